Context: an optimization exercise on an open-source flow, tuned for small area. The choices shown serve that exercise and are no tape-out recipe. Where RTL was checked, it was by simulation tests only, not by an equivalence proof against the original. Order is by start time. A run may have started before the one above it ended, and the first run may already hold edits. Some runs may be left out. An edit can pass the tests and still lose a function that they never use. Only the layout flow was run in runs 2, 6 and 10; the RTL was not checked for function there. Power figures rest on the tool's default switching activity, not on a simulated workload.

===== flow/run.sh =====
#!/bin/bash
# synth_recipe.tcl (not shown) runs the flow's synth.tcl, then flattens the netlist and writes it again
# the make line also repeats each setting of config.mk as NAME=value (left out here)
make -C /OpenROAD-flow-scripts/flow DESIGN_CONFIG=/design/flow/config.mk WORK_HOME=/design/flow/orfs CLKGATE_MAP_FILE= SYNTH_SCRIPT=/design/flow/synth_recipe.tcl finish

===== flow/config.mk =====
export PLATFORM = sky130hd
export DESIGN_NAME = tense_check
export DESIGN_NICKNAME = tense_check
export VERILOG_FILES = /design/flow/design.v
export SDC_FILE = /design/flow/constraint.sdc
export NUM_CORES = 4
export LEC_CHECK = 0
export CAP_MARGIN = 20
export CORE_MARGIN = 2
export CORE_UTILIZATION = 40
export SLEW_MARGIN = 20

===== flow/constraint.sdc =====
create_clock -name core_clock -period 15.0 [get_ports {clk}]
set_input_delay 3.0000 -clock core_clock [delete_from_list [all_inputs] [get_ports {clk}]]
set_output_delay 3.0000 -clock core_clock [all_outputs]
set_load 0.01 [all_outputs]

===== flow/design.v =====
module tense_edges_ok (
    input  wire [31:0] period,
    input  wire        rz,         
    input  wire [31:0] drv_on,
    input  wire [31:0] data,
    input  wire [31:0] ret,
    input  wire [31:0] drv_off,
    input  wire [31:0] stb_open,
    input  wire [31:0] stb_close,
    input  wire [23:0] shift,      
    output wire        ok
);
    wire signed [35:0] s   = {{12{shift[23]}}, shift};
    wire signed [35:0] p   = {4'd0, period};
    wire signed [35:0] p4  = {2'd0, period, 2'b00};
    wire signed [35:0] on  = $signed({4'd0, drv_on})    + s;
    wire signed [35:0] da  = $signed({4'd0, data})      + s;
    wire signed [35:0] rt  = $signed({4'd0, ret})       + s;
    wire signed [35:0] off = $signed({4'd0, drv_off})   + s;
    wire signed [35:0] so  = $signed({4'd0, stb_open})  + s;
    wire signed [35:0] sc  = $signed({4'd0, stb_close}) + s;
    wire neg = on < 0 || da < 0 || off < 0 || so < 0 || sc < 0 || (rz && rt < 0);
    wire r2 = on <= da && da < p && off < p;
    wire r3 = !rz || (da < rt && rt < p);
    wire r4 = so <= sc && so < p4 && (sc - so) < p;
    assign ok = !neg && r2 && r3 && r4;
endmodule
module tense_check (
    input  wire        clk,
    input  wire        rst,         
    input  wire        in_valid,
    input  wire        s16,         
    input  wire [63:0] item0,
    input  wire [63:0] item1,
    input  wire [63:0] item2,
    input  wire [63:0] item3,
    input  wire [63:0] item4,
    input  wire [63:0] item5,
    output reg         out_valid,
    output reg         tense_valid,
    output reg         base_bad,
    output reg  [3:0]  u_bad
);
    reg        v_q;
    reg        s16_q;
    reg [63:0] it0, it1, it2, it3, it4, it5;
    always @(posedge clk) begin
        if (rst) v_q <= 1'b0;
        else     v_q <= in_valid;
        if (in_valid) begin
            s16_q <= s16;
            it0 <= item0;
            it1 <= item1;
            it2 <= item2;
            it3 <= item3;
            it4 <= item4;
            it5 <= item5;
        end
    end
    wire [1:0]  format    = it0[33:32];
    wire [31:0] period    = it0[31:0];
    wire [31:0] data      = it1[63:32];
    wire [31:0] drv_on    = it1[31:0];
    wire [31:0] drv_off   = it2[63:32];
    wire [31:0] ret       = it2[31:0];
    wire [31:0] stb_close = it3[63:32];
    wire [31:0] stb_open  = it3[31:0];
    wire [31:0] udef [0:3];
    assign udef[0] = it4[31:0];
    assign udef[1] = it4[63:32];
    assign udef[2] = it5[31:0];
    assign udef[3] = it5[63:32];
    wire rz = format != 2'b00;
    wire [31:0] min_period = s16_q ? 32'd4096 : 32'd2048;
    wire r1 = period >= min_period;
    wire base_ok;
    tense_edges_ok u_base (
        .period(period), .rz(rz),
        .drv_on(drv_on), .data(data), .ret(ret), .drv_off(drv_off),
        .stb_open(stb_open), .stb_close(stb_close),
        .shift(24'd0), .ok(base_ok)
    );
    wire [3:0] u_ok;
    genvar k;
    generate
        for (k = 0; k < 4; k = k + 1) begin : g_u
            wire edges_ok;
            tense_edges_ok u_edges (
                .period(period), .rz(rz),
                .drv_on(drv_on), .data(data), .ret(ret), .drv_off(drv_off),
                .stb_open(stb_open), .stb_close(stb_close),
                .shift(udef[k][23:0]), .ok(edges_ok)
            );
            wire def_ok = udef[k][31:28] <= 4'hB && udef[k][27:24] == 4'h0;
            assign u_ok[k] = def_ok && edges_ok;
        end
    endgenerate
    wire       base_bad_c = !(r1 && base_ok);
    wire [3:0] u_bad_c    = ~u_ok;
    always @(posedge clk) begin
        if (rst) out_valid <= 1'b0;
        else     out_valid <= v_q;
        tense_valid <= !base_bad_c && (u_bad_c == 4'b0000);
        base_bad    <= base_bad_c;
        u_bad       <= u_bad_c;
    end
endmodule

==> results.yml, run 1 <==
floorplan:
  coreArea_um2: 199500
  num_rows: 164
  chipHeight_um: 451.7
  full_die_area_um2: 204000
  top_level_ports: 395
  die-width_um: 451.7
  starting_density_of_the_core_pct: 40.20
timing:
  min_period_over_period_pct: 62.92
  max_clock_freq_mhz: 106.0
  setup_repair_after_global_routing_missed_its_margin: "no"
  total_of_endpoints_with_negative_setup_slack_in_the_final_report: 0
  finalWorstSetupSlack_ps: 5562
  final_hold_viol_count: 0
  timing.setup.tns_ps: 0
  timing.slew.headroom_pct: 19.11
  tightestPinTransition_ps: 1183
  timing.final.crit_period_ps: 9438
  final_slew_violations: 0
  final.setup_skew_ps: 45.85
worst_hold_path:
  hold_class: "flop to flop"
detailed_routing:
  routedWlPerCell_um: 25.45
  vias_per_cell: 6.051
  ant_nets: 0
  detailedRoute.firstIterationViolations: 5849
  vias: 77451
  route.final.wire_length_um: 325700
  drt_pre_antenna_iters: 8
  remaining_design_rule_violation_count: 0
cells_and_area:
  syn_to_final_growth_pct: 11.41
  drive_gt1_share_pct: 2.959
  fin_cells: 12799
  fin_nets: 12584
clock_tree:
  h-tree-depth: 2
  insertion_delay_to_the_later_sink_of_the_worst_skew_pair_ps: 700
  post-cts-setup-buffer-count: 0
  cts.reportedPaths.clkPinSlew_ps: 60
  clock-root-buffer: "sky130_fd_sc_hd__clkbuf_16"
  tritoncts: "done"
  cts-resized-gates: 0
  cts.hold.buffers_added: 0
  cts_inserted_buffers: 44
  clkSinkCount: 355
  ctsLongestPathBuffers: 3
setup_path:
  end_kind: "flop"
  biggest_cell_delay_along_the_critical_path_ps: 910
  critPathKind: "flop to flop"
  worst-path-max-fanout: 9
  cp-start-kind: "flop"
  arrival_ps: 10020
  timing.critical_path.slowest_stage_cell: "sky130_fd_sc_hd__nor4_2"
  required_ps: 15580
logic_synthesis:
  number_of_distinct_standard_cells_referenced_by_the_synthesized_netlist: 99
  synth-seq-cells: 355
  proportion_of_synthesized_flip_flops_having_asynchronous_set_or_reset_pct: 0
  number_of_flops_mapped_to_enable_cells_by_yosys: 347
  yosys_most_used_dff: "sky130_fd_sc_hd__edfxtp_1"
  syn_area_per_cell_um2: 8.335
  post_synth_instance_area_um2: 80170
  warnings_from_yosys: 1
  mappedNetlistNets: 12099
  synth_sequential_area_ratio_pct: 13.20
  netlist_instances: 9619
place:
  gp_congestion: 0.9943
  place_ws_ps: 5477
  detailedPlacementHpwl_um: 273700
  post-place-cells: 12713
  port_buffers: 356
power:
  p_switching_mw: 5.754
  ir_worst_vdd_v: 0.0001428
  netSwitchingFraction_pct: 51.35
  share_clk_of_total_power_pct: 10.1
  power.density_nw_per_um2: 125.5
  sequentialPowerShare_pct: 12.8
  power_report.internal_total_mw: 5.452
  power.combinational.fraction_pct: 77.1
  total_leakage_power_nw: 42.74
run_status:
  status: "timing/DRC/antenna clean"
job:
  maxCapViolCount: 0
global_routing:
  antenna_violations_before_repair: 25
  fraction_of_met3_tracks_used_by_global_routing_pct: 3.021
  global_route.usage.met2_pct: 53.77
  grt_first_pass_wirelength_um: 470700
  grt_pass1_vias: 78149
  groute.layer.met1.usage_pct: 35.86
  grt_max_degree: 76
  global_route.overflow_total: 0
  grt_usage_pct: 30.82
  grt_busiest_layer: "met2"
==> metal layers <==
metal,part of all wire [%],vias to the layer above
met3,5.4,706
met4,7.4,4
met5,0.0074,-
li1,-,37193
met2,47,2339
met1,40,37209
==> cell type report <==
class | count | area [um2]
Clock inverter | 30 | 316.6
Timing Repair Buffer | 475 | 4474
Fill cell | 19685 | 110100
Multi-Input combinational cell | 8462 | 66600
Antenna cell | 4 | 10.01
Clock buffer | 51 | 1137
Tap cell | 2656 | 3323
Sequential cell | 355 | 10580
Inverter | 766 | 2875
==> sequential cells by signal, indices dropped and copies added (netlist names) <==
signal,flops
it3,64
it0,34
it5,60
it2,64
tense_valid,1
base_bad,1
s16_q,1
u_bad,4
it1,64
out_valid,1
v_q,1
it4,60
==> synthesized netlist by cell type, types with 13 or more instances <==
| master | n | area [um2] |
|---|---|---|
| sky130_fd_sc_hd__ha_1 | 2063 | 25810 |
| sky130_fd_sc_hd__a21oi_1 | 1004 | 5025 |
| sky130_fd_sc_hd__inv_1 | 764 | 2868 |
| sky130_fd_sc_hd__a21o_1 | 616 | 4624 |
| sky130_fd_sc_hd__xnor2_1 | 586 | 5132 |
| sky130_fd_sc_hd__o21ai_0 | 562 | 2813 |
| sky130_fd_sc_hd__nor2_1 | 542 | 2034 |
| sky130_fd_sc_hd__nand2_1 | 376 | 1411 |
| sky130_fd_sc_hd__edfxtp_1 | 347 | 10420 |
| sky130_fd_sc_hd__xor2_1 | 260 | 2277 |
| sky130_fd_sc_hd__nor2b_1 | 216 | 1351 |
| sky130_fd_sc_hd__nand2b_1 | 204 | 1276 |
| sky130_fd_sc_hd__nand4_1 | 204 | 1276 |
| sky130_fd_sc_hd__nand3_1 | 192 | 960.9 |
| sky130_fd_sc_hd__nor3_1 | 164 | 820.8 |
| sky130_fd_sc_hd__o21a_1 | 164 | 1231 |
| sky130_fd_sc_hd__o21bai_1 | 156 | 1171 |
| sky130_fd_sc_hd__a211oi_1 | 126 | 945.9 |
| sky130_fd_sc_hd__a31oi_1 | 97 | 606.8 |
| sky130_fd_sc_hd__and3_1 | 86 | 538.0 |
| sky130_fd_sc_hd__o211ai_1 | 64 | 480.5 |
| sky130_fd_sc_hd__and2_1 | 56 | 350.3 |
| sky130_fd_sc_hd__nor4_1 | 50 | 312.8 |
| sky130_fd_sc_hd__or2_2 | 47 | 294.0 |
| sky130_fd_sc_hd__a211o_1 | 42 | 367.9 |
| sky130_fd_sc_hd__o31ai_1 | 39 | 292.8 |
| sky130_fd_sc_hd__or3_1 | 37 | 231.5 |
| sky130_fd_sc_hd__o2111ai_1 | 32 | 280.3 |
| sky130_fd_sc_hd__clkbuf_1 | 31 | 116.4 |
| sky130_fd_sc_hd__a2111oi_0 | 30 | 262.8 |
| sky130_fd_sc_hd__a21boi_0 | 29 | 217.7 |
| sky130_fd_sc_hd__and4_1 | 29 | 254.0 |
| sky130_fd_sc_hd__fa_1 | 29 | 580.6 |
| sky130_fd_sc_hd__a221oi_1 | 27 | 236.5 |
| sky130_fd_sc_hd__o31a_1 | 21 | 183.9 |
| sky130_fd_sc_hd__a311oi_1 | 16 | 140.1 |
| sky130_fd_sc_hd__a31o_2 | 15 | 131.4 |
| sky130_fd_sc_hd__nand3b_1 | 15 | 112.6 |
| sky130_fd_sc_hd__nor3b_1 | 15 | 112.6 |
| sky130_fd_sc_hd__o311ai_0 | 15 | 131.4 |
| sky130_fd_sc_hd__o41ai_1 | 14 | 122.6 |
| sky130_fd_sc_hd__o22ai_1 | 13 | 81.33 |
==> final timing paths <==
check                             from           to  slack (ps)  cells past startpoint
worst min register to register     v_q    out_valid         440                      1
worst max-delay path            it1[1]  tense_valid        5560                     28
worst max register to register  it1[1]  tense_valid        5560                     28
worst min-delay path               v_q    out_valid         440                      1
==> layout by cell type (no fill, tap or decap), types with 38 or more instances in the layout <==
master / count
sky130_fd_sc_hd__o21a_1: 164
sky130_fd_sc_hd__nor2_1: 542
sky130_fd_sc_hd__nand2b_1: 204
sky130_fd_sc_hd__o21ai_0: 561
sky130_fd_sc_hd__nor4_1: 49
sky130_fd_sc_hd__a21o_1: 616
sky130_fd_sc_hd__nor3_1: 164
sky130_fd_sc_hd__xnor2_1: 586
sky130_fd_sc_hd__and3_1: 86
sky130_fd_sc_hd__edfxtp_1: 347
sky130_fd_sc_hd__a211o_1: 42
sky130_fd_sc_hd__nand3_1: 192
sky130_fd_sc_hd__ha_1: 2063
sky130_fd_sc_hd__clkdlybuf4s50_1: 355
sky130_fd_sc_hd__or2_2: 47
sky130_fd_sc_hd__inv_1: 764
sky130_fd_sc_hd__nand4_1: 204
sky130_fd_sc_hd__a31oi_1: 97
sky130_fd_sc_hd__a211oi_1: 126
sky130_fd_sc_hd__o211ai_1: 64
sky130_fd_sc_hd__nor2b_1: 216
sky130_fd_sc_hd__a21oi_1: 1004
sky130_fd_sc_hd__nand2_1: 376
sky130_fd_sc_hd__o21bai_1: 156
sky130_fd_sc_hd__o31ai_1: 38
sky130_fd_sc_hd__and2_1: 56
sky130_fd_sc_hd__buf_4: 117
sky130_fd_sc_hd__clkbuf_16: 44
sky130_fd_sc_hd__xor2_1: 260
==> power by group through the flow <==
| stage | Combinational (mW) | Sequential (mW) | Clock, mW |
|---|---|---|---|
| detailed placement | 8.50 | 1.44 | 0 |
| finish | 8.64 | 1.43 | 1.14 |
| global placement | 8.28 | 1.44 | 0 |
| floorplan | 6.18 | 1.30 | 0 |
| CTS | 8.55 | 1.42 | 1.19 |
| global route | 9.62 | 1.43 | 1.21 |
==> metrics by stage <==
stage	area [um2]	power, mW	utilization (%)	hold slack (ps)
2_1_floorplan	80170	7.481	-	413.8
3_3_place_gp	87840	9.724	44.04	422.3
3_5_place_dp	87840	9.938	44.04	426.4
4_1_cts	89300	11.16	44.77	448.0
5_1_grt	89310	12.26	44.78	459.9
6_report	89320	11.21	44.78	441.3
==> critical path, delay by kind of cell (launching register included) <==
kind,cells,cell delay [ps]
AO/OA/AOI/OAI,14,4260
AND/OR/NAND/NOR,10,3220
flip-flops,1,790
adder cells (fa/ha/maj),2,670
buffers and inverters,1,250
XOR/XNOR,1,120
==> cells by family (layout without fill, tap and decap cells) <==
kind of cell    count (synthesis)  after routing  share of synthesized area, %
compound gates               3222           3222                         25.84
xor+xnor                      852            852                         9.409
fa+ha+maj                    2092           2092                         32.92
buf+inv                       802           1322                         3.760
flops                         355            355                         13.20
mux                            12             12                        0.1561
other cells                     0              4                             0
simple gates                 2284           2284                         14.72
==> run 2: changes to the inputs <==
==> flow/design.v (replaced) <==
module tense_edges_ok (
    input  wire        s16,
    input  wire [63:0] item0,
    input  wire [63:0] item1,
    input  wire [63:0] item2,
    input  wire [63:0] item3,
    input  wire [63:0] item4,
    input  wire [63:0] item5,
    output wire        base_bad,
    output wire [3:0]  u_bad
);
    localparam UMODE = 0;
    localparam LMODE = 0;
    wire [31:0] period    = item0[31:0];
    wire        rz        = item0[33:32] != 2'b00;
    wire [31:0] data      = item1[63:32];
    wire [31:0] drv_on    = item1[31:0];
    wire [31:0] drv_off   = item2[63:32];
    wire [31:0] ret       = item2[31:0];
    wire [31:0] stb_close = item3[63:32];
    wire [31:0] stb_open  = item3[31:0];
    wire [31:0] udef [0:3];
    assign udef[0] = item4[31:0];
    assign udef[1] = item4[63:32];
    assign udef[2] = item5[31:0];
    assign udef[3] = item5[63:32];
    function automatic cy32(input [31:0] a, input [31:0] b, input ci);
        integer i;
        reg c;
        begin
            c = ci;
            for (i = 0; i < 32; i = i + 1)
                c = (a[i] & b[i]) | (c & (a[i] | b[i]));
            cy32 = c;
        end
    endfunction
    function automatic cy24(input [23:0] a, input [23:0] b);
        integer i;
        reg c;
        begin
            c = 1'b0;
            for (i = 0; i < 24; i = i + 1)
                c = (a[i] & b[i]) | (c & (a[i] | b[i]));
            cy24 = c;
        end
    endfunction
    function automatic [32:0] sub33(input [31:0] a, input [31:0] b);
        integer i;
        reg c;
        reg [32:0] r;
        begin
            c = 1'b1;
            for (i = 0; i < 32; i = i + 1) begin
                r[i] = a[i] ^ ~b[i] ^ c;
                c = (a[i] & ~b[i]) | (c & (a[i] | ~b[i]));
            end
            r[32] = ~c;
            sub33 = r;
        end
    endfunction
    wire r1 = (|period[31:12]) || (period[11] && !s16);
    wire [31:0] cs_t = stb_open ^ period ^ ~stb_close;
    wire [32:0] cs_u = {(stb_open & period) | (stb_open & ~stb_close) | (period & ~stb_close), 1'b0};
    wire win_ok = cs_u[32] | cy32(cs_t, cs_u[31:0], 1'b0);
    wire inv = cy32(data, ~drv_on, 1'b1) && (!rz || cy32(ret, ~data, 1'b0)) &&
               cy32(stb_close, ~stb_open, 1'b1) && win_ok;
    wire [31:0] x  = rz ? ret : data;
    wire [32:0] dx = sub33(x, period);
    wire [32:0] df = sub33(drv_off, period);
    wire [32:0] ds_hi = sub33({2'b00, stb_open[31:2]}, period);    
    wire [34:0] ds = {ds_hi, stb_open[1:0]};
    wire x_m1 = &dx[32:24], x_z = ~|dx[32:24], x_le2 = dx[32] & ~x_m1;
    wire f_m1 = &df[32:24], f_z = ~|df[32:24], f_le2 = df[32] & ~f_m1;
    wire s_m1 = &ds[34:24], s_z = ~|ds[34:24], s_le2 = ds[34] & ~s_m1;
    wire up0 = dx[32] & df[32] & ds[34];
    assign base_bad = !(r1 && inv && up0);
    genvar k;
    generate
        for (k = 0; k < 4; k = k + 1) begin : g_u
            wire [23:0] su  = udef[k][23:0];
            wire        s23 = udef[k][23];
            wire def_ok = udef[k][31:28] <= 4'hB && udef[k][27:24] == 4'h0;
            wire cx = cy24(dx[23:0], su);
            wire cf = cy24(df[23:0], su);
            wire cs = cy24(ds[23:0], su);
            wire hi_x = s23 ? (x_le2 | x_m1 | (x_z & ~cx)) : (x_le2 | (x_m1 & ~cx));
            wire hi_f = s23 ? (f_le2 | f_m1 | (f_z & ~cf)) : (f_le2 | (f_m1 & ~cf));
            wire hi_s = s23 ? (s_le2 | s_m1 | (s_z & ~cs)) : (s_le2 | (s_m1 & ~cs));
            wire lo = ~s23 | (((|drv_on[31:24])   | cy24(drv_on[23:0], su)) &
                              ((|drv_off[31:24])  | cy24(drv_off[23:0], su)) &
                              ((|stb_open[31:24]) | cy24(stb_open[23:0], su)));
            assign u_bad[k] = !(def_ok && inv && lo && hi_x && hi_f && hi_s);
        end
    endgenerate
endmodule
module tense_check (
    input  wire        clk,
    input  wire        rst,         
    input  wire        in_valid,
    input  wire        s16,         
    input  wire [63:0] item0,
    input  wire [63:0] item1,
    input  wire [63:0] item2,
    input  wire [63:0] item3,
    input  wire [63:0] item4,
    input  wire [63:0] item5,
    output reg         out_valid,
    output wire        tense_valid,
    output reg         base_bad,
    output reg  [3:0]  u_bad
);
    wire base_bad_c;
    wire [3:0] u_bad_c;
    tense_edges_ok u_chk (
        .s16(s16), .item0(item0), .item1(item1), .item2(item2),
        .item3(item3), .item4(item4), .item5(item5),
        .base_bad(base_bad_c), .u_bad(u_bad_c)
    );
    reg       v_q;
    reg       bb_q;
    reg [3:0] ub_q;
    always @(posedge clk) begin
        if (rst) begin
            v_q       <= 1'b0;
            out_valid <= 1'b0;
        end else begin
            v_q       <= in_valid;
            out_valid <= v_q;
        end
        bb_q     <= base_bad_c;
        ub_q     <= u_bad_c;
        base_bad <= bb_q;
        u_bad    <= ub_q;
    end
    assign tense_valid = !base_bad && (u_bad == 4'b0000);
endmodule
==> run 2 against run 1 <==
  * The layout now fails its checks (setup timing)
  * Critical path depth increased by 24
  * Maximum frequency is 39% lower
  * Cell count down 78%
  * Critical path type is now input port to flop
==> results.yml, run 2 <==
logic_synthesis:
  syn_area_per_cell_um2: 6.776
  synthTopCellsByArea: "sky130_fd_sc_hd__fa_1 (16%), sky130_fd_sc_hd__nand2_1 (4.9%), sky130_fd_sc_hd__nor2_1 (4.8%)"
  synth.top_cells.by_count: "sky130_fd_sc_hd__nand2_1 (194), sky130_fd_sc_hd__nor2_1 (190), sky130_fd_sc_hd__clkbuf_1 (178)"
  synth-seq-cells: 12
  synth_sequential_area_ratio_pct: 1.608
  mappedNetlistNets: 2720
  warnings_from_yosys: 2
  synth.most_common_cell: "sky130_fd_sc_hd__nand2_1"
  proportion_of_synthesized_flip_flops_having_asynchronous_set_or_reset_pct: 0
  yosys_most_used_dff: "sky130_fd_sc_hd__dfxtp_1"
  post_synth_instance_area_um2: 14940
  netlist_instances: 2205
  number_of_distinct_standard_cells_referenced_by_the_synthesized_netlist: 92
  number_of_flops_mapped_to_enable_cells_by_yosys: 0
  netlist.area_leader.share_pct: 16.35
  synth.largest_area_cell: "sky130_fd_sc_hd__fa_1"
setup_path:
  critPathKind: "input port to flop"
  end_kind: "flop"
  timing.critical_path.slowest_stage_cell: "sky130_fd_sc_hd__fa_2"
  biggest_cell_delay_along_the_critical_path_ps: 530
  cp-start-kind: "input port"
  required_ps: 15180
  arrival_ps: 15720
  crit_top_cell: "sky130_fd_sc_hd__fa_2"
  worst-path-max-fanout: 3
clock_tree:
  cts.hold.buffers_added: 0
  cts_inserted_buffers: 3
  clkSinkCount: 12
  ctsLongestPathBuffers: 2
  h-tree-depth: 1
  insertion_delay_to_the_later_sink_of_the_worst_skew_pair_ps: 240
  clock-root-buffer: "sky130_fd_sc_hd__clkbuf_16"
  tritoncts: "done"
  cts.reportedPaths.clkPinSlew_ps: 40
global_routing:
  grt_pass1_vias: 18558
  grt_max_degree: 35
  global_route.overflow_total: 0
  antenna_violations_before_repair: 5
  grt_first_pass_wirelength_um: 111200
  grt_usage_pct: 37.62
cells_and_area:
  syn_to_final_growth_pct: 27.87
  largestRegisters: "u_bad x4, ub_q x4"
  final_common_cell: "sky130_fd_sc_hd__clkdlybuf4s50_1"
  drive_gt1_share_pct: 11.93
  most-common-layout-cells: "sky130_fd_sc_hd__clkdlybuf4s50_1 (345), sky130_fd_sc_hd__nand2_1 (194), sky130_fd_sc_hd__nor2_1 (188), sky130_fd_sc_hd__inv_1 (141), sky130_fd_sc_hd__o21ai_0 (138)"
  finalInstanceArea_um2: 19110
  fin_nets: 2921
  fin_cells: 2876
run_status:
  check-failures: "setup timing"
  status: "finished with violations"
floorplan:
  chipHeight_um: 197.3
  top_level_ports: 395
  starting_density_of_the_core_pct: 40.72
  full_die_area_um2: 38920
  coreArea_um2: 36700
  die-width_um: 197.3
  num_rows: 70
place:
  place_ws_ps: -1350
  postPlaceCellArea_um2: 18780
  detailedPlacementHpwl_um: 62930
  gp_congestion: 0.9993
  port_buffers: 356
  post-place-cells: 2863
detailed_routing:
  detailedRoute.firstIterationViolations: 2469
  vias_per_cell: 6.856
  route.final.wire_length_um: 76520
  routedWlPerCell_um: 26.61
  remaining_design_rule_violation_count: 0
  drt_pre_antenna_iters: 9
  ant_nets: 0
  vias: 19718
timing:
  setup_repair_after_global_routing_missed_its_margin: "yes"
  hold_ws_ps: 322.4
  final_slew_violations: 0
  finalWorstSetupSlack_ps: -542.8
  total_of_endpoints_with_negative_setup_slack_in_the_final_report: 5
  timing.slew.headroom_pct: 31.39
  timing.final.crit_period_ps: 15540
  final_hold_viol_count: 0
  max_clock_freq_mhz: 64.34
  min_period_over_period_pct: 103.6
  tightestPinTransition_ps: 1003
  final.setup_skew_ps: 4.214
power:
  power.density_nw_per_um2: 56.03
  total_leakage_power_nw: 6.786
  ir_worst_vdd_v: 0.00004698
worst_hold_path:
  hold_class: "flop to flop"
job:
  maxCapViolCount: 0
[run 2: cell count changes in the layout (fill, tap and decap cells not counted), moves of 177 or more]
cell	previous run	this run
sky130_fd_sc_hd__ha_1	2063	2
sky130_fd_sc_hd__a21oi_1	1004	133
sky130_fd_sc_hd__inv_1	764	141
sky130_fd_sc_hd__a21o_1	616	10
sky130_fd_sc_hd__xnor2_1	586	0
sky130_fd_sc_hd__o21ai_0	561	138
sky130_fd_sc_hd__nor2_1	542	188
sky130_fd_sc_hd__edfxtp_1	347	0
sky130_fd_sc_hd__xor2_1	260	0
sky130_fd_sc_hd__nand2_1	376	194
sky130_fd_sc_hd__nand4_1	204	23
sky130_fd_sc_hd__nor2b_1	216	39
[run 2: cell families (layout without fill, tap and decap cells)]
group           after synthesis  after routing  synth area share [%]
flops                        12             12                 1.608
buf+inv                     390            590                 10.58
compound gates              888            888                 41.61
simple gates                676            676                 21.61
mux                          27             27                 1.985
fa+ha+maj                   212            212                 22.60
other cells                   0              3                     0
[run 2: final cells by class]
type	instances	area, um2
tap	468	585.6
fill	3643	17590
multi-input combinational	1803	13490
clock buffer	4	88.84
sequential	12	240.2
antenna	3	7.507
timing repair buffer	423	4076
inverter	163	614.3
[run 2: worst paths after layout]
path,start,to,slack [ps],cells after the start
max,item0[32],ub_q[3],-540,52
min,bb_q,base_bad,320,0
max reg2reg,v_q,out_valid,14500,1
min reg2reg,bb_q,base_bad,320,0
[run 2: what timing repair did]
action	4_1_cts	5_1_grt
pin swaps	20	6
setup endpoints to repair	5	5
cloned	0	0
setup buffers	6	1
resized for setup	90	10
[run 2: metal layers]
layer / up-vias / share of wire [%] / global-route usage (%)
li1: 8729 / - / -
met1: 9589 / 41 / 53.17
met2: 1254 / 43 / 57.42
met3: 142 / 13 / 8.520
met4: 4 / 2.9 / 10.05
met5: - / 0.035 / 0
[run 2: critical path, delay by kind of cell]
kind / cells / cell delay [ps]
buffers and inverters: 10 / 670
and+or+nand+nor: 6 / 880
adders and majority gates: 32 / 10370
muxes: 1 / 230
AOI/OAI and AO/OA: 3 / 530
[run 2: power by group]
| part | switching, mW | total, mW | internal (mW) | leakage, nW |
|---|---|---|---|---|
| Combinational | 0.576 | 0.985 | 0.410 | 6.64 |
| Clock | 0.0127 | 0.0528 | 0.0401 | 0.0442 |
| Sequential | 0.000118 | 0.0326 | 0.0325 | 0.0976 |
| Total | 0.588 | 1.07 | 0.482 | 6.79 |
[run 2: stage by stage]
step	total power [mW]	setup TNS, ps	utilization [%]
after global routing	1.141	-2997	52.05
final	1.071	-1509	52.06
after CTS	1.040	-1231	51.90
after floorplan	0.6186	-412.3	-
after detailed placement	0.9713	-5644	51.19
after global placement	0.9557	-5252	51.19
==> run 3: changes to the inputs <==
--- a/flow/design.v
+++ b/flow/design.v
@@ -9,8 +9,7 @@
     output wire        base_bad,
     output wire [3:0]  u_bad
 );
-    localparam UMODE = 0;
-    localparam LMODE = 0;
+    localparam LMIN = 1;    
     wire [31:0] period    = item0[31:0];
     wire        rz        = item0[33:32] != 2'b00;
     wire [31:0] data      = item1[63:32];
@@ -44,18 +43,39 @@
             cy24 = c;
         end
     endfunction
-    function automatic [32:0] sub33(input [31:0] a, input [31:0] b);
+    function automatic [24:0] sub24(input [23:0] a, input [23:0] b);
         integer i;
         reg c;
-        reg [32:0] r;
+        reg [23:0] r;
         begin
             c = 1'b1;
-            for (i = 0; i < 32; i = i + 1) begin
+            for (i = 0; i < 24; i = i + 1) begin
                 r[i] = a[i] ^ ~b[i] ^ c;
                 c = (a[i] & ~b[i]) | (c & (a[i] | ~b[i]));
             end
-            r[32] = ~c;
-            sub33 = r;
+            sub24 = {c, r};
+        end
+    endfunction
+    function automatic [10:0] sub11(input [10:0] a, input [10:0] b);
+        integer i;
+        reg c;
+        reg [10:0] r;
+        begin
+            c = 1'b1;
+            for (i = 0; i < 11; i = i + 1) begin
+                r[i] = a[i] ^ ~b[i] ^ c;
+                c = (a[i] & ~b[i]) | (c & (a[i] | ~b[i]));
+            end
+            sub11 = r;
+        end
+    endfunction
+    function automatic [3:0] dflags(input [10:0] d);
+        reg z, p1, m1;
+        begin
+            z  = d == 11'd0;
+            p1 = d == 11'd1;
+            m1 = d == 11'h7FF;
+            dflags = {d[10] | z | p1, d[10] | z, d[10], d[10] & ~m1};
         end
     endfunction
     wire r1 = (|period[31:12]) || (period[11] && !s16);
@@ -65,14 +85,34 @@
     wire inv = cy32(data, ~drv_on, 1'b1) && (!rz || cy32(ret, ~data, 1'b0)) &&
                cy32(stb_close, ~stb_open, 1'b1) && win_ok;
     wire [31:0] x  = rz ? ret : data;
-    wire [32:0] dx = sub33(x, period);
-    wire [32:0] df = sub33(drv_off, period);
-    wire [32:0] ds_hi = sub33({2'b00, stb_open[31:2]}, period);    
-    wire [34:0] ds = {ds_hi, stb_open[1:0]};
-    wire x_m1 = &dx[32:24], x_z = ~|dx[32:24], x_le2 = dx[32] & ~x_m1;
-    wire f_m1 = &df[32:24], f_z = ~|df[32:24], f_le2 = df[32] & ~f_m1;
-    wire s_m1 = &ds[34:24], s_z = ~|ds[34:24], s_le2 = ds[34] & ~s_m1;
-    wire up0 = dx[32] & df[32] & ds[34];
+    wire [24:0] lx = sub24(x[23:0], period[23:0]);
+    wire [24:0] lf = sub24(drv_off[23:0], period[23:0]);
+    wire [24:0] ls = sub24(stb_open[23:0], {period[21:0], 2'b00});
+    wire [3:0] fx = dflags(sub11({3'b000, x[31:24]},        {3'b000, period[31:24]}));
+    wire [3:0] ff = dflags(sub11({3'b000, drv_off[31:24]},  {3'b000, period[31:24]}));
+    wire [3:0] fs = dflags(sub11({3'b000, stb_open[31:24]}, {1'b0, period[31:22]}));
+    wire [31:0] m;
+    generate
+        if (LMIN) begin : g_min
+            wire [31:0] m1 = cy32(drv_on, ~drv_off, 1'b1) ? drv_off : drv_on;
+            assign m = cy32(m1, ~stb_open, 1'b1) ? stb_open : m1;
+        end else begin : g_nomin
+            assign m = 32'd0;
+        end
+    endgenerate
+    function automatic up_ok(input [3:0] f, input c, input ck, input s23);
+        begin
+            case ({s23, c, ck})
+                3'b100:         up_ok = f[3];
+                3'b101, 3'b110,
+                3'b000:         up_ok = f[2];
+                3'b111, 3'b001,
+                3'b010:         up_ok = f[1];
+                default:        up_ok = f[0];
+            endcase
+        end
+    endfunction
+    wire up0 = (lx[24] ? fx[1] : fx[2]) && (lf[24] ? ff[1] : ff[2]) && (ls[24] ? fs[1] : fs[2]);
     assign base_bad = !(r1 && inv && up0);
     genvar k;
     generate
@@ -80,16 +120,18 @@
             wire [23:0] su  = udef[k][23:0];
             wire        s23 = udef[k][23];
             wire def_ok = udef[k][31:28] <= 4'hB && udef[k][27:24] == 4'h0;
-            wire cx = cy24(dx[23:0], su);
-            wire cf = cy24(df[23:0], su);
-            wire cs = cy24(ds[23:0], su);
-            wire hi_x = s23 ? (x_le2 | x_m1 | (x_z & ~cx)) : (x_le2 | (x_m1 & ~cx));
-            wire hi_f = s23 ? (f_le2 | f_m1 | (f_z & ~cf)) : (f_le2 | (f_m1 & ~cf));
-            wire hi_s = s23 ? (s_le2 | s_m1 | (s_z & ~cs)) : (s_le2 | (s_m1 & ~cs));
-            wire lo = ~s23 | (((|drv_on[31:24])   | cy24(drv_on[23:0], su)) &
-                              ((|drv_off[31:24])  | cy24(drv_off[23:0], su)) &
-                              ((|stb_open[31:24]) | cy24(stb_open[23:0], su)));
-            assign u_bad[k] = !(def_ok && inv && lo && hi_x && hi_f && hi_s);
+            wire hi = up_ok(fx, lx[24], cy24(lx[23:0], su), s23) &&
+                      up_ok(ff, lf[24], cy24(lf[23:0], su), s23) &&
+                      up_ok(fs, ls[24], cy24(ls[23:0], su), s23);
+            wire lo;
+            if (LMIN) begin : g_lo1
+                assign lo = ~s23 | (|m[31:24]) | cy24(m[23:0], su);
+            end else begin : g_lo3
+                assign lo = ~s23 | (((|drv_on[31:24])   | cy24(drv_on[23:0], su)) &
+                                    ((|drv_off[31:24])  | cy24(drv_off[23:0], su)) &
+                                    ((|stb_open[31:24]) | cy24(stb_open[23:0], su)));
+            end
+            assign u_bad[k] = !(def_ok && inv && lo && hi);
         end
     endgenerate
 endmodule
--- a/flow/config.mk
+++ b/flow/config.mk
@@ -5,6 +5,7 @@
 export SDC_FILE = /design/flow/constraint.sdc
 export NUM_CORES = 4
 export LEC_CHECK = 0
+export ABC_AREA = 1
 export CAP_MARGIN = 20
 export CORE_MARGIN = 2
 export CORE_UTILIZATION = 40
==> run 3 against run 2 <==
  * The run now finishes clean
  * Clock-buffer cell count unchanged
  * Clock power up 2%
  * Global-route usage down 1.0 points
  * Register-to-register slack better by 30 ps
  * Critical path type unchanged
  * Via count down 14%
  * Cell area down 15%
  * Sequential power about the same
  * Core utilization up 2.6 points
  * Combinational power down 7.3%
  * Worst setup slack better by 1000 ps
  * Hold slack worse by 3.8 ps
  * Non-clock buffer count down 61
==> results.yml, run 3 <==
power:
  p_total_mw: 0.9990
  ir_worst_vdd_v: 0.00005159
  total_leakage_power_nw: 7.418
  power.density_nw_per_um2: 61.31
timing:
  final_slew_violations: 0
  timing.final.crit_period_ps: 14540
  final.setup_skew_ps: 4.098
  total_of_endpoints_with_negative_setup_slack_in_the_final_report: 0
  hold_ws_ps: 318.5
  max_clock_freq_mhz: 68.76
  tightestPinTransition_ps: 913.9
  setup_repair_after_global_routing_missed_its_margin: "no"
  timing.slew.headroom_pct: 38.43
  timing.setup.tns_ps: 0
  final_hold_viol_count: 0
  min_period_over_period_pct: 96.96
detailed_routing:
  ant_nets: 0
  remaining_design_rule_violation_count: 0
  route.final.wire_length_um: 59420
  vias: 17008
  vias_per_cell: 6.165
  detailedRoute.firstIterationViolations: 2064
  drt_pre_antenna_iters: 6
  routedWlPerCell_um: 21.54
logic_synthesis:
  synth.top_cells.by_count: "sky130_fd_sc_hd__nand2_1 (471), sky130_fd_sc_hd__inv_1 (465), sky130_fd_sc_hd__o21ai_0 (223)"
  syn_area_per_cell_um2: 6.038
  post_synth_instance_area_um2: 12170
  yosys.area_share.adder_pct: 20.56
  number_of_distinct_standard_cells_referenced_by_the_synthesized_netlist: 47
  synth-seq-cells: 12
  synth.largest_area_cell: "sky130_fd_sc_hd__fa_1"
  muxShareOfSynthArea_pct: 0
  number_of_flops_mapped_to_enable_cells_by_yosys: 0
  largest_family_of_logic_cells_by_synthesized_area: "compound AO/OA/AOI/OAI gates"
  proportion_of_synthesized_flip_flops_having_asynchronous_set_or_reset_pct: 0
  mappedNetlistNets: 2531
  synth_sequential_area_ratio_pct: 1.974
  yosys.area_share.xor_xnor_pct: 0.07196
  netlist.area_leader.share_pct: 19.57
  synth_simple_gate_area_share_pct: 25.03
  synthTopCellsByArea: "sky130_fd_sc_hd__fa_1 (20%), sky130_fd_sc_hd__nand2_1 (15%), sky130_fd_sc_hd__inv_1 (14%)"
  warnings_from_yosys: 2
  synth.most_common_cell: "sky130_fd_sc_hd__nand2_1"
  synth-compound-area-share_pct: 36.92
  yosys_most_used_dff: "sky130_fd_sc_hd__dfxtp_1"
  netlist_instances: 2016
global_routing:
  grt_usage_pct: 36.60
  grt_pass1_vias: 16396
  grt_max_degree: 61
  global_route.overflow_total: 0
  antenna_violations_before_repair: 15
  grt_first_pass_wirelength_um: 90590
worst_hold_path:
  hold_class: "flop to flop"
  whs_path_depth: 0
  hold_path_end: "u_bad[3]"
  min-delay-start: "ub_q[3]"
clock_tree:
  insertion_delay_to_the_later_sink_of_the_worst_skew_pair_ps: 240
  cts.reportedPaths.clkPinSlew_ps: 40
  clkSinkCount: 12
  h-tree-depth: 1
  clock-root-buffer: "sky130_fd_sc_hd__clkbuf_16"
  tritoncts: "done"
  cts_inserted_buffers: 3
  ctsLongestPathBuffers: 2
place:
  detailedPlacementHpwl_um: 51400
  port_buffers: 356
  gp_congestion: 1.086
  postPlaceCellArea_um2: 16160
cells_and_area:
  largestRegisters: "u_bad x4, ub_q x4"
  syn_to_final_growth_pct: 33.86
  fillers: 3003
  most-common-layout-cells: "sky130_fd_sc_hd__nand2_1 (471), sky130_fd_sc_hd__inv_1 (465), sky130_fd_sc_hd__clkdlybuf4s50_1 (356), sky130_fd_sc_hd__o21ai_0 (222), sky130_fd_sc_hd__o221ai_1 (181)"
  drive_gt1_share_pct: 2.671
  fin_nets: 2875
  multi_input_area_um2: 10070
  final_common_cell: "sky130_fd_sc_hd__nand2_1"
  seqCellArea_um2: 240.2
  final_core_utilization_pct: 54.68
  finalInstanceArea_um2: 16290
setup_path:
  critical_path.top_delay_family: "adder cells"
  arrival_ps: 14680
  end_kind: "flop"
  r2r_setup_slack_ps: 14530
  required_ps: 15130
  rr_startpoint: "v_q"
  worst-path-max-fanout: 4
  critical_path_buf_inv_count: 5
  biggest_cell_delay_along_the_critical_path_ps: 620
  cp-start-kind: "input port"
  crit_top_cell: "sky130_fd_sc_hd__fa_1"
  timing.critical_path.slowest_stage_cell: "sky130_fd_sc_hd__fa_2"
  critPathKind: "input port to flop"
  critical_path.reg2reg.endpoint: "out_valid"
  number_of_cells_on_the_worst_reg_to_reg_path: 2
floorplan:
  coreArea_um2: 29800
  top_level_ports: 395
  die-width_um: 178.4
  starting_density_of_the_core_pct: 40.85
  chipHeight_um: 178.4
  num_rows: 63
  full_die_area_um2: 31840
run_status:
  status: "timing/DRC/antenna clean"
job:
  maxCapViolCount: 0
## run 3: changes by cell type in the layout (fill, tap and decap cells not counted), sizes merged, moves of 66 or more
cell and change:
inv +307, nand3 +81, nand2 +285, o221ai +141
a21oi -77, nor2 -151, buf -66, o21ai +93
maj3 -83
## run 3: per-stage QoR
stage	setup slack (ps)	cells
2_1_floorplan	1181	2016
3_3_place_gp	232.3	2744
3_5_place_dp	91.68	2744
4_1_cts	343.4	2748
5_1_grt	61.89	2756
6_report	455.8	2759
## run 3: report_power, final
| group | switching, mW | internal (mW) | leakage (nW) |
|---|---|---|---|
| Combinational | 0.553 | 0.360 | 7.28 |
| Sequential | 0.000189 | 0.0326 | 0.0976 |
| Clock | 0.0135 | 0.0402 | 0.0442 |
## run 3: area by class of cell
type                            count  area share, %
Sequential cell                    12          1.474
Multi-Input combinational cell   1510          61.81
Clock buffer                        4         0.5452
Inverter                          471          10.85
Timing Repair Buffer              362          22.17
Tap cell                          390          2.995
Antenna cell                       10         0.1536
## run 3: per-layer routing
layer  global-route usage [%]  vias up  part of all wire [%]
li1                         -     7767                     -
met1                    48.11     7904                    40
met2                    60.79     1140                    45
met3                    5.179      187                    10
met4                    13.69       10                   4.3
met5                        0        -                  0.10
## run 3: worst reg2reg max path, delay by kind of cell, from the launching register on
| kind | cells | cell delay, ps |
|---|---|---|
| simple gates | 1 | 30 |
| flops | 1 | 290 |
| buf+inv | 1 | 40 |
## run 3: repair_timing
item,CTS,global route
resized for setup,0,6
endpoints found under the setup margin,0,2
setup buffers,0,1
hold buffers,0,0
## run 3: worst max path at each step
stage / cells after the start / to / from
final: 38 / ub_q[1] / item0[32]
after global routing: 38 / ub_q[1] / item0[32]
after CTS: 38 / ub_q[1] / item0[33]
after detailed placement: 38 / ub_q[1] / item0[33]
after global placement: 38 / ub_q[1] / item0[33]
after floorplan: 36 / ub_q[1] / item0[33]
## run 3: cell families after synthesis
family | Yosys count
compound gates | 680
xor+xnor | 1
fa+ha+maj | 129
buf+inv | 494
flops | 12
simple gates | 700
==> run 4: changes to the inputs <==
==> flow/flow/run.sh (new file) <==
#!/bin/bash
# The standard layout, with the smallest buffer on each input and output port
# instead of the delay cell buffer_ports picks by default.
set -euo pipefail
bash standard.sh BUFFER_PORTS_ARGS="-buffer_cell sky130_fd_sc_hd__buf_1" finish > standard_make.log 2>&1
==> flow/standard.sh (new file) <==
#!/bin/bash
# synth_recipe.tcl (not shown) runs the flow's synth.tcl, then flattens the netlist and writes it again
# the make line also repeats each setting of config.mk as NAME=value (left out here)
make -C /OpenROAD-flow-scripts/flow DESIGN_CONFIG=/design/flow/config.mk WORK_HOME=/design/flow/orfs CLKGATE_MAP_FILE= SYNTH_SCRIPT=/design/flow/synth_recipe.tcl "${@:-finish}"
removed: flow/run.sh
==> run 4 against run 3 <==
  * Still clean on timing, DRC and antenna
  * Critical path depth is 1 lower
  * Sequential share of layout area grew 0.24 points
  * Clock-buffer cell count stayed put
  * Cell count unchanged
  * Combinational power decreased by 7.6%
  * Sequential cell count unchanged
  * Synthesized area did not move
  * Power fell by 7.0%
  * Critical endpoint unchanged
  * Highest routed layer unchanged
==> results.yml, run 4 <==
floorplan:
  starting_density_of_the_core_pct: 40.85
  num_rows: 63
  die-width_um: 178.4
  full_die_area_um2: 31840
  chipHeight_um: 178.4
  coreArea_um2: 29800
  top_level_ports: 395
clock_tree:
  tritoncts: "done"
  ctsLongestPathBuffers: 2
  insertion_delay_to_the_later_sink_of_the_worst_skew_pair_ps: 240
  post-cts-setup-buffer-count: 0
  clkSinkCount: 12
  clock-root-buffer: "sky130_fd_sc_hd__clkbuf_16"
  cts_inserted_buffers: 3
  h-tree-depth: 1
  cts.hold.buffers_added: 0
  cts.reportedPaths.clkPinSlew_ps: 40
  cts-resized-gates: 0
place:
  gp_congestion: 1.030
  postPlaceCellArea_um2: 13910
  port_buffers: 356
  detailedPlacementHpwl_um: 50740
setup_path:
  critical_path.top_delay_family: "adder cells"
  critical_path_buf_inv_count: 4
  worst-path-max-fanout: 8
  biggest_cell_delay_along_the_critical_path_ps: 640
  cp-start-kind: "input port"
  required_ps: 15100
  timing.critical_path.slowest_stage_cell: "sky130_fd_sc_hd__a2111oi_0"
  critPathKind: "input port to flop"
  rr_startpoint: "v_q"
  crit_top_cell: "sky130_fd_sc_hd__fa_1"
  critPathLaunch: "item0[33]"
  arrival_ps: 14710
  end_kind: "flop"
detailed_routing:
  remaining_design_rule_violation_count: 0
  vias: 16615
  route.final.wire_length_um: 58230
  vias_per_cell: 6.022
  drt_pre_antenna_iters: 5
  ant_nets: 0
  detailedRoute.firstIterationViolations: 1765
  routedWlPerCell_um: 21.10
timing:
  total_of_endpoints_with_negative_setup_slack_in_the_final_report: 0
  timing.slew.headroom_pct: 45.47
  timing.setup.tns_ps: 0
  min_period_over_period_pct: 97.44
  setup_repair_after_global_routing_missed_its_margin: "no"
  final_hold_viol_count: 0
  max_clock_freq_mhz: 68.42
  tightestPinTransition_ps: 809.4
  timing.final.crit_period_ps: 14620
  final.setup_skew_ps: 1.642
  final_slew_violations: 0
logic_synthesis:
  yosys.area_share.xor_xnor_pct: 0.07196
  post_synth_instance_area_um2: 12170
  number_of_flops_mapped_to_enable_cells_by_yosys: 0
  proportion_of_synthesized_flip_flops_having_asynchronous_set_or_reset_pct: 0
  synth.largest_area_cell: "sky130_fd_sc_hd__fa_1"
  largest_family_of_logic_cells_by_synthesized_area: "compound AO/OA/AOI/OAI gates"
  synth.most_common_cell: "sky130_fd_sc_hd__nand2_1"
  yosys_most_used_dff: "sky130_fd_sc_hd__dfxtp_1"
  synth_simple_gate_area_share_pct: 25.03
  number_of_distinct_standard_cells_referenced_by_the_synthesized_netlist: 47
  mappedNetlistNets: 2531
  synthTopCellsByArea: "sky130_fd_sc_hd__fa_1 (20%), sky130_fd_sc_hd__nand2_1 (15%), sky130_fd_sc_hd__inv_1 (14%)"
  netlist_instances: 2016
  synth-compound-area-share_pct: 36.92
  syn_area_per_cell_um2: 6.038
  synth_sequential_area_ratio_pct: 1.974
  netlist.area_leader.share_pct: 19.57
  warnings_from_yosys: 2
  yosys.area_share.adder_pct: 20.56
  synth-seq-cells: 12
  muxShareOfSynthArea_pct: 0
  synth.top_cells.by_count: "sky130_fd_sc_hd__nand2_1 (471), sky130_fd_sc_hd__inv_1 (465), sky130_fd_sc_hd__o21ai_0 (223)"
global_routing:
  global_route.overflow_total: 0
  grt_max_degree: 61
  antenna_violations_before_repair: 17
  grt_first_pass_wirelength_um: 87640
  grt_usage_pct: 35.65
  grt_pass1_vias: 15547
cells_and_area:
  fillers: 3390
  multi_input_area_um2: 10060
  drive_gt1_share_pct: 2.378
  final_common_cell: "sky130_fd_sc_hd__nand2_1"
  most-common-layout-cells: "sky130_fd_sc_hd__nand2_1 (471), sky130_fd_sc_hd__inv_1 (465), sky130_fd_sc_hd__buf_1 (356), sky130_fd_sc_hd__o21ai_0 (223), sky130_fd_sc_hd__o221ai_1 (181)"
  finalInstanceArea_um2: 14030
  syn_to_final_growth_pct: 15.28
  fin_nets: 2871
  largestRegisters: "u_bad x4, ub_q x4"
  seqCellArea_um2: 240.2
power:
  total_leakage_power_nw: 6.424
  ir_worst_vdd_v: 0.00005553
  power.density_nw_per_um2: 66.24
worst_hold_path:
  min-delay-start: "ub_q[3]"
  hold_class: "flop to flop"
run_status:
  status: "timing/DRC/antenna clean"
job:
  maxCapViolCount: 0
## run 4: layout make-up
class | instances | area share, %
diodes | 14 | 0.2497
well taps | 390 | 3.478
inverters | 471 | 12.60
repair buffers | 358 | 9.631
multi-input cells | 1510 | 71.70
flip-flops and latches | 12 | 1.712
clock buffers | 4 | 0.6331
## run 4: worst paths after layout
check,depth (start not counted),to,slack [ps]
max,37,ub_q[1],380
min,0,u_bad[3],320
max reg2reg,2,out_valid,14540
min reg2reg,0,u_bad[3],320
## run 4: metrics by stage
step,power [mW],setup WS [ps],util (%),std cells,hold WS (ps)
after CTS,0.9087,506.0,46.97,2745,321.9
after floorplan,0.5846,1181,-,2016,309.6
after global placement,0.8467,391.8,46.67,2741,311.4
final,0.9294,383.7,47.09,2759,321.8
after detailed placement,0.8523,263.6,46.67,2741,312.1
after global routing,1.018,54.85,47.05,2754,325.4
## run 4: where the power goes
group | switching, mW | internal [mW] | total [mW]
combinational | 0.547 | 0.297 | 0.844
clock | 0.0126 | 0.0401 | 0.0526
sequential | 0.000152 | 0.0326 | 0.0328
## run 4: cell families (layout without fill, tap and decap cells)
logic type                 count (synthesis)  in the layout
AOI/OAI and AO/OA                        680            680
xor gates and xnor gates                   1              1
adders and majority gates                129            129
buffers and inverters                    494            833
DFF                                       12             12
other                                      0             14
and+or+nand+nor                          700            700
## run 4: metal layers
metal	part of all wire (%)	up-vias	global-route usage (%)
met5	0.10	-	0
met4	2.3	10	8.164
met3	8.9	86	3.964
met2	47	918	60.96
met1	42	7824	48.13
li1	-	7777	-
==> run 5: changes to the inputs <==
==> flow/flow/run.sh (replaced) <==
#!/bin/bash
# The standard layout (standard.sh), with two changes:
#  - synthesis maps with flow/abc_map.script, an area-oriented ABC script
#    (everything else in synth_recipe.tcl, the standard synthesis, is kept);
#  - buffer_ports puts the smallest buffer on each input and output port
#    instead of the delay-cell buffer it picks by default.
set -euo pipefail
W=$PWD
cat > $W/own_synth.tcl <<EOT
proc abc {args} {
  set i [lsearch -exact \$args -script]
  if {\$i >= 0} { set args [lreplace \$args \$i [expr {\$i + 1}] -script $W/flow/abc_map.script] }
  yosys abc {*}\$args
}
source $W/synth_recipe.tcl
EOT
bash standard.sh SYNTH_SCRIPT=$W/own_synth.tcl \
  BUFFER_PORTS_ARGS="-buffer_cell sky130_fd_sc_hd__buf_1" finish > standard_make.log 2>&1
==> flow/flow/abc_map.script (new file) <==
&get -n
&st
&syn2
&dch
&nf -R 1000 -p
&put
topo
==> run 5 against run 4 <==
  * The layout now fails its checks (setup timing)
  * Core utilization increased by 5.9 points
  * Power decreased by 3.2%
  * Register-to-register slack got worse by 50 ps
  * Combinational power shrank 3.7%
  * Sequential power is essentially flat
  * First-iteration DRC count down 26%
  * Sequential share of layout area barely moved
  * Maximum frequency is 38% lower
  * Critical path type unchanged
  * Largest power group unchanged
==> results.yml, run 5 <==
logic_synthesis:
  post_synth_instance_area_um2: 10420
  netlist.area_leader.share_pct: 22.87
  number_of_flops_mapped_to_enable_cells_by_yosys: 0
  proportion_of_synthesized_flip_flops_having_asynchronous_set_or_reset_pct: 0
  warnings_from_yosys: 2
  mappedNetlistNets: 1831
  synth.largest_area_cell: "sky130_fd_sc_hd__fa_1"
  netlist_instances: 1316
  number_of_distinct_standard_cells_referenced_by_the_synthesized_netlist: 51
  syn_area_per_cell_um2: 7.915
  synth.top_cells.by_count: "sky130_fd_sc_hd__maj3_1 (191), sky130_fd_sc_hd__a21oi_1 (143), sky130_fd_sc_hd__clkinv_1 (140)"
  synth.most_common_cell: "sky130_fd_sc_hd__maj3_1"
  synthTopCellsByArea: "sky130_fd_sc_hd__fa_1 (23%), sky130_fd_sc_hd__maj3_1 (18%), sky130_fd_sc_hd__o22ai_1 (7.2%)"
  synth-seq-cells: 12
  yosys_most_used_dff: "sky130_fd_sc_hd__dfxtp_1"
  synth_sequential_area_ratio_pct: 2.306
clock_tree:
  clkSinkCount: 12
  cts.reportedPaths.clkPinSlew_ps: 40
  ctsLongestPathBuffers: 2
  insertion_delay_to_the_later_sink_of_the_worst_skew_pair_ps: 240
  clock-root-buffer: "sky130_fd_sc_hd__clkbuf_16"
  cts.hold.buffers_added: 0
  tritoncts: "done"
  h-tree-depth: 1
  cts_inserted_buffers: 3
setup_path:
  arrival_ps: 23610
  critPathKind: "input port to flop"
  worst-path-max-fanout: 6
  timing.critical_path.slowest_stage_cell: "sky130_fd_sc_hd__maj3_4"
  end_kind: "flop"
  number_of_cells_on_the_worst_reg_to_reg_path: 1
  critical_path.reg2reg.endpoint: "out_valid"
  crit_top_cell: "sky130_fd_sc_hd__maj3_2"
  required_ps: 15180
  biggest_cell_delay_along_the_critical_path_ps: 410
  rr_startpoint: "v_q"
  endpoint: "ub_q[2]"
  critPathLaunch: "item2[33]"
  cp-start-kind: "input port"
  r2r_setup_slack_ps: 14490
floorplan:
  top_level_ports: 395
  full_die_area_um2: 27350
  starting_density_of_the_core_pct: 40.31
  num_rows: 59
  chipHeight_um: 165.4
  die-width_um: 165.4
  coreArea_um2: 25840
timing:
  finalWorstSetupSlack_ps: -8437
  final_slew_violations: 0
  min_period_over_period_pct: 156.2
  final.setup_skew_ps: 3.621
  final_hold_viol_count: 0
  tightestPinTransition_ps: 978.5
  max_clock_freq_mhz: 42.67
  hold_ws_ps: 329.5
  timing.slew.headroom_pct: 33.08
  timing.final.crit_period_ps: 23440
  setup_repair_after_global_routing_missed_its_margin: "yes"
  total_of_endpoints_with_negative_setup_slack_in_the_final_report: 4
place:
  port_buffers: 356
  gp_congestion: 0.9971
  postPlaceCellArea_um2: 13370
  detailedPlacementHpwl_um: 40080
cells_and_area:
  drive_gt1_share_pct: 16.78
  fin_nets: 2328
  final_common_cell: "sky130_fd_sc_hd__buf_1"
  syn_to_final_growth_pct: 31.56
  final_core_utilization_pct: 53.04
  fillers: 2642
  largestRegisters: "u_bad x4, ub_q x4"
  most-common-layout-cells: "sky130_fd_sc_hd__buf_1 (353), sky130_fd_sc_hd__clkinv_1 (137), sky130_fd_sc_hd__buf_4 (133), sky130_fd_sc_hd__a21oi_1 (124)"
  finalInstanceArea_um2: 13700
power:
  netSwitchingFraction_pct: 52.60
  power_report.internal_total_mw: 0.4264
  p_switching_mw: 0.4731
  power.combinational.fraction_pct: 90.4
  power.density_nw_per_um2: 65.64
  share_clk_of_total_power_pct: 5.9
  ir_worst_vdd_v: 0.00005825
  sequentialPowerShare_pct: 3.6
  total_leakage_power_nw: 4.547
global_routing:
  antenna_violations_before_repair: 6
  global_route.overflow_total: 0
  grt_pass1_vias: 12439
  grt_usage_pct: 32.59
  grt_first_pass_wirelength_um: 69320
  grt_max_degree: 35
run_status:
  status: "finished with violations"
  check-failures: "setup timing"
detailed_routing:
  ant_nets: 0
  remaining_design_rule_violation_count: 0
  route.final.wire_length_um: 46600
  vias: 13354
  routedWlPerCell_um: 21.67
  drt_pre_antenna_iters: 9
  vias_per_cell: 6.208
  detailedRoute.firstIterationViolations: 1313
job:
  maxCapViolCount: 0
worst_hold_path:
  hold_class: "flop to flop"
## run 5: kinds of logic (layout without fill, tap and decap cells)
family	after synthesis	count (layout)	share of synthesized area, %
AO/OA/AOI/OAI	592	592	36.68
buffers and inverters	140	636	5.045
other	0	4	0
AND/OR/NAND/NOR	209	209	9.502
flip-flops	12	12	2.306
XOR/XNOR	5	5	0.4204
adder cells (fa/ha/maj)	318	318	42.19
multiplexers	40	40	3.856
## run 5: metal layers
metal	part of all wire (%)	track usage (%)	vias up	routed length (um)
li1	-	-	6196	-
met1	42	44.59	6354	19520
met2	46	53.39	688	21480
met3	8.0	4.246	110	3741
met4	3.9	10.46	6	1822
met5	0.082	0	-	38
## run 5: critical path, delay by kind of cell
family          cells  cell delay, ps
compound gates     28            3040
fa+ha+maj          55           16830
buf+inv             2             130
mux                 1             230
simple gates        3             390
## run 5: final cells by class
class	count	area, um2	area share, %
Antenna cell	4	10.01	0.07305
Clock buffer	4	88.84	0.6483
Inverter	140	538.0	3.926
Multi-Input combinational cell	1164	10020	73.16
Sequential cell	12	240.2	1.753
Tap cell	335	419.2	3.059
Timing Repair Buffer	492	2382	17.38
## run 5: metrics by stage
| stage | std cells | TNS [ps] | power, mW | setup slack [ps] |
|---|---|---|---|---|
| floorplan | 1316 | -30990 | 0.5322 | -8093 |
| global placement | 2141 | -34050 | 0.7998 | -8638 |
| detailed placement | 2141 | -34840 | 0.8087 | -8837 |
| CTS | 2148 | -32470 | 0.8763 | -8457 |
| global route | 2147 | -35160 | 0.9700 | -9149 |
| finish | 2151 | -32350 | 0.8995 | -8437 |
## run 5: how the worst min path moves through the flow
stage	from	to	depth (start not counted)
after CTS	bb_q	base_bad	0
after detailed placement	bb_q	base_bad	0
final	bb_q	base_bad	0
after global placement	bb_q	base_bad	0
after global routing	bb_q	base_bad	0
after floorplan	bb_q	base_bad	0
## run 5: power groups by stage
stage | clock network [mW] | logic (mW) | registers (mW)
after detailed placement | 0 | 0.776 | 0.0332
after CTS | 0.0534 | 0.790 | 0.0327
after global placement | 0 | 0.767 | 0.0332
final | 0.0534 | 0.813 | 0.0326
after global routing | 0.0549 | 0.882 | 0.0327
after floorplan | 0 | 0.499 | 0.0333
## run 5: what timing repair did
| action | in CTS | in global routing |
|---|---|---|
| setup endpoints to repair | 5 | 5 |
| setup buffers | 3 | 1 |
| hold endpoints to repair | 0 | 0 |
| pin swaps | 83 | 79 |
| gates resized for setup | 39 | 41 |
==> run 6: changes to the inputs <==
--- a/flow/design.v
+++ b/flow/design.v
@@ -87,9 +87,12 @@
     wire [31:0] x  = rz ? ret : data;
     wire [24:0] lx = sub24(x[23:0], period[23:0]);
     wire [24:0] lf = sub24(drv_off[23:0], period[23:0]);
+    wire        x_ge = cy32(x, ~drv_off, 1'b1);
+    wire [24:0] ly = x_ge ? lx : lf;
     wire [24:0] ls = sub24(stb_open[23:0], {period[21:0], 2'b00});
     wire [3:0] fx = dflags(sub11({3'b000, x[31:24]},        {3'b000, period[31:24]}));
     wire [3:0] ff = dflags(sub11({3'b000, drv_off[31:24]},  {3'b000, period[31:24]}));
+    wire [3:0] fy = x_ge ? fx : ff;
     wire [3:0] fs = dflags(sub11({3'b000, stb_open[31:24]}, {1'b0, period[31:22]}));
     wire [31:0] m;
     generate
@@ -112,7 +115,7 @@
             endcase
         end
     endfunction
-    wire up0 = (lx[24] ? fx[1] : fx[2]) && (lf[24] ? ff[1] : ff[2]) && (ls[24] ? fs[1] : fs[2]);
+    wire up0 = (ly[24] ? fy[1] : fy[2]) && (ls[24] ? fs[1] : fs[2]);
     assign base_bad = !(r1 && inv && up0);
     genvar k;
     generate
@@ -120,8 +123,7 @@
             wire [23:0] su  = udef[k][23:0];
             wire        s23 = udef[k][23];
             wire def_ok = udef[k][31:28] <= 4'hB && udef[k][27:24] == 4'h0;
-            wire hi = up_ok(fx, lx[24], cy24(lx[23:0], su), s23) &&
-                      up_ok(ff, lf[24], cy24(lf[23:0], su), s23) &&
+            wire hi = up_ok(fy, ly[24], cy24(ly[23:0], su), s23) &&
                       up_ok(fs, ls[24], cy24(ls[23:0], su), s23);
             wire lo;
             if (LMIN) begin : g_lo1
==> run 6 against run 5 <==
  * Still fails the layout checks on setup timing
  * Core utilization increased by 1.8 points
  * Die area decreased by 3.0%
  * Register-to-register slack about the same
  * Sequential power increased by 1%
  * Critical path depth increased by 2
==> results.yml, run 6 <==
run_status:
  check-failures: "setup timing"
  status: "finished with violations"
timing:
  final_hold_viol_count: 0
  setup_repair_after_global_routing_missed_its_margin: "yes"
  timing.setup.tns_ps: -12040
  final_slew_violations: 0
  timing.slew.headroom_pct: 26.48
  timing.final.crit_period_ps: 18460
  final.setup_skew_ps: 4.765
  hold_ws_ps: 321.3
  tightestPinTransition_ps: 1093
  total_of_endpoints_with_negative_setup_slack_in_the_final_report: 4
  finalWorstSetupSlack_ps: -3455
  min_period_over_period_pct: 123.0
  max_clock_freq_mhz: 54.19
floorplan:
  die-width_um: 162.8
  full_die_area_um2: 26520
  top_level_ports: 395
  starting_density_of_the_core_pct: 40.43
  coreArea_um2: 24960
  chipHeight_um: 162.8
  num_rows: 58
setup_path:
  required_ps: 15170
  end_kind: "flop"
  cp-start-kind: "input port"
  biggest_cell_delay_along_the_critical_path_ps: 320
  worst-path-max-fanout: 8
  crit_top_cell: "sky130_fd_sc_hd__maj3_2"
  critPathKind: "input port to flop"
  timing.critical_path.slowest_stage_cell: "sky130_fd_sc_hd__maj3_2"
  arrival_ps: 18630
place:
  place_ws_ps: -4163
  postPlaceCellArea_um2: 13240
  gp_congestion: 0.9370
  port_buffers: 356
  post-place-cells: 2104
  detailedPlacementHpwl_um: 37030
power:
  power.density_nw_per_um2: 63.54
  ir_worst_vdd_v: 0.00006717
  p_total_mw: 0.8705
  total_leakage_power_nw: 4.659
logic_synthesis:
  post_synth_instance_area_um2: 10090
  yosys_most_used_dff: "sky130_fd_sc_hd__dfxtp_1"
  netlist_instances: 1256
  warnings_from_yosys: 2
  synth.most_common_cell: "sky130_fd_sc_hd__maj3_1"
  mappedNetlistNets: 1771
  synth.top_cells.by_count: "sky130_fd_sc_hd__maj3_1 (184), sky130_fd_sc_hd__clkinv_1 (147), sky130_fd_sc_hd__fa_1 (119)"
  proportion_of_synthesized_flip_flops_having_asynchronous_set_or_reset_pct: 0
  number_of_flops_mapped_to_enable_cells_by_yosys: 0
  synthTopCellsByArea: "sky130_fd_sc_hd__fa_1 (24%), sky130_fd_sc_hd__maj3_1 (18%), sky130_fd_sc_hd__o22ai_1 (6.0%)"
  netlist.area_leader.share_pct: 23.61
  syn_area_per_cell_um2: 8.035
  synth_sequential_area_ratio_pct: 2.380
  synth-seq-cells: 12
  number_of_distinct_standard_cells_referenced_by_the_synthesized_netlist: 50
  synth.largest_area_cell: "sky130_fd_sc_hd__fa_1"
clock_tree:
  cts_inserted_buffers: 3
  clkSinkCount: 12
  cts.hold.buffers_added: 0
  ctsLongestPathBuffers: 2
  insertion_delay_to_the_later_sink_of_the_worst_skew_pair_ps: 240
  cts.reportedPaths.clkPinSlew_ps: 40
  clock-root-buffer: "sky130_fd_sc_hd__clkbuf_16"
  tritoncts: "done"
  h-tree-depth: 1
global_routing:
  grt_first_pass_wirelength_um: 64540
  grt_pass1_vias: 11989
  grt_usage_pct: 30.75
  grt_busiest_layer: "met2"
  antenna_violations_before_repair: 16
  groute.layer.met1.usage_pct: 40.59
  fraction_of_met3_tracks_used_by_global_routing_pct: 4.304
  global_route.overflow_total: 0
  global_route.usage.met2_pct: 52.48
  grt_max_degree: 37
detailed_routing:
  route.final.wire_length_um: 42210
  drt_pre_antenna_iters: 5
  ant_nets: 0
  detailedRoute.firstIterationViolations: 1009
  remaining_design_rule_violation_count: 0
  routedWlPerCell_um: 19.85
  vias_per_cell: 5.841
  vias: 12417
cells_and_area:
  syn_to_final_growth_pct: 35.74
  largestRegisters: "u_bad x4, ub_q x4"
  finalInstanceArea_um2: 13700
  fin_cells: 2126
  most-common-layout-cells: "sky130_fd_sc_hd__buf_1 (351), sky130_fd_sc_hd__buf_4 (164), sky130_fd_sc_hd__clkinv_1 (145), sky130_fd_sc_hd__fa_1 (119), sky130_fd_sc_hd__maj3_1 (115)"
  fillers: 2502
  drive_gt1_share_pct: 17.13
  fin_nets: 2302
  final_core_utilization_pct: 54.88
  final_common_cell: "sky130_fd_sc_hd__buf_1"
job:
  maxCapViolCount: 0
worst_hold_path:
  hold_class: "flop to flop"
run 6: cell types whose count changed in the layout (fill, tap and decap cells not counted), sizes merged, moves of 8 or more:
cell    previous run  this run
buf              490       524
a221oi            52        30
nand2             65        78
mux2i             39        49
nor2b             21        13
a22oi             92        73
o22ai            120        97
a21oi            143       114
clkinv           138       147
nor2              70        61
o211ai             1         9
o21ai            110       101
mux2               1        24
run 6: final timing paths:
path,cells past startpoint,end,slack (ps),start
max,91,ub_q[2],-3460,item2[33]
min,0,u_bad[0],320,ub_q[0]
max reg2reg,1,out_valid,14500,v_q
min reg2reg,0,u_bad[0],320,ub_q[0]
run 6: repair_timing:
item / in CTS / in global routing
endpoints found under the hold margin: 0 / 0
setup buffers: 7 / 1
resized for setup: 58 / 42
setup endpoints to repair: 5 / 5
pin swaps: 62 / 41
run 6: critical path, delay by kind of cell:
| family | cells | cell delay [ps] |
|---|---|---|
| fa+ha+maj | 27 | 8230 |
| simple gates | 9 | 820 |
| buf+inv | 4 | 420 |
| mux | 1 | 260 |
| compound gates | 50 | 5890 |
run 6: logic make-up (layout without fill, tap and decap cells):
kind of cell | after synthesis | in the layout | synth area share [%]
mux | 73 | 73 | 7.538
xor+xnor | 1 | 1 | 0.08680
fa+ha+maj | 311 | 311 | 42.85
compound gates | 501 | 501 | 32.04
flops | 12 | 12 | 2.380
simple gates | 211 | 211 | 9.646
other cells | 0 | 10 | 0
buf+inv | 147 | 677 | 5.467
run 6: final cells by class:
cell class | instances | area, um2 | share of cell area, %
Tap cell | 330 | 412.9 | 3.014
Inverter | 147 | 565.5 | 4.128
Clock buffer | 4 | 88.84 | 0.6485
Multi-Input combinational cell | 1097 | 9707 | 70.86
Sequential cell | 12 | 240.2 | 1.754
Antenna cell | 10 | 25.02 | 0.1827
Timing Repair Buffer | 526 | 2660 | 19.42
run 6: report_power, final:
group / internal, mW / switching [mW] / total [mW]
registers: 0.0328 / 0.000197 / 0.0330
logic: 0.354 / 0.430 / 0.784
clock network: 0.0402 / 0.0138 / 0.0540
run 6: layer usage:
| metal | vias to the layer above | share of wire [%] |
|---|---|---|
| li1 | 5937 | - |
| met1 | 5912 | 42 |
| met2 | 483 | 48 |
| met3 | 73 | 6.9 |
| met4 | 12 | 2.9 |
| met5 | - | 0.20 |
==> run 7: changes to the inputs <==
--- a/flow/design.v
+++ b/flow/design.v
@@ -87,12 +87,9 @@
     wire [31:0] x  = rz ? ret : data;
     wire [24:0] lx = sub24(x[23:0], period[23:0]);
     wire [24:0] lf = sub24(drv_off[23:0], period[23:0]);
-    wire        x_ge = cy32(x, ~drv_off, 1'b1);
-    wire [24:0] ly = x_ge ? lx : lf;
     wire [24:0] ls = sub24(stb_open[23:0], {period[21:0], 2'b00});
     wire [3:0] fx = dflags(sub11({3'b000, x[31:24]},        {3'b000, period[31:24]}));
     wire [3:0] ff = dflags(sub11({3'b000, drv_off[31:24]},  {3'b000, period[31:24]}));
-    wire [3:0] fy = x_ge ? fx : ff;
     wire [3:0] fs = dflags(sub11({3'b000, stb_open[31:24]}, {1'b0, period[31:22]}));
     wire [31:0] m;
     generate
@@ -115,7 +112,7 @@
             endcase
         end
     endfunction
-    wire up0 = (ly[24] ? fy[1] : fy[2]) && (ls[24] ? fs[1] : fs[2]);
+    wire up0 = (lx[24] ? fx[1] : fx[2]) && (lf[24] ? ff[1] : ff[2]) && (ls[24] ? fs[1] : fs[2]);
     assign base_bad = !(r1 && inv && up0);
     genvar k;
     generate
@@ -123,7 +120,8 @@
             wire [23:0] su  = udef[k][23:0];
             wire        s23 = udef[k][23];
             wire def_ok = udef[k][31:28] <= 4'hB && udef[k][27:24] == 4'h0;
-            wire hi = up_ok(fy, ly[24], cy24(ly[23:0], su), s23) &&
+            wire hi = up_ok(fx, lx[24], cy24(lx[23:0], su), s23) &&
+                      up_ok(ff, lf[24], cy24(lf[23:0], su), s23) &&
                       up_ok(fs, ls[24], cy24(ls[23:0], su), s23);
             wire lo;
             if (LMIN) begin : g_lo1
==> flow/flow/abc_map.script (replaced) <==
strash
dch
map -D 7000
topo
stime -c
==> run 7 against run 6 <==
  * Now clean on timing, DRC and antenna
  * Core utilization decreased by 7.6 points
  * Clock power about the same
  * Worst setup slack better by 3900 ps
  * Cell area increased by 1.8%
  * Via count up 40%
  * Largest power group unchanged
==> results.yml, run 7 <==
clock_tree:
  clkSinkCount: 12
  cts.reportedPaths.clkPinSlew_ps: 40
  insertion_delay_to_the_later_sink_of_the_worst_skew_pair_ps: 240
  post-cts-setup-buffer-count: 0
  cts-resized-gates: 0
  tritoncts: "done"
  cts.hold.buffers_added: 0
  ctsLongestPathBuffers: 2
  h-tree-depth: 1
  cts_inserted_buffers: 3
  clock-root-buffer: "sky130_fd_sc_hd__clkbuf_16"
global_routing:
  antenna_violations_before_repair: 13
  grt_pass1_vias: 16319
  grt_usage_pct: 38.62
  global_route.overflow_total: 0
  grt_first_pass_wirelength_um: 93690
  grt_max_degree: 46
timing:
  final_hold_viol_count: 0
  setup_repair_after_global_routing_missed_its_margin: "no"
  final_slew_violations: 0
  final.setup_skew_ps: 0.7203
  max_clock_freq_mhz: 68.88
  min_period_over_period_pct: 96.79
  hold_ws_ps: 324.9
  total_of_endpoints_with_negative_setup_slack_in_the_final_report: 0
  finalWorstSetupSlack_ps: 482.1
  timing.slew.headroom_pct: 25.33
  timing.setup.tns_ps: 0
  tightestPinTransition_ps: 1117
  timing.final.crit_period_ps: 14520
detailed_routing:
  drt_pre_antenna_iters: 6
  vias_per_cell: 6.524
  met2_length_um: 28240
  remaining_design_rule_violation_count: 0
  ant_nets: 0
  routedWlPerCell_um: 23.09
  detailedRoute.firstIterationViolations: 2290
  routed-wl-met3_um: 6257
  route.final.wire_length_um: 61710
  top_signal_layer_used: "met5"
  vias: 17432
  wl_met1_um: 23920
logic_synthesis:
  proportion_of_synthesized_flip_flops_having_asynchronous_set_or_reset_pct: 0
  synth_sequential_area_ratio_pct: 2.018
  synth-seq-cells: 12
  post_synth_instance_area_um2: 11910
  number_of_distinct_standard_cells_referenced_by_the_synthesized_netlist: 35
  synth.most_common_cell: "sky130_fd_sc_hd__clkinv_1"
  synth.top_cells.by_count: "sky130_fd_sc_hd__clkinv_1 (367), sky130_fd_sc_hd__nand3_1 (346), sky130_fd_sc_hd__o21ai_0 (204)"
  yosys_most_used_dff: "sky130_fd_sc_hd__dfxtp_1"
  syn_area_per_cell_um2: 6.253
  netlist_instances: 1904
  synth.largest_area_cell: "sky130_fd_sc_hd__fa_1"
  synthTopCellsByArea: "sky130_fd_sc_hd__fa_1 (20%), sky130_fd_sc_hd__nand3_1 (15%), sky130_fd_sc_hd__clkinv_1 (12%)"
  mappedNetlistNets: 2419
  warnings_from_yosys: 2
  number_of_flops_mapped_to_enable_cells_by_yosys: 0
  netlist.area_leader.share_pct: 20.01
floorplan:
  die-width_um: 176.5
  coreArea_um2: 29480
  num_rows: 63
  full_die_area_um2: 31160
  starting_density_of_the_core_pct: 40.38
  top_level_ports: 395
  chipHeight_um: 176.5
place:
  detailedPlacementHpwl_um: 52840
  gp_congestion: 1.035
  port_buffers: 356
  post-place-cells: 2658
  place_ws_ps: 378.5
setup_path:
  worst-path-max-fanout: 19
  required_ps: 15110
  r2r_setup_slack_ps: 14500
  end_kind: "flop"
  arrival_ps: 14630
  critPathLaunch: "item0[33]"
  biggest_cell_delay_along_the_critical_path_ps: 520
  timing.critical_path.slowest_stage_cell: "sky130_fd_sc_hd__fa_1"
  rr_startpoint: "v_q"
  critPathKind: "input port to flop"
  crit_top_cell: "sky130_fd_sc_hd__fa_1"
  cp-start-kind: "input port"
cells_and_area:
  largestRegisters: "u_bad x4, ub_q x4"
  most-common-layout-cells: "sky130_fd_sc_hd__clkinv_1 (367), sky130_fd_sc_hd__buf_1 (356), sky130_fd_sc_hd__nand3_1 (344), sky130_fd_sc_hd__o21ai_0 (203), sky130_fd_sc_hd__nand2_1 (181)"
  drive_gt1_share_pct: 1.232
  syn_to_final_growth_pct: 17.14
  fin_nets: 2788
  final_common_cell: "sky130_fd_sc_hd__clkinv_1"
  fin_cells: 2672
power:
  total_leakage_power_nw: 4.566
  power.density_nw_per_um2: 69.99
  ir_worst_vdd_v: 0.00003167
  p_total_mw: 0.9761
run_status:
  status: "timing/DRC/antenna clean"
worst_hold_path:
  min-delay-start: "ub_q[2]"
  hold_class: "flop to flop"
job:
  maxCapViolCount: 0
## run 7: cell types whose count changed in the layout (fill, tap and decap cells not counted), moves of 40 or more
| cell | delta |
|---|---|
| sky130_fd_sc_hd__nand3_1 | +341 |
| sky130_fd_sc_hd__o21ai_0 | +138 |
| sky130_fd_sc_hd__mux2i_1 | -46 |
| sky130_fd_sc_hd__a221oi_1 | +60 |
| sky130_fd_sc_hd__buf_4 | -156 |
| sky130_fd_sc_hd__nand2_1 | +105 |
| sky130_fd_sc_hd__clkinv_1 | +222 |
| sky130_fd_sc_hd__o221ai_1 | +77 |
| sky130_fd_sc_hd__maj3_1 | -112 |
| sky130_fd_sc_hd__maj3_2 | -69 |
| sky130_fd_sc_hd__nor2_1 | +40 |
## run 7: per-stage QoR
step | utilization [%] | area, um2
global placement | 46.90 | 13830
global route | 47.27 | 13940
finish | 47.31 | 13950
detailed placement | 46.90 | 13830
CTS | 47.20 | 13910
floorplan | - | 11910
## run 7: power breakdown
group / total [mW] / internal (mW) / switching [mW]
combinational: 0.889 / 0.307 / 0.582
clock: 0.0540 / 0.0402 / 0.0138
sequential: 0.0327 / 0.0326 / 0.000179
total: 0.976 / 0.380 / 0.596
## run 7: critical path, delay by kind of cell
family                   cells  cell delay, ps
AND/OR/NAND/NOR              5             430
adder cells (fa/ha/maj)     24            9320
buffers and inverters        5             620
AO/OA/AOI/OAI                6            1240
## run 7: area by class of cell
cell class	instances	area [um2]
flip-flops and latches	12	240.2
inverters	367	1378
fillers	3285	15530
repair buffers	364	1396
diodes	10	25.02
multi-input cells	1525	10330
well taps	390	488.0
clock buffers	4	88.84
## run 7: path summary, 6_finish.rpt
kind	cells past startpoint	to
worst max register to register	2	out_valid
worst max-delay path	40	ub_q[2]
worst min-delay path	0	u_bad[2]
worst min register to register	0	u_bad[2]
## run 7: per-layer routing
metal | vias to the layer above | track usage, %
met1 | 8084 | 48.98
met4 | 6 | 17.94
li1 | 7966 | -
met2 | 1174 | 63.98
met3 | 202 | 6.503
met5 | - | 0
## run 7: kinds of logic after synthesis
family / after synthesis / synth area share, %
buffers and inverters: 367 / 11.57
adders and majority gates: 130 / 21.10
AOI/OAI and AO/OA: 725 / 39.54
DFF: 12 / 2.018
and+or+nand+nor: 670 / 25.77
==> run 8: changes to the inputs <==
==> flow/flow/abc_map.script (replaced) <==
strash
dch
map -D 9000
topo
stime -c
==> run 8 against run 7 <==
  * Still clean on timing, DRC and antenna
  * Combinational power is 4.8% lower
  * Core utilization rose by 0.78 points
  * Via count is 8.8% lower
  * Sequential power about the same
  * Power is 4.6% lower
  * Register-to-register slack gained 20 ps
  * Synthesized area down 4.4%
  * Clock-buffer cell count unchanged
  * Hold slack got worse by 4.1 ps
  * Sequential share of layout area is 0.066 points higher
  * Worst setup slack gained 130 ps
  * Maximum frequency is 0.89% higher
  * Largest power group unchanged
  * Highest routed layer unchanged
==> results.yml, run 8 <==
detailed_routing:
  vias: 15902
  routedWlPerCell_um: 21.77
  vias_per_cell: 6.156
  detailedRoute.firstIterationViolations: 1889
  ant_nets: 0
  route.final.wire_length_um: 56230
  remaining_design_rule_violation_count: 0
  drt_pre_antenna_iters: 6
global_routing:
  grt_first_pass_wirelength_um: 85990
  grt_pass1_vias: 15124
  antenna_violations_before_repair: 11
  grt_usage_pct: 36.13
  grt_max_degree: 44
  global_route.overflow_total: 0
worst_hold_path:
  hold_class: "flop to flop"
power:
  p_total_mw: 0.9308
  power.density_nw_per_um2: 69.30
  ir_worst_vdd_v: 0.00005758
  power_report.internal_total_mw: 0.3747
  p_switching_mw: 0.5561
  share_clk_of_total_power_pct: 5.6
  total_leakage_power_nw: 4.472
  sequentialPowerShare_pct: 3.5
  netSwitchingFraction_pct: 59.75
  power.combinational.fraction_pct: 90.8
logic_synthesis:
  number_of_distinct_standard_cells_referenced_by_the_synthesized_netlist: 34
  yosys_most_used_dff: "sky130_fd_sc_hd__dfxtp_1"
  mappedNetlistNets: 2343
  warnings_from_yosys: 2
  proportion_of_synthesized_flip_flops_having_asynchronous_set_or_reset_pct: 0
  synth_sequential_area_ratio_pct: 2.110
  synth-seq-cells: 12
  synth.largest_area_cell: "sky130_fd_sc_hd__fa_1"
  post_synth_instance_area_um2: 11380
  netlist.area_leader.share_pct: 20.93
  netlist_instances: 1828
  syn_area_per_cell_um2: 6.228
  synth.most_common_cell: "sky130_fd_sc_hd__clkinv_1"
  number_of_flops_mapped_to_enable_cells_by_yosys: 0
  synthTopCellsByArea: "sky130_fd_sc_hd__fa_1 (21%), sky130_fd_sc_hd__clkinv_1 (12%), sky130_fd_sc_hd__nand2_1 (11%)"
  synth.top_cells.by_count: "sky130_fd_sc_hd__clkinv_1 (356), sky130_fd_sc_hd__nand2_1 (332), sky130_fd_sc_hd__o21ai_0 (193)"
job:
  maxCapViolCount: 0
clock_tree:
  cts.hold.buffers_added: 0
  clock-root-buffer: "sky130_fd_sc_hd__clkbuf_16"
  ctsLongestPathBuffers: 2
  cts_inserted_buffers: 3
  tritoncts: "done"
  insertion_delay_to_the_later_sink_of_the_worst_skew_pair_ps: 230
  h-tree-depth: 1
  cts.reportedPaths.clkPinSlew_ps: 40
  clkSinkCount: 12
cells_and_area:
  syn_to_final_growth_pct: 17.98
  largestRegisters: "u_bad x4, ub_q x4"
  fillers: 3144
  fin_nets: 2715
  drive_gt1_share_pct: 2.228
  most-common-layout-cells: "sky130_fd_sc_hd__clkinv_1 (356), sky130_fd_sc_hd__buf_1 (356), sky130_fd_sc_hd__nand2_1 (330), sky130_fd_sc_hd__o21ai_0 (190), sky130_fd_sc_hd__o22ai_1 (138)"
setup_path:
  required_ps: 15090
  end_kind: "flop"
  timing.critical_path.slowest_stage_cell: "sky130_fd_sc_hd__fa_1"
  r2r_setup_slack_ps: 14520
  arrival_ps: 14480
  biggest_cell_delay_along_the_critical_path_ps: 610
  critPathKind: "input port to flop"
  cp-start-kind: "input port"
  crit_top_cell: "sky130_fd_sc_hd__fa_1"
  worst-path-max-fanout: 5
floorplan:
  coreArea_um2: 27930
  top_level_ports: 395
  die-width_um: 172.7
  starting_density_of_the_core_pct: 40.76
  full_die_area_um2: 29830
  chipHeight_um: 172.7
  num_rows: 61
timing:
  max_clock_freq_mhz: 69.49
  setup_repair_after_global_routing_missed_its_margin: "no"
  timing.setup.tns_ps: 0
  tightestPinTransition_ps: 1023
  min_period_over_period_pct: 95.93
  final.setup_skew_ps: 0.3133
  final_slew_violations: 0
  hold_ws_ps: 320.8
  total_of_endpoints_with_negative_setup_slack_in_the_final_report: 0
  timing.final.crit_period_ps: 14390
  final_hold_viol_count: 0
  timing.slew.headroom_pct: 31.05
run_status:
  status: "timing/DRC/antenna clean"
place:
  port_buffers: 356
  detailedPlacementHpwl_um: 48320
  gp_congestion: 1.036
==> run 8: area by class of cell <==
cell class                 instances  area, um2  area share [%]
timing repair buffer             366       1424           10.60
antenna                            6      15.01          0.1118
sequential                        12      240.2           1.789
inverter                         356       1336           9.949
clock buffer                       4      88.84          0.6614
tap                              378      473.0           3.521
multi-input combinational       1461       9854           73.37
==> run 8: final timing paths <==
path	start	endpoint	depth (start not counted)
worst max register to register	v_q	out_valid	2
worst min register to register	bb_q	base_bad	0
worst min-delay path	bb_q	base_bad	0
worst max-delay path	item0[0]	ub_q[0]	37
==> run 8: cells by family (layout without fill, tap and decap cells) <==
group / Yosys count / in the layout / share of synthesized area (%)
buffers and inverters: 356 / 726 / 11.74
other: 0 / 6 / 0
adder cells (fa/ha/maj): 130 / 130 / 22.07
AO/OA/AOI/OAI: 734 / 734 / 42.03
AND/OR/NAND/NOR: 596 / 597 / 22.06
flip-flops: 12 / 12 / 2.110
==> run 8: critical path, delay by kind of cell <==
kind	cells	cell delay, ps
AOI/OAI and AO/OA	2	520
and+or+nand+nor	7	930
adders and majority gates	24	9440
buffers and inverters	4	600
==> run 8: power by group through the flow <==
stage,clock network (mW),logic [mW],registers (mW)
CTS,0.0538,0.818,0.0328
global placement,0,0.811,0.0333
global route,0.0564,0.930,0.0328
finish,0.0524,0.846,0.0328
floorplan,0,0.538,0.0334
detailed placement,0,0.813,0.0333
==> run 8: routing by layer <==
layer,vias up,wire length [um],GRT usage [%]
met5,-,66,0
met4,10,2428,14.02
met3,144,4827,4.661
met2,959,26010,60.24
met1,7294,22900,47.64
li1,7495,-,-
==> run 8: repair_timing <==
action                                  4_1_cts  5_1_grt
endpoints found under the setup margin        0        4
setup buffers                                 0        3
resized for setup                             0       11
==> run 8: per-stage QoR <==
step | setup WS [ps] | utilization (%) | cell area (um2) | cells
after floorplan | 408.8 | - | 11390 | 1828
after global placement | 504.7 | 47.45 | 13250 | 2569
after detailed placement | 489.7 | 47.45 | 13250 | 2569
after CTS | 701.0 | 47.76 | 13340 | 2573
after global routing | 19.02 | 48.06 | 13420 | 2580
final | 609.9 | 48.08 | 13430 | 2583
==> run 9: changes to the inputs <==
==> flow/flow/abc_map.script (replaced) <==
&get -n
&st
&syn2
&dch
&nf -p
&put
topo
==> run 9 against run 8 <==
  * Power down 6.0%
  * Synthesized cell count fell by 22%
  * Clock skew is essentially flat
  * Die area down 6.9%
  * First-iteration DRC count shrank 16%
  * Routed wire length shrank 15%
  * Non-clock buffer count grew 23
  * Register-to-register slack lost 20 ps
  * Sequential cell count is the same
  * Core utilization rose by 1.2 points
  * Critical path depth increased by 1
  * Largest cell class unchanged
==> results.yml, run 9 <==
run_status:
  status: "timing/DRC/antenna clean"
logic_synthesis:
  synth.top_cells.by_count: "sky130_fd_sc_hd__a21oi_1 (163), sky130_fd_sc_hd__o22ai_1 (148), sky130_fd_sc_hd__clkinv_1 (138)"
  synth.most_common_cell: "sky130_fd_sc_hd__a21oi_1"
  synthTopCellsByArea: "sky130_fd_sc_hd__fa_1 (23%), sky130_fd_sc_hd__o22ai_1 (8.8%), sky130_fd_sc_hd__maj3_1 (8.3%)"
  synth.largest_area_cell: "sky130_fd_sc_hd__fa_1"
  synth-seq-cells: 12
  mappedNetlistNets: 1932
  post_synth_instance_area_um2: 10580
  syn_area_per_cell_um2: 7.466
  netlist_instances: 1417
  warnings_from_yosys: 2
  synth_sequential_area_ratio_pct: 2.271
  number_of_flops_mapped_to_enable_cells_by_yosys: 0
  number_of_distinct_standard_cells_referenced_by_the_synthesized_netlist: 58
  netlist.area_leader.share_pct: 22.52
  yosys_most_used_dff: "sky130_fd_sc_hd__dfxtp_1"
  proportion_of_synthesized_flip_flops_having_asynchronous_set_or_reset_pct: 0
detailed_routing:
  route.final.wire_length_um: 47980
  vias_per_cell: 6.470
  ant_nets: 0
  vias: 13905
  remaining_design_rule_violation_count: 0
  drt_pre_antenna_iters: 6
  routedWlPerCell_um: 22.32
  detailedRoute.firstIterationViolations: 1583
clock_tree:
  cts.reportedPaths.clkPinSlew_ps: 40
  h-tree-depth: 1
  clkSinkCount: 12
  cts.hold.buffers_added: 0
  cts_inserted_buffers: 3
  ctsLongestPathBuffers: 2
  tritoncts: "done"
  insertion_delay_to_the_later_sink_of_the_worst_skew_pair_ps: 230
  clock-root-buffer: "sky130_fd_sc_hd__clkbuf_16"
timing:
  tightestPinTransition_ps: 923.3
  hold_ws_ps: 320.9
  timing.final.crit_period_ps: 14640
  min_period_over_period_pct: 97.57
  final_slew_violations: 0
  final.setup_skew_ps: 0.1611
  max_clock_freq_mhz: 68.33
  timing.slew.headroom_pct: 37.88
  timing.setup.tns_ps: 0
  finalWorstSetupSlack_ps: 364.9
  total_of_endpoints_with_negative_setup_slack_in_the_final_report: 0
  final_hold_viol_count: 0
setup_path:
  critPathKind: "input port to flop"
  arrival_ps: 14810
  critical_path_buf_inv_count: 3
  critical_path.top_delay_family: "adder cells"
  worst-path-max-fanout: 3
  biggest_cell_delay_along_the_critical_path_ps: 380
  required_ps: 15180
  end_kind: "flop"
  crit_top_cell: "sky130_fd_sc_hd__maj3_1"
  timing.critical_path.slowest_stage_cell: "sky130_fd_sc_hd__maj3_1"
  cp-start-kind: "input port"
global_routing:
  grt_pass1_vias: 13084
  global_route.overflow_total: 0
  grt_usage_pct: 32.73
  grt_first_pass_wirelength_um: 73280
  grt_max_degree: 35
  antenna_violations_before_repair: 11
floorplan:
  starting_density_of_the_core_pct: 40.71
  full_die_area_um2: 27760
  num_rows: 59
  chipHeight_um: 166.6
  die-width_um: 166.6
  coreArea_um2: 25980
  top_level_ports: 395
power:
  power.density_nw_per_um2: 68.31
  total_leakage_power_nw: 4.053
  ir_worst_vdd_v: 0.00008637
  p_total_mw: 0.8753
cells_and_area:
  final_core_utilization_pct: 49.31
  most-common-layout-cells: "sky130_fd_sc_hd__buf_1 (354), sky130_fd_sc_hd__a21oi_1 (158), sky130_fd_sc_hd__o22ai_1 (147), sky130_fd_sc_hd__clkinv_1 (137), sky130_fd_sc_hd__o21ai_0 (127)"
  fin_cells: 2149
  largestRegisters: "u_bad x4, ub_q x4"
  fillers: 2750
  final_common_cell: "sky130_fd_sc_hd__buf_1"
  syn_to_final_growth_pct: 21.11
  finalInstanceArea_um2: 12810
  fin_nets: 2326
  drive_gt1_share_pct: 3.704
place:
  gp_congestion: 1.012
  post-place-cells: 2136
  port_buffers: 356
  detailedPlacementHpwl_um: 40740
  postPlaceCellArea_um2: 12570
  place_ws_ps: -435.1
worst_hold_path:
  hold_class: "flop to flop"
job:
  maxCapViolCount: 0
==> run 9: cell families (layout without fill, tap and decap cells) <==
logic type	count (synthesis)	after routing	share of synthesized area, %
muxes	17	17	1.644
adders and majority gates	215	215	31.79
and+or+nand+nor	281	281	12.48
other	0	5	0
DFF	12	12	2.271
xor gates and xnor gates	1	1	0.08281
AOI/OAI and AO/OA	753	753	46.84
buffers and inverters	138	530	4.897
==> run 9: repair_timing <==
action,CTS,global route
cloned,0,0
endpoints found under the setup margin,5,5
resized for setup,7,28
pin swaps,1,2
setup buffers,0,5
==> run 9: layout make-up <==
cell class,instances,area (um2),share of cell area (%)
multi-input cells,1267,9941,77.59
repair buffers,389,1607,12.54
inverters,138,518.0,4.043
well taps,335,419.2,3.271
flip-flops and latches,12,240.2,1.875
clock buffers,3,75.07,0.5859
diodes,5,12.51,0.09766
==> run 9: final timing paths <==
kind	startpoint	endpoint	slack, ps	cells after the start
worst max-delay path	item3[1]	ub_q[1]	360	38
worst min register to register	bb_q	base_bad	320	0
worst min-delay path	bb_q	base_bad	320	0
worst max register to register	v_q	out_valid	14500	1
==> run 9: layer usage <==
layer  vias to the layer above  routed length, um  share of wire [%]  GRT usage, %
met5                         -                 83               0.17             0
met4                        12               1646                3.4         9.333
met3                       100               4031                8.4         5.656
met2                       696              22250                 46         53.92
met1                      6639              19970                 42         44.20
li1                       6458                  -                  -             -
==> run 9: power by group <==
part | internal [mW] | total, mW | switching (mW)
clock network | 0.0345 | 0.0465 | 0.0120
logic | 0.319 | 0.796 | 0.477
registers | 0.0325 | 0.0327 | 0.000124
total | 0.386 | 0.875 | 0.489
==> run 10: changes to the inputs <==
--- a/flow/design.v
+++ b/flow/design.v
@@ -9,7 +9,6 @@
     output wire        base_bad,
     output wire [3:0]  u_bad
 );
-    localparam LMIN = 1;    
     wire [31:0] period    = item0[31:0];
     wire        rz        = item0[33:32] != 2'b00;
     wire [31:0] data      = item1[63:32];
@@ -31,6 +30,23 @@
             for (i = 0; i < 32; i = i + 1)
                 c = (a[i] & b[i]) | (c & (a[i] | b[i]));
             cy32 = c;
+        end
+    endfunction
+    function automatic ge32f(input [31:0] a, input [31:0] b);
+        integer i, j;
+        reg c, g, e;
+        begin
+            c = 1'b1;
+            for (j = 0; j < 8; j = j + 1) begin
+                g = 1'b0;
+                e = 1'b1;
+                for (i = 4 * j; i < 4 * j + 4; i = i + 1) begin
+                    g = (a[i] & ~b[i]) | (~(a[i] ^ b[i]) & g);
+                    e = e & ~(a[i] ^ b[i]);
+                end
+                c = g | (e & c);
+            end
+            ge32f = c;
         end
     endfunction
     function automatic cy24(input [23:0] a, input [23:0] b);
@@ -78,28 +94,6 @@
             dflags = {d[10] | z | p1, d[10] | z, d[10], d[10] & ~m1};
         end
     endfunction
-    wire r1 = (|period[31:12]) || (period[11] && !s16);
-    wire [31:0] cs_t = stb_open ^ period ^ ~stb_close;
-    wire [32:0] cs_u = {(stb_open & period) | (stb_open & ~stb_close) | (period & ~stb_close), 1'b0};
-    wire win_ok = cs_u[32] | cy32(cs_t, cs_u[31:0], 1'b0);
-    wire inv = cy32(data, ~drv_on, 1'b1) && (!rz || cy32(ret, ~data, 1'b0)) &&
-               cy32(stb_close, ~stb_open, 1'b1) && win_ok;
-    wire [31:0] x  = rz ? ret : data;
-    wire [24:0] lx = sub24(x[23:0], period[23:0]);
-    wire [24:0] lf = sub24(drv_off[23:0], period[23:0]);
-    wire [24:0] ls = sub24(stb_open[23:0], {period[21:0], 2'b00});
-    wire [3:0] fx = dflags(sub11({3'b000, x[31:24]},        {3'b000, period[31:24]}));
-    wire [3:0] ff = dflags(sub11({3'b000, drv_off[31:24]},  {3'b000, period[31:24]}));
-    wire [3:0] fs = dflags(sub11({3'b000, stb_open[31:24]}, {1'b0, period[31:22]}));
-    wire [31:0] m;
-    generate
-        if (LMIN) begin : g_min
-            wire [31:0] m1 = cy32(drv_on, ~drv_off, 1'b1) ? drv_off : drv_on;
-            assign m = cy32(m1, ~stb_open, 1'b1) ? stb_open : m1;
-        end else begin : g_nomin
-            assign m = 32'd0;
-        end
-    endgenerate
     function automatic up_ok(input [3:0] f, input c, input ck, input s23);
         begin
             case ({s23, c, ck})
@@ -112,7 +106,26 @@
             endcase
         end
     endfunction
-    wire up0 = (lx[24] ? fx[1] : fx[2]) && (lf[24] ? ff[1] : ff[2]) && (ls[24] ? fs[1] : fs[2]);
+    wire r1 = (|period[31:12]) || (period[11] && !s16);
+    wire [31:0] cs_t = stb_open ^ period ^ ~stb_close;
+    wire [32:0] cs_u = {(stb_open & period) | (stb_open & ~stb_close) | (period & ~stb_close), 1'b0};
+    wire win_ok = cs_u[32] | cy32(cs_t, cs_u[31:0], 1'b0);
+    wire inv = cy32(data, ~drv_on, 1'b1) && (!rz || cy32(ret, ~data, 1'b0)) &&
+               cy32(stb_close, ~stb_open, 1'b1) && win_ok;
+    wire [31:0] x  = rz ? ret : data;
+    wire [24:0] lx = sub24(x[23:0], period[23:0]);
+    wire [24:0] lf = sub24(drv_off[23:0], period[23:0]);
+    wire [24:0] ls = sub24(stb_open[23:0], {period[21:0], 2'b00});
+    wire [3:0]  fx = dflags(sub11({3'b000, x[31:24]},        {3'b000, period[31:24]}));
+    wire [3:0]  ff = dflags(sub11({3'b000, drv_off[31:24]},  {3'b000, period[31:24]}));
+    wire [3:0]  fs = dflags(sub11({3'b000, stb_open[31:24]}, {1'b0, period[31:22]}));
+    wire        x_ge = ge32f(x, drv_off);
+    wire [24:0] ly = x_ge ? lx : lf;
+    wire [3:0]  fy = x_ge ? fx : ff;
+    wire [31:0] m1 = cy32(drv_on, ~drv_off, 1'b1) ? drv_off : drv_on;
+    wire [23:0] m  = cy32(m1, ~stb_open, 1'b1) ? stb_open[23:0] : m1[23:0];
+    wire m_big = (|drv_on[31:24]) & (|drv_off[31:24]) & (|stb_open[31:24]);
+    wire up0 = (ly[24] ? fy[1] : fy[2]) && (ls[24] ? fs[1] : fs[2]);
     assign base_bad = !(r1 && inv && up0);
     genvar k;
     generate
@@ -120,17 +133,9 @@
             wire [23:0] su  = udef[k][23:0];
             wire        s23 = udef[k][23];
             wire def_ok = udef[k][31:28] <= 4'hB && udef[k][27:24] == 4'h0;
-            wire hi = up_ok(fx, lx[24], cy24(lx[23:0], su), s23) &&
-                      up_ok(ff, lf[24], cy24(lf[23:0], su), s23) &&
+            wire hi = up_ok(fy, ly[24], cy24(ly[23:0], su), s23) &&
                       up_ok(fs, ls[24], cy24(ls[23:0], su), s23);
-            wire lo;
-            if (LMIN) begin : g_lo1
-                assign lo = ~s23 | (|m[31:24]) | cy24(m[23:0], su);
-            end else begin : g_lo3
-                assign lo = ~s23 | (((|drv_on[31:24])   | cy24(drv_on[23:0], su)) &
-                                    ((|drv_off[31:24])  | cy24(drv_off[23:0], su)) &
-                                    ((|stb_open[31:24]) | cy24(stb_open[23:0], su)));
-            end
+            wire lo = ~s23 | m_big | cy24(m, su);
             assign u_bad[k] = !(def_ok && inv && lo && hi);
         end
     endgenerate
==> run 10 against run 9 <==
  * Clock skew barely moved
  * Combinational power down 2%
  * Critical path type unchanged
  * Clock-buffer cell count rose by 1
  * Routed wire length shrank 9.4%
  * Global-route usage shrank 2.9 points
  * Worst setup slack gained 31 ps
  * Non-clock buffer count increased by 52
==> results.yml, run 10 <==
run_status:
  status: "timing/DRC/antenna clean"
setup_path:
  number_of_cells_on_the_worst_reg_to_reg_path: 1
  required_ps: 15140
  end_kind: "flop"
  timing.critical_path.slowest_stage_cell: "sky130_fd_sc_hd__maj3_1"
  critical_path.top_delay_family: "adder cells"
  critical_path_buf_inv_count: 5
  biggest_cell_delay_along_the_critical_path_ps: 390
  crit_top_cell: "sky130_fd_sc_hd__maj3_1"
  worst-path-max-fanout: 3
  critPathKind: "input port to flop"
  cp-start-kind: "input port"
  critical_path_cell_count: 40
  arrival_ps: 14750
cells_and_area:
  fin_nets: 2350
  largestRegisters: "u_bad x4, ub_q x4"
  final_common_cell: "sky130_fd_sc_hd__buf_1"
  fillers: 2761
  most-common-layout-cells: "sky130_fd_sc_hd__buf_1 (354), sky130_fd_sc_hd__clkinv_1 (156), sky130_fd_sc_hd__a21oi_1 (141), sky130_fd_sc_hd__maj3_1 (128), sky130_fd_sc_hd__fa_1 (119)"
  syn_to_final_growth_pct: 25.58
  drive_gt1_share_pct: 8.602
  fin_cells: 2146
detailed_routing:
  vias: 12613
  detailedRoute.firstIterationViolations: 995
  vias_per_cell: 5.877
  met2_length_um: 20110
  remaining_design_rule_violation_count: 0
  top_signal_layer_used: "met5"
  route.final.wire_length_um: 43460
  ant_nets: 0
  routed-wl-met3_um: 3000
  wl_met1_um: 19140
  drt_pre_antenna_iters: 5
  routedWlPerCell_um: 20.25
clock_tree:
  h-tree-depth: 1
  clkSinkCount: 12
  insertion_delay_to_the_later_sink_of_the_worst_skew_pair_ps: 240
  cts.reportedPaths.clkPinSlew_ps: 40
  tritoncts: "done"
  cts_inserted_buffers: 3
  ctsLongestPathBuffers: 2
  clock-root-buffer: "sky130_fd_sc_hd__clkbuf_16"
logic_synthesis:
  synth.top_cells.by_count: "sky130_fd_sc_hd__clkinv_1 (157), sky130_fd_sc_hd__maj3_1 (157), sky130_fd_sc_hd__a21oi_1 (153)"
  synth_sequential_area_ratio_pct: 2.266
  netlist.area_leader.share_pct: 22.47
  netlist_instances: 1357
  mappedNetlistNets: 1904
  yosys.area_share.adder_pct: 42.02
  synth.largest_area_cell: "sky130_fd_sc_hd__fa_1"
  yosys.area_share.xor_xnor_pct: 0.2478
  post_synth_instance_area_um2: 10600
  number_of_distinct_standard_cells_referenced_by_the_synthesized_netlist: 54
  muxShareOfSynthArea_pct: 4.166
  yosys_most_used_dff: "sky130_fd_sc_hd__dfxtp_1"
  synth-compound-area-share_pct: 33.61
  synth-seq-cells: 12
  warnings_from_yosys: 2
  synth_simple_gate_area_share_pct: 12.13
  proportion_of_synthesized_flip_flops_having_asynchronous_set_or_reset_pct: 0
  synthTopCellsByArea: "sky130_fd_sc_hd__fa_1 (22%), sky130_fd_sc_hd__maj3_1 (15%), sky130_fd_sc_hd__a21oi_1 (7.2%)"
  syn_area_per_cell_um2: 7.812
  largest_family_of_logic_cells_by_synthesized_area: "adder cells"
  number_of_flops_mapped_to_enable_cells_by_yosys: 0
timing:
  max_clock_freq_mhz: 68.47
  min_period_over_period_pct: 97.36
  finalWorstSetupSlack_ps: 395.7
  timing.slew.headroom_pct: 49.68
  final_slew_violations: 0
  total_of_endpoints_with_negative_setup_slack_in_the_final_report: 0
  final.setup_skew_ps: 0.3307
  tightestPinTransition_ps: 746.9
  timing.final.crit_period_ps: 14600
  final_hold_viol_count: 0
global_routing:
  antenna_violations_before_repair: 12
  grt_first_pass_wirelength_um: 66420
  grt_pass1_vias: 12163
  global_route.overflow_total: 0
  grt_max_degree: 34
  grt_usage_pct: 29.84
floorplan:
  chipHeight_um: 166.8
  num_rows: 59
  starting_density_of_the_core_pct: 40.68
  full_die_area_um2: 27820
  top_level_ports: 395
  coreArea_um2: 26060
  die-width_um: 166.8
place:
  gp_congestion: 0.9627
  post-place-cells: 2127
  place_ws_ps: -474.6
  port_buffers: 356
  detailedPlacementHpwl_um: 37920
power:
  ir_worst_vdd_v: 0.00008299
  p_switching_mw: 0.4570
  share_clk_of_total_power_pct: 6.1
  netSwitchingFraction_pct: 52.68
  p_total_mw: 0.8675
  power_report.internal_total_mw: 0.4105
  total_leakage_power_nw: 4.457
  sequentialPowerShare_pct: 3.8
  power.combinational.fraction_pct: 90.1
  power.density_nw_per_um2: 65.16
job:
  maxCapViolCount: 0
worst_hold_path:
  whs_path_depth: 0
  hold_class: "flop to flop"
==> run 10: kinds of logic after synthesis <==
family,count (synthesis)
compound gates,549
fa+ha+maj,316
simple gates,279
buf+inv,157
mux,41
flops,12
xor+xnor,3
==> run 10: final cells by class <==
| class | instances | area [um2] | area share (%) |
|---|---|---|---|
| sequential | 12 | 240.2 | 1.805 |
| antenna | 9 | 22.52 | 0.1692 |
| inverter | 157 | 589.3 | 4.427 |
| multi-input combinational | 1188 | 9942 | 74.68 |
| timing repair buffer | 441 | 2011 | 15.10 |
| tap | 335 | 419.2 | 3.148 |
| clock buffer | 4 | 88.84 | 0.6673 |
==> run 10: timing repair <==
action | in CTS | in global routing
setup buffers | 2 | 4
setup endpoints to repair | 4 | 5
pin swaps | 9 | 24
resized for setup | 16 | 70
hold buffers | 0 | 0
==> run 10: per-layer routing <==
layer	vias to the layer above	track usage (%)
met5	-	0
met4	6	8.021
met2	534	48.99
met1	5880	41.11
met3	62	4.325
li1	6131	-
==> run 10: stage by stage <==
step | hold slack [ps] | util (%) | setup TNS [ps] | area (um2)
after floorplan | 309.6 | - | 0 | 10610
after detailed placement | 312.8 | 49.85 | -1571 | 12990
after CTS | 319.8 | 50.38 | 0 | 13130
after global placement | 311.7 | 49.85 | -1548 | 12990
final | 321.7 | 51.09 | 0 | 13310
after global routing | 323.4 | 51.05 | -16.09 | 13300
==> run 10: path summary, 6_finish.rpt <==
kind | from | endpoint | slack (ps)
worst max register to register | v_q | out_valid | 14500
worst min register to register | ub_q[3] | u_bad[3] | 320
worst min-delay path | ub_q[3] | u_bad[3] | 320
worst max-delay path | item3[32] | bb_q | 400
==> run 10: power groups by stage <==
stage / clock network (mW) / registers [mW] / logic [mW]
2_1_floorplan: 0 / 0.0336 / 0.480
4_1_cts: 0.0540 / 0.0329 / 0.757
3_5_place_dp: 0 / 0.0335 / 0.747
5_1_grt: 0.0549 / 0.0330 / 0.861
3_3_place_gp: 0 / 0.0335 / 0.740
6_report: 0.0526 / 0.0329 / 0.782
==> run 11: changes to the inputs <==
==> flow/design.v: back to that of run 3 <==
--- a/flow/config.mk
+++ b/flow/config.mk
@@ -9,4 +9,5 @@
 export CAP_MARGIN = 20
 export CORE_MARGIN = 2
 export CORE_UTILIZATION = 40
+export GPL_TIMING_DRIVEN = 0
 export SLEW_MARGIN = 20
==> run 11 against run 10 <==
  * Clock power about the same
  * Critical endpoint is now ub_q[2]
  * Combinational power increased by 2%
  * Die area decreased by 0.21%
  * Critical path type unchanged
  * Still clean
  * Clock-buffer cell count unchanged
  * Highest routed layer unchanged
  * Largest power group unchanged
==> results.yml, run 11 <==
power:
  power.density_nw_per_um2: 68.56
  ir_worst_vdd_v: 0.00007872
  total_leakage_power_nw: 4.007
  p_total_mw: 0.8818
logic_synthesis:
  proportion_of_synthesized_flip_flops_having_asynchronous_set_or_reset_pct: 0
  netlist.area_leader.share_pct: 22.52
  synth.most_common_cell: "sky130_fd_sc_hd__a21oi_1"
  post_synth_instance_area_um2: 10580
  syn_area_per_cell_um2: 7.466
  number_of_flops_mapped_to_enable_cells_by_yosys: 0
  synth_sequential_area_ratio_pct: 2.271
  mappedNetlistNets: 1932
  synth-seq-cells: 12
  synth.top_cells.by_count: "sky130_fd_sc_hd__a21oi_1 (163), sky130_fd_sc_hd__o22ai_1 (148), sky130_fd_sc_hd__clkinv_1 (138)"
  yosys_most_used_dff: "sky130_fd_sc_hd__dfxtp_1"
  synth.largest_area_cell: "sky130_fd_sc_hd__fa_1"
  number_of_distinct_standard_cells_referenced_by_the_synthesized_netlist: 58
  synthTopCellsByArea: "sky130_fd_sc_hd__fa_1 (23%), sky130_fd_sc_hd__o22ai_1 (8.8%), sky130_fd_sc_hd__maj3_1 (8.3%)"
  netlist_instances: 1417
  warnings_from_yosys: 2
timing:
  final_hold_viol_count: 0
  tightestPinTransition_ps: 1188
  finalWorstSetupSlack_ps: 343.5
  timing.final.crit_period_ps: 14660
  max_clock_freq_mhz: 68.23
  final_slew_violations: 0
  final.setup_skew_ps: 0.7149
  min_period_over_period_pct: 97.71
  total_of_endpoints_with_negative_setup_slack_in_the_final_report: 0
  timing.slew.headroom_pct: 20.24
clock_tree:
  tritoncts: "done"
  clkSinkCount: 12
  cts_inserted_buffers: 3
  insertion_delay_to_the_later_sink_of_the_worst_skew_pair_ps: 230
  cts.reportedPaths.clkPinSlew_ps: 40
  h-tree-depth: 1
  ctsLongestPathBuffers: 2
  cts.hold.buffers_added: 0
  clock-root-buffer: "sky130_fd_sc_hd__clkbuf_16"
floorplan:
  top_level_ports: 395
  coreArea_um2: 25980
  full_die_area_um2: 27760
  num_rows: 59
  die-width_um: 166.6
  starting_density_of_the_core_pct: 40.71
  chipHeight_um: 166.6
place:
  postPlaceCellArea_um2: 12430
  port_buffers: 356
  detailedPlacementHpwl_um: 40430
  gp_congestion: 0.9706
  place_ws_ps: -783.5
detailed_routing:
  route.final.wire_length_um: 48820
  drt_pre_antenna_iters: 6
  vias: 13762
  vias_per_cell: 6.437
  remaining_design_rule_violation_count: 0
  ant_nets: 0
  routedWlPerCell_um: 22.83
  detailedRoute.firstIterationViolations: 1364
run_status:
  status: "timing/DRC/antenna clean"
global_routing:
  grt_max_degree: 36
  global_route.overflow_total: 0
  antenna_violations_before_repair: 17
  grt_first_pass_wirelength_um: 73150
  grt_pass1_vias: 12951
  grt_usage_pct: 33.00
job:
  maxCapViolCount: 0
setup_path:
  cp-start-kind: "input port"
  end_kind: "flop"
  arrival_ps: 14810
  biggest_cell_delay_along_the_critical_path_ps: 390
  critPathKind: "input port to flop"
  worst-path-max-fanout: 5
  crit_top_cell: "sky130_fd_sc_hd__maj3_1"
  timing.critical_path.slowest_stage_cell: "sky130_fd_sc_hd__maj3_1"
  required_ps: 15150
cells_and_area:
  syn_to_final_growth_pct: 21.58
  fin_nets: 2310
  drive_gt1_share_pct: 4.236
  most-common-layout-cells: "sky130_fd_sc_hd__buf_1 (348), sky130_fd_sc_hd__a21oi_1 (155), sky130_fd_sc_hd__o22ai_1 (148), sky130_fd_sc_hd__clkinv_1 (137), sky130_fd_sc_hd__o21ai_0 (124)"
  finalInstanceArea_um2: 12860
  final_common_cell: "sky130_fd_sc_hd__buf_1"
  largestRegisters: "u_bad x4, ub_q x4"
worst_hold_path:
  hold_class: "flop to flop"
-- run 11: changes by cell type in the layout (fill, tap and decap cells not counted), sizes merged, moves of 19 or more --
cell,change
ha,-32
a221oi,+37
o21ai,+52
maj3,-69
clkinv,-19
o22ai,+53
mux2,-22
a22oi,+49
buf,-75
-- run 11: path summary, 6_finish.rpt --
kind	to	startpoint	slack (ps)	cells after the start
min	u_bad[0]	ub_q[0]	320	0
min reg2reg	u_bad[0]	ub_q[0]	320	0
max reg2reg	out_valid	v_q	14500	1
max	ub_q[2]	item2[0]	340	37
-- run 11: per-layer routing --
| metal | GRT usage (%) | up-vias | wire length, um |
|---|---|---|---|
| met3 | 6.060 | 89 | 4185 |
| met4 | 10.53 | 14 | 1585 |
| li1 | - | 6441 | - |
| met1 | 44.67 | 6542 | 20500 |
| met5 | 0 | - | 90 |
| met2 | 53.41 | 676 | 22460 |
-- run 11: cell type report --
type                    instances  area (um2)
flip-flops and latches         12       240.2
inverters                     138       518.0
well taps                     335       419.2
fillers                      2814       13120
clock buffers                   4       88.84
multi-input cells            1270       10070
repair buffers                370        1504
diodes                          9       22.52
-- run 11: stage by stage --
stage / hold slack (ps) / setup TNS [ps] / cells / utilization (%)
after floorplan: 309.6 / 0 / 1417 / -
after global placement: 310.0 / -12650 / 2108 / 47.48
after detailed placement: 313.2 / -3406 / 2111 / 47.82
after CTS: 323.0 / 0 / 2118 / 48.44
after global routing: 326.6 / -21.77 / 2132 / 49.44
final: 320.8 / 0 / 2138 / 49.50
-- run 11: repair_timing --
item / in CTS / in global routing
setup buffers: 1 / 10
cloned: 2 / 1
gates resized for setup: 17 / 52
endpoints found under the setup margin: 5 / 5
pin swaps: 4 / 20
-- run 11: cell families after synthesis --
group,count (synthesis),synth area share (%)
adder cells (fa/ha/maj),215,31.79
XOR/XNOR,1,0.08281
AO/OA/AOI/OAI,753,46.84
multiplexers,17,1.644
AND/OR/NAND/NOR,281,12.48
buffers and inverters,138,4.897
flip-flops,12,2.271
-- run 11: power by group --
| part | internal (mW) | switching [mW] | leakage, nW |
|---|---|---|---|
| logic | 0.318 | 0.479 | 3.86 |
| clock network | 0.0401 | 0.0123 | 0.0442 |
| registers | 0.0325 | 0.000126 | 0.0976 |
-- run 11: worst max-delay path, delay by kind of cell --
family	cells	cell delay (ps)
buf+inv	1	90
compound gates	1	80
fa+ha+maj	31	11060
simple gates	4	560
==> run 12: changes to the inputs <==
--- a/flow/config.mk
+++ b/flow/config.mk
@@ -9,5 +9,5 @@
 export CAP_MARGIN = 20
 export CORE_MARGIN = 2
 export CORE_UTILIZATION = 40
-export GPL_TIMING_DRIVEN = 0
+export CTS_BUF_LIST = sky130_fd_sc_hd__clkbuf_2 sky130_fd_sc_hd__clkbuf_4
 export SLEW_MARGIN = 20
==> run 12 against run 11 <==
  * Still clean
  * Core utilization shrank 0.40 points
  * Clock skew shrank 0.64 ps
  * Global-route usage shrank 0.33 points
  * Routed wire length shrank 2.1%
  * Critical path type unchanged
  * Highest routed layer unchanged
==> results.yml, run 12 <==
detailed_routing:
  routedWlPerCell_um: 22.25
  route.final.wire_length_um: 47820
  top_signal_layer_used: "met5"
  remaining_design_rule_violation_count: 0
  drt_pre_antenna_iters: 5
  vias: 13859
  ant_nets: 0
  vias_per_cell: 6.449
  met2_length_um: 22220
  routed-wl-met3_um: 3833
  wl_met1_um: 20070
  detailedRoute.firstIterationViolations: 1655
logic_synthesis:
  synth.largest_area_cell: "sky130_fd_sc_hd__fa_1"
  synthTopCellsByArea: "sky130_fd_sc_hd__fa_1 (23%), sky130_fd_sc_hd__o22ai_1 (8.8%), sky130_fd_sc_hd__maj3_1 (8.3%)"
  number_of_distinct_standard_cells_referenced_by_the_synthesized_netlist: 58
  netlist_instances: 1417
  synth.most_common_cell: "sky130_fd_sc_hd__a21oi_1"
  warnings_from_yosys: 2
  proportion_of_synthesized_flip_flops_having_asynchronous_set_or_reset_pct: 0
  number_of_flops_mapped_to_enable_cells_by_yosys: 0
  post_synth_instance_area_um2: 10580
  synth.top_cells.by_count: "sky130_fd_sc_hd__a21oi_1 (163), sky130_fd_sc_hd__o22ai_1 (148), sky130_fd_sc_hd__clkinv_1 (138)"
  yosys_most_used_dff: "sky130_fd_sc_hd__dfxtp_1"
  netlist.area_leader.share_pct: 22.52
  mappedNetlistNets: 1932
  synth-seq-cells: 12
  synth_sequential_area_ratio_pct: 2.271
  syn_area_per_cell_um2: 7.466
clock_tree:
  cts_inserted_buffers: 3
  clkSinkCount: 12
  ctsLongestPathBuffers: 2
  cts.reportedPaths.clkPinSlew_ps: 60
  h-tree-depth: 1
  clock-root-buffer: "sky130_fd_sc_hd__clkbuf_4"
  tritoncts: "done"
  insertion_delay_to_the_later_sink_of_the_worst_skew_pair_ps: 250
  cts.hold.buffers_added: 0
timing:
  final_hold_viol_count: 0
  final.setup_skew_ps: 0.07822
  total_of_endpoints_with_negative_setup_slack_in_the_final_report: 0
  timing.slew.headroom_pct: 37.76
  min_period_over_period_pct: 97.76
  max_clock_freq_mhz: 68.20
  timing.final.crit_period_ps: 14660
  final_slew_violations: 0
  finalWorstSetupSlack_ps: 336.2
  setup_repair_after_global_routing_missed_its_margin: "no"
  timing.setup.tns_ps: 0
  tightestPinTransition_ps: 925.0
power:
  total_leakage_power_nw: 4.028
  ir_worst_vdd_v: 0.00004659
  power.density_nw_per_um2: 66.26
  p_total_mw: 0.8453
setup_path:
  end_kind: "flop"
  cp-start-kind: "input port"
  critPathKind: "input port to flop"
  biggest_cell_delay_along_the_critical_path_ps: 380
  critical_path.top_delay_family: "adder cells"
  timing.critical_path.slowest_stage_cell: "sky130_fd_sc_hd__maj3_1"
  arrival_ps: 14860
  critical_path_buf_inv_count: 3
  required_ps: 15200
  worst-path-max-fanout: 3
  crit_top_cell: "sky130_fd_sc_hd__maj3_1"
place:
  gp_congestion: 1.012
  post-place-cells: 2136
  place_ws_ps: -435.1
  port_buffers: 356
  detailedPlacementHpwl_um: 40740
floorplan:
  coreArea_um2: 25980
  num_rows: 59
  top_level_ports: 395
  chipHeight_um: 166.6
  starting_density_of_the_core_pct: 40.71
  die-width_um: 166.6
  full_die_area_um2: 27760
cells_and_area:
  fillers: 2758
  syn_to_final_growth_pct: 20.59
  drive_gt1_share_pct: 3.593
  fin_nets: 2326
  most-common-layout-cells: "sky130_fd_sc_hd__buf_1 (354), sky130_fd_sc_hd__a21oi_1 (158), sky130_fd_sc_hd__o22ai_1 (147), sky130_fd_sc_hd__clkinv_1 (137), sky130_fd_sc_hd__o21ai_0 (127)"
  seqCellArea_um2: 240.2
  multi_input_area_um2: 9938
  fin_cells: 2149
  largestRegisters: "u_bad x4, ub_q x4"
  final_common_cell: "sky130_fd_sc_hd__buf_1"
global_routing:
  grt_max_degree: 35
  global_route.overflow_total: 0
  antenna_violations_before_repair: 11
  grt_first_pass_wirelength_um: 73200
  grt_usage_pct: 32.68
  grt_pass1_vias: 13083
worst_hold_path:
  hold_class: "flop to flop"
run_status:
  status: "timing/DRC/antenna clean"
job:
  maxCapViolCount: 0
-- run 12: cell count changes in the layout (fill, tap and decap cells not counted), moves of 4 or more --
cell                       change
sky130_fd_sc_hd__mux2i_1       +4
sky130_fd_sc_hd__buf_1         +6
sky130_fd_sc_hd__maj3_2        -4
sky130_fd_sc_hd__diode_2       -4
sky130_fd_sc_hd__clkbuf_2      -4
sky130_fd_sc_hd__buf_4        +18
sky130_fd_sc_hd__maj3_1        +4
-- run 12: cell families after synthesis --
| family | after synthesis | share of synthesized area [%] |
|---|---|---|
| AOI/OAI and AO/OA | 753 | 46.84 |
| xor gates and xnor gates | 1 | 0.08281 |
| adders and majority gates | 215 | 31.79 |
| buffers and inverters | 138 | 4.897 |
| DFF | 12 | 2.271 |
| muxes | 17 | 1.644 |
| and+or+nand+nor | 281 | 12.48 |
-- run 12: final cells by class --
type / count / share of cell area, %
well taps: 335 / 3.286
flip-flops and latches: 12 / 1.883
repair buffers: 389 / 12.59
inverters: 138 / 4.060
multi-input cells: 1267 / 77.90
clock buffers: 3 / 0.1765
diodes: 5 / 0.09808
-- run 12: final timing paths --
| path | start | to | slack, ps | cells after the start |
|---|---|---|---|---|
| setup / recovery | item3[1] | ub_q[1] | 340 | 38 |
| setup reg to reg | v_q | out_valid | 14490 | 1 |
| hold / removal | bb_q | base_bad | 330 | 0 |
| hold reg to reg | bb_q | base_bad | 330 | 0 |
-- run 12: layer usage --
metal / GRT usage (%) / up-vias
met4: 9.333 / 12
met2: 53.84 / 665
met3: 5.513 / 95
met5: 0 / -
met1: 44.19 / 6620
li1: - / 6467
-- run 12: repair_timing --
action                                  4_1_cts  5_1_grt
gates resized for setup                       7       26
pin swaps                                     1        2
endpoints found under the setup margin        5        5
setup buffers                                 0        5
-- run 12: metrics by stage --
stage          instance area (um2)  hold slack (ps)  utilization [%]
2_1_floorplan                10580            309.6                -
3_3_place_gp                 12570            311.3            48.36
3_5_place_dp                 12570            313.6            48.36
4_1_cts                      12610            328.6            48.54
5_1_grt                      12750            333.8            49.08
6_report                     12760            326.4            49.09
-- run 12: report_power, final --
group	leakage, nW	switching [mW]	internal, mW
combinational	3.92	0.477	0.319
sequential	0.0976	0.000124	0.0323
clock	0.0138	0.00831	0.00923
==> run 13: changes to the inputs <==
--- a/flow/design.v
+++ b/flow/design.v
@@ -91,15 +91,15 @@
     wire [3:0] fx = dflags(sub11({3'b000, x[31:24]},        {3'b000, period[31:24]}));
     wire [3:0] ff = dflags(sub11({3'b000, drv_off[31:24]},  {3'b000, period[31:24]}));
     wire [3:0] fs = dflags(sub11({3'b000, stb_open[31:24]}, {1'b0, period[31:22]}));
-    wire [31:0] m;
-    generate
-        if (LMIN) begin : g_min
-            wire [31:0] m1 = cy32(drv_on, ~drv_off, 1'b1) ? drv_off : drv_on;
-            assign m = cy32(m1, ~stb_open, 1'b1) ? stb_open : m1;
-        end else begin : g_nomin
-            assign m = 32'd0;
-        end
-    endgenerate
+    wire on_big  = |drv_on[31:24];
+    wire off_big = |drv_off[31:24];
+    wire so_big  = |stb_open[31:24];
+    wire pick_off = on_big | (~off_big & cy24(drv_on[23:0], ~drv_off[23:0]));    
+    wire [23:0] m1 = pick_off ? drv_off[23:0] : drv_on[23:0];
+    wire m1_big = on_big & off_big;
+    wire pick_so = m1_big | (~so_big & cy24(m1, ~stb_open[23:0]));
+    wire [23:0] m  = pick_so ? stb_open[23:0] : m1;
+    wire m_big = m1_big & so_big;
     function automatic up_ok(input [3:0] f, input c, input ck, input s23);
         begin
             case ({s23, c, ck})
@@ -125,7 +125,7 @@
                       up_ok(fs, ls[24], cy24(ls[23:0], su), s23);
             wire lo;
             if (LMIN) begin : g_lo1
-                assign lo = ~s23 | (|m[31:24]) | cy24(m[23:0], su);
+                assign lo = ~s23 | m_big | cy24(m, su);
             end else begin : g_lo3
                 assign lo = ~s23 | (((|drv_on[31:24])   | cy24(drv_on[23:0], su)) &
                                     ((|drv_off[31:24])  | cy24(drv_off[23:0], su)) &
--- a/flow/config.mk
+++ b/flow/config.mk
@@ -9,5 +9,4 @@
 export CAP_MARGIN = 20
 export CORE_MARGIN = 2
 export CORE_UTILIZATION = 40
-export CTS_BUF_LIST = sky130_fd_sc_hd__clkbuf_2 sky130_fd_sc_hd__clkbuf_4
 export SLEW_MARGIN = 20
==> run 13 against run 12 <==
  * Non-clock buffer count shrank 15
  * Hold slack lost 4.2 ps
  * Core utilization grew 0.090 points
  * Die area shrank 2.1%
  * Combinational power shrank 16%
  * Routed wire length shrank 6.3%
  * Synthesized cell count shrank 2.3%
  * Global-route usage shrank 0.96 points
  * Sequential cell count is the same
  * Clock-buffer cell count grew 1
  * Clock power grew to 3.0 times the previous value
==> results.yml, run 13 <==
floorplan:
  top_level_ports: 395
  die-width_um: 164.9
  starting_density_of_the_core_pct: 40.89
  chipHeight_um: 164.9
  full_die_area_um2: 27190
  coreArea_um2: 25330
  num_rows: 58
global_routing:
  grt_usage_pct: 31.71
  grt_pass1_vias: 12064
  grt_max_degree: 38
  global_route.overflow_total: 0
  grt_first_pass_wirelength_um: 67050
  antenna_violations_before_repair: 6
timing:
  final.setup_skew_ps: 1.569
  total_of_endpoints_with_negative_setup_slack_in_the_final_report: 0
  min_period_over_period_pct: 97.29
  max_clock_freq_mhz: 68.52
  timing.final.crit_period_ps: 14590
  timing.slew.headroom_pct: 34.20
  finalWorstSetupSlack_ps: 406.5
  final_slew_violations: 0
  final_hold_viol_count: 0
  tightestPinTransition_ps: 976.7
cells_and_area:
  syn_to_final_growth_pct: 20.30
  fillers: 2761
  seqCellArea_um2: 240.2
  fin_nets: 2278
  finalInstanceArea_um2: 12460
  final_common_cell: "sky130_fd_sc_hd__buf_1"
  most-common-layout-cells: "sky130_fd_sc_hd__buf_1 (354), sky130_fd_sc_hd__a21oi_1 (151), sky130_fd_sc_hd__o22ai_1 (135), sky130_fd_sc_hd__clkinv_1 (130), sky130_fd_sc_hd__o21ai_0 (118)"
  drive_gt1_share_pct: 3.405
  largestRegisters: "u_bad x4, ub_q x4"
  multi_input_area_um2: 9737
power:
  p_switching_mw: 0.4090
  p_total_mw: 0.7527
  ir_worst_vdd_v: 0.00006879
  netSwitchingFraction_pct: 54.33
  power_report.internal_total_mw: 0.3438
  power.combinational.fraction_pct: 88.6
  sequentialPowerShare_pct: 4.3
  share_clk_of_total_power_pct: 7.1
  power.density_nw_per_um2: 60.43
  total_leakage_power_nw: 3.799
clock_tree:
  cts_inserted_buffers: 3
  clock-root-buffer: "sky130_fd_sc_hd__clkbuf_16"
  ctsLongestPathBuffers: 2
  clkSinkCount: 12
  h-tree-depth: 1
  cts.reportedPaths.clkPinSlew_ps: 40
  insertion_delay_to_the_later_sink_of_the_worst_skew_pair_ps: 240
  tritoncts: "done"
setup_path:
  cp-start-kind: "input port"
  end_kind: "flop"
  crit_top_cell: "sky130_fd_sc_hd__fa_1"
  critPathKind: "input port to flop"
  worst-path-max-fanout: 4
  timing.critical_path.slowest_stage_cell: "sky130_fd_sc_hd__fa_1"
  biggest_cell_delay_along_the_critical_path_ps: 600
  arrival_ps: 14720
  required_ps: 15130
  critical_path_buf_inv_count: 3
  critical_path.top_delay_family: "adder cells"
worst_hold_path:
  hold_class: "flop to flop"
place:
  postPlaceCellArea_um2: 12240
  detailedPlacementHpwl_um: 38100
  gp_congestion: 0.9529
  port_buffers: 356
  place_ws_ps: -472.8
logic_synthesis:
  synth.most_common_cell: "sky130_fd_sc_hd__a21oi_1"
  post_synth_instance_area_um2: 10350
  number_of_flops_mapped_to_enable_cells_by_yosys: 0
  synth.largest_area_cell: "sky130_fd_sc_hd__fa_1"
  proportion_of_synthesized_flip_flops_having_asynchronous_set_or_reset_pct: 0
  synthTopCellsByArea: "sky130_fd_sc_hd__fa_1 (23%), sky130_fd_sc_hd__maj3_1 (8.8%), sky130_fd_sc_hd__o22ai_1 (8.2%)"
  synth_sequential_area_ratio_pct: 2.320
  synth.top_cells.by_count: "sky130_fd_sc_hd__a21oi_1 (153), sky130_fd_sc_hd__o22ai_1 (135), sky130_fd_sc_hd__clkinv_1 (131)"
  number_of_distinct_standard_cells_referenced_by_the_synthesized_netlist: 54
  mappedNetlistNets: 1899
  warnings_from_yosys: 2
  yosys_most_used_dff: "sky130_fd_sc_hd__dfxtp_1"
  syn_area_per_cell_um2: 7.482
  netlist.area_leader.share_pct: 23.01
  synth-seq-cells: 12
  netlist_instances: 1384
detailed_routing:
  drt_pre_antenna_iters: 9
  ant_nets: 0
  route.final.wire_length_um: 44800
  vias_per_cell: 6.337
  detailedRoute.firstIterationViolations: 1600
  remaining_design_rule_violation_count: 0
  vias: 13288
  routedWlPerCell_um: 21.36
job:
  maxCapViolCount: 0
run_status:
  status: "timing/DRC/antenna clean"
-- run 13: cell type report --
cell class	instances	area share, %
Timing Repair Buffer	374	11.83
Tap cell	330	3.315
Antenna cell	5	0.1004
Inverter	131	3.947
Clock buffer	4	0.7131
Sequential cell	12	1.928
Multi-Input combinational cell	1241	78.16
-- run 13: final timing paths --
kind         cells past startpoint         to  slack (ps)      start
max reg2reg                      1  out_valid       14500        v_q
min reg2reg                      0   base_bad         320       bb_q
min                              0   base_bad         320       bb_q
max                             39    ub_q[2]         410  item0[32]
-- run 13: power by group through the flow --
stage                     clock network (mW)  logic (mW)  registers (mW)
after floorplan                            0       0.424          0.0333
after global placement                     0       0.631          0.0332
after detailed placement                   0       0.638          0.0332
after CTS                             0.0539       0.642          0.0326
after global routing                  0.0563       0.730          0.0326
final                                 0.0533       0.667          0.0326
-- run 13: what timing repair did --
item,in CTS,in global routing
endpoints found under the setup margin,5,5
resized for setup,9,39
hold buffers,0,0
pin swaps,1,10
setup buffers,0,3
-- run 13: cells by family (layout without fill, tap and decap cells) --
family	Yosys count	in the layout	synth area share [%]
other	0	5	0
buffers and inverters	131	509	4.749
adder cells (fa/ha/maj)	218	218	32.77
AND/OR/NAND/NOR	301	301	13.79
flip-flops	12	12	2.320
AO/OA/AOI/OAI	706	706	44.78
multiplexers	16	16	1.595
-- run 13: routing by layer --
metal | routed length (um) | track usage [%] | vias up
li1 | - | - | 6262
met1 | 18880 | 44.69 | 6253
met2 | 20680 | 52.19 | 721
met3 | 4157 | 3.566 | 50
met4 | 1066 | 7.233 | 2
met5 | 16 | 0 | -
-- run 13: through the flow --
stage	utilization [%]	std cells	hold slack (ps)	setup TNS (ps)
final	49.18	2097	322.1	0
after floorplan	-	1384	309.6	0
after CTS	48.76	2089	322.0	0
after global placement	48.34	2085	310.0	-1978
after detailed placement	48.34	2085	312.1	-2094
after global routing	49.15	2093	333.4	-13.95
==> run 14: changes to the inputs <==
--- a/flow/config.mk
+++ b/flow/config.mk
@@ -9,4 +9,5 @@
 export CAP_MARGIN = 20
 export CORE_MARGIN = 2
 export CORE_UTILIZATION = 40
+export CTS_BUF_LIST = sky130_fd_sc_hd__clkbuf_2 sky130_fd_sc_hd__clkbuf_4
 export SLEW_MARGIN = 20
==> run 14 against run 13 <==
  * Still clean
  * Sequential share of layout area about the same
  * Cell area decreased by 0.62%
  * Clock power decreased by 63%
  * Sequential cell count unchanged
  * Non-clock buffer count decreased by 1
  * Die area unchanged
  * Global-route usage about the same
==> results.yml, run 14 <==
clock_tree:
  cts_inserted_buffers: 3
  cts.reportedPaths.clkPinSlew_ps: 70
  cts.hold.buffers_added: 0
  clkSinkCount: 12
  insertion_delay_to_the_later_sink_of_the_worst_skew_pair_ps: 270
  tritoncts: "done"
  h-tree-depth: 1
  clock-root-buffer: "sky130_fd_sc_hd__clkbuf_4"
  ctsLongestPathBuffers: 2
cells_and_area:
  syn_to_final_growth_pct: 19.55
  most-common-layout-cells: "sky130_fd_sc_hd__buf_1 (354), sky130_fd_sc_hd__a21oi_1 (151), sky130_fd_sc_hd__o22ai_1 (135), sky130_fd_sc_hd__clkinv_1 (131), sky130_fd_sc_hd__o21ai_0 (120)"
  fin_nets: 2277
  fillers: 2765
  drive_gt1_share_pct: 3.123
  finalInstanceArea_um2: 12380
  largestRegisters: "u_bad x4, ub_q x4"
  final_common_cell: "sky130_fd_sc_hd__buf_1"
logic_synthesis:
  mappedNetlistNets: 1899
  post_synth_instance_area_um2: 10350
  number_of_flops_mapped_to_enable_cells_by_yosys: 0
  warnings_from_yosys: 2
  netlist_instances: 1384
  number_of_distinct_standard_cells_referenced_by_the_synthesized_netlist: 54
  yosys_most_used_dff: "sky130_fd_sc_hd__dfxtp_1"
  netlist.area_leader.share_pct: 23.01
  synth.most_common_cell: "sky130_fd_sc_hd__a21oi_1"
  synth.top_cells.by_count: "sky130_fd_sc_hd__a21oi_1 (153), sky130_fd_sc_hd__o22ai_1 (135), sky130_fd_sc_hd__clkinv_1 (131)"
  synth_sequential_area_ratio_pct: 2.320
  synth.largest_area_cell: "sky130_fd_sc_hd__fa_1"
  synthTopCellsByArea: "sky130_fd_sc_hd__fa_1 (23%), sky130_fd_sc_hd__maj3_1 (8.8%), sky130_fd_sc_hd__o22ai_1 (8.2%)"
  synth-seq-cells: 12
  syn_area_per_cell_um2: 7.482
  proportion_of_synthesized_flip_flops_having_asynchronous_set_or_reset_pct: 0
detailed_routing:
  detailedRoute.firstIterationViolations: 1542
  vias: 13244
  routedWlPerCell_um: 21.33
  ant_nets: 0
  vias_per_cell: 6.322
  drt_pre_antenna_iters: 7
  route.final.wire_length_um: 44700
  remaining_design_rule_violation_count: 0
power:
  power.combinational.fraction_pct: 92.7
  ir_worst_vdd_v: 0.00004755
  sequentialPowerShare_pct: 4.5
  p_switching_mw: 0.4048
  power_report.internal_total_mw: 0.3120
  share_clk_of_total_power_pct: 2.8
  p_total_mw: 0.7168
  power.density_nw_per_um2: 57.90
  total_leakage_power_nw: 3.764
  netSwitchingFraction_pct: 56.47
setup_path:
  critPathKind: "input port to flop"
  timing.critical_path.slowest_stage_cell: "sky130_fd_sc_hd__fa_1"
  critical_path_buf_inv_count: 3
  critPathLaunch: "item0[32]"
  arrival_ps: 14730
  worst-path-max-fanout: 7
  r2r_setup_slack_ps: 14490
  end_kind: "flop"
  required_ps: 15160
  biggest_cell_delay_along_the_critical_path_ps: 620
  endpoint: "ub_q[1]"
  rr_startpoint: "v_q"
  cp-start-kind: "input port"
  crit_top_cell: "sky130_fd_sc_hd__fa_1"
  critical_path.top_delay_family: "adder cells"
  critical_path.reg2reg.endpoint: "out_valid"
  number_of_cells_on_the_worst_reg_to_reg_path: 1
  critical_path_cell_count: 37
floorplan:
  full_die_area_um2: 27190
  chipHeight_um: 164.9
  coreArea_um2: 25330
  starting_density_of_the_core_pct: 40.89
  die-width_um: 164.9
  top_level_ports: 395
  num_rows: 58
run_status:
  status: "timing/DRC/antenna clean"
global_routing:
  grt_usage_pct: 31.69
  global_route.overflow_total: 0
  grt_max_degree: 38
  grt_pass1_vias: 12059
  grt_first_pass_wirelength_um: 67030
  antenna_violations_before_repair: 6
timing:
  final_hold_viol_count: 0
  total_of_endpoints_with_negative_setup_slack_in_the_final_report: 0
  final.setup_skew_ps: 0.1307
  setup_repair_after_global_routing_missed_its_margin: "no"
  timing.slew.headroom_pct: 36.34
  final_slew_violations: 0
  timing.setup.tns_ps: 0
  tightestPinTransition_ps: 944.8
  max_clock_freq_mhz: 68.64
  timing.final.crit_period_ps: 14570
  min_period_over_period_pct: 97.13
place:
  port_buffers: 356
  gp_congestion: 0.9529
  postPlaceCellArea_um2: 12240
  detailedPlacementHpwl_um: 38100
job:
  maxCapViolCount: 0
worst_hold_path:
  hold_class: "flop to flop"
run 14: cell counts after synthesis:
No cell type changed its count.
run 14: power by group through the flow:
stage / Sequential [mW] / Clock [mW] / Combinational (mW)
global placement: 0.0332 / 0 / 0.631
finish: 0.0324 / 0.0198 / 0.665
detailed placement: 0.0332 / 0 / 0.638
floorplan: 0.0333 / 0 / 0.424
global route: 0.0325 / 0.0226 / 0.728
CTS: 0.0324 / 0.0200 / 0.642
run 14: what timing repair did:
item / 4_1_cts / 5_1_grt
setup buffers: 0 / 2
pin swaps: 1 / 8
resized for setup: 7 / 36
endpoints found under the setup margin: 5 / 5
gates cloned: 0 / 0
run 14: per-layer routing:
| metal | vias up | global-route usage [%] | part of all wire, % |
|---|---|---|---|
| met1 | 6229 | 44.67 | 42 |
| met4 | 2 | 6.996 | 2.5 |
| li1 | 6252 | - | - |
| met3 | 55 | 3.641 | 9.1 |
| met2 | 706 | 52.17 | 46 |
| met5 | - | 0 | 0.036 |
run 14: cell type report:
class | instances | area [um2] | area share (%)
clock inverters | 1 | 3.754 | 0.03032
diodes | 4 | 10.01 | 0.08086
multi-input cells | 1241 | 9732 | 78.61
flip-flops and latches | 12 | 240.2 | 1.941
well taps | 330 | 412.9 | 3.335
inverters | 131 | 491.7 | 3.972
clock buffers | 3 | 22.52 | 0.1819
repair buffers | 373 | 1466 | 11.85
run 14: per-stage QoR:
step | hold WS (ps) | utilization [%] | setup WS [ps] | cells
global placement | 310.0 | 48.34 | -475.7 | 2085
floorplan | 309.6 | - | 369.7 | 1384
global route | 339.1 | 48.85 | 24.49 | 2092
CTS | 328.7 | 48.51 | 21.27 | 2089
detailed placement | 312.1 | 48.34 | -472.8 | 2085
finish | 328.7 | 48.88 | 430.8 | 2095
run 14: logic make-up after synthesis:
kind of cell    share of synthesized area (%)
compound gates                          44.78
simple gates                            13.79
fa+ha+maj                               32.77
buf+inv                                 4.749
mux                                     1.595
flops                                   2.320
run 14: worst min-delay path by stage:
stage | startpoint | end | slack (ps) | depth (start not counted)
after floorplan | bb_q | base_bad | 310 | 0
after global placement | ub_q[2] | u_bad[2] | 310 | 0
after detailed placement | bb_q | base_bad | 310 | 0
after CTS | bb_q | base_bad | 330 | 0
after global routing | ub_q[1] | u_bad[1] | 340 | 0
final | bb_q | base_bad | 330 | 0
==> run 15: changes to the inputs <==
==> flow/flow/abc_map.script (replaced) <==
&get -n
&st
&syn3
&dch
&nf -p
&put
topo
==> run 15 against run 14 <==
  * Maximum frequency shrank 0.94%
  * Register-to-register slack about the same
  * Hold slack got worse by 2.3 ps
  * First-iteration DRC count decreased by 17%
  * Clock-buffer cell count unchanged
  * Critical path type unchanged
  * Largest cell class unchanged
==> results.yml, run 15 <==
clock_tree:
  cts.reportedPaths.clkPinSlew_ps: 90
  h-tree-depth: 1
  clkSinkCount: 12
  clock-root-buffer: "sky130_fd_sc_hd__clkbuf_4"
  cts.hold.buffers_added: 0
  cts_inserted_buffers: 3
  insertion_delay_to_the_later_sink_of_the_worst_skew_pair_ps: 270
  tritoncts: "done"
  ctsLongestPathBuffers: 2
logic_synthesis:
  synth.top_cells.by_count: "sky130_fd_sc_hd__maj3_1 (182), sky130_fd_sc_hd__clkinv_1 (138), sky130_fd_sc_hd__fa_1 (119)"
  yosys.area_share.adder_pct: 42.28
  synth_sequential_area_ratio_pct: 2.360
  yosys_most_used_dff: "sky130_fd_sc_hd__dfxtp_1"
  synth-seq-cells: 12
  synth-compound-area-share_pct: 38.42
  synthTopCellsByArea: "sky130_fd_sc_hd__fa_1 (23%), sky130_fd_sc_hd__maj3_1 (18%), sky130_fd_sc_hd__a22oi_1 (7.2%)"
  synth.most_common_cell: "sky130_fd_sc_hd__maj3_1"
  yosys.area_share.xor_xnor_pct: 0
  synth.largest_area_cell: "sky130_fd_sc_hd__fa_1"
  warnings_from_yosys: 2
  netlist_instances: 1284
  proportion_of_synthesized_flip_flops_having_asynchronous_set_or_reset_pct: 0
  syn_area_per_cell_um2: 7.929
  muxShareOfSynthArea_pct: 0.9955
  netlist.area_leader.share_pct: 23.40
  number_of_flops_mapped_to_enable_cells_by_yosys: 0
  synth_simple_gate_area_share_pct: 10.86
  mappedNetlistNets: 1799
  post_synth_instance_area_um2: 10180
  largest_family_of_logic_cells_by_synthesized_area: "adder cells"
  number_of_distinct_standard_cells_referenced_by_the_synthesized_netlist: 51
floorplan:
  full_die_area_um2: 26750
  die-width_um: 163.5
  chipHeight_um: 163.5
  top_level_ports: 395
  num_rows: 58
  starting_density_of_the_core_pct: 40.55
  coreArea_um2: 25110
cells_and_area:
  largestRegisters: "u_bad x4, ub_q x4"
  final_common_cell: "sky130_fd_sc_hd__buf_1"
  fin_nets: 2206
  finalInstanceArea_um2: 12430
  syn_to_final_growth_pct: 22.12
  drive_gt1_share_pct: 5.329
  most-common-layout-cells: "sky130_fd_sc_hd__buf_1 (356), sky130_fd_sc_hd__maj3_1 (158), sky130_fd_sc_hd__clkinv_1 (137), sky130_fd_sc_hd__fa_1 (118), sky130_fd_sc_hd__o22ai_1 (105)"
  final_core_utilization_pct: 49.52
power:
  total_leakage_power_nw: 3.852
  power.density_nw_per_um2: 55.94
  ir_worst_vdd_v: 0.00004158
detailed_routing:
  detailedRoute.firstIterationViolations: 1282
  ant_nets: 0
  vias_per_cell: 6.223
  routedWlPerCell_um: 21.52
  drt_pre_antenna_iters: 9
  vias: 12607
  route.final.wire_length_um: 43590
  remaining_design_rule_violation_count: 0
timing:
  timing.slew.headroom_pct: 33.11
  final.setup_skew_ps: 0.1698
  hold_ws_ps: 326.4
  timing.final.crit_period_ps: 14710
  tightestPinTransition_ps: 992.8
  total_of_endpoints_with_negative_setup_slack_in_the_final_report: 0
  final_slew_violations: 0
  finalWorstSetupSlack_ps: 292.9
  final_hold_viol_count: 0
  max_clock_freq_mhz: 67.99
  min_period_over_period_pct: 98.05
global_routing:
  global_route.overflow_total: 0
  grt_pass1_vias: 11791
  grt_max_degree: 35
  grt_usage_pct: 31.48
  grt_first_pass_wirelength_um: 65620
  antenna_violations_before_repair: 11
place:
  gp_congestion: 0.9406
  detailedPlacementHpwl_um: 38100
  postPlaceCellArea_um2: 12280
  port_buffers: 356
  place_ws_ps: -821.8
run_status:
  status: "timing/DRC/antenna clean"
setup_path:
  worst-path-max-fanout: 4
  critical_path_buf_inv_count: 1
  biggest_cell_delay_along_the_critical_path_ps: 420
  critPathKind: "input port to flop"
  required_ps: 15170
  arrival_ps: 14870
  timing.critical_path.slowest_stage_cell: "sky130_fd_sc_hd__or4_1"
  critPathLaunch: "item1[0]"
  crit_top_cell: "sky130_fd_sc_hd__maj3_1"
  end_kind: "flop"
  critical_path.top_delay_family: "adder cells"
  rr_startpoint: "v_q"
  cp-start-kind: "input port"
worst_hold_path:
  hold_class: "flop to flop"
  min-delay-start: "ub_q[2]"
job:
  maxCapViolCount: 0
[run 15: power by group]
part / switching [mW] / total (mW) / internal (mW) / leakage (nW)
logic: 0.371 / 0.643 / 0.273 / 3.74
registers: 0.000169 / 0.0325 / 0.0323 / 0.0976
clock network: 0.0103 / 0.0195 / 0.00926 / 0.0138
total: 0.381 / 0.695 / 0.314 / 3.85
[run 15: stage by stage]
| stage | power [mW] | cells | TNS (ps) |
|---|---|---|---|
| global route | 0.7601 | 2024 | -11.65 |
| CTS | 0.6792 | 2017 | 0 |
| finish | 0.6955 | 2026 | 0 |
| global placement | 0.6487 | 2014 | -3235 |
| detailed placement | 0.6565 | 2014 | -3627 |
| floorplan | 0.4476 | 1284 | 0 |
[run 15: area by class of cell]
type,instances,area (um2)
Fill cell,2697,12680
Multi-Input combinational cell,1134,9524
Timing Repair Buffer,402,1698
Inverter,138,518.0
Tap cell,330,412.9
Sequential cell,12,240.2
Clock buffer,3,22.52
Antenna cell,7,17.52
[run 15: final timing paths]
| check | end | slack (ps) | cells after the start |
|---|---|---|---|
| min | u_bad[2] | 330 | 0 |
| min reg2reg | u_bad[2] | 330 | 0 |
| max | ub_q[3] | 290 | 38 |
| max reg2reg | out_valid | 14480 | 1 |
[run 15: cell families (layout without fill, tap and decap cells)]
logic type	Yosys count	count (layout)
compound gates	581	581
fa+ha+maj	309	309
simple gates	234	234
buf+inv	138	543
flops	12	12
mux	10	10
other cells	0	7
[run 15: repair_timing]
| action | CTS | global route |
|---|---|---|
| setup buffers | 0 | 2 |
| pin swaps | 3 | 43 |
| gates resized for setup | 11 | 45 |
| endpoints found under the setup margin | 5 | 5 |
[run 15: layer usage]
metal | part of all wire, % | track usage [%]
met5 | 0.16 | 0
met4 | 2.8 | 8.692
met3 | 7.9 | 4.495
met2 | 47 | 52.15
met1 | 42 | 42.86
==> run 16: changes to the inputs <==
--- a/flow/design.v
+++ b/flow/design.v
@@ -41,6 +41,16 @@
             for (i = 0; i < 24; i = i + 1)
                 c = (a[i] & b[i]) | (c & (a[i] | b[i]));
             cy24 = c;
+        end
+    endfunction
+    function automatic cy23(input [22:0] a, input [22:0] b);
+        integer i;
+        reg c;
+        begin
+            c = 1'b0;
+            for (i = 0; i < 23; i = i + 1)
+                c = (a[i] & b[i]) | (c & (a[i] | b[i]));
+            cy23 = c;
         end
     endfunction
     function automatic [24:0] sub24(input [23:0] a, input [23:0] b);
@@ -100,18 +110,25 @@
     wire pick_so = m1_big | (~so_big & cy24(m1, ~stb_open[23:0]));
     wire [23:0] m  = pick_so ? stb_open[23:0] : m1;
     wire m_big = m1_big & so_big;
-    function automatic up_ok(input [3:0] f, input c, input ck, input s23);
+    wire m_hi  = m_big | m[23];      
+    function automatic [2:0] up_pre(input [3:0] f, input c);
         begin
-            case ({s23, c, ck})
-                3'b100:         up_ok = f[3];
-                3'b101, 3'b110,
-                3'b000:         up_ok = f[2];
-                3'b111, 3'b001,
-                3'b010:         up_ok = f[1];
-                default:        up_ok = f[0];
-            endcase
+            up_pre = c ? {f[2], f[1], f[0]} : {f[3], f[2], f[1]};    
         end
     endfunction
+    function automatic [2:0] up_pre2(input [2:0] u, input d23);
+        begin
+            up_pre2 = {u[1], d23 ? u[1] : u[2], d23 ? u[0] : u[1]};
+        end
+    endfunction
+    function automatic up_ok(input [2:0] p, input c23, input s23);
+        begin
+            up_ok = s23 ? (c23 ? p[2] : p[1]) : (c23 ? p[0] : p[2]);
+        end
+    endfunction
+    wire [2:0] ux = up_pre2(up_pre(fx, lx[24]), lx[23]);
+    wire [2:0] uf = up_pre2(up_pre(ff, lf[24]), lf[23]);
+    wire [2:0] us = up_pre2(up_pre(fs, ls[24]), ls[23]);
     wire up0 = (lx[24] ? fx[1] : fx[2]) && (lf[24] ? ff[1] : ff[2]) && (ls[24] ? fs[1] : fs[2]);
     assign base_bad = !(r1 && inv && up0);
     genvar k;
@@ -120,12 +137,12 @@
             wire [23:0] su  = udef[k][23:0];
             wire        s23 = udef[k][23];
             wire def_ok = udef[k][31:28] <= 4'hB && udef[k][27:24] == 4'h0;
-            wire hi = up_ok(fx, lx[24], cy24(lx[23:0], su), s23) &&
-                      up_ok(ff, lf[24], cy24(lf[23:0], su), s23) &&
-                      up_ok(fs, ls[24], cy24(ls[23:0], su), s23);
+            wire hi = up_ok(ux, cy23(lx[22:0], su[22:0]), s23) &&
+                      up_ok(uf, cy23(lf[22:0], su[22:0]), s23) &&
+                      up_ok(us, cy23(ls[22:0], su[22:0]), s23);
             wire lo;
             if (LMIN) begin : g_lo1
-                assign lo = ~s23 | m_big | cy24(m, su);
+                assign lo = ~s23 | m_hi | cy23(m[22:0], su[22:0]);
             end else begin : g_lo3
                 assign lo = ~s23 | (((|drv_on[31:24])   | cy24(drv_on[23:0], su)) &
                                     ((|drv_off[31:24])  | cy24(drv_off[23:0], su)) &
==> run 16 against run 15 <==
  * Worst setup slack got worse by 20 ps
  * Cell area shrank 2.8%
  * Clock skew about the same
  * Core utilization fell by 1.1 points
  * Synthesized area fell by 1.2%
  * Clock power is essentially flat
  * Hold slack better by 6.6 ps
  * Largest power group unchanged
  * Clock-buffer cell count did not move
  * First-iteration DRC count up 32%
  * Global-route usage increased by 0.28 points
  * Still clean on timing, DRC and antenna
  * Cell count barely moved
  * Sequential cell count did not move
==> results.yml, run 16 <==
run_status:
  status: "timing/DRC/antenna clean"
floorplan:
  starting_density_of_the_core_pct: 40.29
  num_rows: 58
  coreArea_um2: 24960
  full_die_area_um2: 26430
  chipHeight_um: 162.6
  die-width_um: 162.6
  top_level_ports: 395
setup_path:
  crit_top_cell: "sky130_fd_sc_hd__maj3_1"
  biggest_cell_delay_along_the_critical_path_ps: 500
  end_kind: "flop"
  worst-path-max-fanout: 5
  cp-start-kind: "input port"
  required_ps: 15150
  critical_path_buf_inv_count: 2
  critical_path.top_delay_family: "adder cells"
  timing.critical_path.slowest_stage_cell: "sky130_fd_sc_hd__or4_1"
  arrival_ps: 14880
  critPathKind: "input port to flop"
worst_hold_path:
  hold_class: "flop to flop"
detailed_routing:
  vias: 12912
  detailedRoute.firstIterationViolations: 1694
  routedWlPerCell_um: 21.76
  ant_nets: 0
  remaining_design_rule_violation_count: 0
  vias_per_cell: 6.376
  route.final.wire_length_um: 44070
  drt_pre_antenna_iters: 6
global_routing:
  grt_pass1_vias: 11927
  antenna_violations_before_repair: 6
  grt_first_pass_wirelength_um: 66160
  grt_max_degree: 35
  global_route.overflow_total: 0
  grt_usage_pct: 31.76
timing:
  tightestPinTransition_ps: 1152
  final_hold_viol_count: 0
  final_slew_violations: 0
  max_clock_freq_mhz: 67.90
  timing.final.crit_period_ps: 14730
  timing.setup.tns_ps: 0
  final.setup_skew_ps: 0.3839
  total_of_endpoints_with_negative_setup_slack_in_the_final_report: 0
  timing.slew.headroom_pct: 22.42
  hold_ws_ps: 333.0
  finalWorstSetupSlack_ps: 273.3
  min_period_over_period_pct: 98.18
  setup_repair_after_global_routing_missed_its_margin: "no"
power:
  p_switching_mw: 0.3978
  p_total_mw: 0.7095
  total_leakage_power_nw: 3.732
  power.density_nw_per_um2: 58.68
  netSwitchingFraction_pct: 56.07
  ir_worst_vdd_v: 0.00002869
  power.combinational.fraction_pct: 92.7
  share_clk_of_total_power_pct: 2.8
  sequentialPowerShare_pct: 4.6
  power_report.internal_total_mw: 0.3117
clock_tree:
  tritoncts: "done"
  clkSinkCount: 12
  post-cts-setup-buffer-count: 0
  clock-root-buffer: "sky130_fd_sc_hd__clkbuf_4"
  cts.hold.buffers_added: 0
  ctsLongestPathBuffers: 2
  insertion_delay_to_the_later_sink_of_the_worst_skew_pair_ps: 270
  h-tree-depth: 1
  cts.reportedPaths.clkPinSlew_ps: 70
  cts_inserted_buffers: 3
logic_synthesis:
  synthTopCellsByArea: "sky130_fd_sc_hd__fa_1 (24%), sky130_fd_sc_hd__maj3_1 (10%), sky130_fd_sc_hd__a22oi_1 (9.0%)"
  proportion_of_synthesized_flip_flops_having_asynchronous_set_or_reset_pct: 0
  mappedNetlistNets: 1822
  number_of_flops_mapped_to_enable_cells_by_yosys: 0
  synth.largest_area_cell: "sky130_fd_sc_hd__fa_1"
  synth_sequential_area_ratio_pct: 2.388
  synth.top_cells.by_count: "sky130_fd_sc_hd__clkinv_1 (144), sky130_fd_sc_hd__o22ai_1 (141), sky130_fd_sc_hd__a22oi_1 (120)"
  synth-seq-cells: 12
  netlist.area_leader.share_pct: 23.68
  synth.most_common_cell: "sky130_fd_sc_hd__clkinv_1"
  netlist_instances: 1307
  yosys_most_used_dff: "sky130_fd_sc_hd__dfxtp_1"
  warnings_from_yosys: 2
  syn_area_per_cell_um2: 7.696
  number_of_distinct_standard_cells_referenced_by_the_synthesized_netlist: 50
  post_synth_instance_area_um2: 10060
job:
  maxCapViolCount: 0
place:
  gp_congestion: 0.9710
  postPlaceCellArea_um2: 12000
  place_ws_ps: -797.4
  detailedPlacementHpwl_um: 37400
  port_buffers: 356
cells_and_area:
  most-common-layout-cells: "sky130_fd_sc_hd__buf_1 (355), sky130_fd_sc_hd__clkinv_1 (143), sky130_fd_sc_hd__o22ai_1 (141), sky130_fd_sc_hd__a22oi_1 (120), sky130_fd_sc_hd__fa_1 (119)"
  largestRegisters: "u_bad x4, ub_q x4"
  finalInstanceArea_um2: 12090
  syn_to_final_growth_pct: 20.20
  final_common_cell: "sky130_fd_sc_hd__buf_1"
  fillers: 2643
  fin_nets: 2207
  drive_gt1_share_pct: 3.254
-- run 16: cell count changes in the layout (fill, tap and decap cells not counted), moves of 9 or more --
cell                       change
sky130_fd_sc_hd__o21ai_0      +12
sky130_fd_sc_hd__o22ai_1      +36
sky130_fd_sc_hd__a221oi_1      +9
sky130_fd_sc_hd__buf_4        -21
sky130_fd_sc_hd__a22oi_1      +22
sky130_fd_sc_hd__a21oi_1      +16
sky130_fd_sc_hd__maj3_1       -73
-- run 16: final cells by class --
type	instances	area, um2	area share (%)
Tap cell	330	412.9	3.415
Multi-Input combinational cell	1151	9340	77.25
Antenna cell	5	12.51	0.1035
Inverter	144	540.5	4.471
Timing Repair Buffer	380	1521	12.58
Sequential cell	12	240.2	1.987
Clock buffer	3	22.52	0.1863
-- run 16: worst paths after layout --
kind,end,depth (start not counted),from,slack (ps)
worst max-delay path,bb_q,37,item1[0],270
worst min-delay path,u_bad[3],0,ub_q[3],330
worst max register to register,out_valid,1,v_q,14500
worst min register to register,u_bad[3],0,ub_q[3],330
-- run 16: per-stage QoR --
step | util, % | instances
floorplan | - | 1307
global placement | 48.08 | 2017
detailed placement | 48.08 | 2017
CTS | 48.30 | 2020
global route | 48.41 | 2023
finish | 48.43 | 2025
-- run 16: kinds of logic (layout without fill, tap and decap cells) --
group | count (synthesis) | in the layout | share of synthesized area, %
buffers and inverters | 144 | 527 | 5.374
adders and majority gates | 232 | 232 | 35.13
muxes | 8 | 8 | 0.7962
AOI/OAI and AO/OA | 681 | 681 | 45.75
DFF | 12 | 12 | 2.388
and+or+nand+nor | 230 | 230 | 10.56
other | 0 | 5 | 0
-- run 16: routing by layer --
layer | global-route usage (%) | vias to the layer above | wire (um)
li1 | - | 6038 | -
met1 | 44.21 | 6113 | 18530
met5 | 0 | - | 13
met4 | 8.488 | 2 | 1356
met3 | 5.195 | 82 | 4120
met2 | 51.22 | 677 | 20050
-- run 16: power groups by stage --
stage          Clock (mW)  Sequential (mW)  Combinational, mW
2_1_floorplan           0           0.0333              0.420
3_3_place_gp            0           0.0332              0.629
3_5_place_dp            0           0.0332              0.636
4_1_cts            0.0197           0.0325              0.641
5_1_grt            0.0218           0.0325              0.720
6_report           0.0196           0.0325              0.657
-- run 16: what timing repair did --
action | 4_1_cts | 5_1_grt
pin swaps | 7 | 6
gates resized for setup | 16 | 16
endpoints found under the setup margin | 5 | 5
==> run 17: changes to the inputs <==
==> flow/flow/abc_map.script (replaced) <==
&get -n
&st
&syn2
&dch
&nf -p
&put
topo
==> run 17 against run 16 <==
  * Largest power group unchanged
  * Critical path type unchanged
  * Clock skew about the same
  * Register-to-register slack about the same
  * Maximum frequency increased by 0.62%
  * Synthesized cell count increased by 1.8%
  * Via count decreased by 0.27%
  * Cell area decreased by 0.50%
==> results.yml, run 17 <==
global_routing:
  grt_usage_pct: 32.32
  antenna_violations_before_repair: 10
  grt_pass1_vias: 12039
  grt_max_degree: 37
  global_route.overflow_total: 0
  grt_first_pass_wirelength_um: 66960
power:
  p_switching_mw: 0.3917
  total_leakage_power_nw: 3.747
  netSwitchingFraction_pct: 56.87
  power_report.internal_total_mw: 0.2970
  power.density_nw_per_um2: 57.24
  sequentialPowerShare_pct: 4.7
  p_total_mw: 0.6887
  power.combinational.fraction_pct: 92.6
  share_clk_of_total_power_pct: 2.7
  ir_worst_vdd_v: 0.00004313
clock_tree:
  insertion_delay_to_the_later_sink_of_the_worst_skew_pair_ps: 270
  h-tree-depth: 1
  clkSinkCount: 12
  cts.reportedPaths.clkPinSlew_ps: 70
  post-cts-setup-buffer-count: 0
  clock-root-buffer: "sky130_fd_sc_hd__clkbuf_4"
  cts_inserted_buffers: 3
  tritoncts: "done"
  ctsLongestPathBuffers: 2
worst_hold_path:
  hold_path_end: "u_bad[2]"
  whs_path_depth: 0
  min-delay-start: "ub_q[2]"
  hold_class: "flop to flop"
setup_path:
  critical_path_buf_inv_count: 1
  critPathKind: "input port to flop"
  required_ps: 15150
  rr_startpoint: "v_q"
  arrival_ps: 14780
  biggest_cell_delay_along_the_critical_path_ps: 520
  critical_path.top_delay_family: "adder cells"
  critical_path.reg2reg.endpoint: "out_valid"
  critical_path_cell_count: 39
  cp-start-kind: "input port"
  end_kind: "flop"
  worst-path-max-fanout: 3
  timing.critical_path.slowest_stage_cell: "sky130_fd_sc_hd__or4_1"
  crit_top_cell: "sky130_fd_sc_hd__maj3_1"
  number_of_cells_on_the_worst_reg_to_reg_path: 1
  r2r_setup_slack_ps: 14500
logic_synthesis:
  synth_sequential_area_ratio_pct: 2.400
  warnings_from_yosys: 2
  number_of_flops_mapped_to_enable_cells_by_yosys: 0
  proportion_of_synthesized_flip_flops_having_asynchronous_set_or_reset_pct: 0
  synth-seq-cells: 12
  syn_area_per_cell_um2: 7.527
  yosys_most_used_dff: "sky130_fd_sc_hd__dfxtp_1"
  synth.most_common_cell: "sky130_fd_sc_hd__o21ai_0"
  synth.largest_area_cell: "sky130_fd_sc_hd__fa_1"
  number_of_distinct_standard_cells_referenced_by_the_synthesized_netlist: 48
  synthTopCellsByArea: "sky130_fd_sc_hd__fa_1 (24%), sky130_fd_sc_hd__maj3_1 (9.0%), sky130_fd_sc_hd__o22ai_1 (9.0%)"
  post_synth_instance_area_um2: 10010
  mappedNetlistNets: 1845
  synth.top_cells.by_count: "sky130_fd_sc_hd__o21ai_0 (152), sky130_fd_sc_hd__o22ai_1 (144), sky130_fd_sc_hd__clkinv_1 (135)"
  netlist_instances: 1330
  netlist.area_leader.share_pct: 23.80
timing:
  max_clock_freq_mhz: 68.32
  tightestPinTransition_ps: 1149
  timing.final.crit_period_ps: 14640
  final_hold_viol_count: 0
  min_period_over_period_pct: 97.57
  total_of_endpoints_with_negative_setup_slack_in_the_final_report: 0
  final_slew_violations: 0
  setup_repair_after_global_routing_missed_its_margin: "no"
  timing.slew.headroom_pct: 22.60
  final.setup_skew_ps: 0.2189
detailed_routing:
  vias: 12877
  route.final.wire_length_um: 44270
  routedWlPerCell_um: 21.66
  remaining_design_rule_violation_count: 0
  detailedRoute.firstIterationViolations: 1305
  vias_per_cell: 6.300
  ant_nets: 0
  drt_pre_antenna_iters: 6
cells_and_area:
  fin_nets: 2232
  largestRegisters: "u_bad x4, ub_q x4"
  fillers: 2556
  syn_to_final_growth_pct: 20.17
  drive_gt1_share_pct: 2.915
  final_common_cell: "sky130_fd_sc_hd__buf_1"
  most-common-layout-cells: "sky130_fd_sc_hd__buf_1 (355), sky130_fd_sc_hd__o22ai_1 (144), sky130_fd_sc_hd__o21ai_0 (142), sky130_fd_sc_hd__clkinv_1 (134), sky130_fd_sc_hd__a21oi_1 (130)"
  finalInstanceArea_um2: 12030
  final_core_utilization_pct: 49.18
floorplan:
  full_die_area_um2: 26310
  top_level_ports: 395
  num_rows: 57
  starting_density_of_the_core_pct: 40.92
  die-width_um: 162.2
  chipHeight_um: 162.2
  coreArea_um2: 24460
place:
  port_buffers: 356
  gp_congestion: 0.9575
  detailedPlacementHpwl_um: 37910
  postPlaceCellArea_um2: 11970
run_status:
  status: "timing/DRC/antenna clean"
job:
  maxCapViolCount: 0
run 17: cell count changes after synthesis, sizes merged, moves of 9 or more:
cell,previous run,this run
o22a,28,16
a221oi,38,58
a222oi,22,5
o221ai,38,29
clkinv,144,135
o21ai,112,152
a22oi,120,92
nand2,70,92
nor2b,10,21
a21oi,115,130
maj3,105,90
run 17: kinds of logic after synthesis:
family,count (synthesis),share of synthesized area (%)
compound gates,699,45.71
simple gates,253,11.60
fa+ha+maj,217,33.80
buf+inv,135,5.062
mux,14,1.437
flops,12,2.400
run 17: routing by layer:
layer,track usage (%),wire length [um],vias to the layer above
met5,0,67,-
met3,6.435,3961,88
li1,-,-,6087
met4,8.528,1298,10
met2,52.32,20180,658
met1,44.17,18760,6034
run 17: final cells by class:
cell class / instances / area, um2 / share of cell area [%]
multi-input combinational: 1183 / 9310 / 77.39
timing repair buffer: 382 / 1533 / 12.74
inverter: 135 / 506.7 / 4.212
tap: 324 / 405.4 / 3.370
sequential: 12 / 240.2 / 1.997
clock buffer: 3 / 22.52 / 0.1872
antenna: 5 / 12.51 / 0.1040
run 17: repair_timing:
item,CTS,global route
pin swaps,0,1
hold buffers,0,0
gates resized for setup,5,19
endpoints found under the setup margin,5,5
run 17: worst max path at each step:
stage / to / from / slack, ps
detailed placement: ub_q[0] / item1[0] / -420
global placement: bb_q / item1[0] / -350
finish: bb_q / item1[0] / 360
floorplan: bb_q / item1[0] / 450
CTS: ub_q[2] / item2[0] / 10
global route: ub_q[2] / item3[0] / 40
run 17: power groups by stage:
stage	combinational (mW)	clock [mW]	sequential (mW)
2_1_floorplan	0.404	0	0.0333
3_3_place_gp	0.611	0	0.0332
3_5_place_dp	0.616	0	0.0332
4_1_cts	0.620	0.0192	0.0325
5_1_grt	0.699	0.0202	0.0325
6_report	0.637	0.0188	0.0325
run 17: through the flow:
step                      std cells  hold WS (ps)  setup WS (ps)  TNS [ps]
after floorplan                1330         309.6          452.5         0
after global placement         2036         316.4         -352.0     -1538
after detailed placement       2036         312.1         -422.1     -1894
after CTS                      2039         335.3          14.93         0
after global routing           2040         342.3          36.78         0
final                          2044         332.3          363.8         0
==> run 18: changes to the inputs <==
--- a/flow/config.mk
+++ b/flow/config.mk
@@ -8,6 +8,6 @@
 export ABC_AREA = 1
 export CAP_MARGIN = 20
 export CORE_MARGIN = 2
-export CORE_UTILIZATION = 40
+export CORE_UTILIZATION = 65
 export CTS_BUF_LIST = sky130_fd_sc_hd__clkbuf_2 sky130_fd_sc_hd__clkbuf_4
 export SLEW_MARGIN = 20
==> run 18 against run 17 <==
  * Critical path depth down 2
  * Register-to-register slack about the same
  * Worst setup slack worse by 170 ps
  * Maximum frequency down 1.2%
  * Power up 2.3%
  * Clock-buffer cell count unchanged
  * Sequential power about the same
  * Still clean on timing, DRC and antenna
==> results.yml, run 18 <==
run_status:
  status: "timing/DRC/antenna clean"
logic_synthesis:
  synth-seq-cells: 12
  netlist_instances: 1330
  synth.most_common_cell: "sky130_fd_sc_hd__o21ai_0"
  warnings_from_yosys: 2
  yosys_most_used_dff: "sky130_fd_sc_hd__dfxtp_1"
  synth_sequential_area_ratio_pct: 2.400
  proportion_of_synthesized_flip_flops_having_asynchronous_set_or_reset_pct: 0
  mappedNetlistNets: 1845
  netlist.area_leader.share_pct: 23.80
  number_of_flops_mapped_to_enable_cells_by_yosys: 0
  syn_area_per_cell_um2: 7.527
  synth.largest_area_cell: "sky130_fd_sc_hd__fa_1"
  synthTopCellsByArea: "sky130_fd_sc_hd__fa_1 (24%), sky130_fd_sc_hd__maj3_1 (9.0%), sky130_fd_sc_hd__o22ai_1 (9.0%)"
  synth.top_cells.by_count: "sky130_fd_sc_hd__o21ai_0 (152), sky130_fd_sc_hd__o22ai_1 (144), sky130_fd_sc_hd__clkinv_1 (135)"
  post_synth_instance_area_um2: 10010
  number_of_distinct_standard_cells_referenced_by_the_synthesized_netlist: 48
timing:
  final.setup_skew_ps: 8.082
  total_of_endpoints_with_negative_setup_slack_in_the_final_report: 0
  tightestPinTransition_ps: 1128
  final_hold_viol_count: 0
  min_period_over_period_pct: 98.73
  hold_ws_ps: 342.0
  timing.setup.tns_ps: 0
  final_slew_violations: 0
  timing.slew.headroom_pct: 24.01
  max_clock_freq_mhz: 67.53
  timing.final.crit_period_ps: 14810
clock_tree:
  clock-root-buffer: "sky130_fd_sc_hd__clkbuf_4"
  ctsLongestPathBuffers: 2
  h-tree-depth: 1
  clkSinkCount: 12
  post-cts-setup-buffer-count: 0
  cts_inserted_buffers: 3
  tritoncts: "done"
  insertion_delay_to_the_later_sink_of_the_worst_skew_pair_ps: 290
  cts.reportedPaths.clkPinSlew_ps: 90
worst_hold_path:
  hold_class: "flop to flop"
  whs_path_depth: 0
  min-delay-start: "ub_q[0]"
  hold_path_end: "u_bad[0]"
power:
  p_switching_mw: 0.4064
  sequentialPowerShare_pct: 4.6
  ir_worst_vdd_v: 0.00003442
  netSwitchingFraction_pct: 57.71
  power.density_nw_per_um2: 59.59
  power_report.internal_total_mw: 0.2978
  share_clk_of_total_power_pct: 3.1
  power.combinational.fraction_pct: 92.3
  total_leakage_power_nw: 3.713
setup_path:
  biggest_cell_delay_along_the_critical_path_ps: 390
  critPathKind: "input port to flop"
  crit_top_cell: "sky130_fd_sc_hd__maj3_1"
  worst-path-max-fanout: 3
  end_kind: "flop"
  critical_path.top_delay_family: "adder cells"
  rr_startpoint: "v_q"
  number_of_cells_on_the_worst_reg_to_reg_path: 1
  r2r_setup_slack_ps: 14490
  critical_path_buf_inv_count: 2
  arrival_ps: 15040
  critical_path.reg2reg.endpoint: "out_valid"
  timing.critical_path.slowest_stage_cell: "sky130_fd_sc_hd__maj3_1"
  required_ps: 15230
  cp-start-kind: "input port"
global_routing:
  grt_pass1_vias: 12651
  antenna_violations_before_repair: 4
  global_route.overflow_total: 0
  grt_usage_pct: 50.01
  grt_max_degree: 55
  grt_first_pass_wirelength_um: 64920
detailed_routing:
  vias: 14205
  route.final.wire_length_um: 43640
  vias_per_cell: 7.472
  detailedRoute.firstIterationViolations: 2587
  drt_pre_antenna_iters: 10
  ant_nets: 0
  routedWlPerCell_um: 22.96
  remaining_design_rule_violation_count: 0
cells_and_area:
  largestRegisters: "u_bad x4, ub_q x4"
  finalInstanceArea_um2: 11820
  most-common-layout-cells: "sky130_fd_sc_hd__buf_1 (356), sky130_fd_sc_hd__o22ai_1 (144), sky130_fd_sc_hd__o21ai_0 (142), sky130_fd_sc_hd__clkinv_1 (136), sky130_fd_sc_hd__a21oi_1 (130)"
  drive_gt1_share_pct: 2.692
  syn_to_final_growth_pct: 18.05
  final_core_utilization_pct: 78.03
  final_common_cell: "sky130_fd_sc_hd__buf_1"
  fin_nets: 2225
floorplan:
  coreArea_um2: 15150
  top_level_ports: 395
  chipHeight_um: 128.1
  starting_density_of_the_core_pct: 66.10
  num_rows: 45
  full_die_area_um2: 16410
  die-width_um: 128.1
place:
  port_buffers: 356
  gp_congestion: 1.106
  detailedPlacementHpwl_um: 35950
  postPlaceCellArea_um2: 11740
job:
  maxCapViolCount: 0
[run 18: cell counts after synthesis]
No cell type changed its count.
[run 18: final cells by class]
type                            instances  area [um2]
Multi-Input combinational cell       1183        9320
Fill cell                            1188        3328
Timing Repair Buffer                  375        1479
Inverter                              135       506.7
Sequential cell                        12       240.2
Tap cell                              188       235.2
Clock buffer                            3       22.52
Antenna cell                            4       10.01
Clock inverter                          1       3.754
[run 18: worst max path at each step]
stage | cells past startpoint | start | slack, ps | to
global route | 39 | item3[0] | -20 | ub_q[3]
global placement | 37 | item2[0] | -190 | ub_q[3]
finish | 37 | item2[0] | 190 | ub_q[3]
detailed placement | 37 | item2[0] | -460 | ub_q[3]
CTS | 37 | item2[0] | 20 | ub_q[3]
floorplan | 38 | item1[0] | 450 | bb_q
[run 18: power by group through the flow]
stage	Sequential [mW]	Combinational (mW)	Clock [mW]
6_report	0.0325	0.650	0.0220
5_1_grt	0.0326	0.692	0.0250
3_3_place_gp	0.0332	0.591	0
4_1_cts	0.0325	0.614	0.0217
2_1_floorplan	0.0333	0.404	0
3_5_place_dp	0.0333	0.610	0
[run 18: kinds of logic after synthesis]
kind of cell               count (synthesis)  share of synthesized area [%]
adders and majority gates                217                          33.80
AOI/OAI and AO/OA                        699                          45.71
muxes                                     14                          1.437
buffers and inverters                    135                          5.062
DFF                                       12                          2.400
and+or+nand+nor                          253                          11.60
[run 18: routing by layer]
metal,global-route usage (%),part of all wire (%),vias up
met5,0,0,-
met4,29.86,7.6,0
met3,10.06,14,297
met2,80.28,44,1432
met1,62.44,34,6404
li1,-,-,6072
[run 18: repair_timing]
action	in CTS	in global routing
hold endpoints to repair	0	0
pin swaps	1	4
hold buffers	0	0
gates resized for setup	6	22
endpoints found under the setup margin	5	5
[run 18: metrics by stage]
step	std cells	total power, mW	setup slack, ps
floorplan	1330	0.4368	452.5
global placement	1893	0.6243	-191.1
detailed placement	1893	0.6436	-460.2
CTS	1897	0.6684	20.52
global route	1901	0.7501	-21.84
finish	1901	0.7042	191.1
==> run 19: changes to the inputs <==
==> flow/flow/abc_map.script (replaced) <==
&get -n
&st
&syn2
&dch
&nf -p
&st
&dch
&nf -p
&put
topo
--- a/flow/config.mk
+++ b/flow/config.mk
@@ -8,6 +8,6 @@
 export ABC_AREA = 1
 export CAP_MARGIN = 20
 export CORE_MARGIN = 2
-export CORE_UTILIZATION = 65
+export CORE_UTILIZATION = 40
 export CTS_BUF_LIST = sky130_fd_sc_hd__clkbuf_2 sky130_fd_sc_hd__clkbuf_4
 export SLEW_MARGIN = 20
==> run 19 against run 18 <==
  * Clock skew down 1.9 ps
  * Sequential power about the same
  * Clock-buffer cell count unchanged
  * Non-clock buffer count fell by 13
  * Global-route usage fell by 16 points
  * Worst setup slack improved by 490 ps
  * Cell area shrank 1.1%
  * First-iteration DRC count decreased by 45%
  * Critical path depth down 1
  * Synthesized cell count decreased by 0.23%
  * Maximum frequency up 3.4%
  * Power decreased by 3.1%
  * Critical endpoint is now ub_q[0]
  * Largest cell class unchanged
==> results.yml, run 19 <==
detailed_routing:
  vias: 13418
  met2_length_um: 21080
  ant_nets: 0
  routedWlPerCell_um: 22.74
  top_signal_layer_used: "met5"
  remaining_design_rule_violation_count: 0
  vias_per_cell: 6.633
  drt_pre_antenna_iters: 6
  route.final.wire_length_um: 46000
  detailedRoute.firstIterationViolations: 1427
  wl_met1_um: 19370
  routed-wl-met3_um: 4435
logic_synthesis:
  netlist_instances: 1327
  synth_sequential_area_ratio_pct: 2.439
  number_of_distinct_standard_cells_referenced_by_the_synthesized_netlist: 48
  synth.top_cells.by_count: "sky130_fd_sc_hd__o22ai_1 (172), sky130_fd_sc_hd__clkinv_1 (162), sky130_fd_sc_hd__a21oi_1 (156)"
  largest_family_of_logic_cells_by_synthesized_area: "compound AO/OA/AOI/OAI gates"
  mappedNetlistNets: 1842
  netlist.area_leader.share_pct: 24.19
  warnings_from_yosys: 2
  synthTopCellsByArea: "sky130_fd_sc_hd__fa_1 (24%), sky130_fd_sc_hd__o22ai_1 (11%), sky130_fd_sc_hd__a22oi_1 (9.6%)"
  synth_simple_gate_area_share_pct: 9.362
  synth-compound-area-share_pct: 55.58
  number_of_flops_mapped_to_enable_cells_by_yosys: 0
  syn_area_per_cell_um2: 7.422
  synth-seq-cells: 12
  yosys_most_used_dff: "sky130_fd_sc_hd__dfxtp_1"
  synth.most_common_cell: "sky130_fd_sc_hd__o22ai_1"
  synth.largest_area_cell: "sky130_fd_sc_hd__fa_1"
  muxShareOfSynthArea_pct: 0.9400
  proportion_of_synthesized_flip_flops_having_asynchronous_set_or_reset_pct: 0
  yosys.area_share.adder_pct: 25.51
  post_synth_instance_area_um2: 9849
  yosys.area_share.xor_xnor_pct: 0
setup_path:
  worst-path-max-fanout: 4
  required_ps: 15140
  critPathKind: "input port to flop"
  crit_top_cell: "sky130_fd_sc_hd__fa_1"
  biggest_cell_delay_along_the_critical_path_ps: 490
  timing.critical_path.slowest_stage_cell: "sky130_fd_sc_hd__a2111oi_0"
  end_kind: "flop"
  cp-start-kind: "input port"
  arrival_ps: 14450
cells_and_area:
  final_common_cell: "sky130_fd_sc_hd__buf_1"
  largestRegisters: "u_bad x4, ub_q x4"
  drive_gt1_share_pct: 0.6497
  most-common-layout-cells: "sky130_fd_sc_hd__buf_1 (356), sky130_fd_sc_hd__o22ai_1 (172), sky130_fd_sc_hd__clkinv_1 (163), sky130_fd_sc_hd__a21oi_1 (156), sky130_fd_sc_hd__a22oi_1 (126)"
  fin_cells: 2023
  syn_to_final_growth_pct: 18.71
  fin_nets: 2209
timing:
  tightestPinTransition_ps: 941.7
  final_hold_viol_count: 0
  final.setup_skew_ps: 6.161
  timing.final.crit_period_ps: 14320
  min_period_over_period_pct: 95.44
  max_clock_freq_mhz: 69.85
  hold_ws_ps: 328.3
  timing.setup.tns_ps: 0
  timing.slew.headroom_pct: 37.03
  setup_repair_after_global_routing_missed_its_margin: "no"
  final_slew_violations: 0
  total_of_endpoints_with_negative_setup_slack_in_the_final_report: 0
floorplan:
  die-width_um: 160.9
  starting_density_of_the_core_pct: 40.62
  top_level_ports: 395
  full_die_area_um2: 25900
  chipHeight_um: 160.9
  num_rows: 57
  coreArea_um2: 24250
power:
  ir_worst_vdd_v: 0.00003567
  total_leakage_power_nw: 3.515
  power.density_nw_per_um2: 58.38
  p_total_mw: 0.6827
clock_tree:
  cts.reportedPaths.clkPinSlew_ps: 70
  cts_inserted_buffers: 3
  tritoncts: "done"
  clkSinkCount: 12
  ctsLongestPathBuffers: 2
  cts-resized-gates: 0
  post-cts-setup-buffer-count: 0
  insertion_delay_to_the_later_sink_of_the_worst_skew_pair_ps: 270
  clock-root-buffer: "sky130_fd_sc_hd__clkbuf_4"
  h-tree-depth: 1
  cts.hold.buffers_added: 0
global_routing:
  grt_max_degree: 44
  grt_pass1_vias: 12209
  antenna_violations_before_repair: 9
  grt_usage_pct: 33.54
  global_route.overflow_total: 0
  grt_first_pass_wirelength_um: 68920
run_status:
  status: "timing/DRC/antenna clean"
place:
  port_buffers: 356
  post-place-cells: 2013
  detailedPlacementHpwl_um: 38670
  gp_congestion: 0.9746
job:
  maxCapViolCount: 0
worst_hold_path:
  hold_class: "flop to flop"
==> run 19: per-stage QoR <==
stage               instance area [um2]  util, %  setup WS, ps
floorplan                          9852        -         414.4
global placement                  11650    48.05         612.2
detailed placement                11650    48.05         669.5
CTS                               11680    48.16         829.9
global route                      11680    48.18         24.09
finish                            11690    48.22         683.7
==> run 19: cell families (layout without fill, tap and decap cells) <==
family / count (synthesis) / count (layout)
flops: 12 / 12
simple gates: 202 / 202
compound gates: 812 / 812
other cells: 0 / 6
fa+ha+maj: 130 / 130
mux: 9 / 9
buf+inv: 162 / 528
==> run 19: final timing paths <==
check / end / slack, ps / cells after the start / startpoint
setup / recovery: ub_q[0] / 680 / 36 / item0[33]
hold reg to reg: u_bad[2] / 330 / 0 / ub_q[2]
hold / removal: u_bad[2] / 330 / 0 / ub_q[2]
setup reg to reg: out_valid / 14490 / 1 / v_q
==> run 19: layout make-up <==
class	instances	area, um2
fillers	2589	12560
clock buffers	3	22.52
diodes	6	15.01
multi-input cells	1153	9016
repair buffers	362	1381
clock inverters	1	3.754
flip-flops and latches	12	240.2
well taps	324	405.4
inverters	162	608.1
==> run 19: where the power goes <==
group,internal [mW],switching (mW)
Combinational,0.246,0.384
Sequential,0.0323,0.000117
Clock,0.00962,0.00996
==> run 19: metal layers <==
| metal | global-route usage (%) | vias up |
|---|---|---|
| met1 | 46.37 | 6342 |
| li1 | - | 6212 |
| met4 | 7.711 | 8 |
| met3 | 6.069 | 71 |
| met5 | 0 | - |
| met2 | 54.64 | 785 |
==> run 19: critical path, delay by kind of cell <==
kind                       cells  cell delay, ps
muxes                          1             210
AOI/OAI and AO/OA              5            1590
buffers and inverters          3             230
and+or+nand+nor                3             400
adders and majority gates     24            9000
==> run 20: changes to the inputs <==
==> flow/flow/abc_map.script (replaced) <==
&get -n
&st
&syn2
&dch
&nf -p
&st
&dch -f
&nf -p
&st
&dch -f
&nf -p
&st
&dch -f
&nf -p
&put
topo
==> run 20 against run 19 <==
  * Largest cell class unchanged
  * Largest power group unchanged
  * First-iteration DRC count rose by 11%
  * Clock power fell by 9%
  * Power fell by 0.99%
  * Clock-buffer cell count did not move
  * Routed wire length fell by 3.8%
  * Critical path type unchanged
  * Register-to-register slack barely moved
  * Worst setup slack improved by 62 ps
  * Combinational power fell by 0.8%
  * Core utilization fell by 0.083 points
  * Highest routed layer is now met4
==> results.yml, run 20 <==
run_status:
  status: "timing/DRC/antenna clean"
detailed_routing:
  routedWlPerCell_um: 21.86
  route.final.wire_length_um: 44260
  vias_per_cell: 6.632
  remaining_design_rule_violation_count: 0
  vias: 13429
  ant_nets: 0
  drt_pre_antenna_iters: 6
  detailedRoute.firstIterationViolations: 1579
logic_synthesis:
  number_of_flops_mapped_to_enable_cells_by_yosys: 0
  netlist.area_leader.share_pct: 24.18
  warnings_from_yosys: 2
  synth.largest_area_cell: "sky130_fd_sc_hd__fa_1"
  synth.top_cells.by_count: "sky130_fd_sc_hd__o22ai_1 (178), sky130_fd_sc_hd__clkinv_1 (154), sky130_fd_sc_hd__o21ai_0 (138)"
  netlist_instances: 1333
  proportion_of_synthesized_flip_flops_having_asynchronous_set_or_reset_pct: 0
  synthTopCellsByArea: "sky130_fd_sc_hd__fa_1 (24%), sky130_fd_sc_hd__o22ai_1 (11%), sky130_fd_sc_hd__a22oi_1 (9.1%)"
  synth_sequential_area_ratio_pct: 2.438
  post_synth_instance_area_um2: 9852
  synth-seq-cells: 12
  number_of_distinct_standard_cells_referenced_by_the_synthesized_netlist: 51
  mappedNetlistNets: 1848
  syn_area_per_cell_um2: 7.391
  synth.most_common_cell: "sky130_fd_sc_hd__o22ai_1"
  yosys_most_used_dff: "sky130_fd_sc_hd__dfxtp_1"
timing:
  max_clock_freq_mhz: 70.15
  timing.final.crit_period_ps: 14250
  final_slew_violations: 0
  min_period_over_period_pct: 95.03
  timing.slew.headroom_pct: 24.88
  total_of_endpoints_with_negative_setup_slack_in_the_final_report: 0
  final.setup_skew_ps: 0.1623
  setup_repair_after_global_routing_missed_its_margin: "no"
  timing.setup.tns_ps: 0
  tightestPinTransition_ps: 1115
  final_hold_viol_count: 0
clock_tree:
  cts-resized-gates: 0
  post-cts-setup-buffer-count: 0
  tritoncts: "done"
  cts_inserted_buffers: 3
  cts.hold.buffers_added: 0
  clkSinkCount: 12
  h-tree-depth: 1
  ctsLongestPathBuffers: 2
  cts.reportedPaths.clkPinSlew_ps: 60
  insertion_delay_to_the_later_sink_of_the_worst_skew_pair_ps: 260
  clock-root-buffer: "sky130_fd_sc_hd__clkbuf_4"
cells_and_area:
  most-common-layout-cells: "sky130_fd_sc_hd__buf_1 (356), sky130_fd_sc_hd__o22ai_1 (178), sky130_fd_sc_hd__clkinv_1 (154), sky130_fd_sc_hd__o21ai_0 (136), sky130_fd_sc_hd__a21oi_1 (126)"
  final_common_cell: "sky130_fd_sc_hd__buf_1"
  multi_input_area_um2: 9047
  fillers: 2661
  seqCellArea_um2: 240.2
  largestRegisters: "u_bad x4, ub_q x4"
  syn_to_final_growth_pct: 18.48
  fin_nets: 2213
  drive_gt1_share_pct: 0.5896
  final_core_utilization_pct: 48.14
setup_path:
  end_kind: "flop"
  biggest_cell_delay_along_the_critical_path_ps: 480
  rr_startpoint: "v_q"
  cp-start-kind: "input port"
  required_ps: 15110
  r2r_setup_slack_ps: 14500
  arrival_ps: 14370
  timing.critical_path.slowest_stage_cell: "sky130_fd_sc_hd__a41oi_1"
  crit_top_cell: "sky130_fd_sc_hd__fa_1"
  critPathLaunch: "item0[33]"
  critPathKind: "input port to flop"
  worst-path-max-fanout: 4
global_routing:
  global_route.overflow_total: 0
  grt_pass1_vias: 12183
  grt_first_pass_wirelength_um: 67030
  antenna_violations_before_repair: 4
  grt_usage_pct: 32.44
  grt_max_degree: 46
floorplan:
  starting_density_of_the_core_pct: 40.63
  chipHeight_um: 160.9
  die-width_um: 160.9
  full_die_area_um2: 25900
  coreArea_um2: 24250
  num_rows: 57
  top_level_ports: 395
place:
  port_buffers: 356
  detailedPlacementHpwl_um: 37340
  gp_congestion: 0.9681
power:
  power.density_nw_per_um2: 57.90
  ir_worst_vdd_v: 0.00002938
  total_leakage_power_nw: 3.582
worst_hold_path:
  min-delay-start: "ub_q[3]"
  hold_class: "flop to flop"
job:
  maxCapViolCount: 0
## run 20: worst paths after layout
path,to,cells after the start
hold reg to reg,u_bad[3],0
setup / recovery,ub_q[0],36
hold / removal,u_bad[3],0
setup reg to reg,out_valid,1
## run 20: logic make-up after synthesis
| family | synth area share, % |
|---|---|
| AO/OA/AOI/OAI | 54.88 |
| adder cells (fa/ha/maj) | 25.40 |
| buffers and inverters | 5.867 |
| flip-flops | 2.438 |
| multiplexers | 0.9398 |
| AND/OR/NAND/NOR | 10.48 |
## run 20: area by class of cell
cell class | instances | area share (%)
Sequential cell | 12 | 2.058
Multi-Input combinational cell | 1167 | 77.51
Timing Repair Buffer | 360 | 11.71
Inverter | 154 | 4.952
Antenna cell | 5 | 0.1072
Tap cell | 324 | 3.473
Clock buffer | 3 | 0.1929
## run 20: per-stage QoR
stage | setup slack, ps | hold WS, ps | instances | cell area [um2] | power, mW
5_1_grt | 122.8 | 335.5 | 2024 | 11670 | 0.7363
2_1_floorplan | 504.1 | 309.6 | 1333 | 9854 | 0.4320
3_3_place_gp | 620.4 | 310.8 | 2017 | 11640 | 0.6339
6_report | 745.4 | 326.3 | 2025 | 11670 | 0.6759
4_1_cts | 833.4 | 327.3 | 2020 | 11660 | 0.6600
3_5_place_dp | 612.2 | 312.1 | 2017 | 11640 | 0.6391
## run 20: per-layer routing
layer  track usage [%]  routed length (um)
met1             46.94               19130
met2             52.01               20200
met3             3.719                3963
met4             7.427                 966
met5                 0                   0
## run 20: worst max-delay path: cells and delay by family
kind / cells / cell delay (ps)
fa+ha+maj: 24 / 8910
compound gates: 5 / 1510
simple gates: 3 / 410
mux: 1 / 280
buf+inv: 3 / 230
## run 20: power breakdown
part / switching, mW / internal [mW]
registers: 0.000102 / 0.0323
logic: 0.380 / 0.245
clock network: 0.00862 / 0.00925
==> run 21: changes to the inputs <==
--- a/flow/design.v
+++ b/flow/design.v
@@ -101,16 +101,15 @@
     wire [3:0] fx = dflags(sub11({3'b000, x[31:24]},        {3'b000, period[31:24]}));
     wire [3:0] ff = dflags(sub11({3'b000, drv_off[31:24]},  {3'b000, period[31:24]}));
     wire [3:0] fs = dflags(sub11({3'b000, stb_open[31:24]}, {1'b0, period[31:22]}));
-    wire on_big  = |drv_on[31:24];
-    wire off_big = |drv_off[31:24];
-    wire so_big  = |stb_open[31:24];
-    wire pick_off = on_big | (~off_big & cy24(drv_on[23:0], ~drv_off[23:0]));    
-    wire [23:0] m1 = pick_off ? drv_off[23:0] : drv_on[23:0];
+    wire on_big  = |drv_on[31:23];
+    wire off_big = |drv_off[31:23];
+    wire so_big  = |stb_open[31:23];
+    wire pick_off = on_big | (~off_big & cy23(drv_on[22:0], ~drv_off[22:0]));    
+    wire [22:0] m1 = pick_off ? drv_off[22:0] : drv_on[22:0];
     wire m1_big = on_big & off_big;
-    wire pick_so = m1_big | (~so_big & cy24(m1, ~stb_open[23:0]));
-    wire [23:0] m  = pick_so ? stb_open[23:0] : m1;
-    wire m_big = m1_big & so_big;
-    wire m_hi  = m_big | m[23];      
+    wire pick_so = m1_big | (~so_big & cy23(m1, ~stb_open[22:0]));
+    wire [22:0] m  = pick_so ? stb_open[22:0] : m1;
+    wire m_hi = m1_big & so_big;     
     function automatic [2:0] up_pre(input [3:0] f, input c);
         begin
             up_pre = c ? {f[2], f[1], f[0]} : {f[3], f[2], f[1]};    
@@ -142,7 +141,7 @@
                       up_ok(us, cy23(ls[22:0], su[22:0]), s23);
             wire lo;
             if (LMIN) begin : g_lo1
-                assign lo = ~s23 | m_hi | cy23(m[22:0], su[22:0]);
+                assign lo = ~s23 | m_hi | cy23(m, su[22:0]);
             end else begin : g_lo3
                 assign lo = ~s23 | (((|drv_on[31:24])   | cy24(drv_on[23:0], su)) &
                                     ((|drv_off[31:24])  | cy24(drv_off[23:0], su)) &
==> run 21 against run 20 <==
  * Still clean on timing, DRC and antenna
  * Die area is 0.43% lower
  * Register-to-register slack hardly changed
  * Synthesized area is 0.44% lower
  * Combinational power is 0.8% lower
  * Non-clock buffer count stayed put
  * Worst setup slack better by 22 ps
  * Power is 0.33% lower
  * Core utilization hardly changed
  * Sequential power hardly changed
  * Critical path depth is 3 higher
  * Global-route usage is 0.84 points higher
  * First-iteration DRC count is 2.4% lower
  * Largest power group unchanged
==> results.yml, run 21 <==
run_status:
  status: "timing/DRC/antenna clean"
detailed_routing:
  vias: 13275
  drt_pre_antenna_iters: 6
  detailedRoute.firstIterationViolations: 1541
  routedWlPerCell_um: 22.02
  top_signal_layer_used: "met5"
  ant_nets: 0
  wl_met1_um: 18900
  vias_per_cell: 6.562
  remaining_design_rule_violation_count: 0
  met2_length_um: 20860
  route.final.wire_length_um: 44540
  routed-wl-met3_um: 3798
clock_tree:
  cts-resized-gates: 0
  insertion_delay_to_the_later_sink_of_the_worst_skew_pair_ps: 270
  cts_inserted_buffers: 3
  post-cts-setup-buffer-count: 0
  clock-root-buffer: "sky130_fd_sc_hd__clkbuf_4"
  tritoncts: "done"
  h-tree-depth: 1
  clkSinkCount: 12
  ctsLongestPathBuffers: 2
  cts.hold.buffers_added: 0
  cts.reportedPaths.clkPinSlew_ps: 70
setup_path:
  biggest_cell_delay_along_the_critical_path_ps: 420
  timing.critical_path.slowest_stage_cell: "sky130_fd_sc_hd__fa_1"
  end_kind: "flop"
  r2r_setup_slack_ps: 14490
  cp-start-kind: "input port"
  critPathKind: "input port to flop"
  worst-path-max-fanout: 5
  required_ps: 15160
  crit_top_cell: "sky130_fd_sc_hd__fa_1"
  arrival_ps: 14400
global_routing:
  antenna_violations_before_repair: 9
  grt_first_pass_wirelength_um: 69130
  grt_pass1_vias: 12349
  global_route.overflow_total: 0
  grt_usage_pct: 33.28
  grt_max_degree: 35
logic_synthesis:
  synth_simple_gate_area_share_pct: 10.18
  largest_family_of_logic_cells_by_synthesized_area: "compound AO/OA/AOI/OAI gates"
  yosys_most_used_dff: "sky130_fd_sc_hd__dfxtp_1"
  netlist.area_leader.share_pct: 24.29
  synthTopCellsByArea: "sky130_fd_sc_hd__fa_1 (24%), sky130_fd_sc_hd__o22ai_1 (11%), sky130_fd_sc_hd__a22oi_1 (9.7%)"
  yosys.area_share.xor_xnor_pct: 0
  synth_sequential_area_ratio_pct: 2.449
  warnings_from_yosys: 2
  mappedNetlistNets: 1844
  syn_area_per_cell_um2: 7.380
  number_of_distinct_standard_cells_referenced_by_the_synthesized_netlist: 51
  synth.top_cells.by_count: "sky130_fd_sc_hd__o22ai_1 (179), sky130_fd_sc_hd__clkinv_1 (153), sky130_fd_sc_hd__a21oi_1 (148)"
  synth.most_common_cell: "sky130_fd_sc_hd__o22ai_1"
  post_synth_instance_area_um2: 9808
  proportion_of_synthesized_flip_flops_having_asynchronous_set_or_reset_pct: 0
  synth.largest_area_cell: "sky130_fd_sc_hd__fa_1"
  synth-seq-cells: 12
  yosys.area_share.adder_pct: 25.92
  netlist_instances: 1329
  number_of_flops_mapped_to_enable_cells_by_yosys: 0
  synth-compound-area-share_pct: 54.64
  muxShareOfSynthArea_pct: 0.9568
timing:
  min_period_over_period_pct: 94.88
  timing.setup.tns_ps: 0
  tightestPinTransition_ps: 1043
  final_slew_violations: 0
  timing.final.crit_period_ps: 14230
  max_clock_freq_mhz: 70.26
  hold_ws_ps: 326.8
  total_of_endpoints_with_negative_setup_slack_in_the_final_report: 0
  final.setup_skew_ps: 1.717
  setup_repair_after_global_routing_missed_its_margin: "no"
  timing.slew.headroom_pct: 30.34
  finalWorstSetupSlack_ps: 767.7
  final_hold_viol_count: 0
power:
  total_leakage_power_nw: 3.566
  power.density_nw_per_um2: 57.84
  ir_worst_vdd_v: 0.00004489
floorplan:
  num_rows: 57
  coreArea_um2: 24180
  top_level_ports: 395
  die-width_um: 160.6
  full_die_area_um2: 25790
  starting_density_of_the_core_pct: 40.57
  chipHeight_um: 160.6
cells_and_area:
  most-common-layout-cells: "sky130_fd_sc_hd__buf_1 (356), sky130_fd_sc_hd__o22ai_1 (179), sky130_fd_sc_hd__clkinv_1 (154), sky130_fd_sc_hd__a21oi_1 (147), sky130_fd_sc_hd__a22oi_1 (127)"
  final_core_utilization_pct: 48.17
  finalInstanceArea_um2: 11650
  drive_gt1_share_pct: 0.5907
  fin_nets: 2209
  syn_to_final_growth_pct: 18.74
  final_common_cell: "sky130_fd_sc_hd__buf_1"
  fillers: 2624
  largestRegisters: "u_bad x4, ub_q x4"
place:
  postPlaceCellArea_um2: 11600
  gp_congestion: 0.9732
  place_ws_ps: 660.9
  port_buffers: 356
  detailedPlacementHpwl_um: 37660
worst_hold_path:
  hold_class: "flop to flop"
job:
  maxCapViolCount: 0
## run 21: cell type report
cell class	instances	area, um2	share of cell area (%)
well taps	324	405.4	3.481
inverters	153	574.3	4.931
multi-input cells	1164	9019	77.44
diodes	6	15.01	0.1289
clock inverters	1	3.754	0.03223
flip-flops and latches	12	240.2	2.063
clock buffers	3	22.52	0.1934
repair buffers	360	1366	11.73
## run 21: power breakdown
| part | total (mW) | leakage [nW] | switching [mW] | internal [mW] |
|---|---|---|---|---|
| Clock | 0.0198 | 0.0154 | 0.0102 | 0.00961 |
| Sequential | 0.0324 | 0.0976 | 0.000121 | 0.0323 |
| Combinational | 0.621 | 3.45 | 0.377 | 0.245 |
## run 21: layer usage
metal	vias to the layer above	GRT usage, %
met2	716	55.31
met1	6314	46.70
met3	58	4.365
met5	-	0
li1	6179	-
met4	8	6.347
## run 21: logic make-up (layout without fill, tap and decap cells)
logic type,after synthesis,in the layout
adder cells (fa/ha/maj),133,133
AND/OR/NAND/NOR,220,220
other,0,6
multiplexers,9,9
AO/OA/AOI/OAI,802,802
flip-flops,12,12
buffers and inverters,153,517
## run 21: through the flow
step / power [mW] / std cells
CTS: 0.6581 / 2017
global route: 0.7384 / 2022
finish: 0.6736 / 2023
detailed placement: 0.6359 / 2013
floorplan: 0.4302 / 1329
global placement: 0.6295 / 2013
## run 21: critical path: cells and delay by family
kind | cells | cell delay [ps]
multiplexers | 1 | 280
AO/OA/AOI/OAI | 6 | 1110
AND/OR/NAND/NOR | 5 | 720
adder cells (fa/ha/maj) | 24 | 9050
buffers and inverters | 3 | 250
## run 21: path summary, 6_finish.rpt
path / start / to / cells past startpoint
max: item0[33] / ub_q[3] / 39
min: bb_q / base_bad / 0
max reg2reg: v_q / out_valid / 1
min reg2reg: bb_q / base_bad / 0
==> run 22: changes to the inputs <==
==> flow/flow/abc_map.script (replaced) <==
&get -n
&st
&syn2
&dch
&nf -p
&st
&dch
&nf -p
&put
topo
==> run 22 against run 21 <==
  * Still clean on timing, DRC and antenna
  * Via count decreased by 1.6%
  * Global-route usage decreased by 0.67 points
  * Clock power decreased by 2%
  * Critical endpoint unchanged
==> results.yml, run 22 <==
logic_synthesis:
  warnings_from_yosys: 2
  synth-seq-cells: 12
  synthTopCellsByArea: "sky130_fd_sc_hd__fa_1 (24%), sky130_fd_sc_hd__o22ai_1 (11%), sky130_fd_sc_hd__a22oi_1 (9.6%)"
  synth.largest_area_cell: "sky130_fd_sc_hd__fa_1"
  mappedNetlistNets: 1824
  synth.most_common_cell: "sky130_fd_sc_hd__o22ai_1"
  synth.top_cells.by_count: "sky130_fd_sc_hd__o22ai_1 (170), sky130_fd_sc_hd__a21oi_1 (149), sky130_fd_sc_hd__clkinv_1 (149)"
  yosys_most_used_dff: "sky130_fd_sc_hd__dfxtp_1"
  syn_area_per_cell_um2: 7.469
  netlist.area_leader.share_pct: 24.37
  number_of_distinct_standard_cells_referenced_by_the_synthesized_netlist: 50
  post_synth_instance_area_um2: 9777
  number_of_flops_mapped_to_enable_cells_by_yosys: 0
  netlist_instances: 1309
  synth_sequential_area_ratio_pct: 2.457
  proportion_of_synthesized_flip_flops_having_asynchronous_set_or_reset_pct: 0
setup_path:
  critPathKind: "input port to flop"
  crit_top_cell: "sky130_fd_sc_hd__fa_1"
  cp-start-kind: "input port"
  worst-path-max-fanout: 10
  critical_path_buf_inv_count: 3
  biggest_cell_delay_along_the_critical_path_ps: 420
  required_ps: 15160
  timing.critical_path.slowest_stage_cell: "sky130_fd_sc_hd__o21ai_0"
  critPathLaunch: "item0[33]"
  arrival_ps: 14270
  critical_path.top_delay_family: "adder cells"
  rr_startpoint: "v_q"
  end_kind: "flop"
timing:
  final_hold_viol_count: 0
  final.setup_skew_ps: 4.802
  setup_repair_after_global_routing_missed_its_margin: "no"
  timing.setup.tns_ps: 0
  finalWorstSetupSlack_ps: 885.8
  timing.final.crit_period_ps: 14110
  hold_ws_ps: 332.8
  total_of_endpoints_with_negative_setup_slack_in_the_final_report: 0
  min_period_over_period_pct: 94.09
  tightestPinTransition_ps: 886.3
  max_clock_freq_mhz: 70.85
  timing.slew.headroom_pct: 40.29
  final_slew_violations: 0
power:
  p_switching_mw: 0.3845
  p_total_mw: 0.6703
  power.density_nw_per_um2: 57.70
  share_clk_of_total_power_pct: 2.9
  power_report.internal_total_mw: 0.2858
  sequentialPowerShare_pct: 4.8
  power.combinational.fraction_pct: 92.3
  netSwitchingFraction_pct: 57.37
  total_leakage_power_nw: 3.543
  ir_worst_vdd_v: 0.00005474
clock_tree:
  cts_inserted_buffers: 3
  insertion_delay_to_the_later_sink_of_the_worst_skew_pair_ps: 270
  cts-resized-gates: 0
  cts.hold.buffers_added: 0
  h-tree-depth: 1
  clock-root-buffer: "sky130_fd_sc_hd__clkbuf_4"
  clkSinkCount: 12
  tritoncts: "done"
  post-cts-setup-buffer-count: 0
  ctsLongestPathBuffers: 2
  cts.reportedPaths.clkPinSlew_ps: 70
floorplan:
  chipHeight_um: 160.3
  coreArea_um2: 24180
  num_rows: 57
  starting_density_of_the_core_pct: 40.44
  die-width_um: 160.3
  full_die_area_um2: 25710
  top_level_ports: 395
detailed_routing:
  routedWlPerCell_um: 21.92
  drt_pre_antenna_iters: 8
  remaining_design_rule_violation_count: 0
  detailedRoute.firstIterationViolations: 1449
  vias: 13056
  ant_nets: 0
  vias_per_cell: 6.508
  route.final.wire_length_um: 43960
cells_and_area:
  final_common_cell: "sky130_fd_sc_hd__buf_1"
  largestRegisters: "u_bad x4, ub_q x4"
  drive_gt1_share_pct: 0.5380
  multi_input_area_um2: 8996
  syn_to_final_growth_pct: 18.81
  fillers: 2609
  finalInstanceArea_um2: 11620
  seqCellArea_um2: 240.2
  fin_cells: 2006
  fin_nets: 2189
  final_core_utilization_pct: 48.05
  most-common-layout-cells: "sky130_fd_sc_hd__buf_1 (356), sky130_fd_sc_hd__o22ai_1 (170), sky130_fd_sc_hd__clkinv_1 (150), sky130_fd_sc_hd__a21oi_1 (148), sky130_fd_sc_hd__a22oi_1 (125)"
place:
  port_buffers: 356
  detailedPlacementHpwl_um: 37270
  postPlaceCellArea_um2: 11570
  gp_congestion: 0.9995
  post-place-cells: 1993
  place_ws_ps: 815.3
worst_hold_path:
  hold_class: "flop to flop"
  min-delay-start: "ub_q[1]"
global_routing:
  antenna_violations_before_repair: 14
  global_route.overflow_total: 0
  grt_max_degree: 36
  grt_first_pass_wirelength_um: 66940
  grt_usage_pct: 32.61
  grt_pass1_vias: 11898
job:
  maxCapViolCount: 0
run_status:
  status: "timing/DRC/antenna clean"
run 22: changes by cell type after synthesis, sizes merged, moves of 5 or more:
cell | before | now
nand2 | 74 | 58
nor3 | 9 | 14
nand2b | 4 | 9
o21ai | 124 | 110
o22ai | 179 | 170
a221oi | 69 | 74
nor2 | 79 | 84
nand4 | 6 | 11
run 22: area by class of cell:
cell class / instances / area share, %
Timing Repair Buffer: 360 / 11.76
Inverter: 149 / 4.815
Tap cell: 324 / 3.490
Clock buffer: 3 / 0.1939
Antenna cell: 9 / 0.1939
Sequential cell: 12 / 2.068
Multi-Input combinational cell: 1148 / 77.45
Clock inverter: 1 / 0.03231
run 22: kinds of logic (layout without fill, tap and decap cells):
kind of cell | after synthesis | in the layout | share of synthesized area [%]
AO/OA/AOI/OAI | 790 | 790 | 54.61
adder cells (fa/ha/maj) | 134 | 134 | 26.11
buffers and inverters | 149 | 513 | 5.721
flip-flops | 12 | 12 | 2.457
multiplexers | 9 | 9 | 0.9598
other | 0 | 9 | 0
AND/OR/NAND/NOR | 215 | 215 | 10.15
run 22: layer usage:
metal	vias up	wire (um)	part of all wire (%)	track usage, %
met2	636	20540	47	53.72
li1	6135	-	-	-
met4	8	837	1.9	6.388
met1	6213	18890	43	45.76
met3	64	3646	8.3	4.985
met5	-	54	0.12	0
run 22: power by group through the flow:
| stage | Combinational, mW | Sequential, mW | Clock, mW |
|---|---|---|---|
| 6_report | 0.619 | 0.0324 | 0.0194 |
| 5_1_grt | 0.679 | 0.0324 | 0.0225 |
| 4_1_cts | 0.603 | 0.0324 | 0.0204 |
| 3_5_place_dp | 0.601 | 0.0331 | 0 |
| 3_3_place_gp | 0.597 | 0.0331 | 0 |
| 2_1_floorplan | 0.396 | 0.0332 | 0 |
run 22: path summary, 6_finish.rpt:
check	to	slack [ps]	cells past startpoint
setup / recovery	ub_q[3]	890	38
hold reg to reg	u_bad[1]	330	0
setup reg to reg	out_valid	14500	1
hold / removal	u_bad[1]	330	0
==> run 23: changes to the inputs <==
--- a/flow/config.mk
+++ b/flow/config.mk
@@ -8,6 +8,6 @@
 export ABC_AREA = 1
 export CAP_MARGIN = 20
 export CORE_MARGIN = 2
-export CORE_UTILIZATION = 40
+export CORE_UTILIZATION = 50
 export CTS_BUF_LIST = sky130_fd_sc_hd__clkbuf_2 sky130_fd_sc_hd__clkbuf_4
 export SLEW_MARGIN = 20
==> run 23 against run 22 <==
  * Register-to-register slack about the same
  * Global-route usage grew 6.4 points
  * Hold slack worse by 4.7 ps
  * Highest routed layer unchanged
  * Clock-buffer cell count unchanged
  * Core utilization rose by 12 points
  * First-iteration DRC count up 3.8%
  * Sequential share of layout area is essentially flat
  * Non-clock buffer count is 1 lower
  * Cell count is 3.2% lower
  * Clock skew shrank 4.8 ps
==> results.yml, run 23 <==
setup_path:
  worst-path-max-fanout: 59
  timing.critical_path.slowest_stage_cell: "sky130_fd_sc_hd__buf_4"
  cp-start-kind: "input port"
  critPathKind: "input port to flop"
  end_kind: "flop"
  arrival_ps: 14300
  biggest_cell_delay_along_the_critical_path_ps: 470
  required_ps: 15150
  crit_top_cell: "sky130_fd_sc_hd__fa_1"
floorplan:
  starting_density_of_the_core_pct: 50.57
  coreArea_um2: 19330
  full_die_area_um2: 20690
  top_level_ports: 395
  chipHeight_um: 143.8
  die-width_um: 143.8
  num_rows: 51
run_status:
  status: "timing/DRC/antenna clean"
clock_tree:
  post-cts-setup-buffer-count: 0
  clock-root-buffer: "sky130_fd_sc_hd__clkbuf_4"
  clkSinkCount: 12
  tritoncts: "done"
  cts-resized-gates: 0
  h-tree-depth: 1
  cts.hold.buffers_added: 0
  insertion_delay_to_the_later_sink_of_the_worst_skew_pair_ps: 260
  cts.reportedPaths.clkPinSlew_ps: 60
  ctsLongestPathBuffers: 2
  cts_inserted_buffers: 3
logic_synthesis:
  warnings_from_yosys: 2
  yosys.area_share.adder_pct: 26.11
  proportion_of_synthesized_flip_flops_having_asynchronous_set_or_reset_pct: 0
  synth-seq-cells: 12
  yosys.area_share.xor_xnor_pct: 0
  largest_family_of_logic_cells_by_synthesized_area: "compound AO/OA/AOI/OAI gates"
  synth_simple_gate_area_share_pct: 10.15
  yosys_most_used_dff: "sky130_fd_sc_hd__dfxtp_1"
  synth.largest_area_cell: "sky130_fd_sc_hd__fa_1"
  muxShareOfSynthArea_pct: 0.9598
  mappedNetlistNets: 1824
  number_of_flops_mapped_to_enable_cells_by_yosys: 0
  syn_area_per_cell_um2: 7.469
  post_synth_instance_area_um2: 9777
  synth-compound-area-share_pct: 54.61
  number_of_distinct_standard_cells_referenced_by_the_synthesized_netlist: 50
  synth.top_cells.by_count: "sky130_fd_sc_hd__o22ai_1 (170), sky130_fd_sc_hd__a21oi_1 (149), sky130_fd_sc_hd__clkinv_1 (149)"
  synthTopCellsByArea: "sky130_fd_sc_hd__fa_1 (24%), sky130_fd_sc_hd__o22ai_1 (11%), sky130_fd_sc_hd__a22oi_1 (9.6%)"
  netlist_instances: 1309
  synth.most_common_cell: "sky130_fd_sc_hd__o22ai_1"
  netlist.area_leader.share_pct: 24.37
  synth_sequential_area_ratio_pct: 2.457
detailed_routing:
  drt_pre_antenna_iters: 6
  ant_nets: 0
  routedWlPerCell_um: 21.85
  vias_per_cell: 6.787
  route.final.wire_length_um: 42420
  vias: 13174
  remaining_design_rule_violation_count: 0
  detailedRoute.firstIterationViolations: 1504
cells_and_area:
  fin_nets: 2188
  final_common_cell: "sky130_fd_sc_hd__buf_1"
  syn_to_final_growth_pct: 17.84
  most-common-layout-cells: "sky130_fd_sc_hd__buf_1 (356), sky130_fd_sc_hd__o22ai_1 (170), sky130_fd_sc_hd__clkinv_1 (149), sky130_fd_sc_hd__a21oi_1 (148), sky130_fd_sc_hd__a22oi_1 (125)"
  drive_gt1_share_pct: 0.4788
  largestRegisters: "u_bad x4, ub_q x4"
power:
  total_leakage_power_nw: 3.537
  ir_worst_vdd_v: 0.00002960
  p_total_mw: 0.6702
  power.density_nw_per_um2: 58.17
worst_hold_path:
  hold_class: "flop to flop"
global_routing:
  antenna_violations_before_repair: 7
  grt_pass1_vias: 11611
  global_route.overflow_total: 0
  grt_usage_pct: 38.99
  grt_max_degree: 60
  grt_first_pass_wirelength_um: 63150
timing:
  setup_repair_after_global_routing_missed_its_margin: "no"
  timing.final.crit_period_ps: 14140
  timing.setup.tns_ps: 0
  max_clock_freq_mhz: 70.71
  timing.slew.headroom_pct: 43.70
  final.setup_skew_ps: 0.04735
  tightestPinTransition_ps: 835.6
  final_hold_viol_count: 0
  total_of_endpoints_with_negative_setup_slack_in_the_final_report: 0
  min_period_over_period_pct: 94.28
  final_slew_violations: 0
job:
  maxCapViolCount: 0
place:
  detailedPlacementHpwl_um: 35740
  gp_congestion: 1.006
  port_buffers: 356
## run 23: cell types whose count changed in the layout (fill, tap and decap cells not counted), sizes merged
cell / previous run / this run
buf: 360 / 359
clkinv: 150 / 149
diode: 9 / 5
## run 23: metrics by stage
| stage | setup WS, ps | utilization, % | cells | instance area (um2) | hold WS (ps) |
|---|---|---|---|---|---|
| finish | 857.4 | 59.59 | 1941 | 11520 | 328.1 |
| floorplan | 685.3 | - | 1309 | 9779 | 309.6 |
| global route | 505.2 | 59.54 | 1937 | 11510 | 341.1 |
| global placement | 858.0 | 59.41 | 1933 | 11490 | 313.7 |
| CTS | 968.1 | 59.52 | 1936 | 11510 | 328.5 |
| detailed placement | 749.2 | 59.41 | 1933 | 11490 | 314.3 |
## run 23: area by class of cell
type	instances	area [um2]
Multi-Input combinational cell	1148	8996
Tap cell	265	331.6
Sequential cell	12	240.2
Fill cell	1970	7814
Antenna cell	5	12.51
Timing Repair Buffer	359	1359
Inverter	149	559.3
Clock buffer	3	22.52
## run 23: report_power, final
part / internal, mW / switching, mW
clock network: 0.00926 / 0.00912
logic: 0.244 / 0.375
registers: 0.0323 / 0.000113
total: 0.286 / 0.385
## run 23: final timing paths
path                                 from        end  slack, ps  depth (start not counted)
worst max-delay path            item0[33]    ub_q[3]        860                         36
worst min-delay path              ub_q[3]   u_bad[3]        330                          0
worst max register to register        v_q  out_valid      14490                          1
worst min register to register    ub_q[3]   u_bad[3]        330                          0
## run 23: routing by layer
layer | wire length [um] | global-route usage (%)
met1 | 17060 | 53.69
met2 | 19520 | 64.09
met3 | 4556 | 6.931
met4 | 1220 | 8.617
met5 | 58 | 0
## run 23: logic make-up (layout without fill, tap and decap cells)
group | Yosys count | after routing
buffers and inverters | 149 | 511
muxes | 9 | 9
other | 0 | 5
and+or+nand+nor | 215 | 215
AOI/OAI and AO/OA | 790 | 790
adders and majority gates | 134 | 134
DFF | 12 | 12
## run 23: critical path, delay by kind of cell
kind                       cells  cell delay [ps]
and+or+nand+nor                5              500
adders and majority gates     22             8720
buffers and inverters          3              660
AOI/OAI and AO/OA              6             1400
==> run 24: changes to the inputs <==
==> flow/flow/abc_map.script (replaced) <==
&get -n
&st
&syn2
&dch
&nf -p
&st
&dch
&nf -p -R 40
&put
topo
--- a/flow/config.mk
+++ b/flow/config.mk
@@ -8,6 +8,6 @@
 export ABC_AREA = 1
 export CAP_MARGIN = 20
 export CORE_MARGIN = 2
-export CORE_UTILIZATION = 50
+export CORE_UTILIZATION = 40
 export CTS_BUF_LIST = sky130_fd_sc_hd__clkbuf_2 sky130_fd_sc_hd__clkbuf_4
 export SLEW_MARGIN = 20
==> run 24 against run 23 <==
  * Clock power down 3%
  * Register-to-register slack about the same
  * Clock skew is essentially flat
  * Synthesized cell count rose by 0.23%
  * Routed wire length increased by 4.3%
  * Global-route usage shrank 6.0 points
  * Clock-buffer cell count unchanged
  * Cell area is 0.93% higher
  * Worst setup slack improved by 70 ps
==> results.yml, run 24 <==
floorplan:
  die-width_um: 159.5
  full_die_area_um2: 25440
  coreArea_um2: 23610
  chipHeight_um: 159.5
  top_level_ports: 395
  num_rows: 56
  starting_density_of_the_core_pct: 40.97
timing:
  total_of_endpoints_with_negative_setup_slack_in_the_final_report: 0
  tightestPinTransition_ps: 1026
  setup_repair_after_global_routing_missed_its_margin: "no"
  timing.final.crit_period_ps: 14070
  final_hold_viol_count: 0
  timing.setup.tns_ps: 0
  final_slew_violations: 0
  min_period_over_period_pct: 93.81
  timing.slew.headroom_pct: 30.91
  final.setup_skew_ps: 0.2966
  max_clock_freq_mhz: 71.06
clock_tree:
  cts.hold.buffers_added: 0
  h-tree-depth: 1
  cts.reportedPaths.clkPinSlew_ps: 60
  ctsLongestPathBuffers: 2
  cts_inserted_buffers: 3
  clock-root-buffer: "sky130_fd_sc_hd__clkbuf_4"
  insertion_delay_to_the_later_sink_of_the_worst_skew_pair_ps: 260
  tritoncts: "done"
  clkSinkCount: 12
global_routing:
  grt_first_pass_wirelength_um: 67510
  grt_max_degree: 59
  grt_usage_pct: 32.99
  antenna_violations_before_repair: 12
  grt_pass1_vias: 12202
  global_route.overflow_total: 0
power:
  p_total_mw: 0.6695
  ir_worst_vdd_v: 0.00004840
  p_switching_mw: 0.3850
  power.combinational.fraction_pct: 92.5
  share_clk_of_total_power_pct: 2.7
  power_report.internal_total_mw: 0.2844
  total_leakage_power_nw: 3.507
  netSwitchingFraction_pct: 57.51
  sequentialPowerShare_pct: 4.8
  power.density_nw_per_um2: 57.57
setup_path:
  end_kind: "flop"
  arrival_ps: 14220
  critical_path.top_delay_family: "adder cells"
  required_ps: 15150
  number_of_cells_on_the_worst_reg_to_reg_path: 1
  crit_top_cell: "sky130_fd_sc_hd__fa_1"
  timing.critical_path.slowest_stage_cell: "sky130_fd_sc_hd__o21ai_0"
  critical_path_cell_count: 36
  cp-start-kind: "input port"
  critical_path_buf_inv_count: 3
  biggest_cell_delay_along_the_critical_path_ps: 440
  critPathKind: "input port to flop"
  worst-path-max-fanout: 10
logic_synthesis:
  synthTopCellsByArea: "sky130_fd_sc_hd__fa_1 (25%), sky130_fd_sc_hd__o22ai_1 (11%), sky130_fd_sc_hd__a22oi_1 (9.7%)"
  syn_area_per_cell_um2: 7.373
  synth_sequential_area_ratio_pct: 2.484
  number_of_distinct_standard_cells_referenced_by_the_synthesized_netlist: 47
  yosys_most_used_dff: "sky130_fd_sc_hd__dfxtp_1"
  warnings_from_yosys: 2
  synth.top_cells.by_count: "sky130_fd_sc_hd__o22ai_1 (164), sky130_fd_sc_hd__clkinv_1 (162), sky130_fd_sc_hd__a21oi_1 (149)"
  proportion_of_synthesized_flip_flops_having_asynchronous_set_or_reset_pct: 0
  synth-seq-cells: 12
  number_of_flops_mapped_to_enable_cells_by_yosys: 0
  synth.largest_area_cell: "sky130_fd_sc_hd__fa_1"
  synth.most_common_cell: "sky130_fd_sc_hd__o22ai_1"
  mappedNetlistNets: 1827
  netlist_instances: 1312
  post_synth_instance_area_um2: 9673
  netlist.area_leader.share_pct: 24.63
detailed_routing:
  vias: 13198
  route.final.wire_length_um: 44230
  drt_pre_antenna_iters: 8
  vias_per_cell: 6.534
  met2_length_um: 20200
  remaining_design_rule_violation_count: 0
  routed-wl-met3_um: 4513
  wl_met1_um: 18350
  top_signal_layer_used: "met5"
  detailedRoute.firstIterationViolations: 1468
  ant_nets: 0
  routedWlPerCell_um: 21.89
cells_and_area:
  syn_to_final_growth_pct: 20.22
  fin_nets: 2204
  final_common_cell: "sky130_fd_sc_hd__buf_1"
  most-common-layout-cells: "sky130_fd_sc_hd__buf_1 (356), sky130_fd_sc_hd__o22ai_1 (164), sky130_fd_sc_hd__clkinv_1 (162), sky130_fd_sc_hd__a21oi_1 (147), sky130_fd_sc_hd__a22oi_1 (125)"
  largestRegisters: "u_bad x4, ub_q x4"
  finalInstanceArea_um2: 11630
  drive_gt1_share_pct: 1.304
place:
  postPlaceCellArea_um2: 11540
  port_buffers: 356
  gp_congestion: 0.9635
  detailedPlacementHpwl_um: 37430
worst_hold_path:
  whs_path_depth: 0
  hold_class: "flop to flop"
run_status:
  status: "timing/DRC/antenna clean"
job:
  maxCapViolCount: 0
## run 24: cell type report
class | instances | area, um2
diodes | 14 | 35.03
clock buffers | 3 | 22.52
fillers | 2522 | 11980
inverters | 162 | 608.1
multi-input cells | 1138 | 8855
flip-flops and latches | 12 | 240.2
well taps | 319 | 399.1
repair buffers | 372 | 1469
## run 24: metrics by stage
step	hold slack, ps	worst slack (ps)	cells	utilization [%]
6_report	327.5	927.8	2020	49.25
5_1_grt	334.9	37.81	2009	49.13
4_1_cts	327.4	919.9	2004	48.98
3_5_place_dp	312.1	709.7	2001	48.89
3_3_place_gp	313.9	747.9	2001	48.89
2_1_floorplan	309.6	698.5	1312	-
## run 24: power groups by stage
stage	clock network [mW]	logic, mW	registers [mW]
final	0.0178	0.619	0.0324
after floorplan	0	0.394	0.0332
after detailed placement	0	0.603	0.0331
after global placement	0	0.598	0.0331
after CTS	0.0186	0.606	0.0324
after global routing	0.0206	0.680	0.0324
## run 24: repair_timing
| item | in CTS | in global routing |
|---|---|---|
| resized for setup | 0 | 1 |
| setup buffers | 0 | 2 |
| endpoints found under the setup margin | 0 | 3 |
## run 24: cell families after synthesis
kind of cell | Yosys count | synth area share, %
flip-flops | 12 | 2.484
adder cells (fa/ha/maj) | 139 | 26.90
AND/OR/NAND/NOR | 216 | 9.883
AO/OA/AOI/OAI | 773 | 53.41
buffers and inverters | 162 | 6.286
multiplexers | 10 | 1.035
## run 24: path summary, 6_finish.rpt
kind / from / endpoint / slack [ps]
worst min-delay path: ub_q[2] / u_bad[2] / 330
worst min register to register: ub_q[2] / u_bad[2] / 330
worst max register to register: v_q / out_valid / 14490
worst max-delay path: item0[33] / ub_q[0] / 930
## run 24: layer usage
metal / track usage, % / vias to the layer above
met4: 7.934 / 2
met5: 0 / -
met2: 53.56 / 715
li1: - / 6147
met1: 44.53 / 6265
met3: 7.554 / 69
==> run 25: changes to the inputs <==
--- a/flow/design.v
+++ b/flow/design.v
@@ -9,7 +9,6 @@
     output wire        base_bad,
     output wire [3:0]  u_bad
 );
-    localparam LMIN = 1;    
     wire [31:0] period    = item0[31:0];
     wire        rz        = item0[33:32] != 2'b00;
     wire [31:0] data      = item1[63:32];
@@ -31,16 +30,6 @@
             for (i = 0; i < 32; i = i + 1)
                 c = (a[i] & b[i]) | (c & (a[i] | b[i]));
             cy32 = c;
-        end
-    endfunction
-    function automatic cy24(input [23:0] a, input [23:0] b);
-        integer i;
-        reg c;
-        begin
-            c = 1'b0;
-            for (i = 0; i < 24; i = i + 1)
-                c = (a[i] & b[i]) | (c & (a[i] | b[i]));
-            cy24 = c;
         end
     endfunction
     function automatic cy23(input [22:0] a, input [22:0] b);
@@ -139,14 +128,7 @@
             wire hi = up_ok(ux, cy23(lx[22:0], su[22:0]), s23) &&
                       up_ok(uf, cy23(lf[22:0], su[22:0]), s23) &&
                       up_ok(us, cy23(ls[22:0], su[22:0]), s23);
-            wire lo;
-            if (LMIN) begin : g_lo1
-                assign lo = ~s23 | m_hi | cy23(m, su[22:0]);
-            end else begin : g_lo3
-                assign lo = ~s23 | (((|drv_on[31:24])   | cy24(drv_on[23:0], su)) &
-                                    ((|drv_off[31:24])  | cy24(drv_off[23:0], su)) &
-                                    ((|stb_open[31:24]) | cy24(stb_open[23:0], su)));
-            end
+            wire lo = ~s23 | m_hi | cy23(m, su[22:0]);
             assign u_bad[k] = !(def_ok && inv && lo && hi);
         end
     endgenerate
--- a/flow/flow/run.sh
+++ b/flow/flow/run.sh
@@ -1,7 +1,9 @@
 #!/bin/bash
 # The standard layout (standard.sh), with two changes:
-#  - synthesis maps with flow/abc_map.script, an area-oriented ABC script
-#    (everything else in synth_recipe.tcl, the standard synthesis, is kept);
+#  - synthesis maps with flow/abc_map.script (two rounds of ABC's &nf
+#    mapping, whose area recovery gives a smaller netlist than the standard
+#    scripts); everything else in synth_recipe.tcl, the standard synthesis,
+#    is kept, so the registers and their names are the standard ones;
 #  - buffer_ports puts the smallest buffer on each input and output port
 #    instead of the delay-cell buffer it picks by default.
 set -euo pipefail
==> flow/flow/abc_map.script (replaced) <==
&get -n
&st
&syn2
&dch
&nf -p
&st
&dch
&nf -p
&put
topo
==> run 25 against run 24 <==
  * Still clean
  * Core utilization decreased by 1.2 points
  * Maximum frequency is 0.30% lower
  * Cell area down 0.11%
  * Sequential power about the same
  * Routed wire length shrank 0.59%
  * Combinational power about the same
  * Sequential cell count did not move
  * Die area grew 1.0%
  * Clock skew grew 4.5 ps
  * Clock-buffer cell count unchanged
  * Critical endpoint is now ub_q[3]
==> results.yml, run 25 <==
run_status:
  status: "timing/DRC/antenna clean"
setup_path:
  end_kind: "flop"
  critPathLaunch: "item0[33]"
  cp-start-kind: "input port"
  biggest_cell_delay_along_the_critical_path_ps: 420
  worst-path-max-fanout: 10
  rr_startpoint: "v_q"
  required_ps: 15160
  timing.critical_path.slowest_stage_cell: "sky130_fd_sc_hd__o21ai_0"
  crit_top_cell: "sky130_fd_sc_hd__fa_1"
  critPathKind: "input port to flop"
  arrival_ps: 14270
power:
  p_switching_mw: 0.3845
  power_report.internal_total_mw: 0.2858
  total_leakage_power_nw: 3.543
  netSwitchingFraction_pct: 57.37
  ir_worst_vdd_v: 0.00005474
  share_clk_of_total_power_pct: 2.9
  p_total_mw: 0.6703
  power.combinational.fraction_pct: 92.3
  sequentialPowerShare_pct: 4.8
  power.density_nw_per_um2: 57.70
global_routing:
  antenna_violations_before_repair: 14
  grt_pass1_vias: 11898
  global_route.overflow_total: 0
  grt_first_pass_wirelength_um: 66940
  grt_usage_pct: 32.61
  grt_max_degree: 36
clock_tree:
  clkSinkCount: 12
  post-cts-setup-buffer-count: 0
  cts.reportedPaths.clkPinSlew_ps: 70
  insertion_delay_to_the_later_sink_of_the_worst_skew_pair_ps: 270
  cts.hold.buffers_added: 0
  h-tree-depth: 1
  clock-root-buffer: "sky130_fd_sc_hd__clkbuf_4"
  cts-resized-gates: 0
  cts_inserted_buffers: 3
  tritoncts: "done"
  ctsLongestPathBuffers: 2
timing:
  hold_ws_ps: 332.8
  total_of_endpoints_with_negative_setup_slack_in_the_final_report: 0
  tightestPinTransition_ps: 886.3
  timing.slew.headroom_pct: 40.29
  finalWorstSetupSlack_ps: 885.8
  timing.final.crit_period_ps: 14110
  setup_repair_after_global_routing_missed_its_margin: "no"
  final_slew_violations: 0
  timing.setup.tns_ps: 0
  final.setup_skew_ps: 4.802
  max_clock_freq_mhz: 70.85
  final_hold_viol_count: 0
  min_period_over_period_pct: 94.09
logic_synthesis:
  netlist.area_leader.share_pct: 24.37
  synth.top_cells.by_count: "sky130_fd_sc_hd__o22ai_1 (170), sky130_fd_sc_hd__a21oi_1 (149), sky130_fd_sc_hd__clkinv_1 (149)"
  mappedNetlistNets: 1824
  warnings_from_yosys: 2
  synth.most_common_cell: "sky130_fd_sc_hd__o22ai_1"
  synth_sequential_area_ratio_pct: 2.457
  number_of_distinct_standard_cells_referenced_by_the_synthesized_netlist: 50
  netlist_instances: 1309
  yosys_most_used_dff: "sky130_fd_sc_hd__dfxtp_1"
  synth-seq-cells: 12
  syn_area_per_cell_um2: 7.469
  number_of_flops_mapped_to_enable_cells_by_yosys: 0
  proportion_of_synthesized_flip_flops_having_asynchronous_set_or_reset_pct: 0
  synth.largest_area_cell: "sky130_fd_sc_hd__fa_1"
  post_synth_instance_area_um2: 9777
  synthTopCellsByArea: "sky130_fd_sc_hd__fa_1 (24%), sky130_fd_sc_hd__o22ai_1 (11%), sky130_fd_sc_hd__a22oi_1 (9.6%)"
floorplan:
  top_level_ports: 395
  full_die_area_um2: 25710
  chipHeight_um: 160.3
  num_rows: 57
  die-width_um: 160.3
  coreArea_um2: 24180
  starting_density_of_the_core_pct: 40.44
place:
  detailedPlacementHpwl_um: 37270
  port_buffers: 356
  post-place-cells: 1993
  postPlaceCellArea_um2: 11570
  place_ws_ps: 815.3
  gp_congestion: 0.9995
cells_and_area:
  final_core_utilization_pct: 48.05
  fin_nets: 2189
  fin_cells: 2006
  drive_gt1_share_pct: 0.5380
  final_common_cell: "sky130_fd_sc_hd__buf_1"
  largestRegisters: "u_bad x4, ub_q x4"
  syn_to_final_growth_pct: 18.81
  most-common-layout-cells: "sky130_fd_sc_hd__buf_1 (356), sky130_fd_sc_hd__o22ai_1 (170), sky130_fd_sc_hd__clkinv_1 (150), sky130_fd_sc_hd__a21oi_1 (148), sky130_fd_sc_hd__a22oi_1 (125)"
  finalInstanceArea_um2: 11620
detailed_routing:
  ant_nets: 0
  vias: 13056
  remaining_design_rule_violation_count: 0
  routedWlPerCell_um: 21.92
  drt_pre_antenna_iters: 8
  vias_per_cell: 6.508
  detailedRoute.firstIterationViolations: 1449
  route.final.wire_length_um: 43960
worst_hold_path:
  min-delay-start: "ub_q[1]"
  hold_class: "flop to flop"
job:
  maxCapViolCount: 0
[run 25: final cells by class]
class,count,area [um2]
Antenna cell,9,22.52
Sequential cell,12,240.2
Timing Repair Buffer,360,1366
Multi-Input combinational cell,1148,8996
Fill cell,2609,12560
Tap cell,324,405.4
Inverter,149,559.3
Clock inverter,1,3.754
Clock buffer,3,22.52
[run 25: power by group through the flow]
stage / clock (mW) / combinational (mW) / sequential [mW]
5_1_grt: 0.0225 / 0.679 / 0.0324
2_1_floorplan: 0 / 0.396 / 0.0332
4_1_cts: 0.0204 / 0.603 / 0.0324
6_report: 0.0194 / 0.619 / 0.0324
3_3_place_gp: 0 / 0.597 / 0.0331
3_5_place_dp: 0 / 0.601 / 0.0331
[run 25: path summary, 6_finish.rpt]
path / cells past startpoint / slack, ps / endpoint
worst min register to register: 0 / 330 / u_bad[1]
worst min-delay path: 0 / 330 / u_bad[1]
worst max-delay path: 38 / 890 / ub_q[3]
worst max register to register: 1 / 14500 / out_valid
[run 25: worst max-delay path: cells and delay by family]
family	cells	cell delay, ps
compound gates	5	1260
fa+ha+maj	24	8950
buf+inv	3	250
mux	1	300
simple gates	5	510
[run 25: cells by family after synthesis]
logic type / count (synthesis) / synth area share, %
fa+ha+maj: 134 / 26.11
buf+inv: 149 / 5.721
flops: 12 / 2.457
mux: 9 / 0.9598
simple gates: 215 / 10.15
compound gates: 790 / 54.61
[run 25: layer usage]
metal | wire length [um] | GRT usage, % | share of wire, %
met2 | 20540 | 53.72 | 47
met4 | 837 | 6.388 | 1.9
met1 | 18890 | 45.76 | 43
met5 | 54 | 0 | 0.12
met3 | 3646 | 4.985 | 8.3

[re-timing with driven ports]
How much do the figures lean on ideal ports? The routed layouts below were timed once more, with nothing changed but the port constraints.
Step 1: set_driving_cell puts a clkbuf_16 on clk and a buf_2 on each other input, an assumption about the parent block.
Step 2 moves the port delays by t, midway between the first and last clock arrival at a register: inputs arrive t later, outputs are due t later. That takes back most of the time a late clock gives input paths.
a / b / c = ideal ports / drivers / drivers and shift; a / b = the first two.
run | t, ns | slack for setup (ns) | worst hold slack (ns) | slew at the worst register clock pin (ns)
run 1 | 0.770 | 5.562 / 5.562 / 5.562 | 0.441 / 0.441 / 0.441 | 0.08 / 0.08
run 2 | 0.258 | -0.543 / -0.551 / -0.808 | 0.322 / 0.322 / 0.322 | 0.04 / 0.04
run 3 | 0.271 | 0.456 / 0.458 / 0.187 | 0.319 / 0.319 / 0.319 | 0.04 / 0.04
run 4 | 0.263 | 0.384 / 0.391 / 0.129 | 0.322 / 0.322 / 0.322 | 0.04 / 0.04
run 5 | 0.264 | -8.437 / -8.461 / -8.725 | 0.329 / 0.329 / 0.329 | 0.04 / 0.04
run 6 | 0.263 | -3.455 / -3.482 / -3.745 | 0.321 / 0.321 / 0.321 | 0.04 / 0.04
run 7 | 0.265 | 0.482 / 0.477 / 0.213 | 0.325 / 0.325 / 0.325 | 0.04 / 0.04
run 8 | 0.260 | 0.610 / 0.614 / 0.354 | 0.321 / 0.321 / 0.321 | 0.04 / 0.04
run 9 | 0.259 | 0.365 / 0.368 / 0.109 | 0.321 / 0.321 / 0.321 | 0.04 / 0.04
run 10 | 0.263 | 0.396 / 0.402 / 0.139 | 0.322 / 0.322 / 0.322 | 0.04 / 0.04
run 11 | 0.258 | 0.343 / 0.347 / 0.090 | 0.321 / 0.321 / 0.321 | 0.04 / 0.04
run 12 | 0.272 | 0.336 / 0.332 / 0.060 | 0.326 / 0.326 / 0.326 | 0.06 / 0.06
run 13 | 0.265 | 0.406 / 0.415 / 0.150 | 0.322 / 0.322 / 0.322 | 0.04 / 0.04
run 14 | 0.288 | 0.431 / 0.430 / 0.141 | 0.329 / 0.329 / 0.329 | 0.07 / 0.07
run 15 | 0.284 | 0.293 / 0.296 / 0.011 | 0.326 / 0.326 / 0.326 | 0.09 / 0.09
run 16 | 0.291 | 0.273 / 0.257 / -0.034 | 0.333 / 0.333 / 0.333 | 0.07 / 0.07
run 17 | 0.283 | 0.364 / 0.361 / 0.078 | 0.332 / 0.332 / 0.332 | 0.07 / 0.07
run 18 | 0.302 | 0.191 / 0.193 / -0.109 | 0.342 / 0.342 / 0.342 | 0.09 / 0.09
run 19 | 0.281 | 0.684 / 0.679 / 0.398 | 0.328 / 0.328 / 0.328 | 0.07 / 0.07
run 20 | 0.276 | 0.745 / 0.741 / 0.465 | 0.326 / 0.326 / 0.326 | 0.06 / 0.06
run 21 | 0.281 | 0.768 / 0.758 / 0.477 | 0.327 / 0.327 / 0.327 | 0.07 / 0.07
run 22 | 0.279 | 0.886 / 0.881 / 0.601 | 0.333 / 0.333 / 0.333 | 0.07 / 0.07
run 23 | 0.279 | 0.857 / 0.856 / 0.577 | 0.328 / 0.328 / 0.328 | 0.07 / 0.07
run 24 | 0.274 | 0.928 / 0.925 / 0.651 | 0.328 / 0.328 / 0.328 | 0.06 / 0.06
run 25 | 0.279 | 0.886 / 0.881 / 0.601 | 0.333 / 0.333 / 0.333 | 0.07 / 0.07
Met with ideal ports but missed after step 2: setup timing in run 16 and run 18. For run 16, which loses most, drivers alone change the setup slack by -0.016 ns; drivers and shift together by -0.307 ns.
